Context: an optimization exercise on an open-source flow, tuned for small area and a short achievable clock period. The choices shown serve that exercise and are no tape-out recipe. Where RTL was checked, it was by simulation tests only, not by an equivalence proof against the original. Runs are listed by start time; runs that overlapped did not see each other's results, and the first one shown may already differ from the original design. Some runs may be left out. An edit can pass the tests and still lose a function that they never use. Only the layout flow was run in runs 1 to 4, 10, 11, 14 and 21; the RTL was not checked for function there. Power and IR drop assume default switching activity.

===== flow/config.mk =====
export PLATFORM = sky130hd
export DESIGN_NAME = enc_top
export DESIGN_NICKNAME = enc_top
export VERILOG_FILES = /design/flow/design.v
export SDC_FILE = /design/flow/constraint.sdc
export NUM_CORES = 4
export LEC_CHECK = 0
export CAP_MARGIN = 20
export CORE_MARGIN = 2
export CORE_UTILIZATION = 40
export SLEW_MARGIN = 20

===== flow/constraint.sdc =====
create_clock -name core_clock -period 110.0 [get_ports {clk}]
set_input_delay 22.0000 -clock core_clock [delete_from_list [all_inputs] [get_ports {clk}]]
set_output_delay 22.0000 -clock core_clock [all_outputs]
set_load 0.01 [all_outputs]

===== flow/design.v =====
module enc_filter (
    input  wire       clk,
    input  wire       rst,
    input  wire       load,     
    input  wire       step,     
    input  wire [7:0] n,        
    input  wire       in,
    output wire       out_next,
    output wire       qual      
);
    reg       out_q;
    reg [7:0] run_q;
    wire [7:0] run_inc = run_q + 8'd1;
    assign qual     = step && (in != out_q) && (run_inc == n);
    assign out_next = load ? in : (qual ? in : out_q);
    always @(posedge clk) begin
        if (rst) begin
            out_q <= 1'b0;
            run_q <= 8'd0;
        end else if (load) begin
            out_q <= in;
            run_q <= 8'd0;
        end else if (step) begin
            out_q <= out_next;
            if (in == out_q && !qual)
                run_q <= 8'd0;
            else if (qual)
                run_q <= 8'd0;
            else
                run_q <= run_inc;
        end
    end
endmodule
module enc_top (
    input  wire        clk,
    input  wire        rst,           
    input  wire        en,            
    input  wire [7:0]  filt_n,        
    input  wire        invert,        
    input  wire        enc_a,
    input  wire        enc_b,
    input  wire        clr_unc,       
    output reg  [47:0] count,         
    output wire [55:0] p256,          
    output wire        fwd,           
    output wire        still,         
    output wire [23:0] deff,          
    output reg  [23:0] delta,         
    output reg         uncertain,     
    output reg  [23:0] ill_count      
);
    localparam [23:0] M24 = 24'hFFFFFF;
    localparam [24:0] ESAT = 25'h1FFFFFF;
    wire [7:0] n = (filt_n == 8'd0) ? 8'd1 : filt_n;
    reg en_q;
    wire load = en && !en_q;
    wire step = en && en_q;
    wire a_next, b_next, qa, qb;
    enc_filter u_fa (.clk(clk), .rst(rst), .load(load), .step(step), .n(n),
                     .in(enc_a), .out_next(a_next), .qual(qa));
    enc_filter u_fb (.clk(clk), .rst(rst), .load(load), .step(step), .n(n),
                     .in(enc_b), .out_next(b_next), .qual(qb));
    reg  [1:0]  ab_q;
    reg         dir_known, dir_fwd, after_ill, valid;
    reg  [24:0] e_q;        
    wire [1:0] ab_new = {a_next, b_next};
    wire       moved  = step && (ab_new != ab_q);
    wire       illegal = moved && (ab_new == ~ab_q);
    reg raw_fwd;
    always @(*) begin
        case ({ab_q, ab_new})
            4'b0010, 4'b1011, 4'b1101, 4'b0100: raw_fwd = 1'b1;
            default:                            raw_fwd = 1'b0;
        endcase
    end
    wire legal    = moved && !illegal;
    wire step_fwd = raw_fwd ^ invert;
    wire [24:0] e_now  = (e_q == ESAT) ? ESAT : e_q + 25'd1;
    wire [24:0] n_m1   = {17'd0, n - 8'd1};
    wire [24:0] gap    = (e_now > n_m1) ? e_now - n_m1 : 25'd0;
    wire [23:0] gap_s  = (gap > {1'b0, M24}) ? M24 : gap[23:0];
    wire [23:0] new_delta = (gap_s == 24'd0) ? 24'd1 : gap_s;
    always @(posedge clk) begin
        if (rst) begin
            en_q      <= 1'b0;
            ab_q      <= 2'b00;
            dir_known <= 1'b0;
            dir_fwd   <= 1'b1;
            after_ill <= 1'b0;
            valid     <= 1'b0;
            delta     <= 24'd0;
            e_q       <= ESAT;
            count     <= 48'd0;
            uncertain <= 1'b0;
            ill_count <= 24'd0;
        end else begin
            en_q <= en;
            e_q  <= e_now;
            if (clr_unc)
                uncertain <= 1'b0;
            if (load) begin
                ab_q      <= {enc_a, enc_b};
                dir_known <= 1'b0;
                dir_fwd   <= 1'b1;
                after_ill <= 1'b0;
                valid     <= 1'b0;
                e_q       <= ESAT;
            end else if (step) begin
                ab_q <= ab_new;
                if (illegal) begin
                    uncertain <= 1'b1;
                    if (ill_count != M24)
                        ill_count <= ill_count + 24'd1;
                    after_ill <= 1'b1;
                end else if (legal) begin
                    count <= step_fwd ? count + 48'd1 : count - 48'd1;
                    if (after_ill || !dir_known || step_fwd != dir_fwd) begin
                        valid <= 1'b0;
                    end else begin
                        valid <= 1'b1;
                        delta <= new_delta;
                    end
                    e_q       <= n_m1;
                    dir_known <= 1'b1;
                    dir_fwd   <= step_fwd;
                    after_ill <= 1'b0;
                end
            end
        end
    end
    wire [23:0] e24  = (e_q > {1'b0, M24}) ? M24 : e_q[23:0];
    wire [31:0] num  = {e24, 8'd0};
    wire [31:0] quo  = num / {8'd0, delta};
    wire [7:0]  frac = (!valid || delta == M24) ? 8'd0
                     : (quo > 32'd255) ? 8'd255 : quo[7:0];
    assign fwd  = !dir_known || dir_fwd;
    wire [55:0] c256 = {count, 8'd0};
    assign p256 = fwd ? c256 + {48'd0, frac} : c256 - {48'd0, frac};
    assign still = !valid || delta == M24 || !fwd;
    assign deff  = still ? 24'd0 : ((e24 > delta) ? e24 : delta);
endmodule

===== flow/run.sh =====
#!/bin/bash
# synth_recipe.tcl (not shown) runs the flow's synth.tcl, then flattens the netlist and writes it again
# the make line also repeats each setting of config.mk as NAME=value (left out here)
make -C /OpenROAD-flow-scripts/flow DESIGN_CONFIG=/design/flow/config.mk WORK_HOME=/design/flow/orfs CLKGATE_MAP_FILE= SYNTH_SCRIPT=/design/flow/synth_recipe.tcl finish

==> flow_metrics.env, run 1 <==
export IMPL_start_kind="flip-flop"
export IMPL_grt_met2_usage_pct=44.4
export IMPL_min_period_over_period_pct=95.0
export IMPL_path_buf_inv=18
export IMPL_insertion_delay_ps=460
export IMPL_layout_setup_ws_ps=5530
export IMPL_worstPathRequired_ps=88000
export IMPL_dr_pass1_iters=6
export IMPL_min_path_type="flip-flop to flip-flop"
export IMPL_relSlewSlack_pct=26.2
export IMPL_grt_max_degree=76
export IMPL_maxCapViolations=0
export IMPL_core_area_um2=95200
export IMPL_finalCriticalPeriod_ps=104470
export IMPL_synthCells=5395
export IMPL_grt_pass1_vias=38000
export IMPL_cts_tree="done"
export IMPL_antenna_left=0
export IMPL_finalMaxSlewViolations=0
export IMPL_synth_edf_count=0
export IMPL_grt_use_total_pct=27.4
export IMPL_start_util_pct=40.4
export IMPL_area_growth_syn_to_layout_pct=12.3
export IMPL_regArea_um2=2900
export IMPL_slowest_delay_ps=620
export IMPL_rows=113
export IMPL_cts_max_level=4
export IMPL_yosysWarnings=2
export IMPL_vias=41400
export IMPL_grt_ovfl_total=0
export IMPL_hold_viol=0
export IMPL_die_width_um=314
export IMPL_place_congestion=0.970
export IMPL_path_clk_slew_ps=70
export IMPL_cts_buffer_depth=2
export IMPL_ys_ff_latch=145
export IMPL_wl_per_cell_um=20.8
export IMPL_skew_ps=19.6
export IMPL_use_met1_pct=38.2
export IMPL_multi_input_comb_area_um2=34700
export IMPL_ys_async_sr_fraction_pct=0
export IMPL_clock_root_buffer="clkbuf_16"
export IMPL_place_area_um2=42000
export IMPL_fill_cells=9740
export IMPL_crit_slowest_cell="or4_4"
export IMPL_status="finished clean"
export IMPL_drt_iter0_markers=3696
export IMPL_grt_busiest_layer="met2"
export IMPL_setup_violations=0
export IMPL_antenna_found_initial=3
export IMPL_syn_avg_cell_area_um2=7.13
export IMPL_ys_types=114
export IMPL_critPathMaxFanout=42
export IMPL_crit_family="compound AO/OA/AOI/OAI gates"
export IMPL_numPortBuffers=193
export IMPL_fmax_mhz=9.57
export IMPL_io_pins=194
export IMPL_ys_flop_type="dfxtp_1"
export IMPL_numCtsBuffers=17
export IMPL_worst_slew_pin_slew_ps=1100
export IMPL_dp_slack_ps=-34.1
export IMPL_met3_usage_pct=3.80
export IMPL_cp_end_kind="primary output"
export IMPL_drt_vias_per_instance=6.07
export IMPL_fp_dieArea_um2=98600
export IMPL_detailed_place_hpwl_um=110000
export IMPL_fin_nets=6138
export IMPL_crit_top_cell="a21oi_1"
export IMPL_drive_above_1_share_pct=9.08
export IMPL_worstSetupPathType="flip-flop to primary output"
export IMPL_fin_area_um2=43200
export IMPL_grt_first_pass_wirelength_um=217000
export IMPL_synthesis_area_um2=38400
export IMPL_arrival_ps=82470
export IMPL_yosysSeqAreaShare_pct=7.55
export IMPL_cts_sinks=145
export IMPL_wl_um=142000
export IMPL_ctsHoldBuffers=0
export IMPL_die_y_um=314
export IMPL_drcViolationCount=0
export IMPL_fin_util_pct=45.4
placed cells by master (no fill, tap or decap), types with 86 or more instances in the layout:
| cell | Yosys | routed |
|---|---|---|
| xor2_1 | 173 | 173 |
| ha_1 | 569 | 569 |
| nor3_1 | 140 | 138 |
| buf_4 | 2 | 101 |
| xnor2_1 | 309 | 308 |
| o21ai_0 | 308 | 301 |
| nand2_1 | 531 | 526 |
| a21o_1 | 188 | 188 |
| inv_1 | 182 | 172 |
| nor2_1 | 543 | 542 |
| dfxtp_1 | 145 | 145 |
| a21oi_1 | 495 | 489 |
| o21a_1 | 121 | 119 |
| nand2b_1 | 87 | 86 |
| mux2_2 | 162 | 162 |
| clkdlybuf4s50_1 | 0 | 192 |
| nor2b_1 | 91 | 90 |
| nand3_1 | 135 | 135 |
final timing paths:
check | from | end | slack (ps) | cells after the start
worst max-delay path | delta[8] | p256[54] | 5530 | 350
worst min-delay path | after_ill | after_ill | 470 | 2
worst max register to register | u_fb.run_q[2] | count[47] | 100250 | 43
worst min register to register | after_ill | after_ill | 470 | 2
worst min-delay path, cell delays in order, from the launching register on:
cell and delay [ps]:
dfxtp_1 320, nand2_1 50, a21oi_1 50
synthesized netlist by cell type (all sizes together), types with 28 or more instances:
| library cell | n | area [µm²] |
|---|---|---|
| ha | 569 | 7120 |
| and3 | 59 | 369 |
| nor4 | 45 | 315 |
| inv | 183 | 687 |
| o31ai | 52 | 405 |
| mux2 | 163 | 1840 |
| nor2 | 543 | 2040 |
| o21a | 122 | 923 |
| nand2 | 533 | 2010 |
| a21oi | 498 | 2520 |
| a21o | 189 | 1430 |
| o21ai | 319 | 1600 |
| clkbuf | 125 | 469 |
| xnor2 | 309 | 2710 |
| or2 | 60 | 375 |
| o21bai | 28 | 225 |
| a211oi | 71 | 568 |
| nand4 | 88 | 569 |
| nand3 | 135 | 676 |
| nor3 | 143 | 731 |
| o211ai | 53 | 408 |
| buf | 33 | 164 |
| and2 | 54 | 338 |
| mux2i | 32 | 349 |
| dfxtp | 145 | 2900 |
| a31oi | 70 | 480 |
| nand2b | 87 | 544 |
| nor2b | 91 | 569 |
| xor2 | 173 | 1520 |
| or3 | 70 | 438 |
state kept, by name, indices dropped and copies added (netlist names):
name / count
dir_fwd: 1
count: 48
ab_q: 2
valid: 1
u_fb.run_q: 8
en_q: 1
u_fa.run_q: 8
dir_known: 1
delta: 24
ill_count: 24
after_ill: 1
uncertain: 1
e_q: 25
final cells by class:
class | instances | share of cell area [%]
Clock inverter | 15 | 0.461
Antenna cell | 1 | 0.00580
Tap cell | 1265 | 3.67
Inverter | 184 | 1.60
Multi-Input combinational cell | 4909 | 80.3
Sequential cell | 145 | 6.73
Clock buffer | 17 | 0.986
Timing Repair Buffer | 294 | 6.26
kinds of logic (layout without fill, tap and decap cells):
family / count (synthesis) / in the layout / synth area share [%]
buffers and inverters: 342 / 510 / 3.44
muxes: 195 / 195 / 5.69
other: 0 / 1 / 0
adders and majority gates: 572 / 572 / 18.7
DFF: 145 / 145 / 7.55
and+or+nand+nor: 1990 / 1991 / 25.1
AOI/OAI and AO/OA: 1669 / 1669 / 28.5
xor gates and xnor gates: 482 / 482 / 11.0
metal layers:
layer | wire [µm] | up-vias
met1 | 65000 | 19400
met3 | 10900 | 201
met2 | 62500 | 1510
met5 | 0 | -
met4 | 3400 | 0
li1 | - | 20300
stage by stage:
stage,hold WS [ps],cells,TNS (ps)
after floorplan,431,5395,0
after global placement,458,6780,0
after detailed placement,460,6780,-40.0
after CTS,471,6812,0
after global routing,486,6829,-132
final,468,6830,0
what timing repair did:
item,4_1_cts,5_1_grt
pin swaps,0,8
cloned,0,1
resized for setup,6,83
endpoints found under the setup margin,26,56
setup buffers,0,16
Power of run 1 is left out: the tool's default activity adds up to more than one toggle a clock period on the data nets, which glitch-free logic cannot reach.
==> run 2: changes to the inputs <==
==> flow/design.v (replaced) <==
module enc_filter (
    input  wire       clk,
    input  wire       rst,
    input  wire       load,     
    input  wire       step,     
    input  wire [7:0] y,        
    input  wire       in,
    output reg        out_q,
    output wire       qual      
);
    reg  [7:0] run_q;
    wire       diff = in ^ out_q;
    wire       at_n = (run_q == y);
    assign qual = step && diff && at_n;
    always @(posedge clk) begin
        if (rst) begin
            out_q <= 1'b0;
            run_q <= 8'd0;
        end else if (load) begin
            out_q <= in;
            run_q <= 8'd0;
        end else if (step) begin
            if (qual)
                out_q <= in;
            if (!diff || at_n)
                run_q <= 8'd0;
            else
                run_q <= run_q + 8'd1;
        end
    end
endmodule
module enc_top (
    input  wire        clk,
    input  wire        rst,           
    input  wire        en,            
    input  wire [7:0]  filt_n,        
    input  wire        invert,        
    input  wire        enc_a,
    input  wire        enc_b,
    input  wire        clr_unc,       
    output reg  [47:0] count,         
    output wire [55:0] p256,          
    output wire        fwd,           
    output wire        still,         
    output wire [23:0] deff,          
    output reg  [23:0] delta,         
    output reg         uncertain,     
    output reg  [23:0] ill_count      
);
    localparam [23:0] M24 = 24'hFFFFFF;
    localparam [24:0] ESAT = 25'h1FFFFFF;
    reg  [7:0] y_q;
    reg        en_q;
    wire load = en && !en_q;
    wire step = en && en_q;
    wire fa, fb, qa, qb;
    enc_filter u_fa (.clk(clk), .rst(rst), .load(load), .step(step), .y(y_q),
                     .in(enc_a), .out_q(fa), .qual(qa));
    enc_filter u_fb (.clk(clk), .rst(rst), .load(load), .step(step), .y(y_q),
                     .in(enc_b), .out_q(fb), .qual(qb));
    reg         dir_known, dir_fwd, after_ill, valid, dmax;
    reg  [24:0] e_q;        
    wire illegal  = qa && qb;
    wire legal    = qa ^ qb;
    wire step_fwd = (fa ^ fb ^ qa) ^ invert;
    wire bad      = after_ill || !dir_known || (step_fwd != dir_fwd);
    wire [24:0] e_now = (e_q == ESAT) ? ESAT : e_q + 25'd1;
    wire [25:0] gdiff = {1'b0, e_now} - {18'd0, y_q};
    wire [24:0] gap   = gdiff[25] ? 25'd0 : gdiff[24:0];
    wire        gbig  = |gap[24:24];
    wire [23:0] new_delta = gbig ? M24 : ((gap[23:0] == 24'd0) ? 24'd1 : gap[23:0]);
    reg  [7:0] tk_s;
    reg  [8:0] tk_t;
    reg  [7:0] tb_s;
    reg  [8:0] tb_t;
    wire [24:0] gap1 = gap + 25'd1;
    always @(*) begin
        case (gap1[3:0])
            4'd2:  begin tb_s = 8'd128; tb_t = 9'd0;  end
            4'd3:  begin tb_s = 8'd85;  tb_t = 9'd1;  end
            4'd4:  begin tb_s = 8'd64;  tb_t = 9'd0;  end
            4'd5:  begin tb_s = 8'd51;  tb_t = 9'd1;  end
            4'd6:  begin tb_s = 8'd42;  tb_t = 9'd4;  end
            4'd7:  begin tb_s = 8'd36;  tb_t = 9'd4;  end
            4'd8:  begin tb_s = 8'd32;  tb_t = 9'd0;  end
            4'd9:  begin tb_s = 8'd28;  tb_t = 9'd4;  end
            4'd10: begin tb_s = 8'd25;  tb_t = 9'd6;  end
            4'd11: begin tb_s = 8'd23;  tb_t = 9'd3;  end
            4'd12: begin tb_s = 8'd21;  tb_t = 9'd4;  end
            4'd13: begin tb_s = 8'd19;  tb_t = 9'd9;  end
            4'd14: begin tb_s = 8'd18;  tb_t = 9'd4;  end
            4'd15: begin tb_s = 8'd17;  tb_t = 9'd1;  end
            4'd0:  begin tb_s = 8'd16;  tb_t = 9'd0;  end
            default: begin tb_s = 8'd255; tb_t = 9'd1; end
        endcase
    end
    wire       tk_small = (gap1[24:4] == 21'd0) || (gap1 == 25'd16);
    wire [9:0] tk_d     = {1'b0, tk_t} - {2'b0, tk_s};
    wire [9:0] tk_w     = tk_d + gap1[9:0];
    wire [7:0] tk_s_n   = tk_small ? tb_s : (tk_d[9] ? tk_s - 8'd1 : tk_s);
    wire [8:0] tk_t_n   = tk_small ? tb_t : (tk_d[9] ? tk_w[8:0] : tk_d[8:0]);
    wire        dv_big = |gap[24:16];
    wire [15:0] dv_d   = gap[15:0];
    reg  [16:0] dv_r;
    reg  [7:0]  dv_q;
    reg  [17:0] dv_t;
    integer i;
    always @(*) begin
        dv_r = {9'd0, y_q};
        for (i = 7; i >= 0; i = i - 1) begin
            dv_t = {dv_r, 1'b0} - {2'b0, dv_d};
            if (!dv_big && !dv_t[17]) begin
                dv_q[i] = 1'b1;
                dv_r    = dv_t[16:0];
            end else begin
                dv_q[i] = 1'b0;
                dv_r    = {dv_r[15:0], 1'b0};
            end
        end
    end
    wire dv_sat = ({17'd0, y_q} >= gap);    
    reg  [7:0]  frac_q;
    reg         ovf_q;       
    reg  [23:0] rem_q;
    reg  [7:0]  st_s;
    reg  [8:0]  st_t;
    wire [24:0] rsum  = {1'b0, rem_q} + {16'd0, st_t};
    wire [25:0] rsub  = {1'b0, rsum} - {2'b0, delta};
    wire        rc    = !rsub[25];
    wire [8:0]  qsum  = {1'b0, frac_q} + {1'b0, st_s} + {8'd0, rc};
    always @(posedge clk) begin
        if (rst) begin
            en_q      <= 1'b0;
            y_q       <= 8'd0;
            dir_known <= 1'b0;
            dir_fwd   <= 1'b1;
            after_ill <= 1'b0;
            valid     <= 1'b0;
            dmax      <= 1'b0;
            delta     <= 24'd0;
            e_q       <= ESAT;
            count     <= 48'd0;
            uncertain <= 1'b0;
            ill_count <= 24'd0;
            tk_s      <= 8'd0;
            tk_t      <= 9'd0;
            frac_q    <= 8'd0;
            ovf_q     <= 1'b0;
            rem_q     <= 24'd0;
            st_s      <= 8'd0;
            st_t      <= 9'd0;
        end else begin
            en_q <= en;
            y_q  <= (filt_n == 8'd0) ? 8'd0 : filt_n - 8'd1;
            e_q  <= e_now;
            tk_s <= tk_s_n;
            tk_t <= tk_t_n;
            if (!ovf_q) begin
                frac_q <= qsum[7:0];
                ovf_q  <= qsum[8];
                rem_q  <= rc ? rsub[23:0] : rsum[23:0];
            end
            if (clr_unc)
                uncertain <= 1'b0;
            if (load) begin
                dir_known <= 1'b0;
                dir_fwd   <= 1'b1;
                after_ill <= 1'b0;
                valid     <= 1'b0;
                e_q       <= ESAT;
            end else if (step) begin
                if (illegal) begin
                    uncertain <= 1'b1;
                    if (ill_count != M24)
                        ill_count <= ill_count + 24'd1;
                    after_ill <= 1'b1;
                end else if (legal) begin
                    count <= step_fwd ? count + 48'd1 : count - 48'd1;
                    if (bad) begin
                        valid <= 1'b0;
                    end else begin
                        valid  <= 1'b1;
                        delta  <= new_delta;
                        dmax   <= (new_delta == M24);
                        frac_q <= dv_q;
                        ovf_q  <= dv_sat;
                        rem_q  <= {7'd0, dv_big ? {y_q, 8'd0} : dv_r};
                        st_s   <= tk_s;
                        st_t   <= tk_t;
                    end
                    e_q       <= {17'd0, y_q};
                    tk_s      <= 8'd255;
                    tk_t      <= 9'd1;
                    dir_known <= 1'b1;
                    dir_fwd   <= step_fwd;
                    after_ill <= 1'b0;
                end
            end
        end
    end
    wire [23:0] e24  = e_q[24] ? M24 : e_q[23:0];
    wire        fon  = valid && !dmax;
    wire [7:0]  frac = !fon ? 8'd0 : (ovf_q ? 8'd255 : frac_q);
    assign fwd  = !dir_known || dir_fwd;
    wire [47:0] chi = (fwd || frac == 8'd0) ? count : count - 48'd1;
    assign p256 = {chi, fwd ? frac : 8'd0 - frac};
    assign still = !fon || !fwd;
    assign deff  = still ? 24'd0 : (ovf_q ? e24 : delta);
endmodule
==> run 2 against run 1 <==
  * Hold slack lost 8.7 ps
  * Fmax grew to 3.1 times the previous value
  * Synthesized area fell by 39%
  * Flip-flop and latch count increased by 76
  * Largest cell class unchanged
  * Worst setup slack improved by 71000 ps
  * Critical path depth decreased by 227
  * Design area decreased by 38%
  * Utilization increased by 1.3 points
  * Non-clock buffer count decreased by 59
  * Clock skew rose by 5.2 ps
  * Routed wire length shrank 45%
  * Highest routed layer is now met5
==> flow_metrics.env, run 2 <==
export IMPL_ctsHoldBuffers=0
export IMPL_synthCells=3256
export IMPL_slowest_delay_ps=900
export IMPL_finalCriticalPeriod_ps=33770
export IMPL_wl_um=78600
export IMPL_path_buf_inv=3
export IMPL_insertion_delay_ps=580
export IMPL_area_growth_syn_to_layout_pct=15.3
export IMPL_yosys_area_share_xor_xnor_pct=12.1
export IMPL_fp_dieArea_um2=60300
export IMPL_crit_top_cell="a21oi_1"
export IMPL_die_y_um=246
export IMPL_grt_max_degree=75
export IMPL_dp_slack_ps=76730
export IMPL_grt_ovfl_total=0
export IMPL_place_congestion=0.956
export IMPL_core_area_um2=57700
export IMPL_layout_setup_ws_ps=76230
export IMPL_min_path_type="flip-flop to flip-flop"
export IMPL_synth_edf_count=0
export IMPL_arrival_ps=34240
export IMPL_relSlewSlack_pct=36.7
export IMPL_vias=23800
export IMPL_drive_above_1_share_pct=5.27
export IMPL_start_kind="flip-flop"
export IMPL_synth_mux_area_share_pct=3.04
export IMPL_hold_viol=0
export IMPL_synth_commonest_cells="nor2_1, nand2_1, a21oi_1"
export IMPL_maxCapViolations=0
export IMPL_numCtsBuffers=26
export IMPL_fill_cells=5983
export IMPL_tns_ps=0
export IMPL_yosys_area_share_simple_pct=25.1
export IMPL_grt_use_total_pct=25.1
export IMPL_reg2reg_depth=123
export IMPL_critPathMaxFanout=26
export IMPL_finalMaxSlewViolations=0
export IMPL_clock_root_buffer="clkbuf_16"
export IMPL_crit_slowest_cell="dfxtp_1"
export IMPL_numPortBuffers=193
export IMPL_yosysWarnings=2
export IMPL_ys_async_sr_fraction_pct=0
export IMPL_skew_ps=24.9
export IMPL_ys_flop_type="dfxtp_1"
export IMPL_rows=88
export IMPL_drt_iter0_markers=1543
export IMPL_synth_top_area_share_pct=19.0
export IMPL_crit_family="compound AO/OA/AOI/OAI gates"
export IMPL_grt_pass1_vias=22000
export IMPL_cts_max_level=1
export IMPL_wl_per_cell_um=19.0
export IMPL_largest_reg_flops=48
export IMPL_fin_nets=3584
export IMPL_path_depth=123
export IMPL_top_register="count"
export IMPL_die_width_um=246
export IMPL_rsz0062_at_grt="no"
export IMPL_yosysSeqAreaShare_pct=19.0
export IMPL_cp_end_kind="flip-flop"
export IMPL_detailed_place_hpwl_um=60400
export IMPL_synthesis_area_um2=23300
export IMPL_synthMostInstantiatedCell="nor2_1"
export IMPL_cts_tree="done"
export IMPL_path_clk_slew_ps=60
export IMPL_layout_common_cells="nor2_1, nand2_1, a21oi_1, dfxtp_1, o21ai_0"
export IMPL_synth_compound_area_share_pct=24.1
export IMPL_worst_slew_pin_slew_ps=940
export IMPL_io_pins=194
export IMPL_cts_resized=0
export IMPL_drcViolationCount=0
export IMPL_min_path_cells=2
export IMPL_antenna_found_initial=1
export IMPL_post_cts_buffers=0
export IMPL_dr_pass1_iters=6
export IMPL_layout_commonest_cell="nor2_1"
export IMPL_worstPathRequired_ps=110470
export IMPL_drt_vias_per_instance=5.74
export IMPL_fmax_mhz=29.6
export IMPL_syn_avg_cell_area_um2=7.17
export IMPL_synthAdderAreaFrac_pct=11.6
export IMPL_synth_comb_area_leader="simple AND/OR/NAND/NOR gates"
export IMPL_ys_types=97
export IMPL_worstSetupPathType="flip-flop to flip-flop"
export IMPL_ys_top_cells_by_area="dfxtp_1, ha_1, nor2_1"
export IMPL_status="finished clean"
export IMPL_antenna_left=0
export IMPL_start_util_pct=40.5
export IMPL_setup_violations=0
export IMPL_synth_top_cell_by_area="dfxtp_1"
export IMPL_cts_sinks=221
export IMPL_min_period_over_period_pct=30.7
export IMPL_cts_buffer_depth=3
export IMPL_reg_top3="count (48), e_q (25)"
export IMPL_grt_first_pass_wirelength_um=122000
export IMPL_ys_ff_latch=221
run 2: changes by cell type in the layout (fill, tap and decap cells not counted), moves of 77 or more:
cell / delta
o21ai_0: -84
xnor2_1: -128
ha_1: -365
nor2_1: -114
nand2_1: -208
a21o_1: -135
mux2_2: -129
o21a_1: -85
a21oi_1: -237
nand3_1: -77
run 2: through the flow:
stage | area [µm²] | utilization (%) | hold slack (ps) | cells
after global placement | 25900 | 45.0 | 445 | 4093
final | 26900 | 46.6 | 459 | 4143
after floorplan | 23300 | - | 432 | 3258
after detailed placement | 26000 | 45.0 | 450 | 4094
after global routing | 26900 | 46.6 | 469 | 4142
after CTS | 26900 | 46.6 | 461 | 4142
run 2: area by class of cell:
class	instances	area (µm²)	area share, %
antenna	1	2.50	0.00930
clock buffer	30	696	2.59
clock inverter	18	260	0.967
inverter	147	552	2.05
multi-input combinational	2726	17800	66.0
sequential	221	4430	16.5
tap	765	957	3.56
timing repair buffer	235	2240	8.34
run 2: final timing paths:
kind                    to  startpoint  slack (ps)
setup / recovery  rem_q[2]     e_q[24]       76230
hold / removal     st_s[3]     st_s[3]         460
setup reg to reg  rem_q[2]     e_q[24]       76230
hold reg to reg    st_s[3]     st_s[3]         460
run 2: cell families (layout without fill, tap and decap cells):
kind of cell | after synthesis | in the layout
xor+xnor | 322 | 322
simple gates | 1240 | 1240
fa+ha+maj | 212 | 212
mux | 65 | 65
compound gates | 884 | 884
other cells | 1 | 4
buf+inv | 311 | 430
flops | 221 | 221
run 2: tightest hold or removal path: stages, from the launching register on:
cell	delay, ps
dfxtp_1	310
nand2_1	50
a21oi_1	50
run 2: layer usage:
layer	share of wire [%]	vias to the layer above	routed length, µm	GRT usage, %
met4	4.2	2	3320	9.70
met2	45	714	35300	41.1
met3	5.5	165	4320	2.84
met5	0.014	-	11	0
li1	-	11800	-	-
met1	45	11100	35700	33.6
Power of run 2 is not shown: the default activity estimate is doubtful for this run.
==> run 3: changes to the inputs <==
==> flow/design.v (replaced) <==
module enc_filter (
    input  wire       clk,
    input  wire       rst,
    input  wire       load,     
    input  wire       step,     
    input  wire [7:0] y,        
    input  wire       in,
    output reg        out_q,
    output wire       qual      
);
    reg  [7:0] run_q;
    wire       diff = in ^ out_q;
    wire       at_n = (run_q == y);
    assign qual = step && diff && at_n;
    always @(posedge clk) begin
        if (load) begin
            out_q <= in;
            run_q <= 8'd0;
        end else if (step) begin
            if (qual)
                out_q <= in;
            if (!diff || at_n)
                run_q <= 8'd0;
            else
                run_q <= run_q + 8'd1;
        end
    end
endmodule
module enc_top (
    input  wire        clk,
    input  wire        rst,           
    input  wire        en,            
    input  wire [7:0]  filt_n,        
    input  wire        invert,        
    input  wire        enc_a,
    input  wire        enc_b,
    input  wire        clr_unc,       
    output reg  [47:0] count,         
    output wire [55:0] p256,          
    output wire        fwd,           
    output wire        still,         
    output wire [23:0] deff,          
    output reg  [23:0] delta,         
    output reg         uncertain,     
    output reg  [23:0] ill_count      
);
    localparam [23:0] M24 = 24'hFFFFFF;
    reg  [7:0] y_q;
    reg        en_q;
    wire load = en && !en_q;
    wire step = en && en_q;
    wire fa, fb, qa, qb;
    enc_filter u_fa (.clk(clk), .rst(rst), .load(load), .step(step), .y(y_q),
                     .in(enc_a), .out_q(fa), .qual(qa));
    enc_filter u_fb (.clk(clk), .rst(rst), .load(load), .step(step), .y(y_q),
                     .in(enc_b), .out_q(fb), .qual(qb));
    reg  dir_known, rev_q, after_ill, valid, dmax;
    wire illegal  = qa && qb;
    wire legal    = qa ^ qb;
    wire step_fwd = (fa ^ fb ^ qa) ^ invert;
    wire good     = !after_ill && dir_known && (step_fwd == !rev_q);
    wire vedge    = legal && good;
    reg  [23:0] g_q;
    wire [24:0] g_inc = {1'b0, g_q} + 25'd1;
    wire [23:0] g_nxt = g_inc[24] ? M24 : g_inc[23:0];
    wire [23:0] new_delta = (g_q == 24'd0) ? 24'd1 : g_q;
    reg  [23:0] m_q;
    wire [23:0] m_inc = (m_q == M24) ? M24 : m_q + 24'd1;
    reg  [7:0] tk_s;
    reg  [8:0] tk_t;
    reg  [7:0] tb_s;
    reg  [8:0] tb_t;
    always @(*) begin
        case (g_inc[3:0])
            4'd2:  begin tb_s = 8'd128; tb_t = 9'd0;  end
            4'd3:  begin tb_s = 8'd85;  tb_t = 9'd1;  end
            4'd4:  begin tb_s = 8'd64;  tb_t = 9'd0;  end
            4'd5:  begin tb_s = 8'd51;  tb_t = 9'd1;  end
            4'd6:  begin tb_s = 8'd42;  tb_t = 9'd4;  end
            4'd7:  begin tb_s = 8'd36;  tb_t = 9'd4;  end
            4'd8:  begin tb_s = 8'd32;  tb_t = 9'd0;  end
            4'd9:  begin tb_s = 8'd28;  tb_t = 9'd4;  end
            4'd10: begin tb_s = 8'd25;  tb_t = 9'd6;  end
            4'd11: begin tb_s = 8'd23;  tb_t = 9'd3;  end
            4'd12: begin tb_s = 8'd21;  tb_t = 9'd4;  end
            4'd13: begin tb_s = 8'd19;  tb_t = 9'd9;  end
            4'd14: begin tb_s = 8'd18;  tb_t = 9'd4;  end
            4'd15: begin tb_s = 8'd17;  tb_t = 9'd1;  end
            4'd0:  begin tb_s = 8'd16;  tb_t = 9'd0;  end
            default: begin tb_s = 8'd255; tb_t = 9'd1; end
        endcase
    end
    wire       tk_small = (g_inc[24:4] == 21'd0) || (g_inc == 25'd16);
    wire [9:0] tk_d     = {1'b0, tk_t} - {2'b0, tk_s};
    wire [9:0] tk_w     = tk_d + g_inc[9:0];
    wire [7:0] tk_s_n   = tk_small ? tb_s : (tk_d[9] ? tk_s - 8'd1 : tk_s);
    wire [8:0] tk_t_n   = tk_small ? tb_t : (tk_d[9] ? tk_w[8:0] : tk_d[8:0]);
    wire [7:0]  dva_q;
    wire [11:0] dva_r;
    enc_divhi u_dva (.y(y_q), .d(g_inc), .q(dva_q[7:4]), .r(dva_r));
    assign dva_q[3:0] = 4'd0;
    reg  [3:0]  dvh_q;
    reg  [11:0] dvh_r;
    wire [3:0]  dv_ql;
    wire [15:0] dv_r;
    enc_divlo u_dvb (.r_in(dvh_r), .d({1'b0, g_q}), .q(dv_ql), .r(dv_r));
    wire [7:0]  dv_q   = {dvh_q, dv_ql};
    wire        dv_sat = ({16'd0, y_q} >= g_q);    
    wire        dv_big = |g_q[23:16];
    reg  [7:0]  frac_q;      
    reg         ovf_q;       
    reg  [23:0] rem_q;
    reg  [7:0]  st_s;
    reg  [8:0]  st_t;
    wire [24:0] rsum  = {1'b0, rem_q} + {16'd0, st_t};
    wire [25:0] rsub  = {1'b0, rsum} - {2'b0, delta};
    wire        rc    = !rsub[25];
    wire [8:0]  qsum  = {1'b0, frac_q} + {1'b0, st_s} + {8'd0, rc};
    always @(posedge clk) begin
        en_q  <= en;
        y_q   <= (filt_n == 8'd0) ? 8'd0 : filt_n - 8'd1;
        g_q   <= g_nxt;
        tk_s  <= tk_s_n;
        tk_t  <= tk_t_n;
        dvh_q <= dva_q[7:4];
        dvh_r <= dva_r;
        if (ovf_q) begin
            m_q <= m_inc;
        end else begin
            frac_q <= qsum[8] ? 8'd255 : qsum[7:0];
            ovf_q  <= qsum[8];
            rem_q  <= rc ? rsub[23:0] : rsum[23:0];
        end
        if (step && legal) begin
            g_q  <= 24'd1;
            tk_s <= 8'd255;
            tk_t <= 9'd1;
        end
        if (step && illegal)
            after_ill <= 1'b1;
        else if (step && legal)
            after_ill <= 1'b0;
        if (step && vedge) begin
            delta <= new_delta;
            dmax  <= (new_delta == M24);
            m_q   <= dv_sat ? {16'd0, y_q} : new_delta;
            ovf_q <= dv_sat;
            if (dv_sat || y_q == 8'd0) begin
                frac_q <= dv_sat ? 8'd255 : 8'd0;
                rem_q  <= 24'd0;
            end else begin
                frac_q <= dv_big ? 8'd0 : dv_q;
                rem_q  <= {8'd0, dv_big ? {y_q, 8'd0} : dv_r};
            end
            st_s <= tk_s;
            st_t <= tk_t;
        end
        if (rst) begin
            en_q      <= 1'b0;
            dir_known <= 1'b0;
            rev_q     <= 1'b0;
            valid     <= 1'b0;
            delta     <= 24'd0;
            count     <= 48'd0;
            uncertain <= 1'b0;
            ill_count <= 24'd0;
        end else begin
            if (clr_unc)
                uncertain <= 1'b0;
            if (load) begin
                dir_known <= 1'b0;
                rev_q     <= 1'b0;
                valid     <= 1'b0;
            end else if (step) begin
                if (illegal) begin
                    uncertain <= 1'b1;
                    if (ill_count != M24)
                        ill_count <= ill_count + 24'd1;
                end else if (legal) begin
                    count     <= step_fwd ? count + 48'd1 : count - 48'd1;
                    valid     <= good;
                    dir_known <= 1'b1;
                    rev_q     <= !step_fwd;
                end
            end
        end
    end
    wire        fon  = valid && !dmax;
    wire [7:0]  frac = fon ? frac_q : 8'd0;
    wire        fnz  = |frac;
    assign fwd  = !rev_q;
    wire [47:0] chi = (rev_q && fnz) ? count - 48'd1 : count;
    assign p256 = {chi, rev_q ? 8'd0 - frac : frac};
    assign still = !fon || rev_q;
    assign deff  = still ? 24'd0 : m_q;
endmodule
module enc_divhi (
    input  wire [7:0]  y,
    input  wire [24:0] d,
    output wire [3:0]  q,
    output wire [11:0] r
);
    wire hz12 = ~|d[24:12];           
    wire hz11 = hz12 & ~d[11];
    wire hz10 = hz11 & ~d[10];
    wire hz9  = hz10 & ~d[9];
    wire [8:0]  t0 = {y, 1'b0};
    wire [9:0]  s0 = {1'b0, t0} - {1'b0, d[8:0]};
    wire        b0 = hz9 & ~s0[9];
    wire [8:0]  r0 = b0 ? s0[8:0] : t0;
    wire [9:0]  t1 = {r0, 1'b0};
    wire [10:0] s1 = {1'b0, t1} - {1'b0, d[9:0]};
    wire        b1 = hz10 & ~s1[10];
    wire [9:0]  r1 = b1 ? s1[9:0] : t1;
    wire [10:0] t2 = {r1, 1'b0};
    wire [11:0] s2 = {1'b0, t2} - {1'b0, d[10:0]};
    wire        b2 = hz11 & ~s2[11];
    wire [10:0] r2 = b2 ? s2[10:0] : t2;
    wire [11:0] t3 = {r2, 1'b0};
    wire [12:0] s3 = {1'b0, t3} - {1'b0, d[11:0]};
    wire        b3 = hz12 & ~s3[12];
    wire [11:0] r3 = b3 ? s3[11:0] : t3;
    assign q = {b0, b1, b2, b3};
    assign r = r3;
endmodule
module enc_divlo (
    input  wire [11:0] r_in,
    input  wire [24:0] d,
    output wire [3:0]  q,
    output wire [15:0] r
);
    wire hz16 = ~|d[24:16];           
    wire hz15 = hz16 & ~d[15];
    wire hz14 = hz15 & ~d[14];
    wire hz13 = hz14 & ~d[13];
    wire [12:0] t0 = {r_in, 1'b0};
    wire [13:0] s0 = {1'b0, t0} - {1'b0, d[12:0]};
    wire        b0 = hz13 & ~s0[13];
    wire [12:0] r0 = b0 ? s0[12:0] : t0;
    wire [13:0] t1 = {r0, 1'b0};
    wire [14:0] s1 = {1'b0, t1} - {1'b0, d[13:0]};
    wire        b1 = hz14 & ~s1[14];
    wire [13:0] r1 = b1 ? s1[13:0] : t1;
    wire [14:0] t2 = {r1, 1'b0};
    wire [15:0] s2 = {1'b0, t2} - {1'b0, d[14:0]};
    wire        b2 = hz15 & ~s2[15];
    wire [14:0] r2 = b2 ? s2[14:0] : t2;
    wire [15:0] t3 = {r2, 1'b0};
    wire [16:0] s3 = {1'b0, t3} - {1'b0, d[15:0]};
    wire        b3 = hz16 & ~s3[16];
    wire [15:0] r3 = b3 ? s3[15:0] : t3;
    assign q = {b0, b1, b2, b3};
    assign r = r3;
endmodule
==> run 3 against run 2 <==
  * Fmax grew 26%
  * First-iteration DRC count grew 2.3%
  * Design area shrank 4.5%
  * Routed wire length shrank 11%
  * Hold slack lost 39 ps
  * Final cell count shrank 12%
  * Still clean
  * Synthesized cell count shrank 15%
==> flow_metrics.env, run 3 <==
export IMPL_vias=20800
export IMPL_layout_commonest_cell="nor2_1"
export IMPL_grt_pass1_vias=19700
export IMPL_dr_pass1_iters=7
export IMPL_maxCapViolations=0
export IMPL_io_pins=194
export IMPL_leakagePower_nw=10.2
export IMPL_swShare_pct=37.4
export IMPL_detailed_place_hpwl_um=53300
export IMPL_cts_sinks=260
export IMPL_die_y_um=239
export IMPL_start_util_pct=40.2
export IMPL_critPathMaxFanout=14
export IMPL_syn_avg_cell_area_um2=7.96
export IMPL_cts_buffer_depth=3
export IMPL_ys_types=90
export IMPL_drt_iter0_markers=1579
export IMPL_cts_max_level=2
export IMPL_ctsHoldBuffers=0
export IMPL_grt_first_pass_wirelength_um=109000
export IMPL_synth_edf_count=76
export IMPL_grt_use_total_pct=24.1
export IMPL_antenna_left=0
export IMPL_place_area_um2=24600
export IMPL_netSwitchingPower_w=0.000138
export IMPL_largest_reg_flops=48
export IMPL_grt_max_degree=100
export IMPL_start_kind="flip-flop"
export IMPL_fp_dieArea_um2=57100
export IMPL_finalCriticalPeriod_ps=26890
export IMPL_p_int_w=0.000231
export IMPL_cts_tree="done"
export IMPL_ys_async_sr_fraction_pct=0
export IMPL_insertion_delay_ps=560
export IMPL_numPortBuffers=193
export IMPL_worstPathRequired_ps=88000
export IMPL_synth_commonest_cells="nor2_1, nand2_1, a21oi_1"
export IMPL_finalMaxSlewViolations=0
export IMPL_fmax_mhz=37.2
export IMPL_ys_top_cells_by_area="dfxtp_1, edfxtp_1, ha_1"
export IMPL_power_share_clock_pct=29.3
export IMPL_path_clk_slew_ps=60
export IMPL_ys_flop_type="dfxtp_1"
export IMPL_p_per_area_nw_per_um2=14.4
export IMPL_drive_above_1_share_pct=6.05
export IMPL_antenna_cells=0
export IMPL_setup_violations=0
export IMPL_synth_top_area_share_pct=16.7
export IMPL_totalPowerFinal_w=0.000370
export IMPL_post_cts_buffers=0
export IMPL_die_width_um=239
export IMPL_pwr_share_seq_pct=30.4
export IMPL_yosysWarnings=2
export IMPL_wl_per_cell_um=19.4
export IMPL_p_comb_share_pct=40.3
export IMPL_place_congestion=0.969
export IMPL_top_register="count"
export IMPL_grt_ovfl_total=0
export IMPL_area_growth_syn_to_layout_pct=16.3
export IMPL_drcViolationCount=0
export IMPL_cts_resized=0
export IMPL_min_period_over_period_pct=24.4
export IMPL_skew_ps=37.2
export IMPL_drt_vias_per_instance=5.74
export IMPL_fin_area_um2=25700
export IMPL_core_area_um2=54900
export IMPL_tns_ps=0
export IMPL_worst_slew_pin_slew_ps=1030
export IMPL_antenna_found_initial=0
export IMPL_arrival_ps=4890
export IMPL_rsz0062_at_grt="no"
export IMPL_numCtsBuffers=34
export IMPL_clock_root_buffer="clkbuf_16"
export IMPL_layout_common_cells="nor2_1, nand2_1, a21oi_1, clkdlybuf4s50_1, dfxtp_1"
export IMPL_synthMostInstantiatedCell="nor2_1"
export IMPL_worstSetupPathType="flip-flop to primary output"
export IMPL_synth_top_cell_by_area="dfxtp_1"
export IMPL_min_path_type="flip-flop to flip-flop"
export IMPL_status="finished clean"
export IMPL_fin_nets=3099
export IMPL_peakVddDrop_mv=0.00981
export IMPL_yosysSeqAreaShare_pct=27.0
export IMPL_hold_viol=0
export IMPL_synthesis_area_um2=22100
export IMPL_synthCells=2775
export IMPL_ys_ff_latch=260
export IMPL_relSlewSlack_pct=31.2
export IMPL_cp_end_kind="primary output"
export IMPL_wl_um=70300
export IMPL_rows=86
[run 3: power groups by stage]
stage                     combinational [W]  sequential (W)  clock (W)
after floorplan                    0.000119        0.000109          0
after detailed placement           0.000146        0.000114          0
after global routing               0.000167        0.000113   0.000115
after global placement             0.000142        0.000114          0
after CTS                          0.000147        0.000112   0.000111
final                              0.000149        0.000112   0.000108
[run 3: worst paths after layout]
check / startpoint / endpoint / slack (ps) / cells past startpoint
worst max-delay path: count[10] / p256[54] / 83110 / 10
worst min-delay path: tk_t[3] / st_t[3] / 420 / 0
worst max register to register: g_q[1] / dvh_r[11] / 96040 / 41
worst min register to register: tk_t[3] / st_t[3] / 420 / 0
[run 3: worst max-delay path, stage by stage, from the launching register on]
cell and delay [ps]:
dfxtp_1 430, or4_1 670, nand4b_1 300, or3_1 570, nor4_1 590, nand3_1 220
or4_1 520, nor2_1 230, nand2_1 100, xnor2_1 160, clkdlybuf4s50_1 550
[run 3: cells by family (layout without fill, tap and decap cells)]
kind of cell | Yosys count | count (layout) | synth area share [%]
DFF | 260 | 260 | 27.0
buffers and inverters | 270 | 422 | 4.76
muxes | 91 | 91 | 4.53
adders and majority gates | 183 | 183 | 10.7
and+or+nand+nor | 1026 | 1026 | 23.0
xor gates and xnor gates | 302 | 302 | 12.0
AOI/OAI and AO/OA | 643 | 643 | 18.0
[run 3: layer usage]
layer / track usage, % / wire length, µm / vias to the layer above
li1: - / - / 10200
met1: 32.9 / 32100 / 9905
met2: 39.1 / 31800 / 649
met3: 3.16 / 4190 / 115
met4: 7.99 / 2190 / 0
met5: 0 / 0 / -
[run 3: layout make-up]
cell class                      instances  area [µm²]
Timing Repair Buffer                  219        2140
Multi-Input combinational cell       2245       15100
Sequential cell                       260        5970
Fill cell                            5380       29200
Clock inverter                         19         155
Clock buffer                           43         935
Tap cell                              704         881
Inverter                              141         529
[run 3: metrics by stage]
step	cells	setup WS (ps)	hold WS (ps)	utilization, %
after global routing	3631	82850	439	46.8
after global placement	3568	83070	421	44.8
after CTS	3630	83110	423	46.8
after floorplan	2775	84580	408	-
after detailed placement	3568	83060	432	44.8
final	3631	83110	420	46.8
==> run 4: changes to the inputs <==
--- a/flow/design.v
+++ b/flow/design.v
@@ -2,3 +2,2 @@
     input  wire       clk,
-    input  wire       rst,
     input  wire       load,     
@@ -14,2 +13,12 @@
     assign qual = step && diff && at_n;
+    wire [8:0] rc;
+    wire [7:0] run_inc;
+    assign rc[0] = 1'b1;
+    genvar i;
+    generate
+        for (i = 0; i < 8; i = i + 1) begin : g_inc
+            assign run_inc[i] = run_q[i] ^ rc[i];
+            assign rc[i+1]    = run_q[i] & rc[i];
+        end
+    endgenerate
     always @(posedge clk) begin
@@ -24,5 +33,38 @@
             else
-                run_q <= run_q + 8'd1;
+                run_q <= run_inc;
         end
     end
+endmodule
+module enc_rca #(parameter W = 8) (
+    input  wire [W-1:0] a,
+    input  wire [W-1:0] b,
+    input  wire         ci,
+    output wire [W-1:0] s,
+    output wire         co
+);
+    wire [W:0] c;
+    assign c[0] = ci;
+    genvar i;
+    generate
+        for (i = 0; i < W; i = i + 1) begin : g_bit
+            wire p = a[i] ^ b[i];
+            assign s[i]   = p ^ c[i];
+            assign c[i+1] = (a[i] & b[i]) | (p & c[i]);
+        end
+    endgenerate
+    assign co = c[W];
+endmodule
+module enc_dstep #(parameter W = 9) (
+    input  wire [W-2:0] r,
+    input  wire [W-1:0] d,
+    input  wire         hz,      
+    output wire         b,
+    output wire [W-1:0] rn
+);
+    wire [W-1:0] t = {r, 1'b0};
+    wire [W-1:0] s;
+    wire         co;
+    enc_rca #(.W(W)) u_sub (.a(t), .b(~d), .ci(1'b1), .s(s), .co(co));
+    assign b  = hz & co;
+    assign rn = b ? s : t;
 endmodule
@@ -47,4 +89,14 @@
     localparam [23:0] M24 = 24'hFFFFFF;
-    reg  [7:0] y_q;
-    reg        en_q;
+    genvar i;
+    reg  [7:0] n_q;
+    wire [8:0] nz;                  
+    wire [7:0] y;                   
+    assign nz[0] = 1'b1;
+    generate
+        for (i = 0; i < 8; i = i + 1) begin : g_y
+            assign nz[i+1] = nz[i] & ~n_q[i];
+            assign y[i]    = (n_q[i] ^ nz[i]) & ~nz[8];
+        end
+    endgenerate
+    reg  en_q;
     wire load = en && !en_q;
@@ -52,5 +104,5 @@
     wire fa, fb, qa, qb;
-    enc_filter u_fa (.clk(clk), .rst(rst), .load(load), .step(step), .y(y_q),
+    enc_filter u_fa (.clk(clk), .load(load), .step(step), .y(y),
                      .in(enc_a), .out_q(fa), .qual(qa));
-    enc_filter u_fb (.clk(clk), .rst(rst), .load(load), .step(step), .y(y_q),
+    enc_filter u_fb (.clk(clk), .load(load), .step(step), .y(y),
                      .in(enc_b), .out_q(fb), .qual(qb));
@@ -65,5 +117,4 @@
     wire [23:0] g_nxt = g_inc[24] ? M24 : g_inc[23:0];
-    wire [23:0] new_delta = (g_q == 24'd0) ? 24'd1 : g_q;
     reg  [23:0] m_q;
-    wire [23:0] m_inc = (m_q == M24) ? M24 : m_q + 24'd1;
+    wire [24:0] m_inc = {1'b0, m_q} + 25'd1;
     reg  [7:0] tk_s;
@@ -92,11 +143,16 @@
     end
-    wire       tk_small = (g_inc[24:4] == 21'd0) || (g_inc == 25'd16);
-    wire [9:0] tk_d     = {1'b0, tk_t} - {2'b0, tk_s};
-    wire [9:0] tk_w     = tk_d + g_inc[9:0];
-    wire [7:0] tk_s_n   = tk_small ? tb_s : (tk_d[9] ? tk_s - 8'd1 : tk_s);
-    wire [8:0] tk_t_n   = tk_small ? tb_t : (tk_d[9] ? tk_w[8:0] : tk_d[8:0]);
-    wire [7:0]  dva_q;
+    wire       tk_small = (g_inc[24:4] == 21'd0) || (g_inc[24:0] == 25'd16);
+    wire [8:0] tk_d;
+    wire       tk_ge;
+    enc_rca #(.W(9)) u_tkd (.a(tk_t), .b(~{1'b0, tk_s}), .ci(1'b1),
+                            .s(tk_d), .co(tk_ge));
+    wire [8:0] tk_w;
+    wire       tk_wc;
+    enc_rca #(.W(9)) u_tkw (.a(tk_d), .b(g_inc[8:0]), .ci(1'b0),
+                            .s(tk_w), .co(tk_wc));
+    wire [7:0] tk_s_n = tk_small ? tb_s : (tk_ge ? tk_s : tk_s - 8'd1);
+    wire [8:0] tk_t_n = tk_small ? tb_t : (tk_ge ? tk_d : tk_w);
+    wire [3:0]  dva_q;
     wire [11:0] dva_r;
-    enc_divhi u_dva (.y(y_q), .d(g_inc), .q(dva_q[7:4]), .r(dva_r));
-    assign dva_q[3:0] = 4'd0;
+    enc_divhi u_dva (.y(y), .d(g_inc), .q(dva_q), .r(dva_r));
     reg  [3:0]  dvh_q;
@@ -107,4 +163,8 @@
     wire [7:0]  dv_q   = {dvh_q, dv_ql};
-    wire        dv_sat = ({16'd0, y_q} >= g_q);    
     wire        dv_big = |g_q[23:16];
+    wire [7:0]  dsat_s;
+    wire        dsat_c;
+    enc_rca #(.W(8)) u_dsat (.a(y), .b(~g_q[7:0]), .ci(1'b1),
+                             .s(dsat_s), .co(dsat_c));
+    wire        dv_sat = ~|g_q[23:8] & dsat_c;
     reg  [7:0]  frac_q;      
@@ -114,9 +174,18 @@
     reg  [8:0]  st_t;
-    wire [24:0] rsum  = {1'b0, rem_q} + {16'd0, st_t};
-    wire [25:0] rsub  = {1'b0, rsum} - {2'b0, delta};
-    wire        rc    = !rsub[25];
-    wire [8:0]  qsum  = {1'b0, frac_q} + {1'b0, st_s} + {8'd0, rc};
+    wire [8:0]  rs_lo;
+    wire        rs_c;
+    enc_rca #(.W(9)) u_rsl (.a(rem_q[8:0]), .b(st_t), .ci(1'b0),
+                            .s(rs_lo), .co(rs_c));
+    wire [15:0] rs_hi = {1'b0, rem_q[23:9]} + {15'd0, rs_c};
+    wire [24:0] rsum  = {rs_hi, rs_lo};
+    wire [24:0] rsub;
+    wire        rc;
+    enc_rca #(.W(25)) u_rsb (.a(rsum), .b(~{1'b0, delta}), .ci(1'b1),
+                             .s(rsub), .co(rc));
+    wire [7:0]  qs;
+    wire        qc;
+    enc_rca #(.W(8)) u_qs (.a(frac_q), .b(st_s), .ci(rc), .s(qs), .co(qc));
     always @(posedge clk) begin
         en_q  <= en;
-        y_q   <= (filt_n == 8'd0) ? 8'd0 : filt_n - 8'd1;
+        n_q   <= filt_n;
         g_q   <= g_nxt;
@@ -124,9 +193,10 @@
         tk_t  <= tk_t_n;
-        dvh_q <= dva_q[7:4];
+        dvh_q <= dva_q;
         dvh_r <= dva_r;
         if (ovf_q) begin
-            m_q <= m_inc;
+            if (!m_inc[24])
+                m_q <= m_inc[23:0];
         end else begin
-            frac_q <= qsum[8] ? 8'd255 : qsum[7:0];
-            ovf_q  <= qsum[8];
+            frac_q <= qc ? 8'd255 : qs;
+            ovf_q  <= qc;
             rem_q  <= rc ? rsub[23:0] : rsum[23:0];
@@ -143,7 +213,7 @@
         if (step && vedge) begin
-            delta <= new_delta;
-            dmax  <= (new_delta == M24);
-            m_q   <= dv_sat ? {16'd0, y_q} : new_delta;
+            delta <= g_q;
+            dmax  <= &g_q;
+            m_q   <= dv_sat ? {16'd0, y} : g_q;
             ovf_q <= dv_sat;
-            if (dv_sat || y_q == 8'd0) begin
+            if (dv_sat || y == 8'd0) begin
                 frac_q <= dv_sat ? 8'd255 : 8'd0;
@@ -152,3 +222,3 @@
                 frac_q <= dv_big ? 8'd0 : dv_q;
-                rem_q  <= {8'd0, dv_big ? {y_q, 8'd0} : dv_r};
+                rem_q  <= {8'd0, dv_big ? {y, 8'd0} : dv_r};
             end
@@ -189,6 +259,23 @@
     wire [7:0]  frac = fon ? frac_q : 8'd0;
-    wire        fnz  = |frac;
+    wire [8:0]  fo;
+    assign fo[0] = 1'b0;
+    generate
+        for (i = 0; i < 8; i = i + 1) begin : g_neg
+            assign fo[i+1] = fo[i] | frac[i];
+        end
+    endgenerate
+    wire [7:0]  plo = frac ^ ({8{rev_q}} & fo[7:0]);
+    wire        dec = rev_q && fo[8];
+    wire [47:0] chi;
+    generate
+        for (i = 0; i < 48; i = i + 1) begin : g_chi
+            if (i == 0) begin : b0
+                assign chi[i] = count[i] ^ dec;
+            end else begin : bn
+                assign chi[i] = count[i] ^ (dec & ~|count[i-1:0]);
+            end
+        end
+    endgenerate
     assign fwd  = !rev_q;
-    wire [47:0] chi = (rev_q && fnz) ? count - 48'd1 : count;
-    assign p256 = {chi, rev_q ? 8'd0 - frac : frac};
+    assign p256 = {chi, plo};
     assign still = !fon || rev_q;
@@ -206,20 +293,9 @@
     wire hz9  = hz10 & ~d[9];
-    wire [8:0]  t0 = {y, 1'b0};
-    wire [9:0]  s0 = {1'b0, t0} - {1'b0, d[8:0]};
-    wire        b0 = hz9 & ~s0[9];
-    wire [8:0]  r0 = b0 ? s0[8:0] : t0;
-    wire [9:0]  t1 = {r0, 1'b0};
-    wire [10:0] s1 = {1'b0, t1} - {1'b0, d[9:0]};
-    wire        b1 = hz10 & ~s1[10];
-    wire [9:0]  r1 = b1 ? s1[9:0] : t1;
-    wire [10:0] t2 = {r1, 1'b0};
-    wire [11:0] s2 = {1'b0, t2} - {1'b0, d[10:0]};
-    wire        b2 = hz11 & ~s2[11];
-    wire [10:0] r2 = b2 ? s2[10:0] : t2;
-    wire [11:0] t3 = {r2, 1'b0};
-    wire [12:0] s3 = {1'b0, t3} - {1'b0, d[11:0]};
-    wire        b3 = hz12 & ~s3[12];
-    wire [11:0] r3 = b3 ? s3[11:0] : t3;
-    assign q = {b0, b1, b2, b3};
-    assign r = r3;
+    wire [8:0]  r0;
+    wire [9:0]  r1;
+    wire [10:0] r2;
+    enc_dstep #(.W(9))  u0 (.r(y),  .d(d[8:0]),  .hz(hz9),  .b(q[3]), .rn(r0));
+    enc_dstep #(.W(10)) u1 (.r(r0), .d(d[9:0]),  .hz(hz10), .b(q[2]), .rn(r1));
+    enc_dstep #(.W(11)) u2 (.r(r1), .d(d[10:0]), .hz(hz11), .b(q[1]), .rn(r2));
+    enc_dstep #(.W(12)) u3 (.r(r2), .d(d[11:0]), .hz(hz12), .b(q[0]), .rn(r));
 endmodule
@@ -235,20 +311,9 @@
     wire hz13 = hz14 & ~d[13];
-    wire [12:0] t0 = {r_in, 1'b0};
-    wire [13:0] s0 = {1'b0, t0} - {1'b0, d[12:0]};
-    wire        b0 = hz13 & ~s0[13];
-    wire [12:0] r0 = b0 ? s0[12:0] : t0;
-    wire [13:0] t1 = {r0, 1'b0};
-    wire [14:0] s1 = {1'b0, t1} - {1'b0, d[13:0]};
-    wire        b1 = hz14 & ~s1[14];
-    wire [13:0] r1 = b1 ? s1[13:0] : t1;
-    wire [14:0] t2 = {r1, 1'b0};
-    wire [15:0] s2 = {1'b0, t2} - {1'b0, d[14:0]};
-    wire        b2 = hz15 & ~s2[15];
-    wire [14:0] r2 = b2 ? s2[14:0] : t2;
-    wire [15:0] t3 = {r2, 1'b0};
-    wire [16:0] s3 = {1'b0, t3} - {1'b0, d[15:0]};
-    wire        b3 = hz16 & ~s3[16];
-    wire [15:0] r3 = b3 ? s3[15:0] : t3;
-    assign q = {b0, b1, b2, b3};
-    assign r = r3;
-endmodule
+    wire [12:0] r0;
+    wire [13:0] r1;
+    wire [14:0] r2;
+    enc_dstep #(.W(13)) u0 (.r(r_in), .d(d[12:0]), .hz(hz13), .b(q[3]), .rn(r0));
+    enc_dstep #(.W(14)) u1 (.r(r0),   .d(d[13:0]), .hz(hz14), .b(q[2]), .rn(r1));
+    enc_dstep #(.W(15)) u2 (.r(r1),   .d(d[14:0]), .hz(hz15), .b(q[1]), .rn(r2));
+    enc_dstep #(.W(16)) u3 (.r(r2),   .d(d[15:0]), .hz(hz16), .b(q[0]), .rn(r));
+endmodule
==> run 4 against run 3 <==
  * Combinational power up 18%
  * Clock power about the same
  * Critical path depth up 8
  * Global-route usage down 2.9 points
  * Critical endpoint is now count[47]
  * Still clean on timing, DRC and antenna
==> flow_metrics.env, run 4 <==
export IMPL_status="finished clean"
export IMPL_yosysWarnings=2
export IMPL_synth_edf_count=76
export IMPL_cts_resized=0
export IMPL_maxCapViolations=0
export IMPL_crit_top_cell="o21ai_0"
export IMPL_worstPathRequired_ps=110440
export IMPL_finalMaxSlewViolations=0
export IMPL_rows=82
export IMPL_post_cts_buffers=0
export IMPL_dp_slack_ps=82260
export IMPL_min_period_over_period_pct=24.7
export IMPL_grt_first_pass_wirelength_um=90800
export IMPL_synth_top_cell_by_area="dfxtp_1"
export IMPL_antenna_left=0
export IMPL_ys_async_sr_fraction_pct=0
export IMPL_synthCells=2289
export IMPL_synth_commonest_cells="nand2_1, dfxtp_1, nor2_1"
export IMPL_syn_avg_cell_area_um2=8.89
export IMPL_skew_ps=13.2
export IMPL_routedLengthMet1_um=25300
export IMPL_worstPathCellList="clkdlybuf4s50_1 > nand2_1 > nor2b_1 > nor4b_4 > xnor2_2 > inv_1 > buf_4 > ha_1 > o211ai_1 > o21ai_0 > o21ai_0 > a21oi_1 > nor4_1 > nor3_1 > a31o_2 > o31ai_1 > o41ai_1 > mux2_2"
export IMPL_insertion_delay_ps=550
export IMPL_wl_per_cell_um=17.7
export IMPL_arrival_ps=27620
export IMPL_relSlewSlack_pct=34.6
export IMPL_dp_cells=3069
export IMPL_drcViolationCount=0
export IMPL_ys_ff_latch=260
export IMPL_start_util_pct=40.6
export IMPL_tns_ps=0
export IMPL_antenna_found_initial=0
export IMPL_cts_buffer_depth=3
export IMPL_met2WireLength_um=25800
export IMPL_place_congestion=0.866
export IMPL_worst_slew_pin_slew_ps=981
export IMPL_instances_no_fill=3131
export IMPL_detailed_place_hpwl_um=42300
export IMPL_dr_wl_met3_um=2700
export IMPL_rsz0062_at_grt="no"
export IMPL_cts_sinks=260
export IMPL_place_area_um2=22900
export IMPL_ctsHoldBuffers=0
export IMPL_ys_flop_type="dfxtp_1"
export IMPL_worstSetupPathType="input pin to flip-flop"
export IMPL_path_clk_slew_ps=60
export IMPL_fmax_mhz=36.8
export IMPL_fp_dieArea_um2=52700
export IMPL_synthMostInstantiatedCell="nand2_1"
export IMPL_drt_vias_per_instance=5.43
export IMPL_fin_nets=2680
export IMPL_synthesis_area_um2=20300
export IMPL_ys_top_cells_by_area="dfxtp_1, fa_1, edfxtp_1"
export IMPL_cts_tree="done"
export IMPL_p_per_area_nw_per_um2=17.2
export IMPL_cts_max_level=2
export IMPL_largest_reg_flops=48
export IMPL_start_kind="input pin"
export IMPL_slowest_delay_ps=960
export IMPL_crit_family="compound AO/OA/AOI/OAI gates"
export IMPL_crit_slowest_cell="clkdlybuf4s50_1"
export IMPL_wl_um=55600
export IMPL_critPathMaxFanout=46
export IMPL_clock_root_buffer="clkbuf_16"
export IMPL_vias=17000
export IMPL_area_growth_syn_to_layout_pct=17.8
export IMPL_top_layer_used="met4"
export IMPL_grt_use_total_pct=21.1
export IMPL_numCtsBuffers=34
export IMPL_numPortBuffers=193
export IMPL_die_width_um=230
export IMPL_min_path_type="flip-flop to flip-flop"
export IMPL_layout_commonest_cell="nand2_1"
export IMPL_die_y_um=230
export IMPL_setup_violations=0
export IMPL_ys_types=93
export IMPL_yosysSeqAreaShare_pct=29.3
export IMPL_fin_util_pct=47.8
export IMPL_grt_pass1_vias=16700
export IMPL_io_pins=194
export IMPL_synth_top_area_share_pct=18.1
export IMPL_fin_area_um2=24000
export IMPL_grt_ovfl_total=0
export IMPL_hold_viol=0
export IMPL_drt_iter0_markers=1088
export IMPL_leakagePower_nw=9.47
export IMPL_finalCriticalPeriod_ps=27180
export IMPL_peakVddDrop_mv=0.0124
export IMPL_cp_end_kind="flip-flop"
export IMPL_grt_max_degree=88
export IMPL_layout_setup_ws_ps=82820
export IMPL_antenna_cells=0
export IMPL_top_register="count"
export IMPL_path_buf_inv=3
export IMPL_layout_common_cells="nand2_1, clkdlybuf4s50_1, dfxtp_1, nor2_1, a21oi_1"
export IMPL_dr_pass1_iters=5
export IMPL_core_area_um2=50200
export IMPL_drive_above_1_share_pct=6.47
-- run 4: path summary, 6_finish.rpt --
check	from	endpoint	slack [ps]	cells past startpoint
setup reg to reg	g_q[1]	rem_q[10]	84170	68
hold reg to reg	after_ill	after_ill	450	2
hold / removal	after_ill	after_ill	450	2
setup / recovery	en	count[47]	82820	18
-- run 4: cell type report --
type | instances | area (µm²)
Inverter | 156 | 588
Multi-Input combinational cell | 1767 | 13400
Timing Repair Buffer | 215 | 2120
Clock inverter | 10 | 56.3
Tap cell | 672 | 841
Fill cell | 4765 | 26200
Clock buffer | 51 | 1030
Sequential cell | 260 | 5970
-- run 4: power breakdown --
part	switching (W)	internal, W	leakage (nW)
Combinational	0.000102	0.0000733	6.79
Clock	0.0000444	0.0000646	0.528
Sequential	0.0000190	0.000108	2.15
Total	0.000166	0.000246	9.47
-- run 4: worst min-delay path, delay by kind of cell (launching register included) --
kind / cells / cell delay [ps]
DFF: 1 / 310
and+or+nand+nor: 2 / 90
-- run 4: routing by layer --
metal / vias up / track usage, %
met5: - / 0
met2: 378 / 34.7
met1: 8271 / 28.5
met4: 0 / 7.20
li1: 8262 / -
met3: 82 / 3.11
-- run 4: kinds of logic (layout without fill, tap and decap cells) --
logic type	Yosys count	count (layout)	synth area share, %
simple gates	796	796	19.7
mux	81	81	4.13
xor+xnor	189	189	8.17
buf+inv	262	432	5.04
flops	260	260	29.3
compound gates	470	470	14.3
fa+ha+maj	231	231	19.3
-- run 4: through the flow --
step | hold slack [ps] | power [W]
after floorplan | 408 | 0.000258
final | 453 | 0.000412
after CTS | 455 | 0.000415
after global placement | 433 | 0.000297
after global routing | 500 | 0.000447
after detailed placement | 445 | 0.000304
==> run 5: changes to the inputs <==
--- a/flow/design.v
+++ b/flow/design.v
@@ -154,11 +154,17 @@
     wire [8:0] tk_t_n = tk_small ? tb_t : (tk_ge ? tk_d : tk_w);
-    wire [3:0]  dva_q;
-    wire [11:0] dva_r;
-    enc_divhi u_dva (.y(y), .d(g_inc), .q(dva_q), .r(dva_r));
-    reg  [3:0]  dvh_q;
-    reg  [11:0] dvh_r;
-    wire [3:0]  dv_ql;
+    wire [24:0] g_p2 = {1'b0, g_q} + 25'd2;
+    wire [2:0]  d1_q;
+    wire [10:0] d1_r;
+    enc_div1 u_d1 (.y(y), .d(g_p2), .q(d1_q), .r(d1_r));
+    reg  [2:0]  p1_q;
+    reg  [10:0] p1_r;
+    wire [2:0]  d2_q;
+    wire [13:0] d2_r;
+    enc_div2 u_d2 (.r_in(p1_r), .d(g_inc), .q(d2_q), .r(d2_r));
+    reg  [5:0]  p2_q;
+    reg  [13:0] p2_r;
+    wire [1:0]  d3_q;
     wire [15:0] dv_r;
-    enc_divlo u_dvb (.r_in(dvh_r), .d({1'b0, g_q}), .q(dv_ql), .r(dv_r));
-    wire [7:0]  dv_q   = {dvh_q, dv_ql};
+    enc_div3 u_d3 (.r_in(p2_r), .d({1'b0, g_q}), .q(d3_q), .r(dv_r));
+    wire [7:0]  dv_q   = {p2_q, d3_q};
     wire        dv_big = |g_q[23:16];
@@ -170,2 +176,3 @@
     reg  [7:0]  frac_q;      
+    reg         fz_q;        
     reg         ovf_q;       
@@ -193,4 +200,6 @@
         tk_t  <= tk_t_n;
-        dvh_q <= dva_q;
-        dvh_r <= dva_r;
+        p1_q  <= d1_q;
+        p1_r  <= d1_r;
+        p2_q  <= {p1_q, d2_q};
+        p2_r  <= d2_r;
         if (ovf_q) begin
@@ -200,2 +209,3 @@
             frac_q <= qc ? 8'd255 : qs;
+            fz_q   <= qc | (|qs);
             ovf_q  <= qc;
@@ -219,5 +229,11 @@
                 frac_q <= dv_sat ? 8'd255 : 8'd0;
+                fz_q   <= dv_sat;
                 rem_q  <= 24'd0;
+            end else if (y == 8'd1) begin
+                frac_q <= tk_s;
+                fz_q   <= |tk_s;
+                rem_q  <= {15'd0, tk_t};
             end else begin
                 frac_q <= dv_big ? 8'd0 : dv_q;
+                fz_q   <= !dv_big && (|dv_q);
                 rem_q  <= {8'd0, dv_big ? {y, 8'd0} : dv_r};
@@ -249,3 +265,3 @@
                 end else if (legal) begin
-                    count     <= step_fwd ? count + 48'd1 : count - 48'd1;
+                    count     <= count ^ (step_fwd ? c_up : c_dn);
                     valid     <= good;
@@ -257,2 +273,11 @@
     end
+    wire [47:0] c_up, c_dn;
+    assign c_up[0] = 1'b1;
+    assign c_dn[0] = 1'b1;
+    generate
+        for (i = 1; i < 48; i = i + 1) begin : g_cnt
+            assign c_up[i] = c_up[i-1] & count[i-1];
+            assign c_dn[i] = c_dn[i-1] & ~count[i-1];
+        end
+    endgenerate
     wire        fon  = valid && !dmax;
@@ -267,13 +292,4 @@
     wire [7:0]  plo = frac ^ ({8{rev_q}} & fo[7:0]);
-    wire        dec = rev_q && fo[8];
-    wire [47:0] chi;
-    generate
-        for (i = 0; i < 48; i = i + 1) begin : g_chi
-            if (i == 0) begin : b0
-                assign chi[i] = count[i] ^ dec;
-            end else begin : bn
-                assign chi[i] = count[i] ^ (dec & ~|count[i-1:0]);
-            end
-        end
-    endgenerate
+    wire        dec = rev_q && fon && fz_q;
+    wire [47:0] chi = count ^ ({48{dec}} & c_dn);
     assign fwd  = !rev_q;
@@ -283,10 +299,9 @@
 endmodule
-module enc_divhi (
+module enc_div1 (
     input  wire [7:0]  y,
     input  wire [24:0] d,
-    output wire [3:0]  q,
-    output wire [11:0] r
+    output wire [2:0]  q,
+    output wire [10:0] r
 );
-    wire hz12 = ~|d[24:12];           
-    wire hz11 = hz12 & ~d[11];
+    wire hz11 = ~|d[24:11];           
     wire hz10 = hz11 & ~d[10];
@@ -295,12 +310,25 @@
     wire [9:0]  r1;
-    wire [10:0] r2;
-    enc_dstep #(.W(9))  u0 (.r(y),  .d(d[8:0]),  .hz(hz9),  .b(q[3]), .rn(r0));
-    enc_dstep #(.W(10)) u1 (.r(r0), .d(d[9:0]),  .hz(hz10), .b(q[2]), .rn(r1));
-    enc_dstep #(.W(11)) u2 (.r(r1), .d(d[10:0]), .hz(hz11), .b(q[1]), .rn(r2));
-    enc_dstep #(.W(12)) u3 (.r(r2), .d(d[11:0]), .hz(hz12), .b(q[0]), .rn(r));
+    enc_dstep #(.W(9))  u0 (.r(y),  .d(d[8:0]),  .hz(hz9),  .b(q[2]), .rn(r0));
+    enc_dstep #(.W(10)) u1 (.r(r0), .d(d[9:0]),  .hz(hz10), .b(q[1]), .rn(r1));
+    enc_dstep #(.W(11)) u2 (.r(r1), .d(d[10:0]), .hz(hz11), .b(q[0]), .rn(r));
+endmodule
+module enc_div2 (
+    input  wire [10:0] r_in,
+    input  wire [24:0] d,
+    output wire [2:0]  q,
+    output wire [13:0] r
+);
+    wire hz14 = ~|d[24:14];           
+    wire hz13 = hz14 & ~d[13];
+    wire hz12 = hz13 & ~d[12];
+    wire [11:0] r0;
+    wire [12:0] r1;
+    enc_dstep #(.W(12)) u0 (.r(r_in), .d(d[11:0]), .hz(hz12), .b(q[2]), .rn(r0));
+    enc_dstep #(.W(13)) u1 (.r(r0),   .d(d[12:0]), .hz(hz13), .b(q[1]), .rn(r1));
+    enc_dstep #(.W(14)) u2 (.r(r1),   .d(d[13:0]), .hz(hz14), .b(q[0]), .rn(r));
 endmodule
-module enc_divlo (
-    input  wire [11:0] r_in,
+module enc_div3 (
+    input  wire [13:0] r_in,
     input  wire [24:0] d,
-    output wire [3:0]  q,
+    output wire [1:0]  q,
     output wire [15:0] r
@@ -309,11 +337,5 @@
     wire hz15 = hz16 & ~d[15];
-    wire hz14 = hz15 & ~d[14];
-    wire hz13 = hz14 & ~d[13];
-    wire [12:0] r0;
-    wire [13:0] r1;
-    wire [14:0] r2;
-    enc_dstep #(.W(13)) u0 (.r(r_in), .d(d[12:0]), .hz(hz13), .b(q[3]), .rn(r0));
-    enc_dstep #(.W(14)) u1 (.r(r0),   .d(d[13:0]), .hz(hz14), .b(q[2]), .rn(r1));
-    enc_dstep #(.W(15)) u2 (.r(r1),   .d(d[14:0]), .hz(hz15), .b(q[1]), .rn(r2));
-    enc_dstep #(.W(16)) u3 (.r(r2),   .d(d[15:0]), .hz(hz16), .b(q[0]), .rn(r));
+    wire [14:0] r0;
+    enc_dstep #(.W(15)) u0 (.r(r_in), .d(d[14:0]), .hz(hz15), .b(q[1]), .rn(r0));
+    enc_dstep #(.W(16)) u1 (.r(r0),   .d(d[15:0]), .hz(hz16), .b(q[0]), .rn(r));
 endmodule
==> run 5 against run 4 <==
  * Non-clock buffer count increased by 12
  * Sequential power increased by 11%
  * Critical path depth decreased by 10
  * Register-to-register slack improved by 7900 ps
  * Sequential share of layout area increased by 0.58 points
  * Routed wire length increased by 15%
  * Global-route usage increased by 2.1 points
  * Clock skew increased by 7.8 ps
  * Synthesized area increased by 4.4%
  * Flip-flop and latch count increased by 19
  * First-iteration DRC count increased by 28%
==> flow_metrics.env, run 5 <==
export IMPL_cts_tree="done"
export IMPL_cts_resized=0
export IMPL_dp_cells=3133
export IMPL_synth_edf_count=77
export IMPL_drive_above_1_share_pct=7.49
export IMPL_synth_top_cell_by_area="dfxtp_1"
export IMPL_grt_use_total_pct=23.3
export IMPL_syn_avg_cell_area_um2=8.94
export IMPL_ys_top_cells_by_area="dfxtp_1, fa_1, edfxtp_1"
export IMPL_cp_end_kind="primary output"
export IMPL_largest_reg_flops=48
export IMPL_path_clk_slew_ps=60
export IMPL_rows=84
export IMPL_insertion_delay_ps=560
export IMPL_ys_flop_type="dfxtp_1"
export IMPL_min_period_over_period_pct=23.9
export IMPL_layout_commonest_cell="nor2_1"
export IMPL_drt_vias_per_instance=5.63
export IMPL_crit_slowest_cell="or4_1"
export IMPL_numPortBuffers=193
export IMPL_synthMostInstantiatedCell="nor2_1"
export IMPL_peakVddDrop_mv=0.0113
export IMPL_ctsHoldBuffers=0
export IMPL_relSlewSlack_pct=23.1
export IMPL_die_y_um=234
export IMPL_reg2reg_depth=43
export IMPL_synthesis_area_um2=21200
export IMPL_area_growth_syn_to_layout_pct=17.5
export IMPL_io_pins=194
export IMPL_dr_pass1_iters=6
export IMPL_layout_common_cells="nor2_1, dfxtp_1, clkdlybuf4s50_1, inv_1, fa_1"
export IMPL_finalMaxSlewViolations=0
export IMPL_fp_dieArea_um2=54900
export IMPL_p_per_area_nw_per_um2=19.8
export IMPL_core_area_um2=52600
export IMPL_whs_ps=361
export IMPL_cts_sinks=279
export IMPL_wl_per_cell_um=19.9
export IMPL_rsz0062_at_grt="no"
export IMPL_skew_ps=21.0
export IMPL_grt_max_degree=83
export IMPL_fin_nets=2685
export IMPL_crit_path_end="p256[55]"
export IMPL_arrival_ps=4270
export IMPL_worstPathRequired_ps=88000
export IMPL_ys_types=85
export IMPL_die_width_um=234
export IMPL_crit_start="count[8]"
export IMPL_worstSetupPathType="flip-flop to primary output"
export IMPL_cts_buffer_depth=3
export IMPL_r2r_end="p2_r[2]"
export IMPL_synthCells=2375
export IMPL_worstPathCellList="or4_1 > nor3_1 > and3b_1 > and2_1 > nand3_2 > nor4_1 > xor2_1 > clkdlybuf4s50_1"
export IMPL_vias=18000
export IMPL_antenna_found_initial=0
export IMPL_fin_util_pct=47.5
export IMPL_dp_slack_ps=83510
export IMPL_tns_ps=0
export IMPL_cts_max_level=2
export IMPL_setup_violations=0
export IMPL_wl_um=63700
export IMPL_leakagePower_nw=9.55
export IMPL_place_congestion=0.890
export IMPL_critPathMaxFanout=11
export IMPL_slowest_delay_ps=620
export IMPL_hold_viol=0
export IMPL_drcViolationCount=0
export IMPL_grt_pass1_vias=17600
export IMPL_reg2reg_slack_ps=92040
export IMPL_start_util_pct=40.4
export IMPL_numCtsBuffers=36
export IMPL_post_cts_buffers=0
export IMPL_synth_top_area_share_pct=19.0
export IMPL_antenna_left=0
export IMPL_ys_async_sr_fraction_pct=0
export IMPL_fmax_mhz=38.1
export IMPL_worst_slew_pin_slew_ps=1140
export IMPL_finalCriticalPeriod_ps=26270
export IMPL_grt_ovfl_total=0
export IMPL_min_path_type="flip-flop to flip-flop"
export IMPL_status="finished clean"
export IMPL_yosysSeqAreaShare_pct=29.9
export IMPL_path_buf_inv=1
export IMPL_top_register="count"
export IMPL_start_kind="flip-flop"
export IMPL_clock_root_buffer="clkbuf_16"
export IMPL_drt_iter0_markers=1394
export IMPL_layout_setup_ws_ps=83730
export IMPL_maxCapViolations=0
export IMPL_synth_commonest_cells="nor2_1, dfxtp_1, inv_1"
export IMPL_yosysWarnings=2
export IMPL_reg2reg_from="g_q[2]"
export IMPL_grt_first_pass_wirelength_um=100000
export IMPL_crit_family="simple AND/OR/NAND/NOR gates"
export IMPL_instances_no_fill=3200
export IMPL_ys_ff_latch=279
export IMPL_detailed_place_hpwl_um=47800
export IMPL_path_depth=8
## run 5: per-stage QoR
step	total power, W	cell area (µm²)
after floorplan	0.000300	21200
after global placement	0.000355	23600
after detailed placement	0.000362	23600
after CTS	0.000495	24900
after global routing	0.000534	25000
final	0.000494	25000
## run 5: cell families (layout without fill, tap and decap cells)
logic type	Yosys count	after routing	share of synthesized area, %
AND/OR/NAND/NOR	847	847	20.9
AO/OA/AOI/OAI	417	417	12.4
XOR/XNOR	161	161	6.77
other	0	1	0
buffers and inverters	318	454	5.95
adder cells (fa/ha/maj)	186	186	15.8
multiplexers	167	167	8.28
flip-flops	279	279	29.9
## run 5: worst min path at each step
stage          slack, ps       to    start  depth (start not counted)
4_1_cts              360  p2_q[5]  p1_q[2]                          0
3_5_place_dp         370  p2_q[5]  p1_q[2]                          0
6_report             360  p2_q[4]  p1_q[1]                          0
5_1_grt              360  p2_q[5]  p1_q[2]                          0
2_1_floorplan        310  p2_q[3]  p1_q[0]                          0
3_3_place_gp         360  p2_q[4]  p1_q[1]                          0
## run 5: power by group
group / switching (W) / internal (W)
Clock: 0.0000477 / 0.0000823
Sequential: 0.0000243 / 0.000117
Combinational: 0.000131 / 0.0000917
Total: 0.000203 / 0.000291
## run 5: cell type report
class	instances	area, µm²
Timing Repair Buffer	227	2180
Clock buffer	49	1030
Tap cell	688	861
Antenna cell	1	2.50
Clock inverter	16	269
Sequential cell	279	6360
Inverter	162	608
Multi-Input combinational cell	1778	13600
Fill cell	4983	27600
## run 5: routing by layer
metal  vias up  GRT usage, %  part of all wire [%]
li1       8558             -                     -
met1      8829          32.0                    45
met2       526          37.2                    46
met3        98          4.02                   6.1
met4         0          7.53                   2.8
met5         -             0                     0
==> run 6: changes to the inputs <==
==> flow/flow/run.sh (new file) <==
#!/bin/bash
# The standard layout, with plain buffers on the ports instead of the
# delay cell buffer_ports picks by default. Each tool's output goes to
# its own log here; ORFS keeps its step logs under orfs/logs.
set -euo pipefail
export BUFFER_PORTS_ARGS="-buffer_cell sky130_fd_sc_hd__buf_2"
bash standard.sh > standard.log 2>&1
==> flow/standard.sh (new file) <==
#!/bin/bash
# synth_recipe.tcl (not shown) runs the flow's synth.tcl, then flattens the netlist and writes it again
# the make line also repeats each setting of config.mk as NAME=value (left out here)
make -C /OpenROAD-flow-scripts/flow DESIGN_CONFIG=/design/flow/config.mk WORK_HOME=/design/flow/orfs CLKGATE_MAP_FILE= SYNTH_SCRIPT=/design/flow/synth_recipe.tcl "${@:-finish}"
removed: flow/run.sh
==> run 6 against run 5 <==
  * Global-route usage down 0.58 points
  * Design area is 4.2% lower
  * Largest power group unchanged
  * Utilization shrank 2.0 points
  * Non-clock buffer count down 3
==> flow_metrics.env, run 6 <==
export IMPL_finalCriticalPeriod_ps=25820
export IMPL_reg2reg_depth=45
export IMPL_arrival_ps=3820
export IMPL_fp_dieArea_um2=54900
export IMPL_drive_above_1_share_pct=14.9
export IMPL_core_area_um2=52600
export IMPL_grt_pass1_vias=17300
export IMPL_numPortBuffers=193
export IMPL_synth_edf_count=77
export IMPL_ys_async_sr_fraction_pct=0
export IMPL_crit_path_end="p256[55]"
export IMPL_cts_resized=0
export IMPL_reg2reg_slack_ps=91700
export IMPL_wl_per_cell_um=19.6
export IMPL_hold_viol=0
export IMPL_cts_buffer_depth=3
export IMPL_antenna_found_initial=0
export IMPL_swShare_pct=41.9
export IMPL_insertion_delay_ps=560
export IMPL_cts_sinks=279
export IMPL_post_cts_buffers=0
export IMPL_netSwitchingPower_w=0.000204
export IMPL_p_int_w=0.000283
export IMPL_worst_slew_pin_slew_ps=1110
export IMPL_fill_cells=5052
export IMPL_start_util_pct=40.4
export IMPL_layout_commonest_cell="nor2_1"
export IMPL_rows=84
export IMPL_place_congestion=0.923
export IMPL_fmax_mhz=38.7
export IMPL_area_growth_syn_to_layout_pct=12.6
export IMPL_setup_violations=0
export IMPL_p_per_area_nw_per_um2=20.4
export IMPL_crit_slowest_cell="or4_1"
export IMPL_maxCapViolations=0
export IMPL_cts_tree="done"
export IMPL_start_kind="flip-flop"
export IMPL_synth_top_cell_by_area="dfxtp_1"
export IMPL_relSlewSlack_pct=26.1
export IMPL_skew_ps=23.5
export IMPL_synthMostInstantiatedCell="nor2_1"
export IMPL_use_met1_pct=32.1
export IMPL_power_share_clock_pct=25.4
export IMPL_yosysSeqAreaShare_pct=29.9
export IMPL_numCtsBuffers=36
export IMPL_ys_flop_type="dfxtp_1"
export IMPL_drcViolationCount=0
export IMPL_critPathMaxFanout=11
export IMPL_clock_root_buffer="clkbuf_16"
export IMPL_synth_top_area_share_pct=19.0
export IMPL_antenna_left=0
export IMPL_grt_busiest_layer="met2"
export IMPL_dr_pass1_iters=6
export IMPL_status="finished clean"
export IMPL_whs_ps=366
export IMPL_min_period_over_period_pct=23.5
export IMPL_wl_um=62800
export IMPL_r2r_end="p2_r[2]"
export IMPL_yosys_area_share_xor_xnor_pct=6.77
export IMPL_ys_types=85
export IMPL_yosysWarnings=2
export IMPL_synthCells=2375
export IMPL_detailed_place_hpwl_um=47000
export IMPL_grt_use_total_pct=22.7
export IMPL_regArea_um2=6360
export IMPL_ctsHoldBuffers=0
export IMPL_drt_vias_per_instance=5.69
export IMPL_yosys_area_share_simple_pct=20.9
export IMPL_pwr_share_seq_pct=28.7
export IMPL_synth_compound_area_share_pct=12.4
export IMPL_p_comb_share_pct=45.9
export IMPL_die_y_um=234
export IMPL_grt_met2_usage_pct=35.9
export IMPL_ys_ff_latch=279
export IMPL_cp_end_kind="primary output"
export IMPL_grt_ovfl_total=0
export IMPL_synthesis_area_um2=21200
export IMPL_synth_comb_area_leader="simple AND/OR/NAND/NOR gates"
export IMPL_totalPowerFinal_w=0.000488
export IMPL_path_clk_slew_ps=60
export IMPL_met3_usage_pct=3.22
export IMPL_crit_family="simple AND/OR/NAND/NOR gates"
export IMPL_worstSetupPathType="flip-flop to primary output"
export IMPL_path_buf_inv=1
export IMPL_grt_first_pass_wirelength_um=98200
export IMPL_peakVddDrop_mv=0.0106
export IMPL_min_path_type="flip-flop to flip-flop"
export IMPL_largest_reg_flops=48
export IMPL_fin_nets=2682
export IMPL_synth_commonest_cells="nor2_1, dfxtp_1, inv_1"
export IMPL_finalMaxSlewViolations=0
export IMPL_path_depth=8
export IMPL_die_width_um=234
export IMPL_syn_avg_cell_area_um2=8.94
export IMPL_grt_max_degree=83
export IMPL_synthAdderAreaFrac_pct=15.8
export IMPL_rsz0062_at_grt="no"
export IMPL_io_pins=194
export IMPL_slowest_delay_ps=620
export IMPL_place_area_um2=22700
export IMPL_synth_mux_area_share_pct=8.28
export IMPL_fin_area_um2=23900
export IMPL_worstPathCellList="or4_1 > nor3_1 > and3b_1 > and2_1 > nand3_2 > nor4_1 > xor2_1 > buf_2"
export IMPL_cts_max_level=2
export IMPL_reg2reg_from="g_q[1]"
export IMPL_worstPathRequired_ps=88000
export IMPL_crit_start="count[8]"
export IMPL_drt_iter0_markers=1560
export IMPL_multi_input_comb_area_um2=13600
export IMPL_layout_common_cells="nor2_1, dfxtp_1, buf_2, inv_1, fa_1"
export IMPL_ys_top_cells_by_area="dfxtp_1, fa_1, edfxtp_1"
export IMPL_top_register="count"
export IMPL_vias=18200
export IMPL_leakagePower_nw=9.88
export IMPL_fin_util_pct=45.5
export IMPL_tns_ps=0
## run 6: changes by cell type in the layout (fill, tap and decap cells not counted), sizes merged
cell / before / now
clkdlybuf4s50: 192 / 0
buf: 35 / 224
clkbuf: 49 / 53
bufinv: 7 / 4
## run 6: per-layer routing
| layer | vias to the layer above | wire, µm |
|---|---|---|
| li1 | 8574 | - |
| met1 | 8951 | 28200 |
| met4 | 0 | 1670 |
| met3 | 97 | 4040 |
| met5 | - | 0 |
| met2 | 570 | 28900 |
## run 6: per-stage QoR
step | cells | setup WS, ps
after floorplan | 2375 | 84840
after global placement | 3130 | 84090
after detailed placement | 3130 | 83910
final | 3198 | 84180
after global routing | 3197 | 83890
after CTS | 3196 | 84160
## run 6: worst min path at each step
stage	start	end	cells after the start
5_1_grt	p1_q[1]	p2_q[4]	0
6_report	p1_q[0]	p2_q[3]	0
3_5_place_dp	p1_q[0]	p2_q[3]	0
2_1_floorplan	p1_q[0]	p2_q[3]	0
4_1_cts	p1_q[0]	p2_q[3]	0
3_3_place_gp	p1_q[1]	p2_q[4]	0
## run 6: cell families (layout without fill, tap and decap cells)
group	Yosys count	count (layout)
and+or+nand+nor	847	847
AOI/OAI and AO/OA	417	417
buffers and inverters	318	452
other	0	1
DFF	279	279
xor gates and xnor gates	161	161
adders and majority gates	186	186
muxes	167	167
## run 6: final cells by class
cell class              instances  share of cell area (%)
well taps                     688                    3.60
clock inverters                13                   0.754
multi-input cells            1778                    57.0
repair buffers                224                    5.06
flip-flops and latches        279                    26.6
diodes                          1                  0.0105
inverters                     162                    2.54
clock buffers                  53                    4.42
## run 6: power by group through the flow
stage	registers, W	logic (W)	clock network, W
3_3_place_gp	0.000141	0.000213	0
5_1_grt	0.000141	0.000252	0.000130
6_report	0.000140	0.000224	0.000124
3_5_place_dp	0.000141	0.000220	0
4_1_cts	0.000139	0.000222	0.000126
2_1_floorplan	0.000126	0.000174	0
==> run 7: changes to the inputs <==
==> flow/run.sh (new file) <==
#!/bin/bash
# synth_recipe.tcl (not shown) runs the flow's synth.tcl, then flattens the netlist and writes it again
# the make line also repeats each setting of config.mk as NAME=value (left out here)
make -C /OpenROAD-flow-scripts/flow DESIGN_CONFIG=/design/flow/config.mk WORK_HOME=/design/flow/orfs CLKGATE_MAP_FILE= SYNTH_SCRIPT=/design/flow/synth_recipe.tcl finish
--- a/flow/config.mk
+++ b/flow/config.mk
@@ -10,2 +10,5 @@
 export CORE_UTILIZATION = 40
+export CTS_BUF_LIST = sky130_fd_sc_hd__clkbuf_8
+export CTS_CLUSTER_DIAMETER = 60
+export CTS_CLUSTER_SIZE = 16
 export SLEW_MARGIN = 20
removed: flow/flow/run.sh
removed: flow/standard.sh
==> run 7 against run 6 <==
  * Die area is the same
  * Clock skew is 30 ps higher
  * Still clean
  * Largest power group unchanged
  * Flip-flop and latch count is the same
==> flow_metrics.env, run 7 <==
export IMPL_wl_um=63500
export IMPL_status="finished clean"
export IMPL_drcViolationCount=0
export IMPL_yosysWarnings=2
export IMPL_grt_busiest_layer="met2"
export IMPL_dr_pass1_iters=8
export IMPL_yosysSeqAreaShare_pct=29.9
export IMPL_grt_ovfl_total=0
export IMPL_die_width_um=234
export IMPL_ctsHoldBuffers=0
export IMPL_core_area_um2=52600
export IMPL_ys_ff_latch=279
export IMPL_p_per_area_nw_per_um2=18.6
export IMPL_fmax_mhz=38.0
export IMPL_whs_ps=329
export IMPL_post_cts_buffers=0
export IMPL_finalCriticalPeriod_ps=26330
export IMPL_relSlewSlack_pct=25.6
export IMPL_path_clk_slew_ps=110
export IMPL_arrival_ps=4340
export IMPL_skew_ps=53.5
export IMPL_grt_first_pass_wirelength_um=99800
export IMPL_fin_nets=2685
export IMPL_setup_violations=0
export IMPL_wl_per_cell_um=19.8
export IMPL_min_path_type="flip-flop to flip-flop"
export IMPL_power_share_clock_pct=20.4
export IMPL_layout_commonest_cell="nor2_1"
export IMPL_p_int_w=0.000253
export IMPL_fp_dieArea_um2=54900
export IMPL_top_register="count"
export IMPL_layout_setup_ws_ps=83670
export IMPL_grt_pass1_vias=17500
export IMPL_layout_common_cells="nor2_1, dfxtp_1, clkdlybuf4s50_1, inv_1, fa_1"
export IMPL_synth_edf_count=77
export IMPL_cts_buffer_depth=3
export IMPL_cts_max_level=2
export IMPL_insertion_delay_ps=630
export IMPL_worst_slew_pin_slew_ps=1100
export IMPL_hold_viol=0
export IMPL_leakagePower_nw=9.36
export IMPL_detailed_place_hpwl_um=47800
export IMPL_min_period_over_period_pct=23.9
export IMPL_area_growth_syn_to_layout_pct=15.5
export IMPL_tns_ps=0
export IMPL_synth_top_area_share_pct=19.0
export IMPL_drive_above_1_share_pct=7.68
export IMPL_swShare_pct=44.5
export IMPL_place_congestion=0.890
export IMPL_grt_met2_usage_pct=37.0
export IMPL_clock_root_buffer="clkbuf_8"
export IMPL_fill_cells=5036
export IMPL_worstPathRequired_ps=88000
export IMPL_peakVddDrop_mv=0.0101
export IMPL_totalPowerFinal_w=0.000457
export IMPL_cts_sinks=279
export IMPL_rsz0062_at_grt="no"
export IMPL_die_y_um=234
export IMPL_p_comb_share_pct=48.8
export IMPL_antenna_left=0
export IMPL_synth_commonest_cells="nor2_1, dfxtp_1, inv_1"
export IMPL_fin_util_pct=46.7
export IMPL_ys_top_cells_by_area="dfxtp_1, fa_1, edfxtp_1"
export IMPL_start_util_pct=40.4
export IMPL_met3_usage_pct=3.61
export IMPL_maxCapViolations=0
export IMPL_grt_max_degree=83
export IMPL_numPortBuffers=193
export IMPL_synthesis_area_um2=21200
export IMPL_antenna_found_initial=1
export IMPL_largest_reg_flops=48
export IMPL_numCtsBuffers=36
export IMPL_start_kind="flip-flop"
export IMPL_synthMostInstantiatedCell="nor2_1"
export IMPL_vias=18100
export IMPL_synthCells=2375
export IMPL_io_pins=194
export IMPL_cts_resized=0
export IMPL_critPathMaxFanout=11
export IMPL_use_met1_pct=32.2
export IMPL_finalMaxSlewViolations=0
export IMPL_cp_end_kind="primary output"
export IMPL_dp_slack_ps=83510
export IMPL_ys_flop_type="dfxtp_1"
export IMPL_ys_types=85
export IMPL_grt_use_total_pct=23.1
export IMPL_drt_iter0_markers=1501
export IMPL_syn_avg_cell_area_um2=8.94
export IMPL_ys_async_sr_fraction_pct=0
export IMPL_netSwitchingPower_w=0.000203
export IMPL_synth_top_cell_by_area="dfxtp_1"
export IMPL_worstSetupPathType="flip-flop to primary output"
export IMPL_drt_vias_per_instance=5.66
export IMPL_rows=84
export IMPL_pwr_share_seq_pct=30.8
export IMPL_cts_tree="done"
run 7: cell counts after synthesis:
No cell type changed its count.
run 7: cells by family after synthesis:
family,after synthesis,synth area share (%)
AO/OA/AOI/OAI,417,12.4
XOR/XNOR,161,6.77
adder cells (fa/ha/maj),186,15.8
buffers and inverters,318,5.95
flip-flops,279,29.9
multiplexers,167,8.28
AND/OR/NAND/NOR,847,20.9
run 7: final timing paths:
kind              startpoint  endpoint  slack, ps  depth (start not counted)
hold reg to reg      p1_q[2]   p2_q[5]        330                          0
hold / removal       p1_q[2]   p2_q[5]        330                          0
setup / recovery    count[8]  p256[55]      83670                          8
setup reg to reg      g_q[2]   p2_r[2]      92060                         43
run 7: through the flow:
step	instances	cell area (µm²)
3_3_place_gp	3133	23600
5_1_grt	3201	24500
6_report	3201	24500
3_5_place_dp	3133	23600
2_1_floorplan	2375	21200
4_1_cts	3199	24500
run 7: power by group through the flow:
stage          logic (W)  registers, W  clock network [W]
3_5_place_dp    0.000220      0.000142                  0
4_1_cts         0.000222      0.000140          0.0000959
6_report        0.000223      0.000141          0.0000931
2_1_floorplan   0.000174      0.000126                  0
5_1_grt         0.000254      0.000142          0.0000996
3_3_place_gp    0.000213      0.000142                  0
run 7: area by class of cell:
cell class	count	area, µm²	share of cell area (%)
Clock buffer	39	537	2.19
Multi-Input combinational cell	1778	13600	55.7
Sequential cell	279	6360	25.9
Clock inverter	27	322	1.31
Antenna cell	1	2.50	0.0102
Inverter	162	608	2.48
Tap cell	688	861	3.51
Timing Repair Buffer	227	2180	8.91
run 7: routing by layer:
layer | vias up | share of wire, %
li1 | 8561 | -
met3 | 100 | 6.3
met2 | 570 | 46
met4 | 0 | 2.7
met1 | 8898 | 45
met5 | - | 0
run 7: worst max-delay path, cell delays in order, from the launching register on:
cell             delay [ps]
dfxtp_1                 420
or4_1                   620
nor3_1                  480
and3b_1                 460
and2_1                  340
nand3_2                 230
nor4_1                  280
xor2_1                  280
clkdlybuf4s50_1         600
==> run 8: changes to the inputs <==
==> flow/flow/run.sh (new file) <==
#!/bin/bash
# The standard layout, with plain buffers on the ports instead of the
# delay cell buffer_ports picks by default, and a clock tree of smaller
# buffers without dummy loads. Each tool's output goes to its own log
# here; ORFS keeps its step logs under orfs/logs.
set -euo pipefail
export BUFFER_PORTS_ARGS="-buffer_cell sky130_fd_sc_hd__buf_2"
export CTS_ARGS="-sink_clustering_enable -repair_clock_nets -dont_use_dummy_load -buf_list sky130_fd_sc_hd__clkbuf_4 -sink_clustering_size 8 -sink_clustering_max_diameter 40"
bash standard.sh > standard.log 2>&1
==> flow/standard.sh (new file) <==
#!/bin/bash
# synth_recipe.tcl (not shown) runs the flow's synth.tcl, then flattens the netlist and writes it again
# the make line also repeats each setting of config.mk as NAME=value (left out here)
make -C /OpenROAD-flow-scripts/flow DESIGN_CONFIG=/design/flow/config.mk WORK_HOME=/design/flow/orfs CLKGATE_MAP_FILE= SYNTH_SCRIPT=/design/flow/synth_recipe.tcl "${@:-finish}"
--- a/flow/config.mk
+++ b/flow/config.mk
@@ -10,5 +10,2 @@
 export CORE_UTILIZATION = 40
-export CTS_BUF_LIST = sky130_fd_sc_hd__clkbuf_8
-export CTS_CLUSTER_DIAMETER = 60
-export CTS_CLUSTER_SIZE = 16
 export SLEW_MARGIN = 20
removed: flow/run.sh
==> run 8 against run 7 <==
  * Still clean on timing, DRC and antenna
  * Combinational power hardly changed
  * Register-to-register slack worse by 310 ps
  * Non-clock buffer count fell by 3
  * Final cell count shrank 0.31%
  * Sequential power is essentially flat
  * Design area fell by 5.8%
  * Power is 7.0% lower
  * Clock power down 34%
  * Die area stayed put
==> flow_metrics.env, run 8 <==
export IMPL_grt_max_degree=83
export IMPL_grt_first_pass_wirelength_um=98300
export IMPL_setup_violations=0
export IMPL_status="finished clean"
export IMPL_worstPathRequired_ps=88000
export IMPL_synthMostInstantiatedCell="nor2_1"
export IMPL_p_per_area_nw_per_um2=18.4
export IMPL_yosysSeqAreaShare_pct=29.9
export IMPL_maxCapViolations=0
export IMPL_cts_buffer_depth=3
export IMPL_place_congestion=0.923
export IMPL_antenna_left=0
export IMPL_cts_sinks=279
export IMPL_ys_flop_type="dfxtp_1"
export IMPL_start_kind="flip-flop"
export IMPL_peakVddDrop_mv=0.0103
export IMPL_min_path_cells=0
export IMPL_wl_um=62500
export IMPL_hold_viol=0
export IMPL_drcViolationCount=0
export IMPL_min_path_type="flip-flop to flip-flop"
export IMPL_worstSetupPathType="flip-flop to primary output"
export IMPL_ys_top_cells_by_area="dfxtp_1, fa_1, edfxtp_1"
export IMPL_dp_slack_ps=83910
export IMPL_start_util_pct=40.4
export IMPL_drt_iter0_markers=1499
export IMPL_clock_root_buffer="clkbuf_4"
export IMPL_drive_above_1_share_pct=15.0
export IMPL_die_y_um=234
export IMPL_wl_per_cell_um=19.6
export IMPL_leakagePower_nw=9.55
export IMPL_detailed_place_hpwl_um=47000
export IMPL_area_growth_syn_to_layout_pct=8.80
export IMPL_synth_commonest_cells="nor2_1, dfxtp_1, inv_1"
export IMPL_rsz0062_at_grt="no"
export IMPL_synthCells=2375
export IMPL_ctsHoldBuffers=0
export IMPL_cp_end_kind="primary output"
export IMPL_layout_setup_ws_ps=83980
export IMPL_top_register="count"
export IMPL_relSlewSlack_pct=27.1
export IMPL_grt_use_total_pct=22.6
export IMPL_r2r_end="p2_r[6]"
export IMPL_skew_ps=147
export IMPL_synth_edf_count=77
export IMPL_cts_max_level=2
export IMPL_insertion_delay_ps=850
export IMPL_fmax_mhz=38.4
export IMPL_ys_types=85
export IMPL_syn_avg_cell_area_um2=8.94
export IMPL_instances_no_fill=3191
export IMPL_numPortBuffers=193
export IMPL_fp_dieArea_um2=54900
export IMPL_finalCriticalPeriod_ps=26020
export IMPL_synth_top_area_share_pct=19.0
export IMPL_critPathMaxFanout=11
export IMPL_reg2reg_from="g_q[1]"
export IMPL_die_width_um=234
export IMPL_numCtsBuffers=57
export IMPL_dp_cells=3130
export IMPL_hp_start="p1_q[2]"
export IMPL_finalMaxSlewViolations=0
export IMPL_layout_common_cells="nor2_1, dfxtp_1, buf_2, inv_1, fa_1"
export IMPL_place_area_um2=22700
export IMPL_min_period_over_period_pct=23.7
export IMPL_grt_ovfl_total=0
export IMPL_fin_area_um2=23100
export IMPL_hold_end="p2_q[5]"
export IMPL_ys_async_sr_fraction_pct=0
export IMPL_tns_ps=0
export IMPL_ys_ff_latch=279
export IMPL_synthesis_area_um2=21200
export IMPL_cts_resized=0
export IMPL_rows=84
export IMPL_arrival_ps=4020
export IMPL_synth_top_cell_by_area="dfxtp_1"
export IMPL_dr_pass1_iters=5
export IMPL_yosysWarnings=2
export IMPL_antenna_found_initial=2
export IMPL_io_pins=194
export IMPL_grt_pass1_vias=17300
export IMPL_fin_util_pct=44.0
export IMPL_post_cts_buffers=0
export IMPL_reg2reg_slack_ps=91750
export IMPL_cts_tree="done"
export IMPL_core_area_um2=52600
export IMPL_fin_nets=2703
export IMPL_worst_slew_pin_slew_ps=1090
export IMPL_largest_reg_flops=48
export IMPL_path_clk_slew_ps=50
export IMPL_reg2reg_depth=45
export IMPL_vias=18200
export IMPL_layout_commonest_cell="nor2_1"
export IMPL_drt_vias_per_instance=5.71
[run 8: cell counts after synthesis]
No cell type changed its count.
[run 8: metrics by stage]
| stage | hold WS (ps) | power, W |
|---|---|---|
| final | 267 | 0.000425 |
| after global routing | 252 | 0.000461 |
| after CTS | 250 | 0.000424 |
| after detailed placement | 360 | 0.000361 |
| after global placement | 364 | 0.000353 |
| after floorplan | 310 | 0.000300 |
[run 8: per-layer routing]
layer | up-vias | wire [µm] | track usage (%)
li1 | 8602 | - | -
met1 | 8920 | 28200 | 32.3
met2 | 594 | 28800 | 35.9
met3 | 96 | 4120 | 3.63
met4 | 0 | 1440 | 5.52
met5 | - | 0 | 0
[run 8: worst max-delay path: stages, from the launching register on]
cell     delay, ps
dfxtp_1        400
or4_1          620
nor3_1         460
and3b_1        440
and2_1         340
nand3_2        240
nor4_1         330
xor2_1         260
buf_2          180
[run 8: worst max path at each step]
stage,start,end,slack (ps),cells after the start
finish,count[8],p256[55],83980,8
global route,count[8],p256[55],83620,8
CTS,count[8],p256[55],83920,8
detailed placement,enc_a,fz_q,83910,11
global placement,enc_a,frac_q[7],84090,11
floorplan,enc_a,frac_q[0],84840,10
[run 8: power by group]
group	internal (W)	switching (W)	leakage [nW]
clock network	0.0000234	0.0000381	0.262
registers	0.000116	0.0000230	2.42
logic	0.0000905	0.000133	6.87
total	0.000230	0.000194	9.55
[run 8: final cells by class]
type	count	area, µm²
diodes	3	7.51
clock buffers	57	428
fillers	5137	29400
inverters	162	608
multi-input cells	1778	13600
flip-flops and latches	279	6360
well taps	688	861
repair buffers	224	1210
[run 8: logic make-up (layout without fill, tap and decap cells)]
| group | Yosys count | in the layout | share of synthesized area [%] |
|---|---|---|---|
| simple gates | 847 | 847 | 20.9 |
| compound gates | 417 | 417 | 12.4 |
| buf+inv | 318 | 443 | 5.95 |
| flops | 279 | 279 | 29.9 |
| fa+ha+maj | 186 | 186 | 15.8 |
| mux | 167 | 167 | 8.28 |
| xor+xnor | 161 | 161 | 6.77 |
| other cells | 0 | 3 | 0 |
==> run 9: changes to the inputs <==
--- a/flow/flow/run.sh
+++ b/flow/flow/run.sh
@@ -7,3 +7,3 @@
 export BUFFER_PORTS_ARGS="-buffer_cell sky130_fd_sc_hd__buf_2"
-export CTS_ARGS="-sink_clustering_enable -repair_clock_nets -dont_use_dummy_load -buf_list sky130_fd_sc_hd__clkbuf_4 -sink_clustering_size 8 -sink_clustering_max_diameter 40"
+export CTS_ARGS="-sink_clustering_enable -repair_clock_nets -dont_use_dummy_load -buf_list sky130_fd_sc_hd__clkbuf_8 -sink_clustering_size 16 -sink_clustering_max_diameter 60"
 bash standard.sh > standard.log 2>&1
==> run 9 against run 8 <==
  * Still clean on timing, DRC and antenna
  * Final cell count decreased by 0.81%
  * Critical path depth unchanged
  * Die area unchanged
  * Via count decreased by 0.82%
  * Power increased by 0.86%
  * Sequential power about the same
  * Clock-buffer cell count decreased by 23
  * First-iteration DRC count increased by 0.47%
  * Global-route usage about the same
  * Sequential share of layout area about the same
  * Fmax increased by 0.59%
  * Critical endpoint unchanged
  * Largest cell class unchanged
==> flow_metrics.env, run 9 <==
export IMPL_status="finished clean"
export IMPL_synth_top_area_share_pct=19.0
export IMPL_vias=18100
export IMPL_swShare_pct=45.2
export IMPL_cts_sinks=279
export IMPL_synthesis_area_um2=21200
export IMPL_fin_nets=2679
export IMPL_cts_buffer_depth=3
export IMPL_insertion_delay_ps=610
export IMPL_synth_comb_area_leader="simple AND/OR/NAND/NOR gates"
export IMPL_pwr_share_seq_pct=32.5
export IMPL_finalMaxSlewViolations=0
export IMPL_layout_common_cells="nor2_1, dfxtp_1, buf_2, inv_1, fa_1"
export IMPL_syn_avg_cell_area_um2=8.94
export IMPL_grt_first_pass_wirelength_um=98100
export IMPL_peakVddDrop_mv=0.0103
export IMPL_reg2reg_depth=45
export IMPL_ys_flop_type="dfxtp_1"
export IMPL_yosysWarnings=2
export IMPL_die_y_um=234
export IMPL_synth_compound_area_share_pct=12.4
export IMPL_path_clk_slew_ps=80
export IMPL_instances_no_fill=3165
export IMPL_p_int_w=0.000235
export IMPL_ys_async_sr_fraction_pct=0
export IMPL_largest_reg_flops=48
export IMPL_synth_mux_area_share_pct=8.28
export IMPL_min_path_cells=0
export IMPL_crit_start="count[8]"
export IMPL_path_buf_inv=1
export IMPL_io_pins=194
export IMPL_arrival_ps=3870
export IMPL_path_depth=8
export IMPL_cts_tree="done"
export IMPL_clock_root_buffer="clkbuf_8"
export IMPL_start_util_pct=40.4
export IMPL_slowest_delay_ps=620
export IMPL_area_growth_syn_to_layout_pct=8.90
export IMPL_numCtsBuffers=34
export IMPL_netSwitchingPower_w=0.000194
export IMPL_worstSetupPathType="flip-flop to primary output"
export IMPL_grt_use_total_pct=22.6
export IMPL_place_congestion=0.923
export IMPL_drcViolationCount=0
export IMPL_reg2reg_slack_ps=91620
export IMPL_synthMostInstantiatedCell="nor2_1"
export IMPL_critPathMaxFanout=11
export IMPL_yosys_area_share_simple_pct=20.9
export IMPL_ys_types=85
export IMPL_dr_pass1_iters=6
export IMPL_leakagePower_nw=9.52
export IMPL_grt_max_degree=83
export IMPL_cts_max_level=2
export IMPL_crit_slowest_cell="or4_1"
export IMPL_wl_um=62500
export IMPL_worst_slew_pin_slew_ps=1100
export IMPL_finalCriticalPeriod_ps=25870
export IMPL_hold_viol=0
export IMPL_fin_util_pct=44.0
export IMPL_grt_ovfl_total=0
export IMPL_reg2reg_from="g_q[1]"
export IMPL_crit_path_end="p256[55]"
export IMPL_drt_iter0_markers=1506
export IMPL_fp_dieArea_um2=54900
export IMPL_crit_family="simple AND/OR/NAND/NOR gates"
export IMPL_worstPathCellList="or4_1 > nor3_1 > and3b_1 > and2_1 > nand3_2 > nor4_1 > xor2_1 > buf_2"
export IMPL_drt_vias_per_instance=5.71
export IMPL_ctsHoldBuffers=0
export IMPL_cp_end_kind="primary output"
export IMPL_dp_cells=3130
export IMPL_tns_ps=0
export IMPL_detailed_place_hpwl_um=47000
export IMPL_setup_violations=0
export IMPL_min_period_over_period_pct=23.5
export IMPL_synth_edf_count=77
export IMPL_ys_top_cells_by_area="dfxtp_1, fa_1, edfxtp_1"
export IMPL_antenna_left=0
export IMPL_synthCells=2375
export IMPL_min_path_type="flip-flop to flip-flop"
export IMPL_power_share_clock_pct=15.2
export IMPL_antenna_found_initial=0
export IMPL_fmax_mhz=38.7
export IMPL_worstPathRequired_ps=88000
export IMPL_maxCapViolations=0
export IMPL_post_cts_buffers=0
export IMPL_r2r_end="p2_r[2]"
export IMPL_ys_ff_latch=279
export IMPL_layout_commonest_cell="nor2_1"
export IMPL_yosys_area_share_xor_xnor_pct=6.77
export IMPL_relSlewSlack_pct=26.2
export IMPL_die_width_um=234
export IMPL_p_per_area_nw_per_um2=18.5
export IMPL_numPortBuffers=193
export IMPL_synth_top_cell_by_area="dfxtp_1"
export IMPL_wl_per_cell_um=19.7
export IMPL_synth_commonest_cells="nor2_1, dfxtp_1, inv_1"
export IMPL_cts_resized=0
export IMPL_skew_ps=78.1
export IMPL_yosysSeqAreaShare_pct=29.9
export IMPL_start_kind="flip-flop"
export IMPL_top_register="count"
export IMPL_core_area_um2=52600
export IMPL_synthAdderAreaFrac_pct=15.8
export IMPL_rows=84
export IMPL_drive_above_1_share_pct=14.2
export IMPL_rsz0062_at_grt="no"
export IMPL_p_comb_share_pct=52.2
export IMPL_grt_pass1_vias=17100
[run 9: cell type report]
class / instances / area (µm²)
repair buffers: 223 / 1190
multi-input cells: 1778 / 13600
flip-flops and latches: 279 / 6360
inverters: 162 / 608
clock buffers: 34 / 468
well taps: 688 / 861
diodes: 1 / 2.50
fillers: 5135 / 29400
[run 9: power groups by stage]
stage	Clock [W]	Sequential [W]	Combinational, W
final	0.0000651	0.000139	0.000224
after global routing	0.0000711	0.000141	0.000251
after CTS	0.0000674	0.000139	0.000222
after detailed placement	0	0.000141	0.000220
after global placement	0	0.000141	0.000213
after floorplan	0	0.000126	0.000174
[run 9: through the flow]
stage	setup WS [ps]	hold slack [ps]	area, µm²	power, W
6_report	84130	368	23100	0.000428
5_1_grt	83850	359	23100	0.000463
4_1_cts	84120	363	23100	0.000428
3_5_place_dp	83910	360	22700	0.000361
3_3_place_gp	84090	364	22700	0.000353
2_1_floorplan	84840	310	21200	0.000300
[run 9: logic make-up (layout without fill, tap and decap cells)]
family | count (synthesis) | in the layout
other | 0 | 1
flip-flops | 279 | 279
AND/OR/NAND/NOR | 847 | 847
buffers and inverters | 318 | 419
AO/OA/AOI/OAI | 417 | 417
adder cells (fa/ha/maj) | 186 | 186
XOR/XNOR | 161 | 161
multiplexers | 167 | 167
[run 9: metal layers]
layer	GRT usage, %	vias to the layer above	wire length (µm)
li1	-	8515	-
met1	32.4	8912	28500
met2	36.1	555	29000
met3	3.11	81	3520
met4	5.37	0	1400
met5	0	-	0
[run 9: worst reg2reg max path, delay by kind of cell, from the launching register on]
kind / cells / cell delay (ps)
AO/OA/AOI/OAI: 3 / 480
flip-flops: 1 / 320
AND/OR/NAND/NOR: 3 / 1620
adder cells (fa/ha/maj): 34 / 14270
multiplexers: 2 / 840
buffers and inverters: 2 / 560
XOR/XNOR: 1 / 190
[run 9: how the worst min path moves through the flow]
stage	slack [ps]	start	to
4_1_cts	360	p1_q[1]	p2_q[4]
3_5_place_dp	360	p1_q[0]	p2_q[3]
2_1_floorplan	310	p1_q[0]	p2_q[3]
5_1_grt	360	p1_q[1]	p2_q[4]
3_3_place_gp	360	p1_q[1]	p2_q[4]
6_report	370	p1_q[2]	p2_q[5]
==> run 10: changes to the inputs <==
--- a/flow/design.v
+++ b/flow/design.v
@@ -109,6 +109,9 @@
     reg  dir_known, rev_q, after_ill, valid, dmax;
+    wire fwd_a    = !(fa ^ fb) ^ invert;             
+    wire same_a   = fwd_a ^ rev_q;                   
+    wire known    = !after_ill && dir_known;
     wire illegal  = qa && qb;
     wire legal    = qa ^ qb;
-    wire step_fwd = (fa ^ fb ^ qa) ^ invert;
-    wire good     = !after_ill && dir_known && (step_fwd == !rev_q);
+    wire step_fwd = qa ? fwd_a : !fwd_a;
+    wire good     = known && (qa ? same_a : !same_a);
     wire vedge    = legal && good;
==> run 10 against run 9 <==
  * Critical endpoint is now p256[44]
  * First-iteration DRC count increased by 2.5%
  * Combinational power decreased by 57%
  * Clock power decreased by 8.3%
  * Sequential power decreased by 14%
  * Routed wire length increased by 4.2%
  * Global-route usage increased by 0.81 points
  * Hold slack got worse by 24 ps
  * Critical path type unchanged
==> flow_metrics.env, run 10 <==
export IMPL_status="finished clean"
export IMPL_rsz0062_at_grt="no"
export IMPL_layout_setup_ws_ps=83880
export IMPL_cts_tree="done"
export IMPL_synthMostInstantiatedCell="dfxtp_1"
export IMPL_ys_flop_type="dfxtp_1"
export IMPL_start_util_pct=40.4
export IMPL_use_met1_pct=33.4
export IMPL_numCtsBuffers=29
export IMPL_hold_viol=0
export IMPL_worst_slew_pin_slew_ps=1110
export IMPL_hold_end="p2_q[3]"
export IMPL_post_cts_buffers=0
export IMPL_synth_top_cell_by_area="dfxtp_1"
export IMPL_peakVddDrop_mv=0.00807
export IMPL_path_clk_slew_ps=100
export IMPL_crit_family="simple AND/OR/NAND/NOR gates"
export IMPL_min_period_over_period_pct=23.7
export IMPL_vias=18600
export IMPL_layout_common_cells="dfxtp_1, buf_2, inv_1, nor2_1, nand2_1"
export IMPL_multi_input_comb_area_um2=13600
export IMPL_antenna_left=0
export IMPL_met3_usage_pct=2.48
export IMPL_skew_ps=79.0
export IMPL_reg2reg_slack_ps=92170
export IMPL_yosysSeqAreaShare_pct=29.9
export IMPL_wl_per_cell_um=20.3
export IMPL_drt_iter0_markers=1543
export IMPL_synthesis_area_um2=21200
export IMPL_synth_commonest_cells="dfxtp_1, inv_1, nor2_1"
export IMPL_grt_first_pass_wirelength_um=102000
export IMPL_cp_end_kind="primary output"
export IMPL_regArea_um2=6360
export IMPL_wl_um=65100
export IMPL_ys_async_sr_fraction_pct=0
export IMPL_io_pins=194
export IMPL_detailed_place_hpwl_um=48800
export IMPL_leakagePower_nw=9.29
export IMPL_dp_slack_ps=84110
export IMPL_insertion_delay_ps=640
export IMPL_worstPathRequired_ps=88000
export IMPL_critPathMaxFanout=12
export IMPL_hp_start="p1_q[0]"
export IMPL_maxCapViolations=0
export IMPL_synth_edf_count=77
export IMPL_drcViolationCount=0
export IMPL_drt_vias_per_instance=5.81
export IMPL_clock_root_buffer="clkbuf_8"
export IMPL_cts_resized=0
export IMPL_start_kind="flip-flop"
export IMPL_grt_met2_usage_pct=37.8
export IMPL_top_register="count"
export IMPL_fin_util_pct=43.9
export IMPL_ctsHoldBuffers=0
export IMPL_drive_above_1_share_pct=12.1
export IMPL_r2r_end="p2_r[7]"
export IMPL_core_area_um2=52600
export IMPL_reg2reg_from="g_q[1]"
export IMPL_grt_use_total_pct=23.4
export IMPL_die_y_um=234
export IMPL_fp_dieArea_um2=55000
export IMPL_area_growth_syn_to_layout_pct=8.55
export IMPL_finalMaxSlewViolations=0
export IMPL_cts_buffer_depth=3
export IMPL_antenna_found_initial=1
export IMPL_slowest_delay_ps=790
export IMPL_path_buf_inv=1
export IMPL_layout_commonest_cell="dfxtp_1"
export IMPL_cts_max_level=1
export IMPL_arrival_ps=4120
export IMPL_min_path_type="flip-flop to flip-flop"
export IMPL_syn_avg_cell_area_um2=8.70
export IMPL_numPortBuffers=193
export IMPL_crit_slowest_cell="nor3_1"
export IMPL_min_path_cells=0
export IMPL_fmax_mhz=38.3
export IMPL_relSlewSlack_pct=25.5
export IMPL_reg2reg_depth=46
export IMPL_setup_violations=0
export IMPL_ys_ff_latch=279
export IMPL_fill_cells=5240
export IMPL_die_width_um=234
export IMPL_worstPathCellList="nor4_1 > nand3_1 > nor3_1 > and3_1 > nand2_1 > nor3_1 > xor2_1 > buf_2"
export IMPL_grt_max_degree=62
export IMPL_grt_ovfl_total=0
export IMPL_synth_top_area_share_pct=19.0
export IMPL_cts_sinks=279
export IMPL_fin_nets=2722
export IMPL_grt_pass1_vias=17600
export IMPL_place_congestion=0.925
export IMPL_dr_pass1_iters=6
export IMPL_ys_top_cells_by_area="dfxtp_1, fa_1, edfxtp_1"
export IMPL_worstSetupPathType="flip-flop to primary output"
export IMPL_crit_top_cell="nor3_1"
export IMPL_grt_busiest_layer="met2"
export IMPL_p_per_area_nw_per_um2=12.0
export IMPL_ys_types=78
export IMPL_largest_reg_flops=48
export IMPL_finalCriticalPeriod_ps=26120
export IMPL_tns_ps=0
export IMPL_yosysWarnings=2
export IMPL_synthCells=2441
export IMPL_rows=84
==> run 10: cell count changes after synthesis, moves of 20 or more <==
cell and delta:
a21oi_1 +20, clkbuf_1 +25, mux2_2 -41, nand2_1 +26, nand3_1 +20, nor2_1 -53, nor2b_1 -21, nor3_1 +26
nor4_1 +20, o21ai_0 +20
==> run 10: kinds of logic after synthesis <==
kind of cell    count (synthesis)  synth area share [%]
mux                           116                  5.69
compound gates                508                  14.8
fa+ha+maj                     188                  15.9
flops                         279                  29.9
xor+xnor                      164                  6.89
buf+inv                       343                  6.23
simple gates                  843                  20.6
==> run 10: power by group <==
part           switching (W)  internal [W]
sequential        0.00000889      0.000111
clock              0.0000364     0.0000233
combinational      0.0000575     0.0000393
==> run 10: how the worst max path moves through the flow <==
| stage | start | to | slack, ps | cells after the start |
|---|---|---|---|---|
| detailed placement | en | count[46] | 84110 | 12 |
| global route | count[0] | p256[49] | 83460 | 8 |
| finish | count[0] | p256[44] | 83880 | 8 |
| global placement | en | count[46] | 84260 | 12 |
| CTS | count[0] | p256[44] | 83850 | 8 |
| floorplan | count[31] | p256[55] | 85030 | 10 |
==> run 10: stage by stage <==
| step | cell area [µm²] | total power, W | cells | hold WS [ps] |
|---|---|---|---|---|
| after global placement | 22600 | 0.000214 | 3178 | 317 |
| after CTS | 23000 | 0.000277 | 3207 | 343 |
| final | 23100 | 0.000276 | 3208 | 344 |
| after floorplan | 21200 | 0.000188 | 2441 | 310 |
| after detailed placement | 22600 | 0.000218 | 3178 | 322 |
| after global routing | 23100 | 0.000295 | 3208 | 344 |
==> run 10: layer usage <==
metal / vias up / part of all wire, %
met5: - / 0
met4: 0 / 2.3
met3: 89 / 5.9
met2: 619 / 47
met1: 9141 / 45
li1: 8778 / -
==> run 10: layout make-up <==
cell class | instances | share of cell area, %
inverters | 171 | 2.78
diodes | 1 | 0.0109
clock buffers | 29 | 1.73
repair buffers | 221 | 5.11
multi-input cells | 1819 | 59.1
flip-flops and latches | 279 | 27.6
well taps | 688 | 3.73
==> run 11: changes to the inputs <==
--- a/flow/flow/run.sh
+++ b/flow/flow/run.sh
@@ -8,2 +8,3 @@
 export CTS_ARGS="-sink_clustering_enable -repair_clock_nets -dont_use_dummy_load -buf_list sky130_fd_sc_hd__clkbuf_8 -sink_clustering_size 16 -sink_clustering_max_diameter 60"
+export SETUP_SLACK_MARGIN=85
 bash standard.sh > standard.log 2>&1
==> run 11 against run 10 <==
  * Register-to-register slack barely moved
  * Clock power hardly changed
  * Critical path depth grew 1
  * Flip-flop and latch count is the same
  * Largest power group unchanged
  * Sequential power about the same
  * Largest cell class unchanged
==> flow_metrics.env, run 11 <==
export IMPL_status="finished clean"
export IMPL_min_path_type="flip-flop to flip-flop"
export IMPL_ys_flop_type="dfxtp_1"
export IMPL_yosysWarnings=2
export IMPL_totalPowerFinal_w=0.000276
export IMPL_worstPathRequired_ps=88000
export IMPL_fp_dieArea_um2=55000
export IMPL_antenna_left=0
export IMPL_synth_compound_area_share_pct=14.8
export IMPL_reg2reg_depth=47
export IMPL_grt_ovfl_total=0
export IMPL_start_util_pct=40.4
export IMPL_layout_setup_ws_ps=84570
export IMPL_ys_ff_latch=279
export IMPL_die_width_um=234
export IMPL_drt_iter0_markers=1608
export IMPL_numCtsBuffers=29
export IMPL_synthAdderAreaFrac_pct=15.9
export IMPL_place_congestion=0.925
export IMPL_synth_top_area_share_pct=19.0
export IMPL_setup_violations=0
export IMPL_layout_commonest_cell="dfxtp_1"
export IMPL_min_path_cells=0
export IMPL_die_y_um=234
export IMPL_fin_nets=2734
export IMPL_rows=84
export IMPL_synthCells=2441
export IMPL_arrival_ps=3430
export IMPL_dr_pass1_iters=6
export IMPL_rsz0062_at_grt="yes"
export IMPL_fmax_mhz=39.3
export IMPL_layout_common_cells="dfxtp_1, buf_2, inv_1, nor2_1, nand2_1"
export IMPL_wl_um=65600
export IMPL_synth_top_cell_by_area="dfxtp_1"
export IMPL_cp_end_kind="primary output"
export IMPL_ctsHoldBuffers=0
export IMPL_path_clk_slew_ps=90
export IMPL_insertion_delay_ps=640
export IMPL_ys_async_sr_fraction_pct=0
export IMPL_whs_ps=344
export IMPL_dp_slack_ps=84110
export IMPL_worst_slew_pin_slew_ps=1100
export IMPL_skew_ps=78.6
export IMPL_grt_first_pass_wirelength_um=102000
export IMPL_grt_use_total_pct=23.5
export IMPL_hold_viol=0
export IMPL_vias=18800
export IMPL_synth_commonest_cells="dfxtp_1, inv_1, nor2_1"
export IMPL_p_per_area_nw_per_um2=11.8
export IMPL_antenna_found_initial=1
export IMPL_min_period_over_period_pct=23.1
export IMPL_relSlewSlack_pct=26.6
export IMPL_core_area_um2=52600
export IMPL_drcViolationCount=0
export IMPL_ys_top_cells_by_area="dfxtp_1, fa_1, edfxtp_1"
export IMPL_yosysSeqAreaShare_pct=29.9
export IMPL_detailed_place_hpwl_um=48800
export IMPL_synth_edf_count=77
export IMPL_maxCapViolations=0
export IMPL_peakVddDrop_mv=0.00807
export IMPL_worstSetupPathType="flip-flop to primary output"
export IMPL_syn_avg_cell_area_um2=8.70
export IMPL_grt_pass1_vias=17700
export IMPL_finalMaxSlewViolations=0
export IMPL_synthesis_area_um2=21200
export IMPL_synth_comb_area_leader="simple AND/OR/NAND/NOR gates"
export IMPL_io_pins=194
export IMPL_yosys_area_share_xor_xnor_pct=6.89
export IMPL_wl_per_cell_um=20.4
export IMPL_cts_sinks=279
export IMPL_start_kind="flip-flop"
export IMPL_grt_max_degree=62
export IMPL_finalCriticalPeriod_ps=25430
export IMPL_tns_ps=0
export IMPL_numPortBuffers=193
export IMPL_drive_above_1_share_pct=13.9
export IMPL_drt_vias_per_instance=5.84
export IMPL_clock_root_buffer="clkbuf_8"
export IMPL_synthMostInstantiatedCell="dfxtp_1"
export IMPL_cts_max_level=1
export IMPL_cts_buffer_depth=3
export IMPL_area_growth_syn_to_layout_pct=10.1
export IMPL_cts_tree="done"
export IMPL_top_register="count"
export IMPL_yosys_area_share_simple_pct=20.6
export IMPL_largest_reg_flops=48
export IMPL_synth_mux_area_share_pct=5.69
export IMPL_leakagePower_nw=9.43
export IMPL_ys_types=78
export IMPL_critPathMaxFanout=3
[run 11: layer usage]
metal / GRT usage, % / vias to the layer above / part of all wire [%]
li1: - / 8810 / -
met1: 33.5 / 9264 / 45
met2: 37.9 / 627 / 47
met3: 2.48 / 92 / 5.8
met4: 6.17 / 0 / 2.3
met5: 0 / - / 0
[run 11: worst max-delay path, stage by stage, from the launching register on]
cell	delay (ps)
dfxtp_4	350
or4_4	520
or4b_4	490
or4b_4	540
nand2b_4	180
nor2_4	140
nand3_4	110
nor3_4	160
xor2_1	170
buf_2	150
[run 11: path summary, 6_finish.rpt]
check            start       end  slack [ps]
max          count[32]  p256[55]       84570
min            p1_q[0]   p2_q[3]         340
max reg2reg     g_q[1]   p2_r[7]       92160
min reg2reg    p1_q[0]   p2_q[3]         340
[run 11: final cells by class]
class,instances,area [µm²]
multi-input cells,1819,13800
well taps,688,861
clock buffers,29,399
inverters,171,644
diodes,1,2.50
fillers,5209,29200
flip-flops and latches,279,6370
repair buffers,233,1280
[run 11: where the power goes]
| group | switching [W] | internal [W] |
|---|---|---|
| clock network | 0.0000366 | 0.0000233 |
| logic | 0.0000574 | 0.0000392 |
| registers | 0.00000905 | 0.000111 |
[run 11: what timing repair did]
action / 4_1_cts / 5_1_grt
gates resized for setup: 26 / 32
setup buffers: 9 / 3
endpoints found under the setup margin: 45 / 77
pin swaps: 5 / 9
[run 11: cell families after synthesis]
family,Yosys count
compound gates,508
flops,279
buf+inv,343
simple gates,843
fa+ha+maj,188
xor+xnor,164
mux,116
[run 11: metrics by stage]
| stage | area (µm²) | utilization [%] | cells |
|---|---|---|---|
| 6_report | 23400 | 44.5 | 3220 |
| 3_3_place_gp | 22600 | 43.1 | 3178 |
| 4_1_cts | 23200 | 44.2 | 3216 |
| 3_5_place_dp | 22600 | 43.1 | 3178 |
| 5_1_grt | 23400 | 44.5 | 3220 |
| 2_1_floorplan | 21200 | - | 2441 |
==> run 12: changes to the inputs <==
--- a/flow/design.v
+++ b/flow/design.v
@@ -13,12 +13,5 @@
     assign qual = step && diff && at_n;
-    wire [8:0] rc;
     wire [7:0] run_inc;
-    assign rc[0] = 1'b1;
-    genvar i;
-    generate
-        for (i = 0; i < 8; i = i + 1) begin : g_inc
-            assign run_inc[i] = run_q[i] ^ rc[i];
-            assign rc[i+1]    = run_q[i] & rc[i];
-        end
-    endgenerate
+    wire       run_co;
+    enc_inc #(.W(8)) u_inc (.a(run_q), .ci(1'b1), .s(run_inc), .co(run_co));
     always @(posedge clk) begin
@@ -70,2 +63,19 @@
 endmodule
+module enc_inc #(parameter W = 8) (
+    input  wire [W-1:0] a,
+    input  wire         ci,
+    output wire [W-1:0] s,
+    output wire         co
+);
+    wire [W:0] c;
+    assign c[0] = ci;
+    genvar i;
+    generate
+        for (i = 0; i < W; i = i + 1) begin : g_bit
+            assign s[i]   = a[i] ^ c[i];
+            assign c[i+1] = a[i] & c[i];
+        end
+    endgenerate
+    assign co = c[W];
+endmodule
 module enc_top (
@@ -91,11 +101,6 @@
     reg  [7:0] n_q;
-    wire [8:0] nz;                  
-    wire [7:0] y;                   
-    assign nz[0] = 1'b1;
-    generate
-        for (i = 0; i < 8; i = i + 1) begin : g_y
-            assign nz[i+1] = nz[i] & ~n_q[i];
-            assign y[i]    = (n_q[i] ^ nz[i]) & ~nz[8];
-        end
-    endgenerate
+    wire [7:0] nm1_n;
+    wire       n_zero;
+    enc_inc #(.W(8)) u_nm1 (.a(~n_q), .ci(1'b1), .s(nm1_n), .co(n_zero));
+    wire [7:0] y = n_zero ? 8'd0 : ~nm1_n;
     reg  en_q;
@@ -118,6 +123,8 @@
     reg  [23:0] g_q;
-    wire [24:0] g_inc = {1'b0, g_q} + 25'd1;
+    wire [24:0] g_inc;
+    enc_inc #(.W(24)) u_ginc (.a(g_q), .ci(1'b1), .s(g_inc[23:0]), .co(g_inc[24]));
     wire [23:0] g_nxt = g_inc[24] ? M24 : g_inc[23:0];
     reg  [23:0] m_q;
-    wire [24:0] m_inc = {1'b0, m_q} + 25'd1;
+    wire [24:0] m_inc;
+    enc_inc #(.W(24)) u_minc (.a(m_q), .ci(1'b1), .s(m_inc[23:0]), .co(m_inc[24]));
     reg  [7:0] tk_s;
@@ -155,5 +162,10 @@
                             .s(tk_w), .co(tk_wc));
-    wire [7:0] tk_s_n = tk_small ? tb_s : (tk_ge ? tk_s : tk_s - 8'd1);
+    wire [7:0] tk_sm1_n;
+    wire       tk_sm1_c;
+    enc_inc #(.W(8)) u_tks (.a(~tk_s), .ci(1'b1), .s(tk_sm1_n), .co(tk_sm1_c));
+    wire [7:0] tk_s_n = tk_small ? tb_s : (tk_ge ? tk_s : ~tk_sm1_n);
     wire [8:0] tk_t_n = tk_small ? tb_t : (tk_ge ? tk_d : tk_w);
-    wire [24:0] g_p2 = {1'b0, g_q} + 25'd2;
+    wire [24:0] g_p2;
+    assign g_p2[0] = g_q[0];
+    enc_inc #(.W(23)) u_gp2 (.a(g_q[23:1]), .ci(1'b1), .s(g_p2[23:1]), .co(g_p2[24]));
     wire [2:0]  d1_q;
@@ -188,3 +200,4 @@
                             .s(rs_lo), .co(rs_c));
-    wire [15:0] rs_hi = {1'b0, rem_q[23:9]} + {15'd0, rs_c};
+    wire [15:0] rs_hi;
+    enc_inc #(.W(15)) u_rsh (.a(rem_q[23:9]), .ci(rs_c), .s(rs_hi[14:0]), .co(rs_hi[15]));
     wire [24:0] rsum  = {rs_hi, rs_lo};
@@ -265,6 +278,6 @@
                     uncertain <= 1'b1;
-                    if (ill_count != M24)
-                        ill_count <= ill_count + 24'd1;
+                    if (!ill_inc[24])
+                        ill_count <= ill_inc[23:0];
                 end else if (legal) begin
-                    count     <= count ^ (step_fwd ? c_up : c_dn);
+                    count     <= step_fwd ? c_p1 : count ^ c_dn;
                     valid     <= good;
@@ -276,9 +289,12 @@
     end
-    wire [47:0] c_up, c_dn;
-    assign c_up[0] = 1'b1;
+    wire [24:0] ill_inc;
+    enc_inc #(.W(24)) u_ill (.a(ill_count), .ci(1'b1), .s(ill_inc[23:0]), .co(ill_inc[24]));
+    wire [47:0] c_p1;
+    wire        c_p1c;
+    enc_inc #(.W(48)) u_cp1 (.a(count),  .ci(1'b1), .s(c_p1),  .co(c_p1c));
+    wire [47:0] c_dn;
     assign c_dn[0] = 1'b1;
     generate
-        for (i = 1; i < 48; i = i + 1) begin : g_cnt
-            assign c_up[i] = c_up[i-1] & count[i-1];
-            assign c_dn[i] = c_dn[i-1] & ~count[i-1];
+        for (i = 1; i < 48; i = i + 1) begin : g_cdn
+            assign c_dn[i] = ~|count[i-1:0];
         end
==> run 12 against run 11 <==
  * Die area shrank 4.0%
  * Register-to-register slack worse by 690 ps
  * Non-clock buffer count rose by 30
  * Critical path type unchanged
  * Largest cell class unchanged
==> flow_metrics.env, run 12 <==
export IMPL_status="finished clean"
export IMPL_relSlewSlack_pct=23.4
export IMPL_synthCells=2137
export IMPL_start_util_pct=40.5
export IMPL_grt_pass1_vias=16200
export IMPL_numPortBuffers=193
export IMPL_clock_root_buffer="clkbuf_8"
export IMPL_largest_reg_flops=48
export IMPL_yosys_area_share_xor_xnor_pct=3.23
export IMPL_antenna_left=0
export IMPL_arrival_ps=3280
export IMPL_io_pins=194
export IMPL_fill_cells=4766
export IMPL_setup_violations=0
export IMPL_synthAdderAreaFrac_pct=26.2
export IMPL_fin_nets=2659
export IMPL_cts_max_level=1
export IMPL_layout_setup_ws_ps=84720
export IMPL_detailed_place_hpwl_um=44500
export IMPL_grt_ovfl_total=0
export IMPL_ys_ff_latch=279
export IMPL_worstPathRequired_ps=88000
export IMPL_start_kind="flip-flop"
export IMPL_tns_ps=0
export IMPL_rsz0062_at_grt="yes"
export IMPL_path_clk_slew_ps=100
export IMPL_layout_common_cells="ha_1, dfxtp_1, buf_2, inv_1, nand2_1"
export IMPL_worstSetupPathType="flip-flop to primary output"
export IMPL_hold_viol=0
export IMPL_leakagePower_nw=10.8
export IMPL_dr_pass1_iters=5
export IMPL_ys_types=74
export IMPL_finalMaxSlewViolations=0
export IMPL_grt_first_pass_wirelength_um=93100
export IMPL_yosys_area_share_simple_pct=14.8
export IMPL_rows=82
export IMPL_p_per_area_nw_per_um2=15.3
export IMPL_yosysWarnings=2
export IMPL_grt_use_total_pct=22.1
export IMPL_multi_input_comb_area_um2=13300
export IMPL_layout_commonest_cell="ha_1"
export IMPL_cts_buffer_depth=3
export IMPL_synth_compound_area_share_pct=11.2
export IMPL_drive_above_1_share_pct=17.8
export IMPL_cp_end_kind="primary output"
export IMPL_drcViolationCount=0
export IMPL_top_register="count"
export IMPL_yosysSeqAreaShare_pct=31.2
export IMPL_synthMostInstantiatedCell="ha_1"
export IMPL_numCtsBuffers=29
export IMPL_cts_sinks=279
export IMPL_fp_dieArea_um2=52800
export IMPL_instances_no_fill=2971
export IMPL_worst_slew_pin_slew_ps=1150
export IMPL_synth_commonest_cells="ha_1, dfxtp_1, inv_1"
export IMPL_area_growth_syn_to_layout_pct=13.9
export IMPL_antenna_found_initial=1
export IMPL_peakVddDrop_mv=0.00986
export IMPL_synth_top_area_share_pct=19.8
export IMPL_regArea_um2=6380
export IMPL_ys_async_sr_fraction_pct=0
export IMPL_synth_top_cell_by_area="dfxtp_1"
export IMPL_dp_slack_ps=83920
export IMPL_synthesis_area_um2=20400
export IMPL_syn_avg_cell_area_um2=9.54
export IMPL_synth_mux_area_share_pct=7.33
export IMPL_wl_per_cell_um=20.0
export IMPL_synth_comb_area_leader="adder cells"
export IMPL_cts_tree="done"
export IMPL_drt_iter0_markers=1288
export IMPL_min_period_over_period_pct=23.0
export IMPL_drt_vias_per_instance=5.57
export IMPL_synth_edf_count=77
export IMPL_totalPowerFinal_w=0.000354
export IMPL_finalCriticalPeriod_ps=25280
export IMPL_fmax_mhz=39.6
export IMPL_skew_ps=38.0
export IMPL_place_congestion=0.916
export IMPL_dp_cells=2894
export IMPL_min_path_type="flip-flop to flip-flop"
export IMPL_ctsHoldBuffers=0
export IMPL_ys_top_cells_by_area="dfxtp_1, fa_1, ha_1"
export IMPL_core_area_um2=50300
export IMPL_maxCapViolations=0
export IMPL_critPathMaxFanout=3
export IMPL_ys_flop_type="dfxtp_1"
export IMPL_grt_max_degree=85
export IMPL_die_width_um=230
export IMPL_die_y_um=230
export IMPL_wl_um=59400
export IMPL_vias=16600
export IMPL_insertion_delay_ps=630
-- run 12: cell count changes after synthesis, moves of 42 or more --
cell and change:
nand3_1 -45, ha_1 +156, xnor2_1 -46, nor3_1 -62, xor2_1 -46, mux2i_1 +42
-- run 12: cells by family (layout without fill, tap and decap cells) --
| logic type | Yosys count | in the layout |
|---|---|---|
| and+or+nand+nor | 600 | 600 |
| buffers and inverters | 321 | 482 |
| DFF | 279 | 279 |
| AOI/OAI and AO/OA | 373 | 373 |
| other | 0 | 1 |
| muxes | 148 | 148 |
| adders and majority gates | 344 | 344 |
| xor gates and xnor gates | 72 | 72 |
-- run 12: routing by layer --
metal	track usage, %	vias up	share of wire (%)	routed length [µm]
met5	0	-	0	0
met4	6.39	0	3.0	1780
met3	2.83	106	5.8	3470
met2	36.3	552	47	28000
met1	30.6	8124	44	26200
li1	-	7771	-	-
-- run 12: report_power, final --
group	leakage (nW)	total, W	internal (W)	switching, W
sequential	2.31	0.000131	0.000114	0.0000168
combinational	8.27	0.000163	0.0000666	0.0000965
clock	0.209	0.0000596	0.0000233	0.0000363
-- run 12: cell type report --
type	instances	area share, %
diodes	1	0.0108
flip-flops and latches	279	27.5
clock buffers	29	1.72
multi-input cells	1537	57.3
repair buffers	263	6.78
inverters	190	3.10
well taps	672	3.62
-- run 12: path summary, 6_finish.rpt --
check / from / end / slack, ps / cells past startpoint
worst min-delay path: p1_q[1] / p2_q[4] / 310 / 0
worst min register to register: p1_q[1] / p2_q[4] / 310 / 0
worst max-delay path: count[0] / p256[37] / 84720 / 10
worst max register to register: g_q[1] / p2_r[4] / 91470 / 60
-- run 12: through the flow --
step,util (%),instance area (µm²),hold WS (ps)
detailed placement,43.6,21900,322
floorplan,-,20400,310
finish,46.2,23200,306
global placement,43.6,21900,319
global route,46.2,23200,313
CTS,45.3,22800,311
-- run 12: repair_timing --
action | 4_1_cts | 5_1_grt
setup buffers | 28 | 18
pin swaps | 18 | 23
endpoints found under the setup margin | 89 | 73
resized for setup | 69 | 57
-- run 12: critical path, cell delays in order (launching register included) --
cell and delay (ps):
dfxtp_4 350, inv_4 60, ha_4 110, or3b_4 390, or4_4 480, nor4_4 220
nand3_2 130, or2_4 280, or3_4 360, xnor2_2 140, buf_2 150
==> run 13: changes to the inputs <==
--- a/flow/flow/run.sh
+++ b/flow/flow/run.sh
@@ -8,3 +8,2 @@
 export CTS_ARGS="-sink_clustering_enable -repair_clock_nets -dont_use_dummy_load -buf_list sky130_fd_sc_hd__clkbuf_8 -sink_clustering_size 16 -sink_clustering_max_diameter 60"
-export SETUP_SLACK_MARGIN=85
 bash standard.sh > standard.log 2>&1
==> run 13 against run 12 <==
  * Worst setup slack worse by 840 ps
  * Sequential power hardly changed
  * Still clean
  * Hold slack better by 13 ps
  * Combinational power hardly changed
  * Design area is 3.8% lower
  * Critical path depth stayed put
  * Final cell count is 1.5% lower
  * Power is 0.23% higher
  * Flip-flop and latch count stayed put
  * Synthesized area stayed put
  * Via count is 2.4% lower
  * Largest cell class unchanged
==> flow_metrics.env, run 13 <==
export IMPL_status="finished clean"
export IMPL_grt_ovfl_total=0
export IMPL_layout_common_cells="ha_1, dfxtp_1, buf_2, inv_1, nand2_1"
export IMPL_die_width_um=230
export IMPL_finalMaxSlewViolations=0
export IMPL_reg2reg_depth=45
export IMPL_finalCriticalPeriod_ps=26120
export IMPL_crit_path_end="p256[37]"
export IMPL_top_register="count"
export IMPL_area_growth_syn_to_layout_pct=9.52
export IMPL_critPathMaxFanout=14
export IMPL_grt_use_total_pct=22.0
export IMPL_fin_nets=2613
export IMPL_netSwitchingPower_w=0.000150
export IMPL_place_congestion=0.902
export IMPL_start_util_pct=40.5
export IMPL_antenna_found_initial=1
export IMPL_drt_vias_per_instance=5.52
export IMPL_layout_commonest_cell="ha_1"
export IMPL_swShare_pct=42.2
export IMPL_numPortBuffers=193
export IMPL_setup_violations=0
export IMPL_p_comb_share_pct=45.9
export IMPL_cts_sinks=279
export IMPL_maxCapViolations=0
export IMPL_skew_ps=143
export IMPL_arrival_ps=4120
export IMPL_r2r_end="p2_r[3]"
export IMPL_leakagePower_nw=10.4
export IMPL_synth_edf_count=77
export IMPL_synthesis_area_um2=20400
export IMPL_fin_util_pct=44.4
export IMPL_drcViolationCount=0
export IMPL_ctsHoldBuffers=0
export IMPL_numCtsBuffers=30
export IMPL_largest_reg_flops=48
export IMPL_drt_iter0_markers=1033
export IMPL_relSlewSlack_pct=20.4
export IMPL_yosysWarnings=2
export IMPL_ys_top_cells_by_area="dfxtp_1, fa_1, ha_1"
export IMPL_reg2reg_from="g_q[2]"
export IMPL_detailed_place_hpwl_um=44400
export IMPL_cts_max_level=1
export IMPL_die_y_um=230
export IMPL_min_period_over_period_pct=23.7
export IMPL_synth_top_cell_by_area="dfxtp_1"
export IMPL_start_kind="flip-flop"
export IMPL_fp_dieArea_um2=52800
export IMPL_cts_resized=0
export IMPL_crit_start="rev_q"
export IMPL_yosysSeqAreaShare_pct=31.2
export IMPL_ys_types=74
export IMPL_clock_root_buffer="clkbuf_8"
export IMPL_tns_ps=0
export IMPL_worst_slew_pin_slew_ps=1190
export IMPL_ys_flop_type="dfxtp_1"
export IMPL_dr_pass1_iters=5
export IMPL_hold_viol=0
export IMPL_worstPathRequired_ps=88000
export IMPL_synth_commonest_cells="ha_1, dfxtp_1, inv_1"
export IMPL_path_clk_slew_ps=90
export IMPL_reg2reg_slack_ps=91410
export IMPL_power_share_clock_pct=17.1
export IMPL_grt_first_pass_wirelength_um=92100
export IMPL_core_area_um2=50300
export IMPL_vias=16100
export IMPL_insertion_delay_ps=690
export IMPL_io_pins=194
export IMPL_grt_max_degree=85
export IMPL_fmax_mhz=38.3
export IMPL_post_cts_buffers=0
export IMPL_syn_avg_cell_area_um2=9.54
export IMPL_synth_top_area_share_pct=19.8
export IMPL_pwr_share_seq_pct=37.1
export IMPL_rsz0062_at_grt="no"
export IMPL_rows=82
export IMPL_synthCells=2137
export IMPL_wl_um=58200
export IMPL_cts_tree="done"
export IMPL_ys_ff_latch=279
export IMPL_worstSetupPathType="flip-flop to primary output"
export IMPL_wl_per_cell_um=19.9
export IMPL_min_path_type="flip-flop to flip-flop"
export IMPL_grt_pass1_vias=16100
export IMPL_ys_async_sr_fraction_pct=0
export IMPL_peakVddDrop_mv=0.0106
export IMPL_drive_above_1_share_pct=12.7
export IMPL_antenna_left=0
export IMPL_synthMostInstantiatedCell="ha_1"
export IMPL_cp_end_kind="primary output"
export IMPL_cts_buffer_depth=3
export IMPL_p_per_area_nw_per_um2=15.9
export IMPL_p_int_w=0.000205
run 13: cell types whose count changed in the layout (fill, tap and decap cells not counted), sizes merged:
cell	before	now
clkbuf	29	30
buf	263	216
run 13: cell type report:
cell class	instances	area, µm²
repair buffers	216	1140
inverters	190	713
clock buffers	30	413
multi-input cells	1537	12900
diodes	1	2.50
well taps	672	841
fillers	4836	28000
flip-flops and latches	279	6360
run 13: cells by family after synthesis:
kind of cell | share of synthesized area [%]
multiplexers | 7.33
adder cells (fa/ha/maj) | 26.2
AND/OR/NAND/NOR | 14.8
AO/OA/AOI/OAI | 11.2
buffers and inverters | 6.03
flip-flops | 31.2
XOR/XNOR | 3.23
run 13: power by group through the flow:
| stage | clock network (W) | registers, W | logic, W |
|---|---|---|---|
| 2_1_floorplan | 0 | 0.000125 | 0.000122 |
| 3_3_place_gp | 0 | 0.000133 | 0.000155 |
| 3_5_place_dp | 0 | 0.000133 | 0.000162 |
| 4_1_cts | 0.0000626 | 0.000131 | 0.000163 |
| 5_1_grt | 0.0000658 | 0.000132 | 0.000188 |
| 6_report | 0.0000605 | 0.000132 | 0.000163 |
run 13: worst min path at each step:
stage,cells after the start,slack [ps],endpoint,start
3_3_place_gp,0,320,p2_q[4],p1_q[1]
5_1_grt,0,320,p2_q[5],p1_q[2]
6_report,0,320,p2_q[5],p1_q[2]
4_1_cts,0,320,p2_q[5],p1_q[2]
3_5_place_dp,0,320,p2_q[4],p1_q[1]
2_1_floorplan,0,310,p2_q[3],p1_q[0]
run 13: worst max-delay path, stage by stage, from the launching register on:
cell     delay, ps
dfxtp_1        680
nand3_1        670
inv_1          180
buf_4          270
nand2_1        160
nor4_4         290
nand3_1        240
or2_1          300
or3_1          350
xnor2_1        140
buf_2          150
run 13: per-layer routing:
metal  global-route usage (%)  vias to the layer above  wire length, µm  share of wire (%)
met2                     35.7                      473            27000                 46
met4                     7.90                        0             2310                4.0
met5                        0                        -                0                  0
met3                     2.91                      124             3190                5.5
li1                         -                     7677                -                  -
met1                     30.0                     7875            25700                 44
run 13: through the flow:
step | worst slack [ps] | hold WS, ps | power [W] | cells | instance area (µm²)
after floorplan | 84920 | 310 | 0.000248 | 2137 | 20400
after global placement | 83950 | 316 | 0.000288 | 2894 | 21900
after detailed placement | 83780 | 315 | 0.000296 | 2894 | 21900
after CTS | 83800 | 320 | 0.000357 | 2924 | 22300
after global routing | 83550 | 317 | 0.000387 | 2925 | 22300
final | 83880 | 319 | 0.000355 | 2925 | 22300
==> run 14: changes to the inputs <==
--- a/flow/design.v
+++ b/flow/design.v
@@ -243,6 +243,5 @@
             ovf_q <= dv_sat;
-            if (dv_sat || y == 8'd0) begin
-                frac_q <= dv_sat ? 8'd255 : 8'd0;
-                fz_q   <= dv_sat;
-                rem_q  <= 24'd0;
+            if (dv_sat) begin
+                frac_q <= 8'd255;
+                fz_q   <= 1'b1;
             end else if (y == 8'd1) begin
@@ -281,3 +280,3 @@
                 end else if (legal) begin
-                    count     <= step_fwd ? c_p1 : count ^ c_dn;
+                    count     <= step_fwd ? c_p1 : c_m1;
                     valid     <= good;
@@ -312,3 +311,4 @@
     wire        dec = rev_q && fon && fz_q;
-    wire [47:0] chi = count ^ ({48{dec}} & c_dn);
+    wire [47:0] c_m1 = count ^ c_dn;
+    wire [47:0] chi  = dec ? c_m1 : count;
     assign fwd  = !rev_q;
==> run 14 against run 13 <==
  * Die area fell by 1.3%
  * Non-clock buffer count is 1 higher
  * Fmax up 1.4%
  * First-iteration DRC count shrank 2.7%
  * Worst setup slack gained 370 ps
  * Synthesized area fell by 1.3%
  * Final cell count up 1.5%
  * Flip-flop and latch count unchanged
  * Largest power group unchanged
==> flow_metrics.env, run 14 <==
export IMPL_status="finished clean"
export IMPL_fin_nets=2655
export IMPL_grt_max_degree=83
export IMPL_cts_tree="done"
export IMPL_dr_pass1_iters=5
export IMPL_yosysWarnings=2
export IMPL_fin_util_pct=44.4
export IMPL_vias=16100
export IMPL_layout_commonest_cell="dfxtp_1"
export IMPL_leakagePower_nw=10.4
export IMPL_synthesis_area_um2=20100
export IMPL_io_pins=194
export IMPL_ctsHoldBuffers=0
export IMPL_reg2reg_slack_ps=92320
export IMPL_relSlewSlack_pct=36.9
export IMPL_start_util_pct=40.3
export IMPL_grt_ovfl_total=0
export IMPL_critPathMaxFanout=10
export IMPL_layout_common_cells="dfxtp_1, ha_1, buf_2, nor2_1, inv_1"
export IMPL_fp_dieArea_um2=52100
export IMPL_ys_async_sr_fraction_pct=0
export IMPL_die_y_um=228
export IMPL_synthCells=2173
export IMPL_rsz0062_at_grt="no"
export IMPL_cts_sinks=279
export IMPL_insertion_delay_ps=610
export IMPL_path_clk_slew_ps=80
export IMPL_grt_first_pass_wirelength_um=91500
export IMPL_min_path_type="flip-flop to flip-flop"
export IMPL_drt_vias_per_instance=5.44
export IMPL_tns_ps=0
export IMPL_min_period_over_period_pct=23.4
export IMPL_fmax_mhz=38.8
export IMPL_numPortBuffers=193
export IMPL_numCtsBuffers=34
export IMPL_grt_use_total_pct=21.9
export IMPL_cts_resized=0
export IMPL_die_width_um=228
export IMPL_ys_ff_latch=279
export IMPL_dp_cells=2933
export IMPL_synthMostInstantiatedCell="dfxtp_1"
export IMPL_ys_types=72
export IMPL_synth_commonest_cells="dfxtp_1, ha_1, nor2_1"
export IMPL_top_register="count"
export IMPL_cts_max_level=2
export IMPL_drcViolationCount=0
export IMPL_area_growth_syn_to_layout_pct=10.1
export IMPL_wl_um=56800
export IMPL_fill_cells=4860
export IMPL_grt_pass1_vias=16100
export IMPL_cp_end_kind="primary output"
export IMPL_place_area_um2=21700
export IMPL_finalCriticalPeriod_ps=25750
export IMPL_worstPathRequired_ps=88000
export IMPL_synth_edf_count=53
export IMPL_ys_flop_type="dfxtp_1"
export IMPL_maxCapViolations=0
export IMPL_post_cts_buffers=0
export IMPL_cts_buffer_depth=3
export IMPL_place_congestion=0.872
export IMPL_antenna_left=0
export IMPL_synth_top_area_share_pct=22.5
export IMPL_peakVddDrop_mv=0.00946
export IMPL_drive_above_1_share_pct=12.5
export IMPL_setup_violations=0
export IMPL_core_area_um2=49900
export IMPL_fin_area_um2=22200
export IMPL_wl_per_cell_um=19.1
export IMPL_skew_ps=102
export IMPL_syn_avg_cell_area_um2=9.26
export IMPL_clock_root_buffer="clkbuf_8"
export IMPL_rows=82
export IMPL_yosysSeqAreaShare_pct=30.4
export IMPL_largest_reg_flops=48
export IMPL_worstSetupPathType="flip-flop to primary output"
export IMPL_detailed_place_hpwl_um=43200
export IMPL_hold_viol=0
export IMPL_drt_iter0_markers=1005
export IMPL_ys_top_cells_by_area="dfxtp_1, fa_1, ha_1"
export IMPL_p_per_area_nw_per_um2=16.0
export IMPL_antenna_found_initial=2
export IMPL_finalMaxSlewViolations=0
export IMPL_whs_ps=304
export IMPL_synth_top_cell_by_area="dfxtp_1"
export IMPL_instances_no_fill=2969
export IMPL_arrival_ps=3750
export IMPL_start_kind="flip-flop"
export IMPL_worst_slew_pin_slew_ps=944
[run 14: path summary, 6_finish.rpt]
path             start        to  cells after the start
max          count[19]  p256[55]                      8
max reg2reg     g_q[1]   p2_r[1]                     61
min            p1_q[0]   p2_q[3]                      0
min reg2reg    p1_q[0]   p2_q[3]                      0
[run 14: cells by family (layout without fill, tap and decap cells)]
| group | Yosys count | after routing | synth area share, % |
|---|---|---|---|
| compound gates | 414 | 414 | 12.9 |
| xor+xnor | 73 | 73 | 3.31 |
| fa+ha+maj | 343 | 343 | 26.5 |
| buf+inv | 310 | 432 | 5.91 |
| flops | 279 | 279 | 30.4 |
| mux | 109 | 109 | 5.47 |
| other cells | 0 | 2 | 0 |
| simple gates | 645 | 645 | 15.4 |
[run 14: area by class of cell]
class | instances | area, µm² | area share [%]
inverter | 181 | 679 | 3.07
clock buffer | 34 | 468 | 2.11
timing repair buffer | 217 | 1150 | 5.18
tap | 672 | 841 | 3.80
antenna | 2 | 5.00 | 0.0226
sequential | 279 | 6120 | 27.6
multi-input combinational | 1584 | 12900 | 58.2
[run 14: critical path, cell delays in order, from the launching register on]
cell	delay (ps)
dfxtp_1	410
nor4_1	680
and3_1	420
nand4_1	220
or4_1	580
or2_2	350
nor3_1	190
xor2_1	150
buf_2	140
[run 14: layer usage]
metal | GRT usage (%) | wire, µm | part of all wire (%) | up-vias
met5 | 0 | 0 | 0 | -
met4 | 6.76 | 1440 | 2.5 | 0
met3 | 2.84 | 2480 | 4.4 | 87
met2 | 35.3 | 26400 | 46 | 414
met1 | 30.7 | 26500 | 47 | 7845
li1 | - | - | - | 7792
[run 14: per-stage QoR]
step                      setup slack [ps]  power [W]
after floorplan                      84780   0.000245
after global placement               84060   0.000285
after detailed placement             83880   0.000291
after CTS                            84250   0.000356
after global routing                 84020   0.000388
final                                84250   0.000354
[run 14: report_power, final]
| group | switching, W | internal [W] |
|---|---|---|
| sequential | 0.0000162 | 0.000113 |
| combinational | 0.0000943 | 0.0000646 |
| clock | 0.0000378 | 0.0000276 |
==> run 15: changes to the inputs <==
--- a/flow/design.v
+++ b/flow/design.v
@@ -5,2 +5,3 @@
     input  wire [7:0] y,        
+    input  wire       y_zero,   
     input  wire       in,
@@ -10,5 +11,5 @@
     reg  [7:0] run_q;
+    reg        at_n_q;          
     wire       diff = in ^ out_q;
-    wire       at_n = (run_q == y);
-    assign qual = step && diff && at_n;
+    assign qual = step && diff && at_n_q;
     wire [7:0] run_inc;
@@ -16,6 +17,8 @@
     enc_inc #(.W(8)) u_inc (.a(run_q), .ci(1'b1), .s(run_inc), .co(run_co));
+    wire       inc_at_n = (run_inc == y);
     always @(posedge clk) begin
         if (load) begin
-            out_q <= in;
-            run_q <= 8'd0;
+            out_q  <= in;
+            run_q  <= 8'd0;
+            at_n_q <= y_zero;
         end else if (step) begin
@@ -23,6 +26,9 @@
                 out_q <= in;
-            if (!diff || at_n)
-                run_q <= 8'd0;
-            else
-                run_q <= run_inc;
+            if (!diff || at_n_q) begin
+                run_q  <= 8'd0;
+                at_n_q <= y_zero;
+            end else begin
+                run_q  <= run_inc;
+                at_n_q <= inc_at_n;
+            end
         end
@@ -105,2 +111,3 @@
     wire [7:0] y = n_zero ? 8'd0 : ~nm1_n;
+    wire       y_zero = (n_q[7:1] == 7'd0);
     reg  en_q;
@@ -109,5 +116,5 @@
     wire fa, fb, qa, qb;
-    enc_filter u_fa (.clk(clk), .load(load), .step(step), .y(y),
+    enc_filter u_fa (.clk(clk), .load(load), .step(step), .y(y), .y_zero(y_zero),
                      .in(enc_a), .out_q(fa), .qual(qa));
-    enc_filter u_fb (.clk(clk), .load(load), .step(step), .y(y),
+    enc_filter u_fb (.clk(clk), .load(load), .step(step), .y(y), .y_zero(y_zero),
                      .in(enc_b), .out_q(fb), .qual(qb));
==> run 15 against run 14 <==
  * Hold slack gained 28 ps
  * Fmax shrank 1.3%
  * Power grew 0.18%
  * Synthesized cell count grew 1.2%
  * Non-clock buffer count grew 3
  * Critical path depth grew 1
  * Flip-flop and latch count grew 2
  * Via count grew 1.9%
  * Critical path type unchanged
  * Largest cell class unchanged
==> flow_metrics.env, run 15 <==
export IMPL_wl_per_cell_um=19.2
export IMPL_start_kind="flip-flop"
export IMPL_rows=82
export IMPL_instances_no_fill=3002
export IMPL_antenna_left=0
export IMPL_ctsHoldBuffers=0
export IMPL_cp_end_kind="primary output"
export IMPL_swShare_pct=42.0
export IMPL_worstPathCellList="inv_1 > ha_1 > nor3b_1 > nand3_1 > or4_4 > nor3_1 > nand2_1 > xnor2_1 > buf_2"
export IMPL_die_y_um=228
export IMPL_netSwitchingPower_w=0.000149
export IMPL_ys_types=66
export IMPL_min_path_type="flip-flop to flip-flop"
export IMPL_ys_ff_latch=281
export IMPL_cts_resized=0
export IMPL_skew_ps=68.3
export IMPL_path_buf_inv=2
export IMPL_crit_start="count[0]"
export IMPL_path_clk_slew_ps=90
export IMPL_largest_reg_flops=48
export IMPL_fmax_mhz=38.3
export IMPL_totalPowerFinal_w=0.000355
export IMPL_pwr_share_seq_pct=37.4
export IMPL_peakVddDrop_mv=0.0113
export IMPL_top_register="count"
export IMPL_critPathMaxFanout=16
export IMPL_antenna_found_initial=0
export IMPL_drcViolationCount=0
export IMPL_synth_top_area_share_pct=22.5
export IMPL_io_pins=194
export IMPL_dp_cells=2970
export IMPL_hp_start="p1_q[0]"
export IMPL_grt_use_total_pct=21.7
export IMPL_relSlewSlack_pct=24.4
export IMPL_drt_iter0_markers=1161
export IMPL_core_area_um2=49900
export IMPL_post_cts_buffers=0
export IMPL_fp_dieArea_um2=52100
export IMPL_reg2reg_from="g_q[0]"
export IMPL_place_area_um2=21700
export IMPL_yosysSeqAreaShare_pct=30.7
export IMPL_ys_flop_type="dfxtp_1"
export IMPL_die_width_um=228
export IMPL_cts_sinks=281
export IMPL_ys_top_cells_by_area="dfxtp_1, fa_1, ha_1"
export IMPL_arrival_ps=4080
export IMPL_cts_tree="done"
export IMPL_p_comb_share_pct=45.6
export IMPL_synthesis_area_um2=20100
export IMPL_drt_vias_per_instance=5.48
export IMPL_yosysWarnings=2
export IMPL_start_util_pct=40.3
export IMPL_min_period_over_period_pct=23.7
export IMPL_dr_pass1_iters=5
export IMPL_clock_root_buffer="clkbuf_8"
export IMPL_rsz0062_at_grt="no"
export IMPL_tns_ps=0
export IMPL_grt_max_degree=63
export IMPL_hold_viol=0
export IMPL_grt_pass1_vias=15700
export IMPL_insertion_delay_ps=650
export IMPL_drive_above_1_share_pct=12.4
export IMPL_worstPathRequired_ps=88000
export IMPL_finalMaxSlewViolations=0
export IMPL_p_int_w=0.000206
export IMPL_worstSetupPathType="flip-flop to primary output"
export IMPL_crit_family="simple AND/OR/NAND/NOR gates"
export IMPL_status="finished clean"
export IMPL_vias=16500
export IMPL_fin_area_um2=22100
export IMPL_cts_max_level=1
export IMPL_whs_ps=332
export IMPL_setup_violations=0
export IMPL_finalCriticalPeriod_ps=26080
export IMPL_p_per_area_nw_per_um2=16.0
export IMPL_synth_commonest_cells="nand2_1, dfxtp_1, ha_1"
export IMPL_detailed_place_hpwl_um=44200
export IMPL_synth_top_cell_by_area="dfxtp_1"
export IMPL_worst_slew_pin_slew_ps=1130
export IMPL_synthCells=2200
export IMPL_place_congestion=0.872
export IMPL_slowest_delay_ps=790
export IMPL_fin_nets=2689
export IMPL_grt_ovfl_total=0
export IMPL_area_growth_syn_to_layout_pct=10.2
export IMPL_maxCapViolations=0
export IMPL_numPortBuffers=193
export IMPL_layout_commonest_cell="nand2_1"
export IMPL_ys_async_sr_fraction_pct=0
export IMPL_wl_um=57600
export IMPL_synthMostInstantiatedCell="nand2_1"
export IMPL_grt_first_pass_wirelength_um=90200
export IMPL_power_share_clock_pct=16.9
export IMPL_syn_avg_cell_area_um2=9.14
export IMPL_layout_common_cells="nand2_1, dfxtp_1, ha_1, buf_2, inv_1"
export IMPL_numCtsBuffers=30
export IMPL_cts_buffer_depth=3
export IMPL_crit_slowest_cell="or4_4"
export IMPL_synth_edf_count=55
export IMPL_leakagePower_nw=10.1
==> run 15: changes by cell type in the layout (fill, tap and decap cells not counted), sizes merged, moves of 11 or more <==
cell,previous run,this run
nand2,168,279
nand3,79,33
nor2,184,155
nor3,29,55
a31oi,33,10
o21ai,87,107
a21o,17,1
a21oi,135,150
nor4,23,36
nor2b,24,12
or4,19,7
a22o,12,1
==> run 15: metrics by stage <==
stage / setup slack, ps / util (%)
2_1_floorplan: 84990 / -
3_5_place_dp: 83710 / 43.5
4_1_cts: 83910 / 44.4
6_report: 83920 / 44.4
3_3_place_gp: 83840 / 43.5
5_1_grt: 83650 / 44.4
==> run 15: power groups by stage <==
stage	clock, W	sequential [W]	combinational, W
after floorplan	0	0.000126	0.000122
after detailed placement	0	0.000134	0.000162
after global placement	0	0.000135	0.000157
after global routing	0.0000656	0.000134	0.000188
after CTS	0.0000621	0.000132	0.000163
final	0.0000601	0.000133	0.000162
==> run 15: worst register-to-register path, delay by kind of cell (launching register included) <==
kind | cells | cell delay (ps)
adders and majority gates | 46 | 14020
and+or+nand+nor | 6 | 1450
buffers and inverters | 4 | 910
AOI/OAI and AO/OA | 3 | 410
DFF | 1 | 360
muxes | 1 | 230
xor gates and xnor gates | 1 | 130
==> run 15: layout make-up <==
type / count / area [µm²]
Fill cell: 4819 / 27700
Multi-Input combinational cell: 1625 / 12900
Sequential cell: 281 / 6180
Timing Repair Buffer: 220 / 1180
Tap cell: 672 / 841
Inverter: 173 / 649
Clock buffer: 30 / 413
Antenna cell: 1 / 2.50
==> run 15: routing by layer <==
layer | GRT usage, % | part of all wire (%) | vias up
li1 | - | - | 7845
met1 | 30.7 | 45 | 7921
met2 | 34.4 | 45 | 580
met3 | 2.94 | 6.4 | 104
met4 | 6.88 | 3.1 | 0
met5 | 0 | 0 | -
==> run 15: worst paths after layout <==
check                                 to  slack, ps  cells after the start
worst min register to register   p2_q[3]        330                      0
worst max-delay path            p256[45]      83920                      9
worst max register to register   p2_r[8]      92410                     61
worst min-delay path             p2_q[3]        330                      0
==> run 15: kinds of logic after synthesis <==
logic type               synth area share [%]
XOR/XNOR                                 3.01
adder cells (fa/ha/maj)                  26.5
AO/OA/AOI/OAI                            12.0
flip-flops                               30.7
AND/OR/NAND/NOR                          15.8
buffers and inverters                    5.58
multiplexers                             6.33
==> run 16: changes to the inputs <==
--- a/flow/flow/run.sh
+++ b/flow/flow/run.sh
@@ -8,2 +8,3 @@
 export CTS_ARGS="-sink_clustering_enable -repair_clock_nets -dont_use_dummy_load -buf_list sky130_fd_sc_hd__clkbuf_8 -sink_clustering_size 16 -sink_clustering_max_diameter 60"
+export SETUP_SLACK_MARGIN=84.6
 bash standard.sh > standard.log 2>&1
==> run 16 against run 15 <==
  * Still clean on timing, DRC and antenna
  * Design area increased by 1.1%
  * Clock power about the same
  * Die area unchanged
  * Sequential power hardly changed
  * First-iteration DRC count up 7.5%
  * Power grew 0.30%
  * Clock skew decreased by 0.57 ps
  * Hold slack about the same
  * Clock-buffer cell count unchanged
  * Largest power group unchanged
  * Highest routed layer unchanged
==> flow_metrics.env, run 16 <==
export IMPL_hold_end="p2_q[3]"
export IMPL_maxCapViolations=0
export IMPL_fin_nets=2699
export IMPL_p_comb_share_pct=45.8
export IMPL_instances_no_fill=3011
export IMPL_netSwitchingPower_w=0.000150
export IMPL_ys_types=66
export IMPL_ys_flop_type="dfxtp_1"
export IMPL_regArea_um2=6180
export IMPL_fmax_mhz=39.4
export IMPL_ys_ff_latch=281
export IMPL_peakVddDrop_mv=0.0113
export IMPL_ctsHoldBuffers=0
export IMPL_grt_pass1_vias=15800
export IMPL_multi_input_comb_area_um2=13000
export IMPL_start_util_pct=40.3
export IMPL_worstSetupPathType="flip-flop to primary output"
export IMPL_finalMaxSlewViolations=0
export IMPL_synth_top_area_share_pct=22.5
export IMPL_synth_edf_count=55
export IMPL_synthMostInstantiatedCell="nand2_1"
export IMPL_reg2reg_depth=61
export IMPL_die_width_um=228
export IMPL_dp_cells=2970
export IMPL_crit_family="simple AND/OR/NAND/NOR gates"
export IMPL_io_pins=194
export IMPL_relSlewSlack_pct=24.1
export IMPL_swShare_pct=42.0
export IMPL_dr_pass1_iters=6
export IMPL_core_area_um2=49900
export IMPL_rows=82
export IMPL_r2r_end="p2_r[8]"
export IMPL_die_y_um=228
export IMPL_min_period_over_period_pct=23.1
export IMPL_cts_tree="done"
export IMPL_min_path_cells=0
export IMPL_reg2reg_from="g_q[0]"
export IMPL_tns_ps=0
export IMPL_path_clk_slew_ps=70
export IMPL_largest_reg_flops=48
export IMPL_layout_common_cells="nand2_1, dfxtp_1, ha_1, buf_2, inv_1"
export IMPL_clock_root_buffer="clkbuf_8"
export IMPL_p_per_area_nw_per_um2=15.9
export IMPL_critPathMaxFanout=8
export IMPL_antenna_left=0
export IMPL_p_int_w=0.000206
export IMPL_area_growth_syn_to_layout_pct=11.4
export IMPL_power_share_clock_pct=16.9
export IMPL_grt_use_total_pct=21.8
export IMPL_place_congestion=0.872
export IMPL_synth_top_cell_by_area="dfxtp_1"
export IMPL_grt_max_degree=63
export IMPL_grt_first_pass_wirelength_um=90600
export IMPL_antenna_cells=0
export IMPL_slowest_delay_ps=610
export IMPL_crit_slowest_cell="or4_4"
export IMPL_fill_cells=4812
export IMPL_leakagePower_nw=10.2
export IMPL_finalCriticalPeriod_ps=25360
export IMPL_cp_end_kind="primary output"
export IMPL_numPortBuffers=193
export IMPL_min_path_type="flip-flop to flip-flop"
export IMPL_skew_ps=67.7
export IMPL_detailed_place_hpwl_um=44200
export IMPL_status="finished clean"
export IMPL_cts_max_level=1
export IMPL_ys_async_sr_fraction_pct=0
export IMPL_drive_above_1_share_pct=13.8
export IMPL_path_buf_inv=1
export IMPL_setup_violations=0
export IMPL_top_register="count"
export IMPL_syn_avg_cell_area_um2=9.14
export IMPL_hold_viol=0
export IMPL_synth_commonest_cells="nand2_1, dfxtp_1, ha_1"
export IMPL_vias=16500
export IMPL_insertion_delay_ps=650
export IMPL_drt_iter0_markers=1248
export IMPL_rsz0062_at_grt="yes"
export IMPL_drt_vias_per_instance=5.48
export IMPL_cts_sinks=281
export IMPL_synthesis_area_um2=20100
export IMPL_wl_per_cell_um=19.3
export IMPL_grt_ovfl_total=0
export IMPL_yosysWarnings=2
export IMPL_drcViolationCount=0
export IMPL_worstPathRequired_ps=88000
export IMPL_arrival_ps=3360
export IMPL_yosysSeqAreaShare_pct=30.7
export IMPL_hp_start="p1_q[0]"
export IMPL_numCtsBuffers=30
export IMPL_wl_um=58000
export IMPL_layout_commonest_cell="nand2_1"
export IMPL_start_kind="flip-flop"
export IMPL_pwr_share_seq_pct=37.3
export IMPL_cts_buffer_depth=3
export IMPL_antenna_found_initial=0
export IMPL_synthCells=2200
export IMPL_fp_dieArea_um2=52100
export IMPL_worst_slew_pin_slew_ps=1130
export IMPL_ys_top_cells_by_area="dfxtp_1, fa_1, ha_1"
export IMPL_worstPathCellList="or4_4 > or3_4 > or4_4 > or3_4 > nor4_4 > xor2_1 > buf_2"
export IMPL_reg2reg_slack_ps=92360
run 16: cell counts after synthesis:
No cell type changed its count.
run 16: worst max path at each step:
| stage | depth (start not counted) | start | endpoint |
|---|---|---|---|
| 2_1_floorplan | 11 | enc_b | m_q[0] |
| 6_report | 7 | count[13] | p256[55] |
| 4_1_cts | 7 | count[17] | p256[55] |
| 3_5_place_dp | 13 | enc_b | m_q[3] |
| 3_3_place_gp | 12 | en | m_q[6] |
| 5_1_grt | 8 | count[12] | p256[46] |
run 16: area by class of cell:
class | instances | share of cell area (%)
Clock buffer | 30 | 1.84
Inverter | 173 | 2.92
Multi-Input combinational cell | 1625 | 58.2
Sequential cell | 281 | 27.6
Tap cell | 672 | 3.75
Timing Repair Buffer | 230 | 5.67
run 16: cell families after synthesis:
kind of cell             after synthesis  synth area share (%)
XOR/XNOR                              69                  3.01
adder cells (fa/ha/maj)              343                  26.5
buffers and inverters                294                  5.58
multiplexers                         125                  6.33
AO/OA/AOI/OAI                        399                  12.0
flip-flops                           281                  30.7
AND/OR/NAND/NOR                      689                  15.8
run 16: per-layer routing:
| metal | track usage, % | part of all wire [%] | vias to the layer above |
|---|---|---|---|
| li1 | - | - | 7875 |
| met1 | 30.7 | 45 | 7951 |
| met2 | 34.7 | 46 | 565 |
| met3 | 3.03 | 6.3 | 103 |
| met4 | 6.90 | 3.1 | 0 |
| met5 | 0 | 0 | - |
run 16: power by group through the flow:
stage,sequential (W),combinational [W],clock [W]
after global placement,0.000135,0.000157,0
after global routing,0.000134,0.000188,0.0000656
after detailed placement,0.000134,0.000162,0
final,0.000133,0.000163,0.0000603
after CTS,0.000132,0.000163,0.0000621
after floorplan,0.000126,0.000122,0
run 16: metrics by stage:
stage / hold WS (ps) / area, µm² / worst slack, ps / utilization, % / total power (W)
after floorplan: 310 / 20100 / 84990 / - / 0.000248
after global placement: 318 / 21700 / 83840 / 43.5 / 0.000292
after detailed placement: 316 / 21700 / 83710 / 43.5 / 0.000296
after CTS: 333 / 22200 / 84590 / 44.6 / 0.000357
after global routing: 348 / 22400 / 84560 / 44.9 / 0.000388
final: 332 / 22400 / 84640 / 44.9 / 0.000356
run 16: what timing repair did:
| action | CTS | global route |
|---|---|---|
| pin swaps | 3 | 5 |
| setup buffers | 2 | 8 |
| gates resized for setup | 15 | 20 |
| endpoints found under the setup margin | 31 | 32 |
==> run 17: changes to the inputs <==
--- a/flow/design.v
+++ b/flow/design.v
@@ -175,4 +175,6 @@
     wire [24:0] g_p2;
+    wire        gp2_c;
     assign g_p2[0] = g_q[0];
-    enc_inc #(.W(23)) u_gp2 (.a(g_q[23:1]), .ci(1'b1), .s(g_p2[23:1]), .co(g_p2[24]));
+    enc_inc #(.W(10)) u_gp2 (.a(g_q[10:1]), .ci(1'b1), .s(g_p2[10:1]), .co(gp2_c));
+    assign g_p2[24:11] = {13'd0, gp2_c | (|g_q[23:11])};
     wire [2:0]  d1_q;
@@ -191,3 +193,2 @@
     wire [7:0]  dv_q   = {p2_q, d3_q};
-    wire        dv_big = |g_q[23:16];
     wire [7:0]  dsat_s;
@@ -258,5 +259,5 @@
             end else begin
-                frac_q <= dv_big ? 8'd0 : dv_q;
-                fz_q   <= !dv_big && (|dv_q);
-                rem_q  <= {8'd0, dv_big ? {y, 8'd0} : dv_r};
+                frac_q <= dv_q;
+                fz_q   <= |dv_q;
+                rem_q  <= {8'd0, dv_r};
             end
==> run 17 against run 16 <==
  * Final cell count decreased by 1.0%
  * Synthesized area shrank 1.2%
  * Combinational power decreased by 13%
  * Flip-flop and latch count did not move
  * Clock power about the same
  * Highest routed layer unchanged
  * Power down 6.8%
  * Fmax increased by 0.76%
  * Critical path type unchanged
  * Sequential power about the same
  * Utilization down 0.30 points
  * Still clean on timing, DRC and antenna
==> flow_metrics.env, run 17 <==
export IMPL_yosysSeqAreaShare_pct=31.1
export IMPL_min_path_type="flip-flop to flip-flop"
export IMPL_cp_end_kind="primary output"
export IMPL_status="finished clean"
export IMPL_p_int_w=0.000199
export IMPL_rows=81
export IMPL_peakVddDrop_mv=0.00824
export IMPL_hold_viol=0
export IMPL_finalMaxSlewViolations=0
export IMPL_antenna_found_initial=0
export IMPL_grt_max_degree=84
export IMPL_io_pins=194
export IMPL_synth_top_area_share_pct=22.8
export IMPL_syn_avg_cell_area_um2=9.06
export IMPL_core_area_um2=49000
export IMPL_start_kind="flip-flop"
export IMPL_clock_root_buffer="clkbuf_8"
export IMPL_ys_async_sr_fraction_pct=0
export IMPL_ys_flop_type="dfxtp_1"
export IMPL_critPathMaxFanout=8
export IMPL_dr_pass1_iters=5
export IMPL_ys_ff_latch=281
export IMPL_worstPathRequired_ps=88000
export IMPL_arrival_ps=3170
export IMPL_wl_um=52900
export IMPL_synth_edf_count=55
export IMPL_swShare_pct=40.1
export IMPL_die_y_um=227
export IMPL_cts_sinks=281
export IMPL_whs_ps=340
export IMPL_crit_family="simple AND/OR/NAND/NOR gates"
export IMPL_drt_iter0_markers=1004
export IMPL_maxCapViolations=0
export IMPL_crit_slowest_cell="dfxtp_1"
export IMPL_fin_util_pct=44.6
export IMPL_skew_ps=111
export IMPL_grt_first_pass_wirelength_um=84700
export IMPL_reg2reg_from="g_q[1]"
export IMPL_die_width_um=227
export IMPL_ys_types=71
export IMPL_antenna_left=0
export IMPL_synthesis_area_um2=19900
export IMPL_start_util_pct=40.6
export IMPL_hp_start="p1_q[1]"
export IMPL_synthCells=2193
export IMPL_post_cts_buffers=0
export IMPL_p_comb_share_pct=42.5
export IMPL_numPortBuffers=193
export IMPL_reg2reg_depth=51
export IMPL_p_per_area_nw_per_um2=15.2
export IMPL_cts_max_level=1
export IMPL_dp_cells=2950
export IMPL_finalCriticalPeriod_ps=25170
export IMPL_fmax_mhz=39.7
export IMPL_ctsHoldBuffers=0
export IMPL_top_register="count"
export IMPL_worstSetupPathType="flip-flop to primary output"
export IMPL_grt_pass1_vias=15500
export IMPL_setup_violations=0
export IMPL_rsz0062_at_grt="no"
export IMPL_wl_per_cell_um=17.7
export IMPL_grt_use_total_pct=20.6
export IMPL_numCtsBuffers=30
export IMPL_insertion_delay_ps=670
export IMPL_relSlewSlack_pct=33.5
export IMPL_r2r_end="p2_r[1]"
export IMPL_vias=15800
export IMPL_min_period_over_period_pct=22.9
export IMPL_leakagePower_nw=10.5
export IMPL_synth_commonest_cells="nand2_1, dfxtp_1, ha_1"
export IMPL_detailed_place_hpwl_um=39800
export IMPL_cts_tree="done"
export IMPL_power_share_clock_pct=18.1
export IMPL_worstPathCellList="nor3_2 > nand4_1 > nor3_4 > nor4b_1 > ha_1 > nand2_1 > xnor2_1 > buf_2"
export IMPL_place_congestion=0.860
export IMPL_reg2reg_slack_ps=92070
export IMPL_fill_cells=4808
export IMPL_synth_top_cell_by_area="dfxtp_1"
export IMPL_layout_commonest_cell="nand2_1"
export IMPL_yosysWarnings=2
export IMPL_path_clk_slew_ps=90
export IMPL_layout_common_cells="nand2_1, dfxtp_1, buf_2, ha_1, inv_1"
export IMPL_instances_no_fill=2981
export IMPL_drcViolationCount=0
export IMPL_worst_slew_pin_slew_ps=994
export IMPL_fp_dieArea_um2=51500
export IMPL_ys_top_cells_by_area="dfxtp_1, fa_1, ha_1"
export IMPL_path_buf_inv=1
export IMPL_slowest_delay_ps=400
export IMPL_min_path_cells=0
export IMPL_path_depth=8
export IMPL_area_growth_syn_to_layout_pct=9.91
export IMPL_hold_end="p2_q[4]"
export IMPL_synthMostInstantiatedCell="nand2_1"
export IMPL_drive_above_1_share_pct=13.2
export IMPL_netSwitchingPower_w=0.000133
export IMPL_drt_vias_per_instance=5.32
export IMPL_fin_nets=2664
export IMPL_grt_ovfl_total=0
export IMPL_antenna_cells=0
export IMPL_largest_reg_flops=48
export IMPL_tns_ps=0
export IMPL_cts_buffer_depth=3
export IMPL_pwr_share_seq_pct=39.4
run 17: cell types whose count changed in the layout (fill, tap and decap cells not counted), sizes merged, moves of 8 or more:
cell    change
ha         -13
xor2        +8
buf        -12
mux2i      -37
nor2       +20
a21o       +10
nand2      +15
nor3        -8
o21ai      +21
o221ai      -9
nand4      +12
run 17: layout make-up:
class                           count  area [µm²]  area share (%)
Clock buffer                       30         413            1.89
Sequential cell                   281        6180            28.3
Timing Repair Buffer              218        1160            5.31
Inverter                          174         666            3.05
Tap cell                          664         831            3.80
Multi-Input combinational cell   1614       12600            57.7
run 17: cell families (layout without fill, tap and decap cells):
logic type	count (synthesis)	in the layout	synth area share, %
AO/OA/AOI/OAI	396	396	11.8
XOR/XNOR	73	73	3.26
adder cells (fa/ha/maj)	330	330	26.0
buffers and inverters	298	422	5.88
flip-flops	281	281	31.1
multiplexers	95	95	5.01
AND/OR/NAND/NOR	720	720	17.0
run 17: power groups by stage:
stage | registers (W) | clock network (W) | logic [W]
final | 0.000130 | 0.0000601 | 0.000141
after global routing | 0.000132 | 0.0000655 | 0.000165
after CTS | 0.000130 | 0.0000624 | 0.000141
after detailed placement | 0.000133 | 0 | 0.000141
after global placement | 0.000133 | 0 | 0.000136
after floorplan | 0.000125 | 0 | 0.000112
run 17: per-layer routing:
layer / wire, µm / global-route usage [%] / vias to the layer above
li1: - / - / 7736
met1: 24800 / 29.1 / 7703
met2: 24300 / 33.4 / 350
met3: 2790 / 2.79 / 58
met4: 1040 / 4.41 / 0
met5: 0 / 0 / -
run 17: timing repair:
item / CTS / global route
gates cloned: 0 / 0
pin swaps: 0 / 1
setup endpoints to repair: 47 / 24
gates resized for setup: 5 / 6
run 17: worst max path at each step:
stage | startpoint | to | slack [ps]
after floorplan | enc_b | m_q[0] | 84940
after global placement | en | rem_q[5] | 83570
after detailed placement | en | rem_q[5] | 83530
after CTS | count[12] | p256[40] | 84620
after global routing | count[8] | p256[41] | 84600
final | count[8] | p256[41] | 84830
run 17: worst reg2reg max path, delay by kind of cell, from the launching register on:
family	cells	cell delay [ps]
xor+xnor	1	120
compound gates	3	330
buf+inv	4	880
fa+ha+maj	35	14200
simple gates	8	1430
flops	1	840
run 17: stage by stage:
step           power (W)  area, µm²  worst slack, ps
2_1_floorplan   0.000237      19900            84940
3_3_place_gp    0.000268      21300            83570
3_5_place_dp    0.000273      21400            83530
4_1_cts         0.000334      21800            84620
5_1_grt         0.000363      21800            84600
6_report        0.000331      21800            84830
==> run 18: changes to the inputs <==
--- a/flow/flow/run.sh
+++ b/flow/flow/run.sh
@@ -6,5 +6,5 @@
 set -euo pipefail
-export BUFFER_PORTS_ARGS="-buffer_cell sky130_fd_sc_hd__buf_2"
+export BUFFER_PORTS_ARGS="-buffer_cell sky130_fd_sc_hd__buf_1"
 export CTS_ARGS="-sink_clustering_enable -repair_clock_nets -dont_use_dummy_load -buf_list sky130_fd_sc_hd__clkbuf_8 -sink_clustering_size 16 -sink_clustering_max_diameter 60"
-export SETUP_SLACK_MARGIN=84.6
+export SETUP_SLACK_MARGIN=85.0
 bash standard.sh > standard.log 2>&1
==> run 18 against run 17 <==
  * Combinational power hardly changed
  * Via count is 0.14% higher
  * Power is 0.91% higher
  * Die area did not move
  * Flip-flop and latch count did not move
  * Clock skew down 12 ps
  * Worst setup slack improved by 220 ps
  * Clock power grew 2%
  * Critical path type unchanged
  * Clock-buffer cell count grew 1
  * Critical path depth is 3 higher
  * Synthesized cell count is the same
==> flow_metrics.env, run 18 <==
export IMPL_io_pins=194
export IMPL_clock_root_buffer="clkbuf_8"
export IMPL_hold_end="p2_q[5]"
export IMPL_core_area_um2=49000
export IMPL_ys_flop_type="dfxtp_1"
export IMPL_path_clk_slew_ps=80
export IMPL_fill_cells=4799
export IMPL_start_util_pct=40.6
export IMPL_synthMostInstantiatedCell="nand2_1"
export IMPL_largest_reg_flops=48
export IMPL_yosysSeqAreaShare_pct=31.1
export IMPL_drt_iter0_markers=920
export IMPL_yosys_area_share_xor_xnor_pct=3.26
export IMPL_rsz0062_at_grt="yes"
export IMPL_layout_common_cells="nand2_1, dfxtp_1, ha_1, buf_1, inv_1"
export IMPL_hold_viol=0
export IMPL_crit_slowest_cell="dfxtp_4"
export IMPL_grt_use_total_pct=20.7
export IMPL_status="finished clean"
export IMPL_hp_start="p1_q[2]"
export IMPL_synth_comb_area_leader="adder cells"
export IMPL_p_per_area_nw_per_um2=15.3
export IMPL_synth_top_area_share_pct=22.8
export IMPL_cts_buffer_depth=3
export IMPL_r2r_end="p2_r[1]"
export IMPL_start_kind="flip-flop"
export IMPL_die_width_um=227
export IMPL_slowest_delay_ps=350
export IMPL_area_growth_syn_to_layout_pct=9.99
export IMPL_finalMaxSlewViolations=0
export IMPL_synthCells=2193
export IMPL_synth_top_cell_by_area="dfxtp_1"
export IMPL_whs_ps=336
export IMPL_wl_um=53200
export IMPL_antenna_found_initial=1
export IMPL_min_path_type="flip-flop to flip-flop"
export IMPL_grt_ovfl_total=0
export IMPL_top_register="count"
export IMPL_ys_types=71
export IMPL_grt_first_pass_wirelength_um=85300
export IMPL_worstSetupPathType="flip-flop to primary output"
export IMPL_critPathMaxFanout=5
export IMPL_worst_slew_pin_slew_ps=1020
export IMPL_yosysWarnings=2
export IMPL_fin_area_um2=21900
export IMPL_min_path_cells=0
export IMPL_reg2reg_depth=62
export IMPL_arrival_ps=2950
export IMPL_cts_tree="done"
export IMPL_finalCriticalPeriod_ps=24950
export IMPL_drcViolationCount=0
export IMPL_rows=81
export IMPL_drt_vias_per_instance=5.29
export IMPL_fmax_mhz=40.1
export IMPL_fp_dieArea_um2=51500
export IMPL_synth_mux_area_share_pct=5.01
export IMPL_worstPathCellList="inv_1 > ha_2 > nor3b_4 > buf_6 > buf_4 > nand4_1 > buf_4 > nor4_2 > nand2_1 > xnor2_1 > buf_1"
export IMPL_relSlewSlack_pct=32.0
export IMPL_numPortBuffers=193
export IMPL_syn_avg_cell_area_um2=9.06
export IMPL_synth_edf_count=55
export IMPL_setup_violations=0
export IMPL_skew_ps=98.6
export IMPL_min_period_over_period_pct=22.7
export IMPL_dr_pass1_iters=5
export IMPL_peakVddDrop_mv=0.0102
export IMPL_grt_max_degree=84
export IMPL_ys_ff_latch=281
export IMPL_cts_max_level=1
export IMPL_detailed_place_hpwl_um=39500
export IMPL_layout_commonest_cell="nand2_1"
export IMPL_ys_async_sr_fraction_pct=0
export IMPL_synthesis_area_um2=19900
export IMPL_drive_above_1_share_pct=6.72
export IMPL_ctsHoldBuffers=0
export IMPL_reg2reg_slack_ps=92240
export IMPL_ys_top_cells_by_area="dfxtp_1, fa_1, ha_1"
export IMPL_fin_nets=2682
export IMPL_place_area_um2=21100
export IMPL_synthAdderAreaFrac_pct=26.0
export IMPL_antenna_left=0
export IMPL_wl_per_cell_um=17.7
export IMPL_yosys_area_share_simple_pct=17.0
export IMPL_cp_end_kind="primary output"
export IMPL_insertion_delay_ps=680
export IMPL_die_y_um=227
export IMPL_place_congestion=0.886
export IMPL_worstPathRequired_ps=88000
export IMPL_reg2reg_from="g_q[1]"
export IMPL_cts_sinks=281
export IMPL_grt_pass1_vias=15400
export IMPL_crit_top_cell="buf_4"
export IMPL_maxCapViolations=0
export IMPL_leakagePower_nw=9.86
export IMPL_path_buf_inv=5
export IMPL_numCtsBuffers=31
export IMPL_crit_family="simple AND/OR/NAND/NOR gates"
export IMPL_synth_commonest_cells="nand2_1, dfxtp_1, ha_1"
export IMPL_synth_compound_area_share_pct=11.8
export IMPL_vias=15900
export IMPL_tns_ps=0
-- run 18: cell counts after synthesis --
Identical to the previous run, type by type.
-- run 18: final cells by class --
type,count,area (µm²),share of cell area [%]
diodes,1,2.50,0.0115
well taps,664,831,3.80
multi-input cells,1615,12700,58.1
clock buffers,31,427,1.95
flip-flops and latches,281,6180,28.3
repair buffers,234,1050,4.80
inverters,174,666,3.05
-- run 18: report_power, final --
part	internal, W	switching, W
clock	0.0000248	0.0000368
sequential	0.000115	0.0000153
combinational	0.0000606	0.0000820
-- run 18: worst max path at each step --
stage / from / endpoint / slack (ps) / depth (start not counted)
detailed placement: en / rem_q[5] / 83760 / 13
finish: count[1] / p256[33] / 85050 / 11
global route: count[1] / p256[33] / 84910 / 11
floorplan: enc_b / m_q[0] / 85040 / 11
global placement: en / rem_q[5] / 83780 / 13
CTS: count[5] / p256[41] / 85000 / 8
-- run 18: cell families (layout without fill, tap and decap cells) --
group                    count (synthesis)  in the layout
adder cells (fa/ha/maj)                330            330
AO/OA/AOI/OAI                          396            396
buffers and inverters                  298            439
other                                    0              1
AND/OR/NAND/NOR                        720            721
XOR/XNOR                                73             73
multiplexers                            95             95
flip-flops                             281            281
-- run 18: per-stage QoR --
stage	setup WS, ps	power, W	utilization (%)	instances
floorplan	85040	0.000237	-	2193
global placement	83780	0.000268	43.2	2952
detailed placement	83760	0.000274	43.2	2952
CTS	85000	0.000337	44.4	2996
global route	84910	0.000367	44.6	3000
finish	85050	0.000334	44.6	3000
-- run 18: per-layer routing --
layer  vias to the layer above  global-route usage, %  routed length, µm
li1                       7791                      -                  -
met1                      7646                   29.2              24700
met2                       371                   33.6              24600
met3                        61                   3.05               2980
met4                         0                   4.33                993
met5                         -                      0                  0
-- run 18: timing repair --
| action | in CTS | in global routing |
|---|---|---|
| endpoints found under the setup margin | 97 | 39 |
| pin swaps | 6 | 5 |
| cloned | 1 | 0 |
| setup buffers | 12 | 3 |
| gates resized for setup | 28 | 17 |
==> run 19: changes to the inputs <==
--- a/flow/flow/run.sh
+++ b/flow/flow/run.sh
@@ -8,3 +8,3 @@
 export CTS_ARGS="-sink_clustering_enable -repair_clock_nets -dont_use_dummy_load -buf_list sky130_fd_sc_hd__clkbuf_8 -sink_clustering_size 16 -sink_clustering_max_diameter 60"
-export SETUP_SLACK_MARGIN=85.0
+export SETUP_SLACK_MARGIN=84.3
 bash standard.sh > standard.log 2>&1
==> run 19 against run 18 <==
  * Synthesized area stayed put
  * Synthesized cell count unchanged
  * Sequential power about the same
  * Power down 0.48%
  * Largest cell class unchanged
==> flow_metrics.env, run 19 <==
export IMPL_min_period_over_period_pct=23.1
export IMPL_grt_first_pass_wirelength_um=84400
export IMPL_multi_input_comb_area_um2=12600
export IMPL_area_growth_syn_to_layout_pct=8.53
export IMPL_start_util_pct=40.6
export IMPL_insertion_delay_ps=680
export IMPL_leakagePower_nw=9.71
export IMPL_grt_ovfl_total=0
export IMPL_synth_top_cell_by_area="dfxtp_1"
export IMPL_p_per_area_nw_per_um2=15.4
export IMPL_fp_dieArea_um2=51500
export IMPL_ys_types=71
export IMPL_io_pins=194
export IMPL_ys_ff_latch=281
export IMPL_top_register="count"
export IMPL_rsz0062_at_grt="yes"
export IMPL_cts_buffer_depth=3
export IMPL_drt_vias_per_instance=5.29
export IMPL_min_path_type="flip-flop to flip-flop"
export IMPL_synthesis_area_um2=19900
export IMPL_cts_tree="done"
export IMPL_fmax_mhz=39.3
export IMPL_ys_async_sr_fraction_pct=0
export IMPL_largest_reg_flops=48
export IMPL_critPathMaxFanout=8
export IMPL_drive_above_1_share_pct=4.88
export IMPL_die_y_um=227
export IMPL_grt_use_total_pct=20.5
export IMPL_skew_ps=113
export IMPL_synth_edf_count=55
export IMPL_antenna_left=0
export IMPL_maxCapViolations=0
export IMPL_detailed_place_hpwl_um=39400
export IMPL_synth_commonest_cells="nand2_1, dfxtp_1, ha_1"
export IMPL_dr_pass1_iters=5
export IMPL_vias=15800
export IMPL_fin_nets=2664
export IMPL_setup_violations=0
export IMPL_cp_end_kind="primary output"
export IMPL_status="finished clean"
export IMPL_grt_pass1_vias=15500
export IMPL_arrival_ps=3410
export IMPL_grt_max_degree=84
export IMPL_synthCells=2193
export IMPL_hold_viol=0
export IMPL_finalCriticalPeriod_ps=25410
export IMPL_peakVddDrop_mv=0.0106
export IMPL_die_width_um=227
export IMPL_fin_util_pct=44.1
export IMPL_ys_flop_type="dfxtp_1"
export IMPL_worstPathRequired_ps=88000
export IMPL_wl_um=52500
export IMPL_cts_sinks=281
export IMPL_layout_common_cells="nand2_1, dfxtp_1, buf_1, ha_1"
export IMPL_post_cts_buffers=0
export IMPL_regArea_um2=6180
export IMPL_start_kind="flip-flop"
export IMPL_drt_iter0_markers=916
export IMPL_drcViolationCount=0
export IMPL_wl_per_cell_um=17.6
export IMPL_synth_top_area_share_pct=22.8
export IMPL_antenna_found_initial=1
export IMPL_fill_cells=4810
export IMPL_path_clk_slew_ps=90
export IMPL_yosysWarnings=2
export IMPL_synthMostInstantiatedCell="nand2_1"
export IMPL_cts_max_level=1
export IMPL_yosysSeqAreaShare_pct=31.1
export IMPL_finalMaxSlewViolations=0
export IMPL_syn_avg_cell_area_um2=9.06
export IMPL_core_area_um2=49000
export IMPL_clock_root_buffer="clkbuf_8"
export IMPL_rows=81
export IMPL_numPortBuffers=193
export IMPL_worst_slew_pin_slew_ps=1060
export IMPL_place_congestion=0.870
export IMPL_tns_ps=0
export IMPL_numCtsBuffers=30
export IMPL_worstSetupPathType="flip-flop to primary output"
export IMPL_ys_top_cells_by_area="dfxtp_1, fa_1, ha_1"
export IMPL_relSlewSlack_pct=29.2
export IMPL_layout_commonest_cell="nand2_1"
## run 19: cell counts after synthesis
Identical to the previous run, type by type.
## run 19: worst paths after layout
| kind | startpoint | slack [ps] | cells past startpoint | endpoint |
|---|---|---|---|---|
| min reg2reg | p1_q[0] | 340 | 0 | p2_q[3] |
| max reg2reg | g_q[1] | 92270 | 51 | p2_r[1] |
| max | count[11] | 84590 | 8 | p256[41] |
| min | p1_q[0] | 340 | 0 | p2_q[3] |
## run 19: per-layer routing
metal,routed length [µm],track usage [%]
met5,0,0
met4,1280,5.37
met3,3060,3.20
met2,23700,32.6
met1,24500,28.9
## run 19: stage by stage
stage / setup WS (ps) / instances / power (W) / area [µm²] / hold WS (ps)
after floorplan: 84940 / 2193 / 0.000237 / 19900 / 310
after global placement: 83600 / 2951 / 0.000268 / 21100 / 312
after detailed placement: 83540 / 2951 / 0.000274 / 21100 / 316
after CTS: 84430 / 2981 / 0.000335 / 21500 / 336
after global routing: 84280 / 2982 / 0.000365 / 21600 / 350
final: 84590 / 2982 / 0.000333 / 21600 / 335
## run 19: critical path, cell delays in order, from the launching register on
cell	delay (ps)
dfxtp_1	410
nor3_1	470
nand4_1	430
nor3_4	410
nor4b_1	300
ha_1	260
nand2_1	90
xnor2_1	190
buf_1	170
## run 19: cell families (layout without fill, tap and decap cells)
| family | after synthesis | count (layout) | share of synthesized area (%) |
|---|---|---|---|
| adder cells (fa/ha/maj) | 330 | 330 | 26.0 |
| AND/OR/NAND/NOR | 720 | 720 | 17.0 |
| other | 0 | 1 | 0 |
| AO/OA/AOI/OAI | 396 | 396 | 11.8 |
| flip-flops | 281 | 281 | 31.1 |
| buffers and inverters | 298 | 422 | 5.88 |
| multiplexers | 95 | 95 | 5.01 |
| XOR/XNOR | 73 | 73 | 3.26 |
## run 19: repair_timing
item	4_1_cts	5_1_grt
resized for setup	3	4
endpoints found under the hold margin	0	0
setup endpoints to repair	35	14
hold buffers	0	0
## run 19: power breakdown
group | internal (W) | total, W | switching, W
combinational | 0.0000598 | 0.000142 | 0.0000822
clock | 0.0000240 | 0.0000604 | 0.0000364
sequential | 0.000115 | 0.000130 | 0.0000155
## run 19: area by class of cell
type | instances | share of cell area, %
well taps | 664 | 3.85
diodes | 1 | 0.0116
repair buffers | 218 | 4.25
flip-flops and latches | 281 | 28.6
multi-input cells | 1614 | 58.3
inverters | 174 | 3.05
clock buffers | 30 | 1.91
==> run 20: changes to the inputs <==
--- a/flow/flow/run.sh
+++ b/flow/flow/run.sh
@@ -8,3 +8,3 @@
 export CTS_ARGS="-sink_clustering_enable -repair_clock_nets -dont_use_dummy_load -buf_list sky130_fd_sc_hd__clkbuf_8 -sink_clustering_size 16 -sink_clustering_max_diameter 60"
-export SETUP_SLACK_MARGIN=84.3
+export SETUP_SLACK_MARGIN=84.6
 bash standard.sh > standard.log 2>&1
==> run 20 against run 19 <==
  * Still clean
  * Clock-buffer cell count stayed put
  * Synthesized cell count unchanged
  * Clock power barely moved
  * Register-to-register slack lost 20 ps
  * Sequential share of layout area down 0.091 points
  * Flip-flop and latch count unchanged
  * Hold slack is essentially flat
  * Fmax grew 0.90%
  * Via count rose by 0.44%
  * Critical path depth down 2
  * Synthesized area is the same
  * Die area did not move
==> flow_metrics.env, run 20 <==
export IMPL_drcViolationCount=0
export IMPL_cp_end_kind="primary output"
export IMPL_totalPowerFinal_w=0.000333
export IMPL_synthMostInstantiatedCell="nand2_1"
export IMPL_area_growth_syn_to_layout_pct=8.88
export IMPL_core_area_um2=49000
export IMPL_min_period_over_period_pct=22.9
export IMPL_insertion_delay_ps=680
export IMPL_fmax_mhz=39.7
export IMPL_layout_commonest_cell="nand2_1"
export IMPL_finalMaxSlewViolations=0
export IMPL_peakVddDrop_mv=0.0106
export IMPL_relSlewSlack_pct=28.1
export IMPL_die_width_um=227
export IMPL_p_int_w=0.000199
export IMPL_yosys_area_share_xor_xnor_pct=3.26
export IMPL_ctsHoldBuffers=0
export IMPL_yosysSeqAreaShare_pct=31.1
export IMPL_cts_sinks=281
export IMPL_cts_max_level=1
export IMPL_start_kind="flip-flop"
export IMPL_clock_root_buffer="clkbuf_8"
export IMPL_path_clk_slew_ps=100
export IMPL_numCtsBuffers=30
export IMPL_dr_pass1_iters=5
export IMPL_ys_top_cells_by_area="dfxtp_1, fa_1, ha_1"
export IMPL_reg2reg_from="g_q[1]"
export IMPL_netSwitchingPower_w=0.000135
export IMPL_p_comb_share_pct=42.7
export IMPL_fp_dieArea_um2=51500
export IMPL_synthesis_area_um2=19900
export IMPL_antenna_found_initial=1
export IMPL_synth_commonest_cells="nand2_1, dfxtp_1, ha_1"
export IMPL_arrival_ps=3190
export IMPL_grt_ovfl_total=0
export IMPL_layout_common_cells="nand2_1, dfxtp_1, buf_1, ha_1"
export IMPL_io_pins=194
export IMPL_maxCapViolations=0
export IMPL_place_congestion=0.870
export IMPL_synth_compound_area_share_pct=11.8
export IMPL_rsz0062_at_grt="yes"
export IMPL_ys_async_sr_fraction_pct=0
export IMPL_cts_tree="done"
export IMPL_reg2reg_slack_ps=92250
export IMPL_syn_avg_cell_area_um2=9.06
export IMPL_drive_above_1_share_pct=5.17
export IMPL_largest_reg_flops=48
export IMPL_synthAdderAreaFrac_pct=26.0
export IMPL_crit_slowest_cell="and3_2"
export IMPL_status="finished clean"
export IMPL_grt_use_total_pct=20.5
export IMPL_synth_comb_area_leader="adder cells"
export IMPL_yosys_area_share_simple_pct=17.0
export IMPL_top_register="count"
export IMPL_synth_mux_area_share_pct=5.01
export IMPL_die_y_um=227
export IMPL_power_share_clock_pct=18.2
export IMPL_slowest_delay_ps=630
export IMPL_grt_first_pass_wirelength_um=84500
export IMPL_p_per_area_nw_per_um2=15.4
export IMPL_crit_start="dmax"
export IMPL_pwr_share_seq_pct=39.1
export IMPL_setup_violations=0
export IMPL_detailed_place_hpwl_um=39400
export IMPL_wl_per_cell_um=17.6
export IMPL_rows=81
export IMPL_synth_top_cell_by_area="dfxtp_1"
export IMPL_worstPathRequired_ps=88000
export IMPL_drt_iter0_markers=888
export IMPL_vias=15800
export IMPL_ys_types=71
export IMPL_crit_family="simple AND/OR/NAND/NOR gates"
export IMPL_worstPathCellList="nor2b_4 > and3_2 > nand2_1 > nor3_1 > xor2_1 > buf_1"
export IMPL_start_util_pct=40.6
export IMPL_skew_ps=117
export IMPL_dp_slack_ps=83540
export IMPL_synth_top_area_share_pct=22.8
export IMPL_grt_max_degree=84
export IMPL_hp_start="p1_q[2]"
export IMPL_path_buf_inv=1
export IMPL_drt_vias_per_instance=5.30
export IMPL_worst_slew_pin_slew_ps=1080
export IMPL_grt_pass1_vias=15500
export IMPL_min_path_type="flip-flop to flip-flop"
export IMPL_synthCells=2193
export IMPL_leakagePower_nw=9.74
export IMPL_critPathMaxFanout=32
export IMPL_tns_ps=0
export IMPL_wl_um=52500
export IMPL_synth_edf_count=55
export IMPL_antenna_left=0
export IMPL_finalCriticalPeriod_ps=25190
export IMPL_cts_buffer_depth=3
export IMPL_ys_flop_type="dfxtp_1"
export IMPL_worstSetupPathType="flip-flop to primary output"
export IMPL_fin_nets=2669
export IMPL_layout_setup_ws_ps=84810
export IMPL_yosysWarnings=2
export IMPL_fill_cells=4811
export IMPL_swShare_pct=40.3
export IMPL_numPortBuffers=193
export IMPL_hold_viol=0
export IMPL_ys_ff_latch=281
## run 20: power groups by stage
stage | Clock (W) | Sequential, W | Combinational [W]
after floorplan | 0 | 0.000125 | 0.000112
after global placement | 0 | 0.000132 | 0.000136
after detailed placement | 0 | 0.000132 | 0.000142
after CTS | 0.0000628 | 0.000130 | 0.000143
after global routing | 0.0000663 | 0.000132 | 0.000167
final | 0.0000606 | 0.000130 | 0.000142
## run 20: worst reg2reg max path, delay by kind of cell, from the launching register on
family	cells	cell delay (ps)
fa+ha+maj	35	14080
buf+inv	4	850
flops	1	840
compound gates	3	330
xor+xnor	1	120
simple gates	8	1400
## run 20: final timing paths
kind	to	cells past startpoint
setup / recovery	p256[44]	6
hold / removal	p2_q[5]	0
setup reg to reg	p2_r[1]	51
hold reg to reg	p2_q[5]	0
## run 20: cell type report
| type | instances | area, µm² | share of cell area [%] |
|---|---|---|---|
| clock buffers | 30 | 413 | 1.91 |
| inverters | 174 | 666 | 3.08 |
| repair buffers | 223 | 953 | 4.41 |
| flip-flops and latches | 281 | 6180 | 28.5 |
| diodes | 1 | 2.50 | 0.0116 |
| multi-input cells | 1614 | 12600 | 58.2 |
| well taps | 664 | 831 | 3.84 |
## run 20: routing by layer
metal	global-route usage [%]	routed length (µm)	up-vias	part of all wire (%)
li1	-	-	7760	-
met1	28.9	24500	7641	47
met2	32.6	23800	368	45
met3	3.20	3020	70	5.7
met4	5.37	1260	0	2.4
met5	0	0	-	0
## run 20: timing repair
item	in CTS	in global routing
pin swaps	0	2
setup buffers	0	5
hold endpoints to repair	0	0
resized for setup	6	6
setup endpoints to repair	69	29
## run 20: logic make-up after synthesis
logic type	Yosys count
DFF	281
adders and majority gates	330
buffers and inverters	298
muxes	95
AOI/OAI and AO/OA	396
and+or+nand+nor	720
xor gates and xnor gates	73
## run 20: stage by stage
step                hold WS, ps  std cells  area [µm²]  utilization [%]
finish                      335       2987       21600             44.2
global route                350       2987       21600             44.2
global placement            312       2951       21100             43.1
floorplan                   310       2193       19900                -
detailed placement          316       2951       21100             43.1
CTS                         336       2981       21600             44.0
==> run 21: changes to the inputs <==
--- a/flow/design.v
+++ b/flow/design.v
@@ -198,4 +198,18 @@
     wire        dv_sat = ~|g_q[23:8] & dsat_c;
+    wire [24:0] ill_inc;
+    enc_inc #(.W(24)) u_ill (.a(ill_count), .ci(1'b1), .s(ill_inc[23:0]), .co(ill_inc[24]));
+    wire [47:0] c_p1;
+    wire        c_p1c;
+    enc_inc #(.W(48)) u_cp1 (.a(count),  .ci(1'b1), .s(c_p1),  .co(c_p1c));
+    wire [47:0] c_dn;
+    assign c_dn[0] = 1'b1;
+    generate
+        for (i = 1; i < 48; i = i + 1) begin : g_cdn
+            assign c_dn[i] = ~|count[i-1:0];
+        end
+    endgenerate
+    wire [47:0] c_m1 = count ^ c_dn;
     reg  [7:0]  frac_q;      
     reg         fz_q;        
+    reg         dec_q;       
     reg         ovf_q;       
@@ -218,3 +232,30 @@
     enc_rca #(.W(8)) u_qs (.a(frac_q), .b(st_s), .ci(rc), .s(qs), .co(qc));
+    reg rev_n, valid_n, dmax_n, fz_n;
+    always @(*) begin
+        rev_n   = rev_q;
+        valid_n = valid;
+        dmax_n  = dmax;
+        fz_n    = ovf_q ? fz_q : (qc | (|qs));
+        if (step && vedge) begin
+            dmax_n = &g_q;
+            if (dv_sat)
+                fz_n = 1'b1;
+            else if (y == 8'd1)
+                fz_n = |tk_s;
+            else
+                fz_n = |dv_q;
+        end
+        if (rst) begin
+            rev_n   = 1'b0;
+            valid_n = 1'b0;
+        end else if (load) begin
+            rev_n   = 1'b0;
+            valid_n = 1'b0;
+        end else if (step && legal) begin
+            rev_n   = !step_fwd;
+            valid_n = good;
+        end
+    end
     always @(posedge clk) begin
+        dec_q <= rev_n && valid_n && !dmax_n && fz_n;
         en_q  <= en;
@@ -296,14 +337,2 @@
     end
-    wire [24:0] ill_inc;
-    enc_inc #(.W(24)) u_ill (.a(ill_count), .ci(1'b1), .s(ill_inc[23:0]), .co(ill_inc[24]));
-    wire [47:0] c_p1;
-    wire        c_p1c;
-    enc_inc #(.W(48)) u_cp1 (.a(count),  .ci(1'b1), .s(c_p1),  .co(c_p1c));
-    wire [47:0] c_dn;
-    assign c_dn[0] = 1'b1;
-    generate
-        for (i = 1; i < 48; i = i + 1) begin : g_cdn
-            assign c_dn[i] = ~|count[i-1:0];
-        end
-    endgenerate
     wire        fon  = valid && !dmax;
@@ -318,5 +347,3 @@
     wire [7:0]  plo = frac ^ ({8{rev_q}} & fo[7:0]);
-    wire        dec = rev_q && fon && fz_q;
-    wire [47:0] c_m1 = count ^ c_dn;
-    wire [47:0] chi  = dec ? c_m1 : count;
+    wire [47:0] chi  = dec_q ? c_m1 : count;
     assign fwd  = !rev_q;
==> run 21 against run 20 <==
  * Register-to-register slack worse by 450 ps
  * Worst setup slack worse by 130 ps
  * Die area up 0.12%
  * Clock-buffer cell count unchanged
  * Fmax down 0.51%
  * Critical path type unchanged
  * Critical endpoint is now p256[47]
  * Largest power group unchanged
==> flow_metrics.env, run 21 <==
export IMPL_totalPowerFinal_w=0.000354
export IMPL_largest_reg_flops=48
export IMPL_fill_cells=4849
export IMPL_finalMaxSlewViolations=0
export IMPL_die_y_um=227
export IMPL_dr_pass1_iters=6
export IMPL_reg2reg_slack_ps=91800
export IMPL_rows=81
export IMPL_cp_end_kind="primary output"
export IMPL_worst_slew_pin_slew_ps=1080
export IMPL_path_clk_slew_ps=90
export IMPL_instances_no_fill=2993
export IMPL_grt_first_pass_wirelength_um=86100
export IMPL_clock_root_buffer="clkbuf_8"
export IMPL_cts_max_level=1
export IMPL_yosysWarnings=2
export IMPL_antenna_left=0
export IMPL_setup_violations=0
export IMPL_hold_end="p2_q[5]"
export IMPL_start_util_pct=40.6
export IMPL_core_area_um2=49100
export IMPL_r2r_end="p2_r[1]"
export IMPL_whs_ps=335
export IMPL_min_path_cells=0
export IMPL_leakagePower_nw=9.72
export IMPL_synthCells=2203
export IMPL_reg2reg_depth=48
export IMPL_layout_common_cells="nand2_1, dfxtp_1, ha_1, buf_1, inv_1"
export IMPL_antenna_found_initial=0
export IMPL_start_kind="flip-flop"
export IMPL_skew_ps=44.5
export IMPL_grt_busiest_layer="met2"
export IMPL_drt_vias_per_instance=5.37
export IMPL_syn_avg_cell_area_um2=9.03
export IMPL_numCtsBuffers=30
export IMPL_ys_top_cells_by_area="dfxtp_1, fa_1, ha_1"
export IMPL_wl_per_cell_um=18.0
export IMPL_wl_um=54000
export IMPL_use_met1_pct=29.2
export IMPL_worstSetupPathType="flip-flop to primary output"
export IMPL_layout_commonest_cell="nand2_1"
export IMPL_critPathMaxFanout=6
export IMPL_relSlewSlack_pct=28.0
export IMPL_vias=16100
export IMPL_grt_pass1_vias=15500
export IMPL_hold_viol=0
export IMPL_place_congestion=0.867
export IMPL_ys_flop_type="dfxtp_1"
export IMPL_detailed_place_hpwl_um=41000
export IMPL_fin_nets=2675
export IMPL_synth_commonest_cells="nand2_1, dfxtp_1, ha_1"
export IMPL_maxCapViolations=0
export IMPL_hp_start="p1_q[2]"
export IMPL_drcViolationCount=0
export IMPL_area_growth_syn_to_layout_pct=9.49
export IMPL_dp_cells=2950
export IMPL_cts_buffer_depth=3
export IMPL_worstPathRequired_ps=88000
export IMPL_ys_ff_latch=282
export IMPL_yosysSeqAreaShare_pct=31.0
export IMPL_numPortBuffers=193
export IMPL_ys_async_sr_fraction_pct=0
export IMPL_status="finished clean"
export IMPL_insertion_delay_ps=640
export IMPL_synthesis_area_um2=19900
export IMPL_grt_met2_usage_pct=34.8
export IMPL_grt_ovfl_total=0
export IMPL_synth_edf_count=53
export IMPL_synth_top_cell_by_area="dfxtp_1"
export IMPL_io_pins=194
export IMPL_rsz0062_at_grt="yes"
export IMPL_fp_dieArea_um2=51500
export IMPL_peakVddDrop_mv=0.00891
export IMPL_finalCriticalPeriod_ps=25320
export IMPL_drt_iter0_markers=1023
export IMPL_min_path_type="flip-flop to flip-flop"
export IMPL_reg2reg_from="g_q[1]"
export IMPL_die_width_um=227
export IMPL_tns_ps=0
export IMPL_p_per_area_nw_per_um2=16.3
export IMPL_grt_max_degree=82
export IMPL_top_register="count"
export IMPL_fmax_mhz=39.5
export IMPL_cts_tree="done"
export IMPL_ys_types=57
export IMPL_synth_top_area_share_pct=23.0
export IMPL_cts_sinks=282
export IMPL_grt_use_total_pct=20.9
export IMPL_synthMostInstantiatedCell="nand2_1"
export IMPL_arrival_ps=3320
export IMPL_drive_above_1_share_pct=5.80
export IMPL_met3_usage_pct=2.18
export IMPL_min_period_over_period_pct=23.0
[run 21: cell count changes after synthesis, moves of 18 or more]
cell | before | now
and2_1 | 7 | 34
and3_1 | 30 | 9
clkbuf_1 | 100 | 121
mux2i_1 | 71 | 93
o21ai_0 | 127 | 98
xnor2_1 | 38 | 56
[run 21: per-layer routing]
| layer | wire length [µm] | vias up |
|---|---|---|
| met5 | 0 | - |
| met4 | 1090 | 0 |
| met3 | 2800 | 69 |
| met2 | 25300 | 433 |
| met1 | 24700 | 7808 |
| li1 | - | 7749 |
[run 21: how the worst max path moves through the flow]
stage	start	endpoint	cells past startpoint
2_1_floorplan	enc_b	m_q[0]	10
3_3_place_gp	en	rem_q[7]	12
3_5_place_dp	en	rem_q[7]	12
4_1_cts	count[15]	p256[47]	7
5_1_grt	count[16]	p256[47]	8
6_report	count[16]	p256[47]	8
[run 21: final cells by class]
| class | instances | area, µm² | area share (%) |
|---|---|---|---|
| flip-flops and latches | 282 | 6190 | 28.4 |
| repair buffers | 227 | 993 | 4.56 |
| inverters | 175 | 658 | 3.02 |
| well taps | 664 | 831 | 3.81 |
| diodes | 1 | 2.50 | 0.0115 |
| clock buffers | 30 | 413 | 1.90 |
| multi-input cells | 1614 | 12700 | 58.3 |
[run 21: power breakdown]
group,switching [W],total [W],internal [W]
registers,0.0000177,0.000134,0.000117
clock network,0.0000358,0.0000599,0.0000241
logic,0.0000929,0.000160,0.0000671
total,0.000146,0.000354,0.000208
[run 21: critical path: stages (launching register included)]
cell     delay [ps]
dfxtp_4         370
or4_4           540
or4_4           560
buf_6           150
nor4_4          250
nand2_2         140
or3_1           390
xnor2_1         150
buf_2           140
[run 21: logic make-up (layout without fill, tap and decap cells)]
| kind of cell | after synthesis | count (layout) | share of synthesized area (%) |
|---|---|---|---|
| simple gates | 713 | 713 | 16.3 |
| xor+xnor | 79 | 79 | 3.55 |
| fa+ha+maj | 330 | 330 | 26.0 |
| flops | 282 | 282 | 31.0 |
| mux | 111 | 111 | 5.70 |
| other cells | 0 | 1 | 0 |
| buf+inv | 307 | 432 | 5.82 |
| compound gates | 381 | 381 | 11.6 |
[run 21: metrics by stage]
step / worst slack (ps) / util (%) / cell area, µm²
CTS: 84560 / 44.1 / 21600
detailed placement: 83510 / 43.2 / 21200
finish: 84680 / 44.4 / 21800
global route: 84520 / 44.4 / 21800
global placement: 83520 / 43.2 / 21200
floorplan: 84990 / - / 19900
[run 21: what timing repair did]
item                       CTS  global route
hold endpoints to repair     0             0
hold buffers                 0             0
setup endpoints to repair   59            50
setup buffers                0            12
pin swaps                    1             7
resized for setup           10            19
==> run 22: changes to the inputs <==
--- a/flow/design.v
+++ b/flow/design.v
@@ -198,18 +198,4 @@
     wire        dv_sat = ~|g_q[23:8] & dsat_c;
-    wire [24:0] ill_inc;
-    enc_inc #(.W(24)) u_ill (.a(ill_count), .ci(1'b1), .s(ill_inc[23:0]), .co(ill_inc[24]));
-    wire [47:0] c_p1;
-    wire        c_p1c;
-    enc_inc #(.W(48)) u_cp1 (.a(count),  .ci(1'b1), .s(c_p1),  .co(c_p1c));
-    wire [47:0] c_dn;
-    assign c_dn[0] = 1'b1;
-    generate
-        for (i = 1; i < 48; i = i + 1) begin : g_cdn
-            assign c_dn[i] = ~|count[i-1:0];
-        end
-    endgenerate
-    wire [47:0] c_m1 = count ^ c_dn;
     reg  [7:0]  frac_q;      
     reg         fz_q;        
-    reg         dec_q;       
     reg         ovf_q;       
@@ -232,30 +218,3 @@
     enc_rca #(.W(8)) u_qs (.a(frac_q), .b(st_s), .ci(rc), .s(qs), .co(qc));
-    reg rev_n, valid_n, dmax_n, fz_n;
-    always @(*) begin
-        rev_n   = rev_q;
-        valid_n = valid;
-        dmax_n  = dmax;
-        fz_n    = ovf_q ? fz_q : (qc | (|qs));
-        if (step && vedge) begin
-            dmax_n = &g_q;
-            if (dv_sat)
-                fz_n = 1'b1;
-            else if (y == 8'd1)
-                fz_n = |tk_s;
-            else
-                fz_n = |dv_q;
-        end
-        if (rst) begin
-            rev_n   = 1'b0;
-            valid_n = 1'b0;
-        end else if (load) begin
-            rev_n   = 1'b0;
-            valid_n = 1'b0;
-        end else if (step && legal) begin
-            rev_n   = !step_fwd;
-            valid_n = good;
-        end
-    end
     always @(posedge clk) begin
-        dec_q <= rev_n && valid_n && !dmax_n && fz_n;
         en_q  <= en;
@@ -337,2 +296,14 @@
     end
+    wire [24:0] ill_inc;
+    enc_inc #(.W(24)) u_ill (.a(ill_count), .ci(1'b1), .s(ill_inc[23:0]), .co(ill_inc[24]));
+    wire [47:0] c_p1;
+    wire        c_p1c;
+    enc_inc #(.W(48)) u_cp1 (.a(count),  .ci(1'b1), .s(c_p1),  .co(c_p1c));
+    wire [47:0] c_dn;
+    assign c_dn[0] = 1'b1;
+    generate
+        for (i = 1; i < 48; i = i + 1) begin : g_cdn
+            assign c_dn[i] = ~|count[i-1:0];
+        end
+    endgenerate
     wire        fon  = valid && !dmax;
@@ -347,3 +318,5 @@
     wire [7:0]  plo = frac ^ ({8{rev_q}} & fo[7:0]);
-    wire [47:0] chi  = dec_q ? c_m1 : count;
+    wire        dec = rev_q && fon && fz_q;
+    wire [47:0] c_m1 = count ^ c_dn;
+    wire [47:0] chi  = dec ? c_m1 : count;
     assign fwd  = !rev_q;
--- a/flow/config.mk
+++ b/flow/config.mk
@@ -9,3 +9,3 @@
 export CORE_MARGIN = 2
-export CORE_UTILIZATION = 40
+export CORE_UTILIZATION = 60
 export SLEW_MARGIN = 20
==> run 22 against run 21 <==
  * Still clean on timing, DRC and antenna
  * Die area is 33% lower
  * Synthesized area is 0.13% lower
  * Hold slack worse by 7.4 ps
  * Global-route usage is 8.5 points higher
  * Non-clock buffer count is 9 lower
  * Fmax is 0.47% higher
  * Worst setup slack better by 120 ps
  * Critical path type unchanged
==> flow_metrics.env, run 22 <==
export IMPL_power_share_clock_pct=18.3
export IMPL_synth_comb_area_leader="adder cells"
export IMPL_skew_ps=72.0
export IMPL_vias=16000
export IMPL_fill_cells=2798
export IMPL_layout_common_cells="nand2_1, dfxtp_1, buf_1, ha_1, inv_1"
export IMPL_synth_edf_count=55
export IMPL_min_path_type="flip-flop to flip-flop"
export IMPL_layout_commonest_cell="nand2_1"
export IMPL_core_area_um2=32500
export IMPL_netSwitchingPower_w=0.000134
export IMPL_ys_ff_latch=281
export IMPL_grt_pass1_vias=15400
export IMPL_antenna_found_initial=0
export IMPL_hold_viol=0
export IMPL_drcViolationCount=0
export IMPL_dr_pass1_iters=5
export IMPL_yosysSeqAreaShare_pct=31.1
export IMPL_fp_dieArea_um2=34600
export IMPL_top_register="count"
export IMPL_cts_sinks=281
export IMPL_die_width_um=186
export IMPL_largest_reg_flops=48
export IMPL_numPortBuffers=193
export IMPL_antenna_left=0
export IMPL_die_y_um=186
export IMPL_clock_root_buffer="clkbuf_8"
export IMPL_path_clk_slew_ps=70
export IMPL_ys_flop_type="dfxtp_1"
export IMPL_wl_per_cell_um=18.1
export IMPL_fin_nets=2665
export IMPL_synth_mux_area_share_pct=5.01
export IMPL_ctsHoldBuffers=0
export IMPL_finalMaxSlewViolations=0
export IMPL_synth_compound_area_share_pct=11.8
export IMPL_synthesis_area_um2=19900
export IMPL_worstPathRequired_ps=88000
export IMPL_rsz0062_at_grt="no"
export IMPL_worst_slew_pin_slew_ps=1110
export IMPL_rows=66
export IMPL_relSlewSlack_pct=25.9
export IMPL_worstSetupPathType="flip-flop to primary output"
export IMPL_synthCells=2193
export IMPL_ys_async_sr_fraction_pct=0
export IMPL_cts_tree="done"
export IMPL_syn_avg_cell_area_um2=9.06
export IMPL_grt_ovfl_total=0
export IMPL_p_int_w=0.000200
export IMPL_yosys_area_share_simple_pct=17.0
export IMPL_layout_setup_ws_ps=84800
export IMPL_numCtsBuffers=31
export IMPL_yosysWarnings=2
export IMPL_grt_first_pass_wirelength_um=81200
export IMPL_ys_types=71
export IMPL_start_kind="flip-flop"
export IMPL_maxCapViolations=0
export IMPL_ys_top_cells_by_area="dfxtp_1, fa_1, ha_1"
export IMPL_synthMostInstantiatedCell="nand2_1"
export IMPL_swShare_pct=40.1
export IMPL_drive_above_1_share_pct=4.83
export IMPL_tns_ps=0
export IMPL_io_pins=194
export IMPL_cts_max_level=1
export IMPL_arrival_ps=3200
export IMPL_detailed_place_hpwl_um=37700
export IMPL_yosys_area_share_xor_xnor_pct=3.26
export IMPL_grt_use_total_pct=29.4
export IMPL_leakagePower_nw=9.72
export IMPL_area_growth_syn_to_layout_pct=7.27
export IMPL_synth_top_cell_by_area="dfxtp_1"
export IMPL_cp_end_kind="primary output"
export IMPL_cts_buffer_depth=3
export IMPL_synth_top_area_share_pct=22.8
export IMPL_synthAdderAreaFrac_pct=26.0
export IMPL_start_util_pct=61.1
export IMPL_p_per_area_nw_per_um2=15.7
export IMPL_dp_slack_ps=83810
export IMPL_grt_max_degree=84
export IMPL_p_comb_share_pct=42.6
export IMPL_wl_um=50000
export IMPL_min_period_over_period_pct=22.9
export IMPL_antenna_cells=0
export IMPL_fmax_mhz=39.7
export IMPL_finalCriticalPeriod_ps=25200
export IMPL_status="finished clean"
export IMPL_peakVddDrop_mv=0.0143
export IMPL_synth_commonest_cells="nand2_1, dfxtp_1, ha_1"
export IMPL_pwr_share_seq_pct=39.2
export IMPL_insertion_delay_ps=630
export IMPL_setup_violations=0
export IMPL_drt_vias_per_instance=5.79
export IMPL_place_congestion=0.888
export IMPL_drt_iter0_markers=1083
export IMPL_critPathMaxFanout=7
-- run 22: cell types whose count changed after synthesis, sizes merged, moves of 17 or more --
cell    change
xnor2      -17
and3       +21
mux2i      -22
nor2       +17
o21ai      +30
clkbuf     -21
and2       -21
-- run 22: through the flow --
stage	area [µm²]	std cells	hold WS [ps]	utilization, %	power (W)
4_1_cts	21300	2760	329	65.4	0.000334
3_3_place_gp	20800	2729	311	64.0	0.000268
2_1_floorplan	19900	2193	310	-	0.000237
6_report	21300	2760	328	65.5	0.000334
5_1_grt	21300	2760	338	65.5	0.000363
3_5_place_dp	20800	2729	312	64.0	0.000274
-- run 22: routing by layer --
metal | GRT usage (%) | wire [µm] | up-vias
met5 | 0 | 0 | -
met3 | 3.83 | 3400 | 74
li1 | - | - | 7747
met1 | 43.2 | 23400 | 7650
met4 | 6.80 | 1040 | 0
met2 | 46.1 | 22100 | 502
-- run 22: area by class of cell --
cell class | instances | area (µm²) | area share [%]
well taps | 442 | 553 | 2.59
flip-flops and latches | 281 | 6180 | 29.0
multi-input cells | 1614 | 12600 | 59.0
repair buffers | 218 | 916 | 4.30
inverters | 174 | 661 | 3.10
clock buffers | 31 | 427 | 2.00
-- run 22: cells by family after synthesis --
family,Yosys count
buf+inv,298
flops,281
mux,95
compound gates,396
fa+ha+maj,330
xor+xnor,73
simple gates,720
-- run 22: power groups by stage --
stage          combinational [W]  clock [W]  sequential [W]
6_report                0.000142  0.0000609        0.000131
5_1_grt                 0.000165  0.0000663        0.000132
4_1_cts                 0.000142  0.0000624        0.000130
3_5_place_dp            0.000141          0        0.000133
3_3_place_gp            0.000135          0        0.000132
2_1_floorplan           0.000112          0        0.000125
-- run 22: worst paths after layout --
check	cells past startpoint	slack [ps]	startpoint	to
worst min register to register	0	330	p1_q[0]	p2_q[3]
worst min-delay path	0	330	p1_q[0]	p2_q[3]
worst max-delay path	10	84800	count[0]	p256[41]
worst max register to register	50	92410	g_q[1]	p2_r[1]
-- run 22: critical path, cell delays in order (launching register included) --
cell and delay, ps:
dfxtp_1 340, inv_1 100, ha_1 180, nor3b_4 390
nand3_1 260, nor3_4 350, nor4b_1 280, ha_1 250
nand2_1 80, xnor2_1 200, buf_1 180
-- run 22: timing repair --
action | 4_1_cts | 5_1_grt
setup buffers | 0 | 0
endpoints found under the setup margin | 39 | 35
resized for setup | 4 | 5
==> run 23: changes to the inputs <==
--- a/flow/design.v
+++ b/flow/design.v
@@ -254,2 +254,6 @@
                 fz_q   <= 1'b1;
+            end else if (y_zero) begin
+                frac_q <= 8'd0;
+                fz_q   <= 1'b0;
+                rem_q  <= 24'd0;
             end else if (y == 8'd1) begin
--- a/flow/config.mk
+++ b/flow/config.mk
@@ -9,3 +9,3 @@
 export CORE_MARGIN = 2
-export CORE_UTILIZATION = 60
+export CORE_UTILIZATION = 40
 export SLEW_MARGIN = 20
==> run 23 against run 22 <==
  * Combinational power increased by 11%
  * Sequential share of layout area decreased by 0.79 points
  * Largest cell class unchanged
  * Clock-buffer cell count decreased by 1
  * Clock power decreased by 1%
  * Power increased by 5.3%
  * Non-clock buffer count increased by 6
  * Clock skew decreased by 19 ps
  * Largest power group unchanged
  * Still clean
  * Highest routed layer unchanged
==> flow_metrics.env, run 23 <==
export IMPL_status="finished clean"
export IMPL_start_kind="flip-flop"
export IMPL_cp_end_kind="primary output"
export IMPL_worstPathCellList="or4_4 > or4_4 > or4_4 > or4_4 > nor3_2 > xor2_1 > buf_1"
export IMPL_synth_commonest_cells="nand2_1, dfxtp_1, ha_1"
export IMPL_grt_max_degree=73
export IMPL_p_int_w=0.000205
export IMPL_core_area_um2=49900
export IMPL_vias=16400
export IMPL_synth_top_cell_by_area="dfxtp_1"
export IMPL_relSlewSlack_pct=33.6
export IMPL_place_congestion=0.859
export IMPL_p_comb_share_pct=44.9
export IMPL_power_share_clock_pct=17.1
export IMPL_pwr_share_seq_pct=37.9
export IMPL_drt_vias_per_instance=5.40
export IMPL_start_util_pct=40.2
export IMPL_dp_cells=2997
export IMPL_ys_types=64
export IMPL_dr_pass1_iters=5
export IMPL_finalMaxSlewViolations=0
export IMPL_ys_ff_latch=281
export IMPL_instances_no_fill=3035
export IMPL_worstSetupPathType="flip-flop to primary output"
export IMPL_multi_input_comb_area_um2=12900
export IMPL_rows=82
export IMPL_layout_commonest_cell="nand2_1"
export IMPL_swShare_pct=41.5
export IMPL_yosysWarnings=2
export IMPL_reg2reg_depth=59
export IMPL_drt_iter0_markers=1151
export IMPL_top_register="count"
export IMPL_whs_ps=349
export IMPL_min_period_over_period_pct=23.1
export IMPL_area_growth_syn_to_layout_pct=9.49
export IMPL_cts_sinks=281
export IMPL_rsz0062_at_grt="yes"
export IMPL_wl_um=55000
export IMPL_tns_ps=0
export IMPL_insertion_delay_ps=630
export IMPL_path_clk_slew_ps=100
export IMPL_setup_violations=0
export IMPL_finalCriticalPeriod_ps=25430
export IMPL_maxCapViolations=0
export IMPL_min_path_cells=0
export IMPL_grt_first_pass_wirelength_um=89400
export IMPL_layout_common_cells="nand2_1, dfxtp_1, ha_1, buf_1, inv_1"
export IMPL_crit_slowest_cell="or4_4"
export IMPL_worstPathRequired_ps=88000
export IMPL_grt_ovfl_total=0
export IMPL_fill_cells=4968
export IMPL_grt_pass1_vias=16200
export IMPL_synthCells=2245
export IMPL_fp_dieArea_um2=51900
export IMPL_arrival_ps=3430
export IMPL_yosysSeqAreaShare_pct=30.8
export IMPL_die_width_um=228
export IMPL_fmax_mhz=39.3
export IMPL_antenna_cells=0
export IMPL_worst_slew_pin_slew_ps=997
export IMPL_detailed_place_hpwl_um=41100
export IMPL_largest_reg_flops=48
export IMPL_ctsHoldBuffers=0
export IMPL_skew_ps=52.9
export IMPL_slowest_delay_ps=520
export IMPL_fin_nets=2710
export IMPL_totalPowerFinal_w=0.000352
export IMPL_antenna_left=0
export IMPL_grt_use_total_pct=21.1
export IMPL_wl_per_cell_um=18.1
export IMPL_clock_root_buffer="clkbuf_8"
export IMPL_critPathMaxFanout=6
export IMPL_synth_edf_count=55
export IMPL_numCtsBuffers=30
export IMPL_drive_above_1_share_pct=5.59
export IMPL_ys_async_sr_fraction_pct=0
export IMPL_io_pins=194
export IMPL_p_per_area_nw_per_um2=16.0
export IMPL_drcViolationCount=0
export IMPL_numPortBuffers=193
export IMPL_netSwitchingPower_w=0.000146
export IMPL_crit_top_cell="or4_4"
export IMPL_die_y_um=228
export IMPL_ys_flop_type="dfxtp_1"
export IMPL_peakVddDrop_mv=0.00891
export IMPL_regArea_um2=6190
export IMPL_synthesis_area_um2=20100
export IMPL_cts_buffer_depth=3
export IMPL_leakagePower_nw=9.59
export IMPL_antenna_found_initial=0
export IMPL_synth_top_area_share_pct=22.6
export IMPL_min_path_type="flip-flop to flip-flop"
export IMPL_synthMostInstantiatedCell="nand2_1"
export IMPL_cts_tree="done"
export IMPL_syn_avg_cell_area_um2=8.93
export IMPL_hold_viol=0
export IMPL_ys_top_cells_by_area="dfxtp_1, fa_1, ha_1"
export IMPL_cts_max_level=1
run 23: changes by cell type in the layout (fill, tap and decap cells not counted), sizes merged, moves of 9 or more:
cell / before / now
o21ai: 128 / 107
mux2: 24 / 8
o22ai: 3 / 17
a22oi: 10 / 23
a31oi: 11 / 24
nand2: 294 / 305
nand4: 25 / 15
a21oi: 146 / 137
run 23: path summary, 6_finish.rpt:
| check | slack (ps) | startpoint | endpoint |
|---|---|---|---|
| max | 84570 | count[18] | p256[55] |
| min | 350 | p1_q[0] | p2_q[3] |
| max reg2reg | 92140 | g_q[1] | p2_r[1] |
| min reg2reg | 350 | p1_q[0] | p2_q[3] |
run 23: cells by family (layout without fill, tap and decap cells):
kind of cell	Yosys count	in the layout	share of synthesized area, %
adder cells (fa/ha/maj)	330	330	25.8
multiplexers	85	85	4.29
AO/OA/AOI/OAI	420	420	12.8
AND/OR/NAND/NOR	754	754	17.5
flip-flops	281	281	30.8
buffers and inverters	304	422	5.70
XOR/XNOR	71	71	3.10
run 23: per-stage QoR:
step | setup WS, ps | utilization (%) | instance area [µm²]
2_1_floorplan | 84680 | - | 20100
3_3_place_gp | 83700 | 42.8 | 21300
3_5_place_dp | 83590 | 42.8 | 21300
4_1_cts | 84500 | 43.9 | 21900
5_1_grt | 84430 | 44.0 | 22000
6_report | 84570 | 44.0 | 22000
run 23: cell type report:
type	count	area share (%)
multi-input combinational	1660	58.7
clock buffer	30	1.88
sequential	281	28.2
tap	672	3.83
inverter	168	2.88
timing repair buffer	224	4.47
run 23: power by group through the flow:
stage / logic, W / registers [W] / clock network (W)
2_1_floorplan: 0.000121 / 0.000128 / 0
3_3_place_gp: 0.000150 / 0.000136 / 0
3_5_place_dp: 0.000157 / 0.000136 / 0
4_1_cts: 0.000158 / 0.000133 / 0.0000618
5_1_grt: 0.000184 / 0.000135 / 0.0000651
6_report: 0.000158 / 0.000133 / 0.0000602
run 23: layer usage:
layer	share of wire [%]	GRT usage, %	up-vias
met4	2.6	6.19	0
met2	48	35.3	400
met1	45	28.5	7929
li1	-	-	7981
met3	4.8	2.73	87
met5	0	0	-
run 23: critical path: cells and delay by family (launching register included):
family                    cells  cell delay [ps]
DFF                           1              360
buffers and inverters         1              170
and+or+nand+nor               5             2130
xor gates and xnor gates      1              160
run 23: what timing repair did:
action,CTS,global route
setup endpoints to repair,102,77
pin swaps,4,3
setup buffers,6,1
gates resized for setup,31,12
==> run 24: changes to the inputs <==
--- a/flow/design.v
+++ b/flow/design.v
@@ -258,6 +258,6 @@
                 rem_q  <= 24'd0;
-            end else if (y == 8'd1) begin
-                frac_q <= tk_s;
-                fz_q   <= |tk_s;
-                rem_q  <= {15'd0, tk_t};
+            end else if (y == 8'd1 && g_q == 24'd2) begin
+                frac_q <= 8'd128;
+                fz_q   <= 1'b1;
+                rem_q  <= 24'd0;
             end else begin
==> run 24 against run 23 <==
  * Non-clock buffer count grew 9
  * Critical path depth grew 2
  * Flip-flop and latch count is the same
  * Clock skew grew 57 ps
==> flow_metrics.env, run 24 <==
export IMPL_status="finished clean"
export IMPL_synth_top_area_share_pct=22.9
export IMPL_drive_above_1_share_pct=5.69
export IMPL_maxCapViolations=0
export IMPL_fp_dieArea_um2=51100
export IMPL_peakVddDrop_mv=0.00880
export IMPL_cts_tree="done"
export IMPL_drt_iter0_markers=1247
export IMPL_path_clk_slew_ps=90
export IMPL_rows=81
export IMPL_leakagePower_nw=9.41
export IMPL_reg2reg_depth=61
export IMPL_r2r_end="p2_r[1]"
export IMPL_synth_edf_count=55
export IMPL_die_width_um=226
export IMPL_fill_cells=4824
export IMPL_rsz0062_at_grt="yes"
export IMPL_min_path_cells=0
export IMPL_ys_async_sr_fraction_pct=0
export IMPL_p_per_area_nw_per_um2=15.8
export IMPL_clock_root_buffer="clkbuf_8"
export IMPL_synth_top_cell_by_area="dfxtp_1"
export IMPL_hp_start="p1_q[1]"
export IMPL_wl_per_cell_um=18.8
export IMPL_critPathMaxFanout=7
export IMPL_multi_input_comb_area_um2=12600
export IMPL_grt_first_pass_wirelength_um=88700
export IMPL_wl_um=56600
export IMPL_antenna_left=0
export IMPL_reg2reg_slack_ps=91420
export IMPL_synthesis_area_um2=19700
export IMPL_top_register="count"
export IMPL_reg2reg_from="g_q[1]"
export IMPL_layout_commonest_cell="nand2_1"
export IMPL_synthCells=2196
export IMPL_instances_no_fill=3002
export IMPL_cts_sinks=281
export IMPL_worstPathRequired_ps=88000
export IMPL_setup_violations=0
export IMPL_finalCriticalPeriod_ps=25380
export IMPL_cp_end_kind="primary output"
export IMPL_syn_avg_cell_area_um2=8.98
export IMPL_antenna_cells=0
export IMPL_core_area_um2=48800
export IMPL_fmax_mhz=39.4
export IMPL_worst_slew_pin_slew_ps=1030
export IMPL_io_pins=194
export IMPL_insertion_delay_ps=690
export IMPL_numPortBuffers=193
export IMPL_worstSetupPathType="flip-flop to primary output"
export IMPL_relSlewSlack_pct=31.0
export IMPL_grt_use_total_pct=22.1
export IMPL_grt_ovfl_total=0
export IMPL_skew_ps=110
export IMPL_finalMaxSlewViolations=0
export IMPL_synthMostInstantiatedCell="nand2_1"
export IMPL_drcViolationCount=0
export IMPL_ys_types=71
export IMPL_crit_start="count[17]"
export IMPL_layout_common_cells="nand2_1, dfxtp_1, ha_1, buf_1, inv_1"
export IMPL_yosysWarnings=2
export IMPL_vias=16200
export IMPL_synth_commonest_cells="nand2_1, dfxtp_1, ha_1"
export IMPL_grt_pass1_vias=15800
export IMPL_cts_max_level=1
export IMPL_dr_pass1_iters=5
export IMPL_die_y_um=226
export IMPL_ctsHoldBuffers=0
export IMPL_yosysSeqAreaShare_pct=31.3
export IMPL_dp_cells=2957
export IMPL_place_congestion=0.883
export IMPL_antenna_found_initial=1
export IMPL_drt_vias_per_instance=5.39
export IMPL_start_util_pct=40.4
export IMPL_area_growth_syn_to_layout_pct=10.2
export IMPL_regArea_um2=6190
export IMPL_arrival_ps=3380
export IMPL_cts_buffer_depth=3
export IMPL_hold_viol=0
export IMPL_min_period_over_period_pct=23.1
export IMPL_largest_reg_flops=48
export IMPL_fin_nets=2686
export IMPL_ys_top_cells_by_area="dfxtp_1, fa_1, ha_1"
export IMPL_tns_ps=0
export IMPL_ys_flop_type="dfxtp_1"
export IMPL_start_kind="flip-flop"
export IMPL_min_path_type="flip-flop to flip-flop"
export IMPL_crit_path_end="p256[41]"
export IMPL_numCtsBuffers=31
export IMPL_detailed_place_hpwl_um=42500
export IMPL_grt_max_degree=72
export IMPL_ys_ff_latch=281
-- run 24: changes by cell type in the layout (fill, tap and decap cells not counted), sizes merged, moves of 7 or more --
cell | before | now
nand2 | 305 | 326
a2bb2oi | 0 | 9
or3 | 20 | 11
o211ai | 24 | 16
a22oi | 23 | 13
o22ai | 17 | 1
a21oi | 137 | 144
o31a | 7 | 0
o221ai | 10 | 3
a211oi | 27 | 16
buf | 220 | 231
nor2 | 171 | 161
-- run 24: what timing repair did --
item,4_1_cts,5_1_grt
setup endpoints to repair,35,23
setup buffers,9,5
resized for setup,16,15
cloned,0,0
pin swaps,6,2
-- run 24: cells by family after synthesis --
family | Yosys count | synth area share (%)
simple gates | 761 | 18.0
flops | 281 | 31.3
buf+inv | 292 | 5.60
mux | 86 | 4.43
fa+ha+maj | 331 | 26.3
compound gates | 372 | 11.1
xor+xnor | 73 | 3.24
-- run 24: per-stage QoR --
| stage | worst slack (ps) | power (W) | hold slack, ps | utilization, % | area [µm²] |
|---|---|---|---|---|---|
| 2_1_floorplan | 84870 | 0.000239 | 310 | - | 19700 |
| 3_3_place_gp | 84330 | 0.000277 | 318 | 43.1 | 21100 |
| 3_5_place_dp | 84350 | 0.000282 | 326 | 43.2 | 21100 |
| 4_1_cts | 84570 | 0.000345 | 330 | 44.3 | 21600 |
| 5_1_grt | 84490 | 0.000373 | 343 | 44.5 | 21700 |
| 6_report | 84620 | 0.000343 | 345 | 44.5 | 21700 |
-- run 24: routing by layer --
layer	GRT usage (%)	vias to the layer above	share of wire, %
li1	-	7786	-
met5	0	-	0
met1	29.7	7808	44
met2	36.3	500	46
met3	3.58	99	6.0
met4	7.51	0	3.5
-- run 24: final cells by class --
type / count / area share, %
Sequential cell: 281 / 28.5
Multi-Input combinational cell: 1623 / 58.0
Clock buffer: 31 / 1.96
Tap cell: 664 / 3.82
Inverter: 170 / 2.94
Timing Repair Buffer: 233 / 4.84
-- run 24: worst max-delay path, stage by stage (launching register included) --
cell and delay [ps]:
dfxtp_4 380, or4_4 490, or4_4 570, buf_4 180, nor4b_4 250, nor2b_2 190, ha_1 180, nand2_1 90
xnor2_2 190, buf_1 190
-- run 24: how the worst min path moves through the flow --
stage                         end
after global routing      p2_q[4]
after CTS                 p2_q[4]
after floorplan           p2_q[3]
final                     p2_q[4]
after detailed placement  p2_q[3]
after global placement    p2_q[5]
-- run 24: where the power goes --
group           total, W  internal (W)  switching, W
Combinational   0.000149     0.0000621     0.0000872
Clock          0.0000614     0.0000247     0.0000367
Sequential      0.000133      0.000115     0.0000173
Total           0.000343      0.000202      0.000141

## what the ideal ports hide
The flow's constraints put no driver on any port. The routed layouts listed below were extracted and timed again, unchanged, in two steps.
Step 1, drivers: a clkbuf_16 drives clk and a buf_2 each remaining input, both assumed.
Step 2 moves the port delays by t, midway between the first and last clock arrival at a register: inputs arrive t later, outputs are due t later. That takes back most of the time a late clock gives input paths.
Three values: ideal ports, drivers, drivers and shift; two values: the first two.
run	shift t [ns]	slack for setup (ns)	worst data-port slew with drivers (ns)
run 1	0.504	5.525 / 5.473 / 5.977	0.07
run 2	0.629	76.230 / 76.230 / 76.230	0.06
run 3	0.599	83.112 / 83.051 / 83.026	0.06
run 4	0.593	82.816 / 82.830 / 82.238	0.04
run 5	0.601	83.731 / 83.676 / 83.485	0.06
run 6	0.605	84.175 / 84.121 / 83.849	0.06
run 7	0.658	83.665 / 83.611 / 83.499	0.06
run 8	0.823	83.976 / 83.924 / 83.930	0.05
run 9	0.619	84.128 / 84.080 / 83.915	0.06
run 10	0.658	83.878 / 83.824 / 84.080	0.06
run 11	0.658	84.574 / 84.520 / 84.595	0.06
run 12	0.662	84.719 / 84.664 / 84.666	0.07
run 13	0.671	83.880 / 83.829 / 83.839	0.06
run 14	0.617	84.254 / 84.199 / 83.927	0.06
run 15	0.677	83.920 / 83.860 / 83.730	0.04
run 16	0.675	84.640 / 84.585 / 84.298	0.04
run 17	0.655	84.830 / 84.781 / 84.331	0.03
run 18	0.686	85.051 / 85.000 / 84.578	0.04
run 19	0.673	84.586 / 84.538 / 84.044	0.06
run 20	0.675	84.812 / 84.763 / 84.362	0.07
run 21	0.667	84.684 / 84.631 / 84.471	0.06
run 22	0.641	84.801 / 84.751 / 84.339	0.04
run 23	0.662	84.567 / 84.510 / 84.525	0.06
run 24	0.683	84.619 / 84.566 / 84.635	0.03
After both steps every run listed still meets setup and hold. For run 4, which loses most, drivers alone change the setup slack by +0.014 ns; drivers and shift together by -0.578 ns.
